Background: an optimization exercise with open tools, aiming at small area. Do not read the settings as production practice.
At most, simulation tests tie the RTL to the original design; equivalence was not proved.
Runs are listed by start time; runs that overlapped did not see each other's results, and the first one shown may already differ from the original design.
Not every run is shown, and edits may drop behaviour that the tests do not exercise.
Function not checked in runs 1 and 5: the RTL went through the layout flow alone.
No activity file was given, so power comes from the tool's default toggle rates.

[flow/design.v]
module bsd_chan (
    input  wire               clk,
    input  wire               rst,
    input  wire               bit_en,      
    input  wire               din,         
    input  wire               restart,     
    input  wire               blk_end,     
    input  wire               order4,      
    input  wire [5:0]         fast_r,
    input  wire signed [17:0] fr3_neg,     
    input  wire signed [11:0] fr2_neg,     
    input  wire signed [6:0]  fr1_neg,     
    input  wire               fast_en,
    input  wire signed [19:0] th_lo,       
    input  wire signed [19:0] th_hi,       
    input  wire signed [19:0] th_lo_in,    
    input  wire signed [19:0] th_hi_in,    
    input  wire [2:0]         fast_cnt,
    input  wire [12:0]        stuck_n,
    output reg  signed [37:0] s_data,
    output reg  signed [16:0] fast_val,
    output reg                fast_out,
    output wire               stuck
);
    wire signed [37:0] x = din ? 38'sd1 : -38'sd1;
    reg  signed [37:0] integ [0:3];
    reg  signed [37:0] comb_d [0:3];
    reg  signed [37:0] i_new [0:3];
    reg  signed [37:0] c_val [0:4];
    integer k;
    always @(*) begin
        if (restart) begin
            i_new[0] = x;
            i_new[1] = x;
            i_new[2] = x;
            i_new[3] = x;
        end else begin
            i_new[0] = integ[0] + x;
            i_new[1] = integ[1] + i_new[0];
            i_new[2] = integ[2] + i_new[1];
            i_new[3] = integ[3] + i_new[2];
        end
        c_val[0] = order4 ? i_new[3] : i_new[2];
        for (k = 0; k < 4; k = k + 1)
            c_val[k+1] = c_val[k] - comb_d[k];
    end
    always @(posedge clk) begin
        if (rst) begin
            for (k = 0; k < 4; k = k + 1) begin
                integ[k]  <= 38'sd0;
                comb_d[k] <= 38'sd0;
            end
            s_data <= 38'sd0;
        end else if (bit_en) begin
            for (k = 0; k < 4; k = k + 1)
                integ[k] <= i_new[k];
            if (restart) begin
                for (k = 0; k < 4; k = k + 1)
                    comb_d[k] <= 38'sd0;
            end else if (blk_end) begin
                for (k = 0; k < 4; k = k + 1)
                    comb_d[k] <= c_val[k];
                s_data <= order4 ? c_val[4] : c_val[3];
            end
        end
    end
    reg               hist1 [0:31];    
    reg signed [6:0]  hist2 [0:31];    
    reg signed [11:0] hist3 [0:31];    
    reg signed [6:0]  box1;
    reg signed [11:0] box2;
    reg signed [16:0] box3;
    wire [5:0] tap_m1 = fast_r - 6'd1;
    wire [4:0] tap    = tap_m1[4:0];
    wire signed [6:0]  x_f     = din ? 7'sd1 : -7'sd1;
    wire signed [6:0]  old1    = hist1[tap] ? 7'sd1 : -7'sd1;
    wire signed [6:0]  box1_n  = box1 + x_f - old1;
    wire signed [11:0] box2_n  = box2 + box1_n - hist2[tap];
    wire signed [16:0] box3_n  = box3 + box2_n - hist3[tap];
    wire signed [19:0] v = box3_n;
    wire out_now = (v < th_lo) || (v > th_hi);
    wire in_now  = (v >= th_lo_in) && (v <= th_hi_in);
    reg  [2:0] cnt_out, cnt_in;
    wire [2:0] cnt_out_n = out_now ? ((cnt_out == 3'd4) ? 3'd4 : cnt_out + 3'd1) : 3'd0;
    wire [2:0] cnt_in_n  = in_now  ? ((cnt_in  == 3'd4) ? 3'd4 : cnt_in  + 3'd1) : 3'd0;
    always @(posedge clk) begin
        if (rst) begin
            for (k = 0; k < 32; k = k + 1) begin
                hist1[k] <= 1'b0;
                hist2[k] <= fr1_neg;
                hist3[k] <= fr2_neg;
            end
            box1     <= fr1_neg;
            box2     <= fr2_neg;
            box3     <= fr3_neg[16:0];
            fast_val <= fr3_neg[16:0];
            fast_out <= 1'b0;
            cnt_out  <= 3'd0;
            cnt_in   <= 3'd0;
        end else begin
            if (bit_en) begin
                hist1[0] <= din;
                hist2[0] <= box1_n;
                hist3[0] <= box2_n;
                for (k = 1; k < 32; k = k + 1) begin
                    hist1[k] <= hist1[k-1];
                    hist2[k] <= hist2[k-1];
                    hist3[k] <= hist3[k-1];
                end
                box1     <= box1_n;
                box2     <= box2_n;
                box3     <= box3_n;
                fast_val <= box3_n;
                cnt_out  <= cnt_out_n;
                cnt_in   <= cnt_in_n;
                if (!fast_en)
                    fast_out <= 1'b0;
                else if (!fast_out && cnt_out_n >= fast_cnt)
                    fast_out <= 1'b1;
                else if (fast_out && cnt_in_n >= fast_cnt)
                    fast_out <= 1'b0;
            end else if (!fast_en) begin
                fast_out <= 1'b0;
            end
        end
    end
    reg [12:0] run_len;
    reg        last_bit;
    always @(posedge clk) begin
        if (rst) begin
            run_len  <= 13'd0;
            last_bit <= 1'b0;
        end else if (bit_en) begin
            last_bit <= din;
            if (run_len != 13'd0 && din == last_bit)
                run_len <= (run_len == 13'h1fff) ? run_len : run_len + 13'd1;
            else
                run_len <= 13'd1;
        end
    end
    assign stuck = (run_len >= stuck_n);
endmodule
module bsd_group (
    input  wire         clk,
    input  wire         rst,
    input  wire         bit_en,
    input  wire [3:0]   sdin,
    input  wire         sync,
    input  wire         order4,
    input  wire [9:0]   dec_r,
    input  wire [5:0]   fast_r,
    input  wire         fast_en,
    input  wire [17:0]  fast_lo,
    input  wire [17:0]  fast_hi,
    input  wire [16:0]  fast_hyst,
    input  wire [2:0]   fast_cnt,
    input  wire [12:0]  stuck_n,
    output reg          s_valid,
    output wire [151:0] s_data,
    output wire [67:0]  fast_val,
    output wire [3:0]   fast_out,
    output wire [3:0]   stuck
);
    localparam NCH = 4;
    reg  sync_pend;
    wire restart = sync | sync_pend;
    reg  [9:0] blk_cnt;
    wire [9:0] blk_cnt_n = restart ? 10'd1 : blk_cnt + 10'd1;
    wire       blk_end   = (blk_cnt_n == dec_r);
    always @(posedge clk) begin
        if (rst) begin
            sync_pend <= 1'b0;
            blk_cnt   <= 10'd0;
            s_valid   <= 1'b0;
        end else begin
            s_valid <= bit_en && blk_end;
            if (bit_en) begin
                sync_pend <= 1'b0;
                blk_cnt   <= blk_end ? 10'd0 : blk_cnt_n;
            end else if (sync) begin
                sync_pend <= 1'b1;
            end
        end
    end
    wire [11:0] fr2 = fast_r * fast_r;
    wire [17:0] fr3 = fr2 * fast_r;
    wire signed [6:0]  fr1_neg = -$signed({1'b0, fast_r});
    wire signed [11:0] fr2_neg = -$signed(fr2);
    wire signed [17:0] fr3_neg = -$signed(fr3);
    wire signed [19:0] th_lo    = $signed(fast_lo);
    wire signed [19:0] th_hi    = $signed(fast_hi);
    wire signed [19:0] th_lo_in = th_lo + $signed({3'b000, fast_hyst});
    wire signed [19:0] th_hi_in = th_hi - $signed({3'b000, fast_hyst});
    genvar c;
    generate
        for (c = 0; c < NCH; c = c + 1) begin : g_ch
            bsd_chan u_ch (
                .clk      (clk),
                .rst      (rst),
                .bit_en   (bit_en),
                .din      (sdin[c]),
                .restart  (restart),
                .blk_end  (blk_end),
                .order4   (order4),
                .fast_r   (fast_r),
                .fr3_neg  (fr3_neg),
                .fr2_neg  (fr2_neg),
                .fr1_neg  (fr1_neg),
                .fast_en  (fast_en),
                .th_lo    (th_lo),
                .th_hi    (th_hi),
                .th_lo_in (th_lo_in),
                .th_hi_in (th_hi_in),
                .fast_cnt (fast_cnt),
                .stuck_n  (stuck_n),
                .s_data   (s_data[38*c +: 38]),
                .fast_val (fast_val[17*c +: 17]),
                .fast_out (fast_out[c]),
                .stuck    (stuck[c])
            );
        end
    endgenerate
endmodule
[flow/run.sh]
#!/bin/bash
# synth_recipe.tcl (not shown) runs the flow's synth.tcl, then flattens the netlist and writes it again
# the make line also repeats each setting of config.mk as NAME=value (left out here)
make -C /OpenROAD-flow-scripts/flow DESIGN_CONFIG=/design/flow/config.mk WORK_HOME=/design/flow/orfs CLKGATE_MAP_FILE= SYNTH_SCRIPT=/design/flow/synth_recipe.tcl finish
[flow/config.mk]
export PLATFORM = sky130hd
export DESIGN_NAME = bsd_group
export DESIGN_NICKNAME = bsd_group
export VERILOG_FILES = /design/flow/design.v
export SDC_FILE = /design/flow/constraint.sdc
export NUM_CORES = 4
export LEC_CHECK = 0
export CAP_MARGIN = 20
export CORE_MARGIN = 2
export CORE_UTILIZATION = 40
export SLEW_MARGIN = 20
[flow/constraint.sdc]
create_clock -name core_clock -period 25.0 [get_ports {clk}]
set_input_delay 5.0000 -clock core_clock [delete_from_list [all_inputs] [get_ports {clk}]]
set_output_delay 5.0000 -clock core_clock [all_outputs]
set_load 0.01 [all_outputs]
==> metrics.csv, run 1 <==
stage,metric,value,unit
finish,area_delta_synth_final,11.0,%
sta,max_freq,51.0,MHz
detailed_routing,wl_per_cell,22.5,um
sta,finalHoldViolCount,0,
die,die_y,786,um
global_route,grt_usage,24.5,%
finish,drive_above_1_share,4.94,%
die,start_util,40.1,%
synth,netlist_area,245000,um^2
sta,rsz0062_at_grt,no,
die,core_area,610000,um^2
sta,period_share,78.4,%
die,core.rowCount,287,
die,die_w,786,um
synth,synth_seq_area_share,42.5,%
cts,postCtsHoldBufs,0,
sta,final-max-slew-violation-count,0,
global_route,grt_first_pass_wirelength,1180000,um
sta,worst_slew_pin_slew,1.27,ns
synth,syn_avg_cell_area,9.09,um^2
detailed_routing,viasPerCell,5.68,
global_route,grt_pass1_vias,189000,
detailed_routing,drtAntennaViolNets,0,
setup_path,reg2reg_depth,67,
setup_path,cp_slowest_stage_delay,0.64,ns
cts,insertion_delay,1.11,ns
die,io_pins,324,
setup_path,cp_common_cell,a21oi_1,
synth,ys_seq_elements,3993,
setup_path,start_kind,primary input,
worst_hold_path,min_from,g_ch[1].u_ch.integ[0][25],
finish,nets,28900,
detailed_routing,num_vias,200000,
detailed_routing,drt_iter0_markers,21400,
place,io_buffers,323,
setup_path,arrival,20.48,ns
setup_path,r2r-end,g_ch[0].u_ch.s_data[37],
synth,async_reset_ff_share,0,%
cts,clock_path_buffers,4,
cts,post-cts-setup-buffers,0,
cts,cts_made_buffers,456,
cts,cts-root-buf,clkbuf_16,
synth,syn_inst,27000,
sta,fin_skew,0.154,ns
run,maxCapViolCount,0,
sta,final.min_clock_period,19.60,ns
worst_hold_path,holdPathStages,2,
worst_hold_path,hold-path-endpoint,g_ch[1].u_ch.integ[0][25],
detailed_routing,dr.pass1.iters,6,
sta,setup_ws,5.40,ns
synth,synth_edf_count,2405,
setup_path,critPathKind,in2reg,
sta,maxSlewHeadroom,14.6,%
place,dp_slack,4.53,ns
cts,cts_max_level,5,
place,gp_congestion,0.895,
global_route,grt_max_degree,218,
setup_path,required,25.87,ns
setup_path,endpoint_kind,flip-flop,
setup_path,critPathSlowestCell,buf_4,
setup_path,path_max_fanout,46,
status,status,no timing/DRC/antenna violations,
detailed_routing,wirelength,791000,um
synth,ys_types,107,
setup_path,r2r_start,g_ch[0].u_ch.integ[0][0],
cts,cts_tree,done,
cts,clock_sinks,3993,
cts,cts-resized-gates,0,
detailed_routing,drc,0,
setup_path,rrSetupSlack,10.27,ns
synth,synth_ff_type,edfxtp_1,
place,hpwl,529000,um
worst_hold_path,hold_path.class,reg2reg,
global_route,gr-total-overflow,0,
global_route,grt_antenna_before_repair,44,
synth,yosysWarningCount,9,
die,die-area,619000,um^2
sta,setup_tns,0,ns
cts,path_clk_slew,0.06,ns
sta,setup_viol,0,
==> cells by family after synthesis <==
family | share of synthesized area (%)
AOI/OAI and AO/OA | 22.9
and+or+nand+nor | 9.66
buffers and inverters | 7.87
DFF | 42.5
adders and majority gates | 11.2
xor gates and xnor gates | 4.84
muxes | 1.07
==> synth_stat cells (135+ instances only) <==
cell         n  area share [%]
inv_1     3720             5.7
o21ai_0   3420             7.0
edfxtp_1  2405              29
ha_1      1872             9.6
nand2_1   1800             2.8
nor2_1    1770             2.7
dfxtp_1   1588              13
a21oi_1   1452             3.0
clkbuf_1  1261             1.9
a22oi_1   1044             3.2
xnor2_1    959             3.4
a21o_1     596             1.8
a22o_1     383             1.4
xor2_1     371             1.3
o21a_1     364             1.1
nand3_1    297            0.61
nand4_1    297            0.76
a221oi_1   296             1.1
o21bai_1   276            0.85
nor3_1     275            0.56
mux2i_1    255             1.0
a211oi_1   224            0.69
fa_1       202             1.7
nand2b_1   201            0.51
nor2b_1    186            0.48
buf_1      137            0.21
a31oi_1    135            0.34
==> state kept, by name (all words and copies together), names as in the netlist, named ones only <==
| signal | count |
|---|---|
| g_ch.u_ch.hist3 | 1500 |
| g_ch.u_ch.hist2 | 775 |
| g_ch.u_ch.comb_d | 608 |
| g_ch.u_ch.integ | 608 |
| g_ch.u_ch.s_data | 152 |
| g_ch.u_ch.hist1 | 124 |
| g_ch.u_ch.fast_val | 68 |
| g_ch.u_ch.run_len | 52 |
| g_ch.u_ch.box2 | 36 |
| g_ch.u_ch.box1 | 25 |
| g_ch.u_ch.cnt_in | 12 |
| g_ch.u_ch.cnt_out | 12 |
| blk_cnt | 10 |
| g_ch.u_ch.fast_out | 4 |
| g_ch.u_ch.last_bit | 4 |
| s_valid | 1 |
| sync_pend | 1 |
==> per-stage QoR <==
| stage | util (%) | cells | hold WS, ns | cell area, um^2 |
|---|---|---|---|---|
| 6_report | 44.5 | 35200 | 0.437 | 272000 |
| 5_1_grt | 44.5 | 35200 | 0.448 | 272000 |
| 4_1_cts | 44.5 | 35200 | 0.441 | 272000 |
| 3_5_place_dp | 42.1 | 34300 | 0.433 | 257000 |
| 3_3_place_gp | 42.1 | 34300 | 0.428 | 257000 |
| 2_1_floorplan | - | 27000 | 0.420 | 245000 |
==> routing by layer <==
metal  up-vias  wire, um  global-route usage (%)
met5         -        86                       0
met4        12     33100                    9.06
met3      1254     66400                    3.90
met2      7174    350000                    38.6
met1     96700    342000                    34.0
li1      94700         -                       -
==> critical path, delay by kind of cell <==
family | cells | cell delay (ns)
and+or+nand+nor | 12 | 2.30
buffers and inverters | 4 | 1.30
AOI/OAI and AO/OA | 37 | 7.42
xor gates and xnor gates | 9 | 1.44
muxes | 1 | 0.19
adders and majority gates | 8 | 2.76
==> final cells by class <==
| cell class | instances | area, um^2 |
|---|---|---|
| fillers | 58900 | 339000 |
| multi-input cells | 17800 | 122000 |
| flip-flops and latches | 3993 | 104000 |
| inverters | 3721 | 14000 |
| clock buffers | 616 | 12500 |
| well taps | 8092 | 10100 |
| repair buffers | 699 | 6380 |
| clock inverters | 233 | 2530 |
| diodes | 9 | 22.5 |
==> worst max path at each step <==
stage,end,startpoint,cells after the start
floorplan,g_ch[3].u_ch.cnt_in[1],rst,5
global placement,g_ch[0].u_ch.s_data[37],sdin[0],71
detailed placement,g_ch[1].u_ch.s_data[37],sdin[1],68
CTS,g_ch[0].u_ch.s_data[37],sdin[0],71
global route,g_ch[3].u_ch.s_data[37],sdin[3],69
finish,g_ch[0].u_ch.s_data[37],sdin[0],71
==> layout by cell type, fill, tap and decap left out, drive strengths merged, types with 276 or more instances in the layout <==
cell / instances
inv: 3731
o21ai: 3434
edfxtp: 2405
ha: 1872
nand2: 1800
nor2: 1771
dfxtp: 1588
a21oi: 1458
a22oi: 1044
xnor2: 964
clkbuf: 616
a21o: 596
a22o: 383
buf: 379
xor2: 371
o21a: 364
clkdlybuf4s50: 320
a221oi: 298
nand4: 297
nand3: 297
o21bai: 276
Power of run 1 is left out: the tool's default activity adds up to more than one toggle a clock period on the data nets, which glitch-free logic cannot reach.
==> run 2, diff against run 1 <==
==> flow/design.v (replaced) <==
module bsd_chan (
    input  wire               clk,
    input  wire               rst,
    input  wire               bit_en,      
    input  wire               din,         
    input  wire               restart,     
    input  wire               comb_pend,   
    input  wire               order4,      
    input  wire [4:0]         tap,         
    input  wire               ok1,         
    input  wire               ok2,
    input  wire               ok3,
    input  wire [15:0]        fr3h,        
    input  wire               fr_par,      
    input  wire               fast_en,
    input  wire [17:0]        n_lo,        
    input  wire [17:0]        n_hi,        
    input  wire [17:0]        n_lo_in,     
    input  wire [17:0]        n_hi_in,     
    input  wire [2:0]         fast_cnt,
    input  wire [12:0]        stuck_n,
    output wire [37:0]        s_data,
    output wire [16:0]        fast_val,
    output reg                fast_out,
    output wire               stuck
);
    integer k;
    reg  [36:0] integ [0:3];
    reg  [36:0] comb_d [0:3];
    wire [36:0] ia0 = restart ? 37'd0 : integ[0];
    wire [36:0] ia1 = restart ? 37'd0 : integ[1];
    wire [36:0] ia2 = restart ? 37'd0 : integ[2];
    wire [36:0] ia3 = (restart || !order4) ? 37'd0 : integ[3];
    wire [36:0] i_new0, i_new1, i_new2, i_new3;
    rc_add #(37) u_i0 (.a(ia0), .b({{36{~din}}, 1'b1}), .ci(1'b0), .s(i_new0));
    rc_add #(37) u_i1 (.a(ia1), .b(i_new0), .ci(1'b0), .s(i_new1));
    rc_add #(37) u_i2 (.a(ia2), .b(i_new1), .ci(1'b0), .s(i_new2));
    rc_add #(37) u_i3 (.a(ia3), .b(i_new2), .ci(1'b0), .s(i_new3));
    wire [36:0] c_val0 = integ[3];
    wire [36:0] c_val1, c_val2, c_val3, c_val4;
    rc_add #(37) u_c0 (.a(c_val0), .b(~comb_d[0]), .ci(1'b1), .s(c_val1));
    rc_add #(37) u_c1 (.a(c_val1), .b(~comb_d[1]), .ci(1'b1), .s(c_val2));
    rc_add #(37) u_c2 (.a(c_val2), .b(~comb_d[2]), .ci(1'b1), .s(c_val3));
    rc_add #(37) u_c3 (.a(c_val3), .b(~comb_d[3]), .ci(1'b1), .s(c_val4));
    wire [36:0] s_res = c_val4;
    wire        s_pos = (s_res[35:0] == 36'd0) && dl1[0];    
    assign s_data = {s_res[36] && !s_pos, s_res};
    always @(posedge clk) begin
        if (bit_en) begin
            integ[0] <= i_new0;
            integ[1] <= i_new1;
            integ[2] <= i_new2;
            integ[3] <= i_new3;
            if (restart) begin
                for (k = 0; k < 4; k = k + 1)
                    comb_d[k] <= 37'd0;
            end else if (comb_pend) begin
                comb_d[0] <= c_val0;
                comb_d[1] <= c_val1;
                comb_d[2] <= c_val2;
                comb_d[3] <= order4 ? c_val3 : 37'd0;
            end
        end
    end
    reg [31:0] dl1, dl2, dl3;           
    wire b1 = dl1[tap] && ok1;          
    wire b2 = dl2[tap] && ok2;          
    wire b3 = dl3[tap] && ok3;          
    reg [6:0]  e1, e1d;
    reg [11:0] e2;
    reg [15:0] h3;
    wire [2:0] t1 = {2'b00, din} + {2'b00, b2} - {1'b0, b1, 1'b0};
    wire [2:0] t2 = {2'b00, b1}  + {2'b00, b3} - {1'b0, b2, 1'b0};
    wire [6:0] e1_n, e1d_n;
    rc_add #(7) u_e1  (.a(e1),  .b({{4{t1[2]}}, t1}), .ci(1'b0), .s(e1_n));
    rc_add #(7) u_e1d (.a(e1d), .b({{4{t2[2]}}, t2}), .ci(1'b0), .s(e1d_n));
    wire [7:0] de1;
    rc_add #(8) u_de1 (.a({e1_n[6], e1_n}), .b(~{e1d_n[6], e1d_n}), .ci(1'b1), .s(de1));
    wire [11:0] e2_n;
    rc_add #(12) u_e2 (.a(e2), .b({{4{de1[7]}}, de1}), .ci(1'b0), .s(e2_n));
    wire [15:0] h3_n;
    rc_add #(16) u_h3 (.a(h3), .b({{4{e2_n[11]}}, e2_n}), .ci(1'b0), .s(h3_n));
    assign fast_val = {h3, fr_par};
    wire [17:0] v = {~h3_n[15], h3_n, fr_par};    
    wire c_lo, c_hi, c_lo_in, c_hi_in;
    rc_cmp #(18) u_lo    (.a(v), .nb(n_lo),    .ci(1'b1), .co(c_lo));      
    rc_cmp #(18) u_hi    (.a(v), .nb(n_hi),    .ci(1'b0), .co(c_hi));      
    rc_cmp #(18) u_lo_in (.a(v), .nb(n_lo_in), .ci(1'b1), .co(c_lo_in));   
    rc_cmp #(18) u_hi_in (.a(v), .nb(n_hi_in), .ci(1'b0), .co(c_hi_in));   
    wire out_now = !c_lo || c_hi;
    wire in_now  = c_lo_in && !c_hi_in;
    reg  [2:0] cnt_out, cnt_in;
    wire [2:0] cnt_out_n = out_now ? ((cnt_out == 3'd4) ? 3'd4 : cnt_out + 3'd1) : 3'd0;
    wire [2:0] cnt_in_n  = in_now  ? ((cnt_in  == 3'd4) ? 3'd4 : cnt_in  + 3'd1) : 3'd0;
    always @(posedge clk) begin
        if (bit_en) begin
            dl1 <= {dl1[30:0], din};
            dl2 <= {dl2[30:0], b1};
            dl3 <= {dl3[30:0], b2};
        end
        if (rst) begin
            e1       <= 7'd0;
            e1d      <= 7'd0;
            e2       <= 12'd0;
            h3       <= fr3h;
            fast_out <= 1'b0;
            cnt_out  <= 3'd0;
            cnt_in   <= 3'd0;
        end else begin
            if (bit_en) begin
                e1       <= e1_n;
                e1d      <= e1d_n;
                e2       <= e2_n;
                h3       <= h3_n;
                cnt_out  <= cnt_out_n;
                cnt_in   <= cnt_in_n;
                if (!fast_en)
                    fast_out <= 1'b0;
                else if (!fast_out && cnt_out_n >= fast_cnt)
                    fast_out <= 1'b1;
                else if (fast_out && cnt_in_n >= fast_cnt)
                    fast_out <= 1'b0;
            end else if (!fast_en) begin
                fast_out <= 1'b0;
            end
        end
    end
    reg  [12:0] run_len;
    wire [12:0] run_inc;
    rc_add #(13) u_run (.a(run_len), .b(13'd0), .ci(1'b1), .s(run_inc));
    wire run_ge;
    rc_cmp #(13) u_stuck (.a(run_len), .nb(~stuck_n), .ci(1'b1), .co(run_ge));
    always @(posedge clk) begin
        if (rst) begin
            run_len <= 13'd0;
        end else if (bit_en) begin
            if (run_len != 13'd0 && din == dl1[0])
                run_len <= (&run_len) ? run_len : run_inc;
            else
                run_len <= 13'd1;
        end
    end
    assign stuck = run_ge;
endmodule
module rc_add #(parameter W = 8) (
    input  wire [W-1:0] a,
    input  wire [W-1:0] b,
    input  wire         ci,
    output reg  [W-1:0] s
);
    reg c;
    integer i;
    always @(*) begin
        c = ci;
        for (i = 0; i < W; i = i + 1) begin
            s[i] = a[i] ^ b[i] ^ c;
            c    = (a[i] & b[i]) | (c & (a[i] ^ b[i]));
        end
    end
endmodule
module rc_cmp #(parameter W = 8) (
    input  wire [W-1:0] a,
    input  wire [W-1:0] nb,
    input  wire         ci,
    output reg          co
);
    integer i;
    always @(*) begin
        co = ci;
        for (i = 0; i < W; i = i + 1)
            co = (a[i] & nb[i]) | (co & a[i]) | (co & nb[i]);
    end
endmodule
module bsd_group (
    input  wire         clk,
    input  wire         rst,
    input  wire         bit_en,
    input  wire [3:0]   sdin,
    input  wire         sync,
    input  wire         order4,
    input  wire [9:0]   dec_r,
    input  wire [5:0]   fast_r,
    input  wire         fast_en,
    input  wire [17:0]  fast_lo,
    input  wire [17:0]  fast_hi,
    input  wire [16:0]  fast_hyst,
    input  wire [2:0]   fast_cnt,
    input  wire [12:0]  stuck_n,
    output reg          s_valid,
    output wire [151:0] s_data,
    output wire [67:0]  fast_val,
    output wire [3:0]   fast_out,
    output wire [3:0]   stuck
);
    localparam NCH = 4;
    reg  sync_pend;
    wire restart = sync | sync_pend;
    reg  [9:0] blk_cnt;
    wire [9:0] blk_inc;
    rc_add #(10) u_blk_inc (.a(blk_cnt), .b(10'd0), .ci(1'b1), .s(blk_inc));
    wire [9:0] blk_cnt_n = restart ? 10'd1 : blk_inc;
    wire       blk_end   = (blk_cnt_n == dec_r);
    reg  comb_pend;
    reg  fr_par;
    always @(posedge clk) begin
        if (rst) begin
            sync_pend <= 1'b1;
            blk_cnt   <= 10'd0;
            s_valid   <= 1'b0;
            comb_pend <= 1'b0;
            fr_par    <= fast_r[0];
        end else begin
            s_valid <= bit_en && blk_end;
            if (bit_en) begin
                sync_pend <= 1'b0;
                blk_cnt   <= blk_end ? 10'd0 : blk_cnt_n;
                comb_pend <= blk_end;
            end else if (sync) begin
                sync_pend <= 1'b1;
            end
        end
    end
    reg  [6:0] nb_cnt;
    wire [6:0] nb_inc;
    rc_add #(7) u_nb_inc (.a(nb_cnt), .b(7'd0), .ci(1'b1), .s(nb_inc));
    always @(posedge clk) begin
        if (rst)
            nb_cnt <= 7'd0;
        else if (bit_en && nb_cnt != 7'd96)
            nb_cnt <= nb_inc;
    end
    wire [6:0] fr_x1 = {1'b0, fast_r};
    wire [6:0] fr_x2 = {fast_r, 1'b0};
    wire [6:0] fr_x3;
    rc_add #(7) u_fr_x3 (.a(fr_x1), .b(fr_x2), .ci(1'b0), .s(fr_x3));
    wire ok1, ok2, ok3;      
    rc_cmp #(7) u_ok1 (.a(nb_cnt), .nb(~fr_x1), .ci(1'b1), .co(ok1));
    rc_cmp #(7) u_ok2 (.a(nb_cnt), .nb(~fr_x2), .ci(1'b1), .co(ok2));
    rc_cmp #(7) u_ok3 (.a(nb_cnt), .nb(~fr_x3), .ci(1'b1), .co(ok3));
    reg [15:0] fr3h;
    always @(*) begin
        case (fast_r)
            6'd0: fr3h = 16'h0000;
            6'd1: fr3h = 16'hffff;
            6'd2: fr3h = 16'hfffc;
            6'd3: fr3h = 16'hfff2;
            6'd4: fr3h = 16'hffe0;
            6'd5: fr3h = 16'hffc1;
            6'd6: fr3h = 16'hff94;
            6'd7: fr3h = 16'hff54;
            6'd8: fr3h = 16'hff00;
            6'd9: fr3h = 16'hfe93;
            6'd10: fr3h = 16'hfe0c;
            6'd11: fr3h = 16'hfd66;
            6'd12: fr3h = 16'hfca0;
            6'd13: fr3h = 16'hfbb5;
            6'd14: fr3h = 16'hfaa4;
            6'd15: fr3h = 16'hf968;
            6'd16: fr3h = 16'hf800;
            6'd17: fr3h = 16'hf667;
            6'd18: fr3h = 16'hf49c;
            6'd19: fr3h = 16'hf29a;
            6'd20: fr3h = 16'hf060;
            6'd21: fr3h = 16'hede9;
            6'd22: fr3h = 16'heb34;
            6'd23: fr3h = 16'he83c;
            6'd24: fr3h = 16'he500;
            6'd25: fr3h = 16'he17b;
            6'd26: fr3h = 16'hddac;
            6'd27: fr3h = 16'hd98e;
            6'd28: fr3h = 16'hd520;
            6'd29: fr3h = 16'hd05d;
            6'd30: fr3h = 16'hcb44;
            6'd31: fr3h = 16'hc5d0;
            6'd32: fr3h = 16'hc000;
            6'd33: fr3h = 16'hb9cf;
            6'd34: fr3h = 16'hb33c;
            6'd35: fr3h = 16'hac42;
            6'd36: fr3h = 16'ha4e0;
            6'd37: fr3h = 16'h9d11;
            6'd38: fr3h = 16'h94d4;
            6'd39: fr3h = 16'h8c24;
            6'd40: fr3h = 16'h8300;
            6'd41: fr3h = 16'h7963;
            6'd42: fr3h = 16'h6f4c;
            6'd43: fr3h = 16'h64b6;
            6'd44: fr3h = 16'h59a0;
            6'd45: fr3h = 16'h4e05;
            6'd46: fr3h = 16'h41e4;
            6'd47: fr3h = 16'h3538;
            6'd48: fr3h = 16'h2800;
            6'd49: fr3h = 16'h1a37;
            6'd50: fr3h = 16'h0bdc;
            6'd51: fr3h = 16'hfcea;
            6'd52: fr3h = 16'hed60;
            6'd53: fr3h = 16'hdd39;
            6'd54: fr3h = 16'hcc74;
            6'd55: fr3h = 16'hbb0c;
            6'd56: fr3h = 16'ha900;
            6'd57: fr3h = 16'h964b;
            6'd58: fr3h = 16'h82ec;
            6'd59: fr3h = 16'h6ede;
            6'd60: fr3h = 16'h5a20;
            6'd61: fr3h = 16'h44ad;
            6'd62: fr3h = 16'h2e84;
            6'd63: fr3h = 16'h17a0;
            default: fr3h = 16'h0000;
        endcase
    end
    wire [18:0] lo_in, hi_in;
    rc_add #(19) u_lo_in (.a({fast_lo[17], fast_lo}), .b({2'b00, fast_hyst}),  .ci(1'b0), .s(lo_in));
    rc_add #(19) u_hi_in (.a({fast_hi[17], fast_hi}), .b(~{2'b00, fast_hyst}), .ci(1'b1), .s(hi_in));
    wire [17:0] lo_in_s = (lo_in[18] != lo_in[17]) ? 18'h1ffff : lo_in[17:0];
    wire [17:0] hi_in_s = (hi_in[18] != hi_in[17]) ? 18'h20000 : hi_in[17:0];
    wire [4:0] tap = fast_r[4:0] - 5'd1;
    genvar c;
    generate
        for (c = 0; c < NCH; c = c + 1) begin : g_ch
            bsd_chan u_ch (
                .clk       (clk),
                .rst       (rst),
                .bit_en    (bit_en),
                .din       (sdin[c]),
                .restart   (restart),
                .comb_pend (comb_pend),
                .order4    (order4),
                .tap       (tap),
                .ok1       (ok1),
                .ok2       (ok2),
                .ok3       (ok3),
                .fr3h      (fr3h),
                .fr_par    (fr_par),
                .fast_en   (fast_en),
                .n_lo      (~{~fast_lo[17], fast_lo[16:0]}),
                .n_hi      (~{~fast_hi[17], fast_hi[16:0]}),
                .n_lo_in   (~{~lo_in_s[17], lo_in_s[16:0]}),
                .n_hi_in   (~{~hi_in_s[17], hi_in_s[16:0]}),
                .fast_cnt  (fast_cnt),
                .stuck_n   (stuck_n),
                .s_data    (s_data[38*c +: 38]),
                .fast_val  (fast_val[17*c +: 17]),
                .fast_out  (fast_out[c]),
                .stuck     (stuck[c])
            );
        end
    endgenerate
endmodule
==> metrics.csv, run 2 <==
stage,metric,value,unit,change
global_route,gr-total-overflow,0,,unchanged
sta,max_freq,41.2,MHz,was 51.0 MHz
synth,ys_top_cells_by_area,"edfxtp_1 (46%), fa_1 (24%), inv_1 (4.3%)",,"was edfxtp_1 (29%), dfxtp_1 (13%), ha_1 (9.6%)"
cts,postCtsHoldBufs,0,,unchanged
place,io_buffers,323,,unchanged
setup_path,crit_end,s_data[37],,was g_ch[0].u_ch.s_data[37]
die,io_pins,324,,unchanged
cts,cts_max_level,4,,was 5
worst_hold_path,hold_path.class,reg2reg,,unchanged
synth,syn_avg_cell_area,13.5,um^2,was 9.09 um^2
synth,synth_seq_area_share,49.4,%,was 42.5%
sta,setup_viol,0,,unchanged
setup_path,r2r_start,sync_pend,,was g_ch[0].u_ch.integ[0][0]
die,die-area,273000,um^2,"was 619,000 um^2"
detailed_routing,num_vias,61000,,"was 200,000"
place,placedCellCount,11600,,"was 34,300"
worst_hold_path,min_from,g_ch[3].u_ch.dl1[22],,was g_ch[1].u_ch.integ[0][25]
setup_path,required,20.00,ns,was 25.87 ns
die,core.rowCount,190,,was 287
setup_path,r2r-end,g_ch[2].u_ch.integ[3][36],,was g_ch[0].u_ch.s_data[37]
detailed_routing,drtAntennaViolNets,0,,unchanged
synth,synth_largest_area_cell,edfxtp_1,,unchanged
synth,yosysMostFrequentCell,edfxtp_1,,was inv_1
setup_path,critPathKind,reg2out,,was in2reg
sta,period_share,97.1,%,was 78.4%
cts,clock_sinks,1837,,"was 3,993"
finish,top_regs,"g_ch.u_ch.comb_d: 592 flops, g_ch.u_ch.integ: 592 flops",,"was g_ch.u_ch.hist3: 1500 flops, g_ch.u_ch.hist2: 775 flops"
cts,clock_path_buffers,4,,unchanged
place,hpwl,182000,um,"was 529,000 um"
cts,cts-root-buf,clkbuf_16,,unchanged
synth,synth_ff_type,edfxtp_1,,unchanged
finish,final_common_cell,edfxtp_1,,was inv_1
sta,worst_slew_pin_slew,1.14,ns,was 1.27 ns
setup_path,crit_start,g_ch[0].u_ch.integ[3][0],,was sdin[0]
setup_path,critPathSlowestCell,fa_1,,was buf_4
detailed_routing,drt_iter0_markers,5122,,"was 21,400"
synth,yosys.area.top_type_share,45.6,%,was 29.5%
die,die_y,523,um,was 786 um
global_route,grt_antenna_before_repair,14,,was 44
finish,fin_cells,12000,,"was 35,200"
die,die_w,523,um,was 786 um
finish,drive_above_1_share,7.88,%,was 4.94%
synth,yosysWarningCount,15,,was 9
detailed_routing,wirelength,249000,um,"was 791,000 um"
finish,area_delta_synth_final,13.1,%,was 11.0%
setup_path,rrSetupSlack,7.36,ns,was 10.27 ns
cts,path_clk_slew,0.06,ns,about the same
die,start_util,40.2,%,was 40.1%
synth,async_reset_ff_share,0,%,unchanged
synth,synth_common_cells,"edfxtp_1 (1,633), fa_1 (1,316), inv_1 (1,237)",,"was inv_1 (3,720), o21ai_0 (3,420), edfxtp_1 (2,405)"
setup_path,arrival,19.26,ns,was 20.48 ns
setup_path,cp_common_cell,fa_1,,was a21oi_1
detailed_routing,dr.pass1.iters,6,,unchanged
die,core_area,268000,um^2,"was 610,000 um^2"
global_route,grt_first_pass_wirelength,391000,um,"was 1,180,000 um"
detailed_routing,drc,0,,unchanged
sta,finalHoldViolCount,0,,unchanged
cts,insertion_delay,0.90,ns,was 1.11 ns
sta,final.min_clock_period,24.26,ns,was 19.60 ns
global_route,grt_max_degree,200,,was 218
detailed_routing,viasPerCell,5.07,,was 5.68
setup_path,cp_slowest_stage_delay,0.58,ns,was 0.64 ns
finish,nets,9904,,"was 28,900"
synth,syn_inst,7987,,"was 27,000"
sta,fin_skew,0.100,ns,was 0.154 ns
synth,netlist_area,108000,um^2,"was 245,000 um^2"
run,maxCapViolCount,0,,unchanged
place,dp_slack,0.0996,ns,was 4.53 ns
place,gp_congestion,0.921,,was 0.895
setup_path,reg2reg_depth,45,,was 67
sta,final-max-slew-violation-count,0,,unchanged
sta,setup_ws,0.736,ns,was 5.40 ns
setup_path,path_max_fanout,3,,was 46
synth,ys_seq_elements,1837,,"was 3,993"
setup_path,start_kind,flip-flop,,was primary input
finish,mostFrequentLayoutCells,"edfxtp_1 (1,633), inv_1 (1,232), fa_1 (1,184), nor2_1 (738), and2_1 (569)",,"was inv_1 (3,714), o21ai_0 (3,418), edfxtp_1 (2,405), ha_1 (1,872), nand2_1 (1,784)"
setup_path,endpoint_kind,primary output,,was flip-flop
finish,fillers,23900,,"was 58,900"
detailed_routing,wl_per_cell,20.7,um,was 22.5 um
cts,cts_tree,done,,unchanged
global_route,grt_usage,18.4,%,was 24.5%
synth,ys_types,85,,was 107
cts,cts_made_buffers,211,,was 456
sta,maxSlewHeadroom,23.6,%,was 14.6%
global_route,grt_pass1_vias,64900,,"was 189,000"
synth,synth_edf_count,1633,,"was 2,405"
status,status,no timing/DRC/antenna violations,,unchanged
==> run 2: area by class of cell <==
class                   count  area, um^2  share of cell area [%]
well taps                3552        4440                    3.65
repair buffers            408        3930                    3.23
flip-flops and latches   1837       53100                    43.7
multi-input cells        4610       49200                    40.4
clock buffers             271        5640                    4.63
diodes                     10        25.0                  0.0206
clock inverters            99         717                   0.589
inverters                1243        4670                    3.83
==> run 2: worst max-delay path: cells and delay by family (launching register included) <==
family / cells / cell delay [ns]
adders and majority gates: 39 / 16.84
AOI/OAI and AO/OA: 1 / 0.26
buffers and inverters: 5 / 0.59
and+or+nand+nor: 2 / 0.37
DFF: 1 / 0.35
==> run 2: per-stage QoR <==
| stage | utilization (%) | TNS [ns] | area, um^2 | hold slack [ns] |
|---|---|---|---|---|
| CTS | 45.3 | 0 | 121000 | 0.397 |
| global placement | 42.9 | 0 | 115000 | 0.425 |
| detailed placement | 42.9 | 0 | 115000 | 0.429 |
| floorplan | - | 0 | 108000 | 0.421 |
| finish | 45.5 | 0 | 122000 | 0.401 |
| global route | 45.5 | -0.00339 | 122000 | 0.415 |
==> run 2: worst min path at each step <==
stage                                       to  cells past startpoint
after floorplan           g_ch[0].u_ch.dl1[13]                      0
after global placement    g_ch[0].u_ch.dl1[15]                      0
after detailed placement   g_ch[1].u_ch.dl1[2]                      0
after CTS                 g_ch[3].u_ch.dl1[23]                      0
after global routing      g_ch[1].u_ch.dl3[15]                      0
final                     g_ch[3].u_ch.dl1[23]                      0
==> run 2: logic make-up after synthesis <==
kind of cell | after synthesis | synth area share (%)
AO/OA/AOI/OAI | 771 | 4.82
adder cells (fa/ha/maj) | 1572 | 27.3
buffers and inverters | 1540 | 5.42
AND/OR/NAND/NOR | 1935 | 8.72
multiplexers | 204 | 3.32
XOR/XNOR | 128 | 1.07
flip-flops | 1837 | 49.4
==> run 2: what timing repair did <==
| item | in CTS | in global routing |
|---|---|---|
| setup buffers | 0 | 1 |
| endpoints found under the setup margin | 12 | 13 |
| pin swaps | 18 | 28 |
| resized for setup | 55 | 91 |
==> run 2: layer usage <==
layer  vias to the layer above  part of all wire (%)  track usage, %
met2                      1536                    48            29.8
met4                         6                   3.0            5.68
li1                      27400                     -               -
met1                     31700                    43            25.7
met3                       396                   5.5            2.76
met5                         -                 0.012               0
Power of run 2 is left out for the same reason.
==> run 3, diff against run 2 <==
--- a/flow/design.v
+++ b/flow/design.v
@@ -4,6 +4,8 @@
     input  wire               bit_en,      
     input  wire               din,         
     input  wire               restart,     
+    input  wire               restart_n,   
+    input  wire               rs_n,        
     input  wire               comb_pend,   
     input  wire               order4,      
     input  wire [4:0]         tap,         
@@ -26,39 +28,40 @@
 );
     integer k;
     reg  [36:0] integ [0:3];
-    reg  [36:0] comb_d [0:3];
-    wire [36:0] ia0 = restart ? 37'd0 : integ[0];
-    wire [36:0] ia1 = restart ? 37'd0 : integ[1];
-    wire [36:0] ia2 = restart ? 37'd0 : integ[2];
-    wire [36:0] ia3 = (restart || !order4) ? 37'd0 : integ[3];
+    reg  [36:0] comb_n [0:3];    
+    wire [36:0] ia0 = integ[0] & {37{rs_n}};
+    wire [36:0] ia1 = integ[1] & {37{rs_n}};
+    wire [36:0] ia2 = integ[2] & {37{rs_n}};
+    wire [36:0] ia3 = integ[3] & {37{rs_n && order4}};
+    wire        xn  = ~din && bit_en;
     wire [36:0] i_new0, i_new1, i_new2, i_new3;
-    rc_add #(37) u_i0 (.a(ia0), .b({{36{~din}}, 1'b1}), .ci(1'b0), .s(i_new0));
-    rc_add #(37) u_i1 (.a(ia1), .b(i_new0), .ci(1'b0), .s(i_new1));
-    rc_add #(37) u_i2 (.a(ia2), .b(i_new1), .ci(1'b0), .s(i_new2));
-    rc_add #(37) u_i3 (.a(ia3), .b(i_new2), .ci(1'b0), .s(i_new3));
+    rc_add #(37) u_i0 (.a(ia0), .b({{36{xn}}, bit_en}), .ci(1'b0), .s(i_new0));
+    rc_add #(37) u_i1 (.a(ia1), .b(i_new0 & {37{bit_en}}), .ci(1'b0), .s(i_new1));
+    rc_add #(37) u_i2 (.a(ia2), .b(i_new1 & {37{bit_en}}), .ci(1'b0), .s(i_new2));
+    rc_add #(37) u_i3 (.a(ia3), .b(i_new2 & {37{bit_en || !order4}}), .ci(1'b0), .s(i_new3));
     wire [36:0] c_val0 = integ[3];
     wire [36:0] c_val1, c_val2, c_val3, c_val4;
-    rc_add #(37) u_c0 (.a(c_val0), .b(~comb_d[0]), .ci(1'b1), .s(c_val1));
-    rc_add #(37) u_c1 (.a(c_val1), .b(~comb_d[1]), .ci(1'b1), .s(c_val2));
-    rc_add #(37) u_c2 (.a(c_val2), .b(~comb_d[2]), .ci(1'b1), .s(c_val3));
-    rc_add #(37) u_c3 (.a(c_val3), .b(~comb_d[3]), .ci(1'b1), .s(c_val4));
+    rc_add #(37) u_c0 (.a(c_val0), .b(comb_n[0]), .ci(1'b1), .s(c_val1));
+    rc_add #(37) u_c1 (.a(c_val1), .b(comb_n[1]), .ci(1'b1), .s(c_val2));
+    rc_add #(37) u_c2 (.a(c_val2), .b(comb_n[2]), .ci(1'b1), .s(c_val3));
+    rc_add #(37) u_c3 (.a(c_val3), .b(comb_n[3]), .ci(1'b1), .s(c_val4));
     wire [36:0] s_res = c_val4;
     wire        s_pos = (s_res[35:0] == 36'd0) && dl1[0];    
     assign s_data = {s_res[36] && !s_pos, s_res};
     always @(posedge clk) begin
+        integ[0] <= i_new0;
+        integ[1] <= i_new1;
+        integ[2] <= i_new2;
+        integ[3] <= i_new3;
         if (bit_en) begin
-            integ[0] <= i_new0;
-            integ[1] <= i_new1;
-            integ[2] <= i_new2;
-            integ[3] <= i_new3;
             if (restart) begin
                 for (k = 0; k < 4; k = k + 1)
-                    comb_d[k] <= 37'd0;
+                    comb_n[k] <= ~37'd0;
             end else if (comb_pend) begin
-                comb_d[0] <= c_val0;
-                comb_d[1] <= c_val1;
-                comb_d[2] <= c_val2;
-                comb_d[3] <= order4 ? c_val3 : 37'd0;
+                comb_n[0] <= ~(c_val0 & {37{restart_n}});
+                comb_n[1] <= ~(c_val1 & {37{restart_n}});
+                comb_n[2] <= ~(c_val2 & {37{restart_n}});
+                comb_n[3] <= ~(c_val3 & {37{restart_n && order4}});
             end
         end
     end
@@ -127,7 +130,7 @@
     end
     reg  [12:0] run_len;
     wire [12:0] run_inc;
-    rc_add #(13) u_run (.a(run_len), .b(13'd0), .ci(1'b1), .s(run_inc));
+    rc_inc #(13) u_run (.a(run_len), .s(run_inc));
     wire run_ge;
     rc_cmp #(13) u_stuck (.a(run_len), .nb(~stuck_n), .ci(1'b1), .co(run_ge));
     always @(posedge clk) begin
@@ -146,17 +149,48 @@
     input  wire [W-1:0] a,
     input  wire [W-1:0] b,
     input  wire         ci,
-    output reg  [W-1:0] s
+    output wire [W-1:0] s
 );
-    reg c;
-    integer i;
-    always @(*) begin
-        c = ci;
-        for (i = 0; i < W; i = i + 1) begin
-            s[i] = a[i] ^ b[i] ^ c;
-            c    = (a[i] & b[i]) | (c & (a[i] ^ b[i]));
+    wire [W:0] c;
+    assign c[0] = ci;
+    genvar i;
+    generate
+        for (i = 0; i < W; i = i + 1) begin : g_bit
+            fa1 u_fa (.a(a[i]), .b(b[i]), .ci(c[i]), .s(s[i]), .co(c[i+1]));
         end
-    end
+    endgenerate
+endmodule
+module rc_inc #(parameter W = 8) (
+    input  wire [W-1:0] a,
+    output wire [W-1:0] s
+);
+    wire [W:0] c;
+    assign c[0] = 1'b1;
+    genvar i;
+    generate
+        for (i = 0; i < W; i = i + 1) begin : g_bit
+            ha1 u_ha (.a(a[i]), .b(c[i]), .s(s[i]), .co(c[i+1]));
+        end
+    endgenerate
+endmodule
+module ha1 (
+    input  wire a,
+    input  wire b,
+    output wire s,
+    output wire co
+);
+    assign s  = a ^ b;
+    assign co = a & b;
+endmodule
+module fa1 (
+    input  wire a,
+    input  wire b,
+    input  wire ci,
+    output wire s,
+    output wire co
+);
+    assign s  = a ^ b ^ ci;
+    assign co = (a & b) | (ci & (a ^ b));
 endmodule
 module rc_cmp #(parameter W = 8) (
     input  wire [W-1:0] a,
@@ -197,7 +231,7 @@
     wire restart = sync | sync_pend;
     reg  [9:0] blk_cnt;
     wire [9:0] blk_inc;
-    rc_add #(10) u_blk_inc (.a(blk_cnt), .b(10'd0), .ci(1'b1), .s(blk_inc));
+    rc_inc #(10) u_blk_inc (.a(blk_cnt), .s(blk_inc));
     wire [9:0] blk_cnt_n = restart ? 10'd1 : blk_inc;
     wire       blk_end   = (blk_cnt_n == dec_r);
     reg  comb_pend;
@@ -222,7 +256,7 @@
     end
     reg  [6:0] nb_cnt;
     wire [6:0] nb_inc;
-    rc_add #(7) u_nb_inc (.a(nb_cnt), .b(7'd0), .ci(1'b1), .s(nb_inc));
+    rc_inc #(7) u_nb_inc (.a(nb_cnt), .s(nb_inc));
     always @(posedge clk) begin
         if (rst)
             nb_cnt <= 7'd0;
@@ -322,6 +356,8 @@
                 .bit_en    (bit_en),
                 .din       (sdin[c]),
                 .restart   (restart),
+                .restart_n (~restart),
+                .rs_n      (~(restart && bit_en)),
                 .comb_pend (comb_pend),
                 .order4    (order4),
                 .tap       (tap),
--- a/flow/config.mk
+++ b/flow/config.mk
@@ -7,5 +7,11 @@
 export LEC_CHECK = 0
 export CAP_MARGIN = 20
 export CORE_MARGIN = 2
-export CORE_UTILIZATION = 40
+export CORE_UTILIZATION = 65
+export CTS_BUF_LIST = sky130_fd_sc_hd__clkbuf_16
+export CTS_CLUSTER_DIAMETER = 80
+export CTS_CLUSTER_SIZE = 26
+export PLACE_DENSITY = 0.75
 export SLEW_MARGIN = 20
+export SYNTH_HIERARCHICAL = 1
+export SYNTH_MINIMUM_KEEP_SIZE = 0
==> metrics.csv, run 3 <==
stage,metric,value,unit,change
finish,mostFrequentLayoutCells,"fa_1 (1,429), edfxtp_1 (1,041), and2_1 (913), dfxtp_1 (796), nand2_1 (723)",,"was edfxtp_1 (1,633), inv_1 (1,232), fa_1 (1,184), nor2_1 (738), and2_1 (569)"
cts,cts_max_level,3,,was 4
setup_path,start_kind,flip-flop,,unchanged
synth,synth_common_cells,"fa_1 (1,429), edfxtp_1 (1,041), and2_1 (913)",,"was edfxtp_1 (1,633), fa_1 (1,316), inv_1 (1,237)"
setup_path,critPathSlowestCell,fa_1,,unchanged
cts,cts-resized-gates,0,,was 55
synth,yosys.area.top_type_share,30.4,%,was 45.6%
cts,clock_sinks,1837,,unchanged
cts,post-cts-setup-buffers,0,,unchanged
setup_path,reg2reg_depth,47,,was 45
sta,period_share,95.4,%,was 97.1%
setup_path,cp_slowest_stage_delay,0.50,ns,was 0.58 ns
synth,synth_largest_area_cell,edfxtp_1,,unchanged
synth,ys_seq_elements,1837,,unchanged
finish,nets,9417,,"was 9,904"
run,maxCapViolCount,0,,unchanged
synth,ys_types,76,,was 85
setup_path,required,20.00,ns,about the same
detailed_routing,dr.pass1.iters,5,,was 6
finish,top_regs,"g_ch.u_ch.comb_n: 592 flops, g_ch.u_ch.integ: 592 flops",,"was g_ch.u_ch.comb_d: 592 flops, g_ch.u_ch.integ: 592 flops"
place,placedCellCount,9723,,"was 11,600"
sta,worst_slew_pin_slew,1.30,ns,was 1.14 ns
die,die_w,402,um,was 523 um
sta,setup_viol,0,,unchanged
sta,setup_tns,0,ns,unchanged
cts,cts_tree,done,,unchanged
die,die_y,402,um,was 523 um
place,io_buffers,323,,unchanged
setup_path,crit_family,adder cells,,unchanged
finish,drive_above_1_share,5.90,%,was 7.88%
cts,cts_made_buffers,98,,was 211
global_route,gr-total-overflow,0,,unchanged
setup_path,r2r-end,g_ch[1].u_ch.integ[3][36],,was g_ch[2].u_ch.integ[3][36]
sta,max_freq,41.9,MHz,was 41.2 MHz
detailed_routing,num_vias,58500,,"was 61,000"
place,placedInstanceArea,108000,um^2,"was 115,000 um^2"
setup_path,path_max_fanout,2,,was 3
synth,synth_edf_count,1041,,"was 1,633"
place,gp_congestion,0.918,,was 0.921
global_route,grt_first_pass_wirelength,339000,um,"was 391,000 um"
synth,synth_seq_area_share,45.9,%,was 49.4%
setup_path,rrSetupSlack,6.28,ns,was 7.36 ns
sta,rsz0062_at_grt,no,,
worst_hold_path,hold_path.class,reg2reg,,unchanged
synth,netlist_area,103000,um^2,"was 108,000 um^2"
setup_path,endpoint_kind,primary output,,unchanged
finish,fin_area,112000,um^2,"was 122,000 um^2"
synth,syn_avg_cell_area,13.7,um^2,was 13.5 um^2
cts,clock_path_buffers,3,,was 4
global_route,grt_max_degree,142,,was 200
finish,final_common_cell,fa_1,,was edfxtp_1
die,core.rowCount,146,,was 190
worst_hold_path,holdPathStages,0,,unchanged
synth,yosysWarningCount,15,,unchanged
global_route,grt_antenna_before_repair,12,,was 14
detailed_routing,drtAntennaViolNets,0,,unchanged
cts,postCtsHoldBufs,0,,unchanged
die,core_area,158000,um^2,"was 268,000 um^2"
global_route,grt_pass1_vias,62100,,"was 64,900"
place,hpwl,147000,um,"was 182,000 um"
sta,maxSlewHeadroom,12.4,%,was 23.6%
finish,fin_cells,9913,,"was 12,000"
die,start_util,65.2,%,was 40.2%
setup_path,worst-path-buf-inv,1,,was 5
synth,ys_top_cells_by_area,"edfxtp_1 (30%), fa_1 (28%), dfxtp_1 (15%)",,"was edfxtp_1 (46%), fa_1 (24%), inv_1 (4.3%)"
die,io_pins,324,,unchanged
detailed_routing,wl_per_cell,20.7,um,about the same
synth,yosysMostFrequentCell,fa_1,,was edfxtp_1
detailed_routing,drc,0,,unchanged
die,die-area,162000,um^2,"was 273,000 um^2"
global_route,grt_usage,26.4,%,was 18.4%
worst_hold_path,hold-path-endpoint,g_ch[2].u_ch.dl2[16],,was g_ch[3].u_ch.dl1[23]
status,status,no timing/DRC/antenna violations,,unchanged
sta,fin_skew,0.0824,ns,was 0.100 ns
setup_path,critPathKind,reg2out,,unchanged
cts,path_clk_slew,0.09,ns,was 0.06 ns
setup_path,arrival,18.86,ns,was 19.26 ns
synth,async_reset_ff_share,0,%,unchanged
finish,area_delta_synth_final,8.75,%,was 13.1%
sta,final.min_clock_period,23.86,ns,was 24.26 ns
sta,final-max-slew-violation-count,0,,unchanged
sta,finalHoldViolCount,0,,unchanged
detailed_routing,wirelength,205000,um,"was 249,000 um"
cts,cts-root-buf,clkbuf_16,,unchanged
cts,insertion_delay,0.77,ns,was 0.90 ns
setup_path,cp_common_cell,fa_1,,unchanged
synth,synth_ff_type,edfxtp_1,,unchanged
detailed_routing,viasPerCell,5.90,,was 5.07
synth,syn_inst,7495,,"was 7,987"
detailed_routing,drt_iter0_markers,5037,,"was 5,122"
worst_hold_path,min_from,g_ch[2].u_ch.dl2[15],,was g_ch[3].u_ch.dl1[22]
setup_path,r2r_start,sync_pend,,unchanged
==> run 3: cell types whose count changed after synthesis, sizes merged, moves of 70 or more <==
cell / previous run / this run
inv: 1239 / 218
dfxtp: 204 / 796
edfxtp: 1633 / 1041
nor2: 741 / 229
nand2: 343 / 726
and2: 570 / 913
and3: 9 / 167
fa: 1316 / 1429
mux2i: 81 / 186
nand3: 18 / 102
xnor2: 84 / 4
a22oi: 62 / 132
==> run 3: metrics by stage <==
stage               utilization, %  worst slack, ns  hold slack, ns
finish                        70.9             1.14           0.420
global route                  70.9            0.565           0.415
floorplan                        -             1.07           0.417
global placement              68.7             1.48           0.422
CTS                           70.9             1.02           0.408
detailed placement            68.7             1.21           0.428
==> run 3: routing by layer <==
metal  part of all wire, %  vias up  GRT usage, %
li1                      -    26300             -
met2                    49     1610          42.6
met5                 0.014        -             0
met3                   6.2      280          3.77
met4                   2.4        4          6.69
met1                    42    30300          38.5
==> run 3: worst max-delay path by stage <==
stage | from | end | cells past startpoint
finish | g_ch[2].u_ch.comb_n[0][0] | s_data[113] | 43
global route | g_ch[1].u_ch.comb_n[0][0] | s_data[75] | 42
CTS | g_ch[1].u_ch.integ[3][0] | s_data[75] | 42
detailed placement | sync | g_ch[1].u_ch.integ[3][36] | 48
global placement | sync | g_ch[1].u_ch.integ[3][36] | 48
floorplan | bit_en | g_ch[0].u_ch.integ[3][36] | 44
==> run 3: area by class of cell <==
type	instances	area, um^2
fillers	10700	45900
clock buffers	101	2530
repair buffers	385	3750
well taps	2072	2590
flip-flops and latches	1837	47200
diodes	5	12.5
multi-input cells	5212	54100
inverters	218	826
clock inverters	83	906
==> run 3: cells by family after synthesis <==
family,Yosys count,synth area share [%]
flops,1837,45.9
simple gates,2336,11.8
buf+inv,522,2.04
compound gates,798,5.29
fa+ha+maj,1624,30.1
xor+xnor,10,0.0851
other cells,16,0.0584
mux,352,4.83
==> run 3: per-module statistics from Yosys (local to each module, per instance), a selection <==
module | flops+latches | cells inside
bsd_group | 21 | 419
bsd_chan | 454 | 1210
fa1 | 0 | 1
ha1 | 0 | 1
Power of run 3 is not shown: the default activity estimate is doubtful for this run.
==> run 4, diff against run 3 <==
--- a/flow/design.v
+++ b/flow/design.v
@@ -3,11 +3,12 @@
     input  wire               rst,
     input  wire               bit_en,      
     input  wire               din,         
-    input  wire               restart,     
-    input  wire               restart_n,   
-    input  wire               rs_n,        
-    input  wire               comb_pend,   
-    input  wire               order4,      
+    input  wire [26:0]        cw0,         
+    input  wire [26:0]        cw1,
+    input  wire [26:0]        cw2,
+    input  wire [26:0]        cw3,
+    input  wire               a_sh,        
+    input  wire               a_kp,        
     input  wire [4:0]         tap,         
     input  wire               ok1,         
     input  wire               ok2,
@@ -27,44 +28,29 @@
     output wire               stuck
 );
     integer k;
-    reg  [36:0] integ [0:3];
-    reg  [36:0] comb_n [0:3];    
-    wire [36:0] ia0 = integ[0] & {37{rs_n}};
-    wire [36:0] ia1 = integ[1] & {37{rs_n}};
-    wire [36:0] ia2 = integ[2] & {37{rs_n}};
-    wire [36:0] ia3 = integ[3] & {37{rs_n && order4}};
-    wire        xn  = ~din && bit_en;
-    wire [36:0] i_new0, i_new1, i_new2, i_new3;
-    rc_add #(37) u_i0 (.a(ia0), .b({{36{xn}}, bit_en}), .ci(1'b0), .s(i_new0));
-    rc_add #(37) u_i1 (.a(ia1), .b(i_new0 & {37{bit_en}}), .ci(1'b0), .s(i_new1));
-    rc_add #(37) u_i2 (.a(ia2), .b(i_new1 & {37{bit_en}}), .ci(1'b0), .s(i_new2));
-    rc_add #(37) u_i3 (.a(ia3), .b(i_new2 & {37{bit_en || !order4}}), .ci(1'b0), .s(i_new3));
-    wire [36:0] c_val0 = integ[3];
-    wire [36:0] c_val1, c_val2, c_val3, c_val4;
-    rc_add #(37) u_c0 (.a(c_val0), .b(comb_n[0]), .ci(1'b1), .s(c_val1));
-    rc_add #(37) u_c1 (.a(c_val1), .b(comb_n[1]), .ci(1'b1), .s(c_val2));
-    rc_add #(37) u_c2 (.a(c_val2), .b(comb_n[2]), .ci(1'b1), .s(c_val3));
-    rc_add #(37) u_c3 (.a(c_val3), .b(comb_n[3]), .ci(1'b1), .s(c_val4));
-    wire [36:0] s_res = c_val4;
-    wire        s_pos = (s_res[35:0] == 36'd0) && dl1[0];    
-    assign s_data = {s_res[36] && !s_pos, s_res};
+    reg  [36:0] acc0, acc1;
+    reg  [35:0] acc2;
+    reg  [32:0] acc3;
+    wire xn = ~din && bit_en;          
+    wire [36:0] base0 = (acc1 & {37{a_sh}}) | (acc0 & {37{a_kp}});
+    wire [36:0] base1 = ({acc2[35], acc2} & {37{a_sh}}) | (acc1 & {37{a_kp}});
+    wire [35:0] base2 = ({{3{acc3[32]}}, acc3} & {36{a_sh}}) | (acc2 & {36{a_kp}});
+    wire [32:0] base3 = acc3 & {33{a_kp}};
+    wire [36:0] acc0_n, acc1_n;
+    wire [35:0] acc2_n;
+    wire [32:0] acc3_n;
+    rc_add #(37) u_a0 (.a(base0), .b({{10{xn}}, cw0 ^ {27{xn}}}), .ci(xn), .s(acc0_n));
+    rc_add #(37) u_a1 (.a(base1), .b({{10{xn}}, cw1 ^ {27{xn}}}), .ci(xn), .s(acc1_n));
+    rc_add #(36) u_a2 (.a(base2), .b({{9{xn}},  cw2 ^ {27{xn}}}), .ci(xn), .s(acc2_n));
+    rc_add #(33) u_a3 (.a(base3), .b({{6{xn}},  cw3 ^ {27{xn}}}), .ci(xn), .s(acc3_n));
     always @(posedge clk) begin
-        integ[0] <= i_new0;
-        integ[1] <= i_new1;
-        integ[2] <= i_new2;
-        integ[3] <= i_new3;
-        if (bit_en) begin
-            if (restart) begin
-                for (k = 0; k < 4; k = k + 1)
-                    comb_n[k] <= ~37'd0;
-            end else if (comb_pend) begin
-                comb_n[0] <= ~(c_val0 & {37{restart_n}});
-                comb_n[1] <= ~(c_val1 & {37{restart_n}});
-                comb_n[2] <= ~(c_val2 & {37{restart_n}});
-                comb_n[3] <= ~(c_val3 & {37{restart_n && order4}});
-            end
-        end
+        acc0 <= acc0_n;
+        acc1 <= acc1_n;
+        acc2 <= acc2_n;
+        acc3 <= acc3_n;
     end
+    wire s_pos = (acc0[35:0] == 36'd0) && dl1[0];    
+    assign s_data = {acc0[36] && !s_pos, acc0};
     reg [31:0] dl1, dl2, dl3;           
     wire b1 = dl1[tap] && ok1;          
     wire b2 = dl2[tap] && ok2;          
@@ -72,17 +58,19 @@
     reg [6:0]  e1, e1d;
     reg [11:0] e2;
     reg [15:0] h3;
-    wire [2:0] t1 = {2'b00, din} + {2'b00, b2} - {1'b0, b1, 1'b0};
-    wire [2:0] t2 = {2'b00, b1}  + {2'b00, b3} - {1'b0, b2, 1'b0};
+    wire [2:0] t1r = {2'b00, din} + {2'b00, b2} - {1'b0, b1, 1'b0};
+    wire [2:0] t2r = {2'b00, b1}  + {2'b00, b3} - {1'b0, b2, 1'b0};
+    wire [2:0] t1  = t1r & {3{bit_en}};
+    wire [2:0] t2  = t2r & {3{bit_en}};
     wire [6:0] e1_n, e1d_n;
     rc_add #(7) u_e1  (.a(e1),  .b({{4{t1[2]}}, t1}), .ci(1'b0), .s(e1_n));
     rc_add #(7) u_e1d (.a(e1d), .b({{4{t2[2]}}, t2}), .ci(1'b0), .s(e1d_n));
     wire [7:0] de1;
     rc_add #(8) u_de1 (.a({e1_n[6], e1_n}), .b(~{e1d_n[6], e1d_n}), .ci(1'b1), .s(de1));
     wire [11:0] e2_n;
-    rc_add #(12) u_e2 (.a(e2), .b({{4{de1[7]}}, de1}), .ci(1'b0), .s(e2_n));
+    rc_add #(12) u_e2 (.a(e2), .b({{4{de1[7]}}, de1} & {12{bit_en}}), .ci(1'b0), .s(e2_n));
     wire [15:0] h3_n;
-    rc_add #(16) u_h3 (.a(h3), .b({{4{e2_n[11]}}, e2_n}), .ci(1'b0), .s(h3_n));
+    rc_add #(16) u_h3 (.a(h3), .b({{4{e2_n[11]}}, e2_n} & {16{bit_en}}), .ci(1'b0), .s(h3_n));
     assign fast_val = {h3, fr_par};
     wire [17:0] v = {~h3_n[15], h3_n, fr_par};    
     wire c_lo, c_hi, c_lo_in, c_hi_in;
@@ -110,11 +98,11 @@
             cnt_out  <= 3'd0;
             cnt_in   <= 3'd0;
         end else begin
+            e1  <= e1_n;
+            e1d <= e1d_n;
+            e2  <= e2_n;
+            h3  <= h3_n;
             if (bit_en) begin
-                e1       <= e1_n;
-                e1d      <= e1d_n;
-                e2       <= e2_n;
-                h3       <= h3_n;
                 cnt_out  <= cnt_out_n;
                 cnt_in   <= cnt_in_n;
                 if (!fast_en)
@@ -205,6 +193,63 @@
             co = (a[i] & nb[i]) | (co & a[i]) | (co & nb[i]);
     end
 endmodule
+module rc_addc #(parameter W = 8) (
+    input  wire [W-1:0] a,
+    input  wire [W-1:0] b,
+    output wire [W:0]   s
+);
+    wire [W:0] c;
+    assign c[0] = 1'b0;
+    genvar i;
+    generate
+        for (i = 0; i < W; i = i + 1) begin : g_bit
+            fa1 u_fa (.a(a[i]), .b(b[i]), .ci(c[i]), .s(s[i]), .co(c[i+1]));
+        end
+    endgenerate
+    assign s[W] = c[W];
+endmodule
+module rc_mul #(parameter NA = 8, parameter NB = 8) (
+    input  wire [NA-1:0]    a,
+    input  wire [NB-1:0]    b,
+    output wire [NA+NB-1:0] p
+);
+    wire [NA-1:0] hi [0:NB-1];    
+    assign p[0]  = a[0] & b[0];
+    assign hi[0] = {1'b0, a[NA-1:1] & {(NA-1){b[0]}}};
+    genvar j;
+    generate
+        for (j = 1; j < NB; j = j + 1) begin : g_row
+            wire [NA:0] s;
+            rc_addc #(NA) u_row (.a(hi[j-1]), .b(a & {NA{b[j]}}), .s(s));
+            assign p[j]  = s[0];
+            assign hi[j] = s[NA:1];
+        end
+    endgenerate
+    assign p[NA+NB-1:NB] = hi[NB-1];
+endmodule
+module div3 #(parameter W = 8) (
+    input  wire [W-1:0] a,
+    output wire [W-1:0] q
+);
+    wire [1:0] r [0:W];
+    assign r[W] = 2'd0;
+    genvar i;
+    generate
+        for (i = W - 1; i >= 0; i = i - 1) begin : g_bit
+            div3_step u_st (.r(r[i+1]), .a(a[i]), .q(q[i]), .ro(r[i]));
+        end
+    endgenerate
+endmodule
+module div3_step (
+    input  wire [1:0] r,
+    input  wire       a,
+    output wire       q,
+    output wire [1:0] ro
+);
+    assign q     = r[1] | (r[0] & a);
+    assign ro[1] = (r[0] & ~a) | (r[1] & a);
+    assign ro[0] = (~r[1] & ~r[0] & a) | (r[1] & ~a);
+endmodule
 module bsd_group (
     input  wire         clk,
     input  wire         rst,
@@ -254,6 +299,85 @@
             end
         end
     end
+    wire       en    = bit_en;
+    wire       bend  = bit_en && blk_end;
+    wire [9:0] pos   = restart ? 10'd0 : blk_cnt;
+    wire [8:0]  rm1 = dec_r[8:0] - 9'd1;
+    wire [8:0]  rm2 = dec_r[8:0] - 9'd2;
+    wire [18:0] p_q;
+    rc_mul #(10, 9) u_mq (.a(dec_r), .b(rm1), .p(p_q));        
+    wire [16:0] q   = p_q[17:1];                                
+    wire [25:0] p_t;
+    rc_mul #(17, 9) u_mt (.a(q), .b(rm2), .p(p_t));            
+    wire [25:0] p_t3;
+    div3 #(26) u_d3 (.a(p_t), .q(p_t3));
+    wire [24:0] t   = p_t3[24:0];                               
+    wire [17:0] q1;
+    rc_add #(18) u_q1  (.a({1'b0, q}), .b({8'd0, dec_r}),      .ci(1'b0), .s(q1));    
+    wire [24:0] t1, t2;
+    rc_add #(25) u_t1  (.a(t),  .b({8'd0, q}),  .ci(1'b0), .s(t1));    
+    rc_add #(25) u_t2  (.a(t1), .b({7'd0, q1}), .ci(1'b0), .s(t2));    
+    wire [26:0] sv0 = order4 ? {2'b00, t2}  : {9'd0, q1};
+    wire [18:0] sd0 = order4 ? {1'b1, ~q1} : {10'h3ff, ~rm1};
+    wire        cfix = restart && order4;
+    wire [26:0] sv1 = order4 ? {t1, 2'b00}  : {10'd0, q};
+    wire [18:0] sd1 = {9'd0, dec_r};
+    wire [26:0] sv2 = {2'b00, t & {25{order4}}};
+    wire [18:0] sd2 = {2'b00, q & {17{order4}}};
+    wire [11:0] i3;
+    rc_add #(12) u_i3 (.a({2'b00, pos}), .b({1'b0, pos, 1'b0}), .ci(1'b0), .s(i3));
+    wire [11:0] r_i, i3_2r, r_3i;
+    rc_add #(12) u_ri   (.a({2'b00, dec_r}), .b(~{2'b00, pos}),         .ci(1'b1), .s(r_i));
+    rc_add #(12) u_i3r  (.a(i3),             .b(~{1'b0, dec_r, 1'b0}),  .ci(1'b1), .s(i3_2r));
+    rc_add #(12) u_r3i  (.a({2'b00, dec_r}), .b(~i3),                   .ci(1'b1), .s(r_3i));
+    wire [11:0] d2_0 = order4 ? r_i   : 12'd1;
+    wire [11:0] d2_1 = order4 ? i3_2r : 12'hffe;
+    wire [11:0] d2_2 = order4 ? r_3i  : 12'd1;
+    wire [11:0] d2_3 = order4 ? {2'b00, pos} : 12'd0;
+    reg  [26:0] gv0, gv1, gv2, gv3;
+    reg  [18:0] gd0, gd1, gd2, gd3;
+    wire [26:0] cv0 = restart ? sv0 : gv0;
+    wire [26:0] cv1 = restart ? sv1 : gv1;
+    wire [26:0] cv2 = restart ? sv2 : gv2;
+    wire [26:0] cv3 = restart ? 27'd0 : gv3;
+    wire [18:0] cd0 = restart ? sd0 : gd0;
+    wire [18:0] cd1 = restart ? sd1 : gd1;
+    wire [18:0] cd2 = restart ? sd2 : gd2;
+    wire [18:0] cd3 = restart ? 19'd0 : gd3;
+    wire [18:0] cd0g = cd0 & {19{en}};
+    wire [18:0] cd1g = cd1 & {19{en}};
+    wire [18:0] cd2g = cd2 & {19{en}};
+    wire [18:0] cd3g = cd3 & {19{en}};
+    wire [26:0] nv0, nv1, nv2, nv3;
+    rc_add #(27) u_nv0 (.a(cv0), .b({{8{cd0g[18]}}, cd0g}), .ci(cfix && en), .s(nv0));
+    rc_add #(27) u_nv1 (.a(cv1), .b({{8{cd1g[18]}}, cd1g}), .ci(1'b0), .s(nv1));
+    rc_add #(27) u_nv2 (.a(cv2), .b({{8{cd2g[18]}}, cd2g}), .ci(1'b0), .s(nv2));
+    rc_add #(27) u_nv3 (.a(cv3), .b({{8{cd3g[18]}}, cd3g}), .ci(1'b0), .s(nv3));
+    wire [11:0] d2_0g = d2_0 & {12{en}};
+    wire [11:0] d2_1g = d2_1 & {12{en}};
+    wire [11:0] d2_2g = d2_2 & {12{en}};
+    wire [11:0] d2_3g = d2_3 & {12{en}};
+    wire [18:0] nd0, nd1, nd2, nd3;
+    rc_add #(19) u_nd0 (.a(cd0), .b({{7{d2_0g[11]}}, d2_0g}), .ci(cfix), .s(nd0));
+    rc_add #(19) u_nd1 (.a(cd1), .b({{7{d2_1g[11]}}, d2_1g}), .ci(1'b0), .s(nd1));
+    rc_add #(19) u_nd2 (.a(cd2), .b({{7{d2_2g[11]}}, d2_2g}), .ci(1'b0), .s(nd2));
+    rc_add #(19) u_nd3 (.a(cd3), .b({{7{d2_3g[11]}}, d2_3g}), .ci(1'b0), .s(nd3));
+    always @(posedge clk) begin
+        gv0 <= bend ? nv1 : nv0;
+        gv1 <= bend ? nv2 : nv1;
+        gv2 <= bend ? nv3 : nv2;
+        gv3 <= bend ? 27'd0 : nv3;
+        gd0 <= bend ? nd1 : nd0;
+        gd1 <= bend ? nd2 : nd1;
+        gd2 <= bend ? nd3 : nd2;
+        gd3 <= bend ? 19'd0 : nd3;
+    end
+    wire [26:0] cw0 = cv0 & {27{en}};
+    wire [26:0] cw1 = cv1 & {27{en}};
+    wire [26:0] cw2 = cv2 & {27{en}};
+    wire [26:0] cw3 = cv3 & {27{en}};
+    wire a_sh = en && comb_pend && !restart;
+    wire a_kp = !en || (!comb_pend && !restart);
     reg  [6:0] nb_cnt;
     wire [6:0] nb_inc;
     rc_inc #(7) u_nb_inc (.a(nb_cnt), .s(nb_inc));
@@ -355,11 +479,12 @@
                 .rst       (rst),
                 .bit_en    (bit_en),
                 .din       (sdin[c]),
-                .restart   (restart),
-                .restart_n (~restart),
-                .rs_n      (~(restart && bit_en)),
-                .comb_pend (comb_pend),
-                .order4    (order4),
+                .cw0       (cw0),
+                .cw1       (cw1),
+                .cw2       (cw2),
+                .cw3       (cw3),
+                .a_sh      (a_sh),
+                .a_kp      (a_kp),
                 .tap       (tap),
                 .ok1       (ok1),
                 .ok2       (ok2),
--- a/flow/config.mk
+++ b/flow/config.mk
@@ -8,9 +8,9 @@
 export CAP_MARGIN = 20
 export CORE_MARGIN = 2
 export CORE_UTILIZATION = 65
-export CTS_BUF_LIST = sky130_fd_sc_hd__clkbuf_16
-export CTS_CLUSTER_DIAMETER = 80
-export CTS_CLUSTER_SIZE = 26
+export CTS_BUF_LIST = sky130_fd_sc_hd__clkbuf_8
+export CTS_CLUSTER_DIAMETER = 60
+export CTS_CLUSTER_SIZE = 14
 export PLACE_DENSITY = 0.75
 export SLEW_MARGIN = 20
 export SYNTH_HIERARCHICAL = 1
==> metrics.csv, run 4 <==
stage,metric,value,unit,change
sta,period_share,181,%,was 95.4%
worst_hold_path,hold_path.class,reg2reg,,unchanged
setup_path,critPathKind,in2reg,,was reg2out
global_route,grt_max_degree,180,,was 142
global_route,grtUsageMet2,56.9,%,was 42.6%
finish,top_regs,"g_ch.u_ch.acc0: 148 flops, g_ch.u_ch.acc1: 148 flops, g_ch.u_ch.acc2: 144 flops",,"was g_ch.u_ch.comb_n: 592 flops, g_ch.u_ch.integ: 592 flops"
setup_path,required,25.80,ns,was 20.00 ns
detailed_routing,wirelength,257000,um,"was 205,000 um"
detailed_routing,drt_iter0_markers,6174,,"was 5,037"
global_route,top_usage_layer,met2,,unchanged
sta,worst_hold_slack,0.423,ns,was 0.420 ns
setup_path,cp_slowest_stage_delay,0.62,ns,was 0.50 ns
setup_path,cp_common_cell,fa_2,,was fa_1
global_route,gr-total-overflow,0,,unchanged
place,io_buffers,323,,unchanged
finish,fillers,9830,,"was 10,700"
detailed_routing,viasPerCell,6.23,,was 5.90
sta,fin_skew,0.0747,ns,was 0.0824 ns
detailed_routing,drc,0,,unchanged
place,gp_congestion,0.940,,was 0.918
setup_path,endpoint_kind,flip-flop,,was primary output
cts,cts-root-buf,clkbuf_8,,was clkbuf_16
worst_hold_path,holdPathStages,0,,unchanged
setup_path,arrival,46.14,ns,was 18.86 ns
sta,worst_slew_pin_slew,1.13,ns,was 1.30 ns
sta,max_freq,22.1,MHz,was 41.9 MHz
sta,rsz0062_at_grt,yes,,was no
detailed_routing,drtAntennaViolNets,0,,unchanged
die,core.rowCount,139,,was 146
finish,final_common_cell,dfxtp_1,,was fa_1
sta,final-max-slew-violation-count,0,,unchanged
setup_path,critPathSlowestCell,fa_2,,was fa_1
status,status,finished with violations,,was no timing/DRC/antenna violations
synth,syn_inst,7723,,"was 7,495"
sta,maxSlewHeadroom,23.9,%,was 12.4%
detailed_routing,dr.pass1.iters,7,,was 5
detailed_routing,num_vias,63700,,"was 58,500"
synth,netlist_area,94300,um^2,"was 103,000 um^2"
die,die_y,385,um,was 402 um
die,die-area,148000,um^2,"was 162,000 um^2"
global_route,gr-usage-met3,5.95,%,was 3.77%
place,hpwl,193000,um,"was 147,000 um"
finish,nets,9786,,"was 9,417"
cts,path_clk_slew,0.09,ns,about the same
setup_path,r2r_start,sync_pend,,unchanged
sta,finalHoldViolCount,0,,unchanged
cts,insertion_delay,0.94,ns,was 0.77 ns
cts,cts_made_buffers,137,,was 98
synth,yosysWarningCount,14,,was 15
sta,setup_viol,513,,was 0
detailed_routing,wl_per_cell,25.1,um,was 20.7 um
cts,cts_max_level,4,,was 3
finish,mostFrequentLayoutCells,"dfxtp_1 (1,024), fa_1 (682), fa_2 (651), and2_1 (574), a22o_1 (428)",,"was fa_1 (1,429), edfxtp_1 (1,041), and2_1 (913), dfxtp_1 (796), nand2_1 (723)"
global_route,grt_use_met1,47.8,%,was 38.5%
run,maxCapViolCount,0,,unchanged
synth,syn_avg_cell_area,12.2,um^2,was 13.7 um^2
status,violatedChecks,setup timing,,
finish,drive_above_1_share,19.9,%,was 5.90%
setup_path,reg2reg_depth,41,,was 47
cts,cts_tree,done,,unchanged
die,io_pins,324,,unchanged
cts,clock_sinks,1409,,"was 1,837"
setup_path,path_max_fanout,4,,was 2
worst_hold_path,min_from,g_ch[2].u_ch.dl1[22],,was g_ch[2].u_ch.dl2[15]
global_route,grt_pass1_vias,65700,,"was 62,100"
sta,final.min_clock_period,45.34,ns,was 23.86 ns
setup_path,start_kind,primary input,,was flip-flop
global_route,grt_usage,35.3,%,was 26.4%
global_route,grt_first_pass_wirelength,397000,um,"was 339,000 um"
cts,clock_path_buffers,3,,unchanged
sta,setup_ws,-20.34,ns,was 1.14 ns
setup_path,crit_start,dec_r[0],,was g_ch[2].u_ch.comb_n[0][0]
die,start_util,65.6,%,was 65.2%
finish,area_delta_synth_final,12.6,%,was 8.75%
global_route,grt_antenna_before_repair,15,,was 12
cts,postCtsHoldBufs,0,,unchanged
die,core_area,144000,um^2,"was 158,000 um^2"
die,die_w,385,um,was 402 um
## run 4: stage by stage
stage                     util [%]  std cells  area [um^2]  setup slack, ns  setup TNS [ns]
after floorplan                  -       7829        96000           -21.32        -6370.98
after global placement        70.9       9939       102000           -23.75        -7502.42
after detailed placement      70.9       9939       102000           -24.27        -7685.00
after CTS                     73.3      10200       105000           -20.55        -6657.50
after global routing          73.8      10200       106000           -21.11        -6870.92
final                         73.8      10200       106000           -20.34        -6525.54
## run 4: final cells by class
cell class / count / area (um^2) / share of cell area [%]
tap: 1903 / 2380 / 2.24
antenna: 12 / 30.0 / 0.0283
clock buffer: 143 / 1970 / 1.85
timing repair buffer: 663 / 5900 / 5.56
sequential: 1409 / 32100 / 30.2
inverter: 250 / 951 / 0.895
clock inverter: 96 / 722 / 0.680
multi-input combinational: 5756 / 62200 / 58.6
## run 4: routing by layer
layer,vias up,routed length [um]
li1,27800,-
met1,32800,102000
met2,2564,125000
met3,550,18800
met4,8,12100
met5,-,42
## run 4: worst paths after layout
check / to / slack (ns)
setup reg to reg: g_ch[3].u_ch.acc1[36] / 7.76
setup / recovery: g_ch[0].u_ch.acc0[36] / -20.34
hold reg to reg: g_ch[2].u_ch.dl1[23] / 0.42
hold / removal: g_ch[2].u_ch.dl1[23] / 0.42
## run 4: worst max-delay path: cells and delay by family
kind | cells | cell delay, ns
XOR/XNOR | 1 | 0.12
AO/OA/AOI/OAI | 2 | 0.31
adder cells (fa/ha/maj) | 80 | 32.25
AND/OR/NAND/NOR | 3 | 0.51
buffers and inverters | 5 | 0.44
multiplexers | 26 | 7.52
## run 4: timing repair
action / CTS / global route
endpoints found under the setup margin: 513 / 513
pin swaps: 200 / 92
setup buffers: 27 / 15
resized for setup: 208 / 170
Power of run 4 is not shown: default switching activity piles up to over one toggle a cycle in this logic, so the estimate is an artifact.
==> run 5, diff against run 4 <==
--- a/flow/design.v
+++ b/flow/design.v
@@ -63,21 +63,21 @@
     wire [2:0] t1  = t1r & {3{bit_en}};
     wire [2:0] t2  = t2r & {3{bit_en}};
     wire [6:0] e1_n, e1d_n;
-    rc_add #(7) u_e1  (.a(e1),  .b({{4{t1[2]}}, t1}), .ci(1'b0), .s(e1_n));
-    rc_add #(7) u_e1d (.a(e1d), .b({{4{t2[2]}}, t2}), .ci(1'b0), .s(e1d_n));
+    rc_addx #(7, 7, 0) u_e1  (.a(e1),  .b({{4{t1[2]}}, t1}), .ci(1'b0), .s(e1_n));
+    rc_addx #(7, 7, 0) u_e1d (.a(e1d), .b({{4{t2[2]}}, t2}), .ci(1'b0), .s(e1d_n));
     wire [7:0] de1;
-    rc_add #(8) u_de1 (.a({e1_n[6], e1_n}), .b(~{e1d_n[6], e1d_n}), .ci(1'b1), .s(de1));
+    rc_addx #(8, 8, 2) u_de1 (.a({e1_n[6], e1_n}), .b(~{e1d_n[6], e1d_n}), .ci(1'b1), .s(de1));
     wire [11:0] e2_n;
-    rc_add #(12) u_e2 (.a(e2), .b({{4{de1[7]}}, de1} & {12{bit_en}}), .ci(1'b0), .s(e2_n));
+    rc_addx #(12, 12, 0) u_e2 (.a(e2), .b({{4{de1[7]}}, de1} & {12{bit_en}}), .ci(1'b0), .s(e2_n));
     wire [15:0] h3_n;
-    rc_add #(16) u_h3 (.a(h3), .b({{4{e2_n[11]}}, e2_n} & {16{bit_en}}), .ci(1'b0), .s(h3_n));
+    rc_addx #(16, 16, 0) u_h3 (.a(h3), .b({{4{e2_n[11]}}, e2_n} & {16{bit_en}}), .ci(1'b0), .s(h3_n));
     assign fast_val = {h3, fr_par};
     wire [17:0] v = {~h3_n[15], h3_n, fr_par};    
     wire c_lo, c_hi, c_lo_in, c_hi_in;
-    rc_cmp #(18) u_lo    (.a(v), .nb(n_lo),    .ci(1'b1), .co(c_lo));      
-    rc_cmp #(18) u_hi    (.a(v), .nb(n_hi),    .ci(1'b0), .co(c_hi));      
-    rc_cmp #(18) u_lo_in (.a(v), .nb(n_lo_in), .ci(1'b1), .co(c_lo_in));   
-    rc_cmp #(18) u_hi_in (.a(v), .nb(n_hi_in), .ci(1'b0), .co(c_hi_in));   
+    rc_cmpk #(18, 1) u_lo    (.a(v), .nb(n_lo),    .co(c_lo));      
+    rc_cmpk #(18, 0) u_hi    (.a(v), .nb(n_hi),    .co(c_hi));      
+    rc_cmpk #(18, 1) u_lo_in (.a(v), .nb(n_lo_in), .co(c_lo_in));   
+    rc_cmpk #(18, 0) u_hi_in (.a(v), .nb(n_hi_in), .co(c_hi_in));   
     wire out_now = !c_lo || c_hi;
     wire in_now  = c_lo_in && !c_hi_in;
     reg  [2:0] cnt_out, cnt_in;
@@ -120,7 +120,7 @@
     wire [12:0] run_inc;
     rc_inc #(13) u_run (.a(run_len), .s(run_inc));
     wire run_ge;
-    rc_cmp #(13) u_stuck (.a(run_len), .nb(~stuck_n), .ci(1'b1), .co(run_ge));
+    rc_cmpk #(13, 1) u_stuck (.a(run_len), .nb(~stuck_n), .co(run_ge));
     always @(posedge clk) begin
         if (rst) begin
             run_len <= 13'd0;
@@ -180,18 +180,81 @@
     assign s  = a ^ b ^ ci;
     assign co = (a & b) | (ci & (a ^ b));
 endmodule
-module rc_cmp #(parameter W = 8) (
+module rc_cmpk #(parameter W = 8, parameter CI = 1) (
     input  wire [W-1:0] a,
     input  wire [W-1:0] nb,
-    input  wire         ci,
-    output reg          co
+    output wire         co
 );
-    integer i;
-    always @(*) begin
-        co = ci;
-        for (i = 0; i < W; i = i + 1)
-            co = (a[i] & nb[i]) | (co & a[i]) | (co & nb[i]);
-    end
+    wire [W-1:0] c;
+    assign c[0] = (CI != 0) ? (a[0] | nb[0]) : (a[0] & nb[0]);
+    genvar i;
+    generate
+        for (i = 1; i < W; i = i + 1) begin : g_bit
+            maj1 u_mj (.a(a[i]), .b(nb[i]), .c(c[i-1]), .y(c[i]));
+        end
+    endgenerate
+    assign co = c[W-1];
+endmodule
+module maj1 (
+    input  wire a,
+    input  wire b,
+    input  wire c,
+    output wire y
+);
+    assign y = (a & b) | (a & c) | (b & c);
+endmodule
+module rc_addx #(parameter W = 8, parameter WB = 8, parameter CI = 1) (
+    input  wire [W-1:0]  a,
+    input  wire [WB-1:0] b,
+    input  wire          ci,
+    output wire [W-1:0]  s
+);
+    wire [W:0] c;
+    genvar i;
+    generate
+        if (CI == 0) begin : g_c0
+            ha1 u_ha (.a(a[0]), .b(b[0]), .s(s[0]), .co(c[1]));
+        end else if (CI == 1) begin : g_c1
+            fa1 u_fa (.a(a[0]), .b(b[0]), .ci(ci), .s(s[0]), .co(c[1]));
+        end else begin : g_c2
+            assign s[0] = ~(a[0] ^ b[0]);
+            assign c[1] = a[0] | b[0];
+        end
+        for (i = 1; i < W; i = i + 1) begin : g_bit
+            if (i < WB) begin : g_f
+                fa1 u_fa (.a(a[i]), .b(b[i]), .ci(c[i]), .s(s[i]), .co(c[i+1]));
+            end else begin : g_h
+                ha1 u_ha (.a(a[i]), .b(c[i]), .s(s[i]), .co(c[i+1]));
+            end
+        end
+    endgenerate
+endmodule
+module rc_addxc #(parameter W = 8, parameter WB = 8, parameter CI = 1) (
+    input  wire [W-1:0]  a,
+    input  wire [WB-1:0] b,
+    input  wire          ci,
+    output wire [W:0]    s
+);
+    wire [W:0] c;
+    genvar i;
+    generate
+        if (CI == 0) begin : g_c0
+            ha1 u_ha (.a(a[0]), .b(b[0]), .s(s[0]), .co(c[1]));
+        end else if (CI == 1) begin : g_c1
+            fa1 u_fa (.a(a[0]), .b(b[0]), .ci(ci), .s(s[0]), .co(c[1]));
+        end else begin : g_c2
+            assign s[0] = ~(a[0] ^ b[0]);
+            assign c[1] = a[0] | b[0];
+        end
+        for (i = 1; i < W; i = i + 1) begin : g_bit
+            if (i < WB) begin : g_f
+                fa1 u_fa (.a(a[i]), .b(b[i]), .ci(c[i]), .s(s[i]), .co(c[i+1]));
+            end else begin : g_h
+                ha1 u_ha (.a(a[i]), .b(c[i]), .s(s[i]), .co(c[i+1]));
+            end
+        end
+    endgenerate
+    assign s[W] = c[W];
 endmodule
 module rc_addc #(parameter W = 8) (
     input  wire [W-1:0] a,
@@ -231,11 +294,12 @@
     input  wire [W-1:0] a,
     output wire [W-1:0] q
 );
-    wire [1:0] r [0:W];
-    assign r[W] = 2'd0;
+    wire [1:0] r [0:W-1];
+    assign q[W-1]   = 1'b0;
+    assign r[W-1]   = {1'b0, a[W-1]};
     genvar i;
     generate
-        for (i = W - 1; i >= 0; i = i - 1) begin : g_bit
+        for (i = W - 2; i >= 0; i = i - 1) begin : g_bit
             div3_step u_st (.r(r[i+1]), .a(a[i]), .q(q[i]), .ro(r[i]));
         end
     endgenerate
@@ -313,10 +377,10 @@
     div3 #(26) u_d3 (.a(p_t), .q(p_t3));
     wire [24:0] t   = p_t3[24:0];                               
     wire [17:0] q1;
-    rc_add #(18) u_q1  (.a({1'b0, q}), .b({8'd0, dec_r}),      .ci(1'b0), .s(q1));    
+    rc_addxc #(17, 10, 0) u_q1 (.a(q), .b(dec_r), .ci(1'b0), .s(q1));          
     wire [24:0] t1, t2;
-    rc_add #(25) u_t1  (.a(t),  .b({8'd0, q}),  .ci(1'b0), .s(t1));    
-    rc_add #(25) u_t2  (.a(t1), .b({7'd0, q1}), .ci(1'b0), .s(t2));    
+    rc_addx #(25, 17, 0) u_t1 (.a(t),  .b(q),  .ci(1'b0), .s(t1));    
+    rc_addx #(25, 18, 0) u_t2 (.a(t1), .b(q1), .ci(1'b0), .s(t2));    
     wire [26:0] sv0 = order4 ? {2'b00, t2}  : {9'd0, q1};
     wire [18:0] sd0 = order4 ? {1'b1, ~q1} : {10'h3ff, ~rm1};
     wire        cfix = restart && order4;
@@ -324,10 +388,14 @@
     wire [18:0] sd1 = {9'd0, dec_r};
     wire [26:0] sv2 = {2'b00, t & {25{order4}}};
     wire [18:0] sd2 = {2'b00, q & {17{order4}}};
-    wire [11:0] i3;
-    rc_add #(12) u_i3 (.a({2'b00, pos}), .b({1'b0, pos, 1'b0}), .ci(1'b0), .s(i3));
-    wire [11:0] r_i, i3_2r, r_3i;
-    rc_add #(12) u_ri   (.a({2'b00, dec_r}), .b(~{2'b00, pos}),         .ci(1'b1), .s(r_i));
+    wire [11:0] i3;                     
+    wire [10:0] i3h;
+    rc_addxc #(10, 9, 0) u_i3 (.a(pos), .b(pos[9:1]), .ci(1'b0), .s(i3h));
+    assign i3 = {i3h, pos[0]};
+    wire [11:0] i3_2r, r_3i;
+    wire [9:0]  r_i10;                  
+    rc_addx #(10, 10, 2) u_ri (.a(dec_r), .b(~pos), .ci(1'b1), .s(r_i10));
+    wire [11:0] r_i = {2'b00, r_i10};
     rc_add #(12) u_i3r  (.a(i3),             .b(~{1'b0, dec_r, 1'b0}),  .ci(1'b1), .s(i3_2r));
     rc_add #(12) u_r3i  (.a({2'b00, dec_r}), .b(~i3),                   .ci(1'b1), .s(r_3i));
     wire [11:0] d2_0 = order4 ? r_i   : 12'd1;
@@ -350,18 +418,18 @@
     wire [18:0] cd3g = cd3 & {19{en}};
     wire [26:0] nv0, nv1, nv2, nv3;
     rc_add #(27) u_nv0 (.a(cv0), .b({{8{cd0g[18]}}, cd0g}), .ci(cfix && en), .s(nv0));
-    rc_add #(27) u_nv1 (.a(cv1), .b({{8{cd1g[18]}}, cd1g}), .ci(1'b0), .s(nv1));
-    rc_add #(27) u_nv2 (.a(cv2), .b({{8{cd2g[18]}}, cd2g}), .ci(1'b0), .s(nv2));
-    rc_add #(27) u_nv3 (.a(cv3), .b({{8{cd3g[18]}}, cd3g}), .ci(1'b0), .s(nv3));
+    rc_addx #(27, 27, 0) u_nv1 (.a(cv1), .b({{8{cd1g[18]}}, cd1g}), .ci(1'b0), .s(nv1));
+    rc_addx #(27, 27, 0) u_nv2 (.a(cv2), .b({{8{cd2g[18]}}, cd2g}), .ci(1'b0), .s(nv2));
+    rc_addx #(27, 27, 0) u_nv3 (.a(cv3), .b({{8{cd3g[18]}}, cd3g}), .ci(1'b0), .s(nv3));
     wire [11:0] d2_0g = d2_0 & {12{en}};
     wire [11:0] d2_1g = d2_1 & {12{en}};
     wire [11:0] d2_2g = d2_2 & {12{en}};
     wire [11:0] d2_3g = d2_3 & {12{en}};
     wire [18:0] nd0, nd1, nd2, nd3;
     rc_add #(19) u_nd0 (.a(cd0), .b({{7{d2_0g[11]}}, d2_0g}), .ci(cfix), .s(nd0));
-    rc_add #(19) u_nd1 (.a(cd1), .b({{7{d2_1g[11]}}, d2_1g}), .ci(1'b0), .s(nd1));
-    rc_add #(19) u_nd2 (.a(cd2), .b({{7{d2_2g[11]}}, d2_2g}), .ci(1'b0), .s(nd2));
-    rc_add #(19) u_nd3 (.a(cd3), .b({{7{d2_3g[11]}}, d2_3g}), .ci(1'b0), .s(nd3));
+    rc_addx #(19, 19, 0) u_nd1 (.a(cd1), .b({{7{d2_1g[11]}}, d2_1g}), .ci(1'b0), .s(nd1));
+    rc_addx #(19, 19, 0) u_nd2 (.a(cd2), .b({{7{d2_2g[11]}}, d2_2g}), .ci(1'b0), .s(nd2));
+    rc_addx #(19, 19, 0) u_nd3 (.a(cd3), .b({{7{d2_3g[11]}}, d2_3g}), .ci(1'b0), .s(nd3));
     always @(posedge clk) begin
         gv0 <= bend ? nv1 : nv0;
         gv1 <= bend ? nv2 : nv1;
@@ -389,12 +457,14 @@
     end
     wire [6:0] fr_x1 = {1'b0, fast_r};
     wire [6:0] fr_x2 = {fast_r, 1'b0};
-    wire [6:0] fr_x3;
-    rc_add #(7) u_fr_x3 (.a(fr_x1), .b(fr_x2), .ci(1'b0), .s(fr_x3));
+    wire [6:0] fr_x3;                   
+    wire [6:0] fr_x3h;
+    rc_addxc #(6, 5, 0) u_fr_x3 (.a(fast_r), .b(fast_r[5:1]), .ci(1'b0), .s(fr_x3h));
+    assign fr_x3 = {fr_x3h[5:0], fast_r[0]};
     wire ok1, ok2, ok3;      
-    rc_cmp #(7) u_ok1 (.a(nb_cnt), .nb(~fr_x1), .ci(1'b1), .co(ok1));
-    rc_cmp #(7) u_ok2 (.a(nb_cnt), .nb(~fr_x2), .ci(1'b1), .co(ok2));
-    rc_cmp #(7) u_ok3 (.a(nb_cnt), .nb(~fr_x3), .ci(1'b1), .co(ok3));
+    rc_cmpk #(7, 1) u_ok1 (.a(nb_cnt), .nb(~fr_x1), .co(ok1));
+    rc_cmpk #(7, 1) u_ok2 (.a(nb_cnt), .nb(~fr_x2), .co(ok2));
+    rc_cmpk #(7, 1) u_ok3 (.a(nb_cnt), .nb(~fr_x3), .co(ok3));
     reg [15:0] fr3h;
     always @(*) begin
         case (fast_r)
@@ -466,8 +536,11 @@
         endcase
     end
     wire [18:0] lo_in, hi_in;
-    rc_add #(19) u_lo_in (.a({fast_lo[17], fast_lo}), .b({2'b00, fast_hyst}),  .ci(1'b0), .s(lo_in));
-    rc_add #(19) u_hi_in (.a({fast_hi[17], fast_hi}), .b(~{2'b00, fast_hyst}), .ci(1'b1), .s(hi_in));
+    rc_addx #(19, 17, 0) u_lo_in (.a({fast_lo[17], fast_lo}), .b(fast_hyst), .ci(1'b0), .s(lo_in));
+    wire [17:0] hi_lo17;
+    rc_addxc #(17, 17, 2) u_hi_in (.a(fast_hi[16:0]), .b(~fast_hyst), .ci(1'b1), .s(hi_lo17));
+    wire        hi_c = hi_lo17[17];
+    assign hi_in = {fast_hi[17] ^ (!hi_c && !fast_hi[17]), fast_hi[17] ^ !hi_c, hi_lo17[16:0]};
     wire [17:0] lo_in_s = (lo_in[18] != lo_in[17]) ? 18'h1ffff : lo_in[17:0];
     wire [17:0] hi_in_s = (hi_in[18] != hi_in[17]) ? 18'h20000 : hi_in[17:0];
     wire [4:0] tap = fast_r[4:0] - 5'd1;
==> flow/flow/run.sh (new file) <==
#!/bin/bash
# Layout flow: the standard layout (standard.sh, which runs ORFS on
# config.mk with flow/config.mk's settings), with two changes to how the
# layout is made:
#  - the buffers ORFS puts on every input and output port are buf_1 cells
#    (ORFS otherwise picks clkdlybuf4s50_1, 2.7 times the area);
#  - CTS does not add dummy loads to balance the clock tree (the arguments
#    are otherwise the ones ORFS builds from flow/config.mk's CTS settings).
# ORFS writes each step's full log under orfs/logs/; this script's own
# output goes to flow_run.log.
set -euo pipefail
exec > flow_run.log 2>&1
export BUFFER_PORTS_ARGS="-buffer_cell sky130_fd_sc_hd__buf_1"
export CTS_ARGS="-sink_clustering_enable -repair_clock_nets -sink_clustering_size 14 -sink_clustering_max_diameter 60 -buf_list sky130_fd_sc_hd__clkbuf_8 -dont_use_dummy_load"
bash standard.sh
==> flow/standard.sh (new file) <==
#!/bin/bash
# synth_recipe.tcl (not shown) runs the flow's synth.tcl, then flattens the netlist and writes it again
# the make line also repeats each setting of config.mk as NAME=value (left out here)
make -C /OpenROAD-flow-scripts/flow DESIGN_CONFIG=/design/flow/config.mk WORK_HOME=/design/flow/orfs CLKGATE_MAP_FILE= SYNTH_SCRIPT=/design/flow/synth_recipe.tcl "${@:-finish}"
removed: flow/run.sh
==> metrics.csv, run 5 <==
stage,metric,value,unit,change
run,maxCapViolCount,0,,unchanged
setup_path,cp_common_cell,fa_2,,unchanged
die,die-area,145000,um^2,"was 148,000 um^2"
sta,setup_ws,-20.10,ns,was -20.34 ns
detailed_routing,drt_iter0_markers,4495,,"was 6,174"
sta,setup_viol,513,,unchanged
cts,clock_path_buffers,3,,unchanged
die,die_w,381,um,was 385 um
finish,top_regs,"g_ch.u_ch.acc0: 148 flops, g_ch.u_ch.acc1: 148 flops, g_ch.u_ch.acc2: 144 flops",,unchanged
sta,rsz0062_at_grt,yes,,unchanged
global_route,gr-total-overflow,0,,unchanged
sta,max_freq,22.2,MHz,was 22.1 MHz
die,start_util,65.4,%,was 65.6%
global_route,grt_pass1_vias,61200,,"was 65,700"
cts,path_clk_slew,0.09,ns,about the same
die,core_area,141000,um^2,"was 144,000 um^2"
sta,fin_skew,0.104,ns,was 0.0747 ns
die,core.rowCount,138,,was 139
detailed_routing,dr.pass1.iters,6,,was 7
sta,maxSlewHeadroom,25.9,%,was 23.9%
finish,drive_above_1_share,24.4,%,was 19.9%
detailed_routing,drtAntennaViolNets,0,,unchanged
synth,syn_avg_cell_area,12.6,um^2,was 12.2 um^2
cts,cts_made_buffers,134,,was 137
place,placedInstanceArea,98500,um^2,"was 102,000 um^2"
setup_path,critPathSlowestCell,fa_2,,unchanged
setup_path,path_max_fanout,4,,unchanged
worst_hold_path,hold_path.class,reg2reg,,unchanged
detailed_routing,drc,0,,unchanged
setup_path,required,25.76,ns,was 25.80 ns
sta,period_share,180,%,was 181%
sta,worst_slew_pin_slew,1.10,ns,was 1.13 ns
finish,ff_latch_area,32100,um^2,unchanged
sta,final-max-slew-violation-count,0,,unchanged
detailed_routing,wl_per_cell,23.9,um,was 25.1 um
place,gp_congestion,0.893,,was 0.940
cts,cts-root-buf,clkbuf_8,,unchanged
status,status,finished with violations,,unchanged
synth,syn_inst,7343,,"was 7,723"
setup_path,critPathKind,in2reg,,unchanged
cts,cts_tree,done,,unchanged
setup_path,start_kind,primary input,,unchanged
place,hpwl,174000,um,"was 193,000 um"
detailed_routing,num_vias,57600,,"was 63,700"
sta,final.min_clock_period,45.10,ns,was 45.34 ns
setup_path,endpoint_kind,flip-flop,,unchanged
place,io_buffers,323,,unchanged
finish,fillers,9694,,"was 9,830"
setup_path,cp_slowest_stage_delay,0.61,ns,was 0.62 ns
status,violatedChecks,setup timing,,unchanged
setup_path,arrival,45.86,ns,was 46.14 ns
detailed_routing,viasPerCell,5.99,,was 6.23
global_route,grt_max_degree,191,,was 180
synth,netlist_area,92500,um^2,"was 94,300 um^2"
cts,clock_sinks,1409,,unchanged
detailed_routing,wirelength,230000,um,"was 257,000 um"
cts,postCtsHoldBufs,0,,unchanged
finish,final_common_cell,dfxtp_1,,unchanged
finish,nets,9283,,"was 9,786"
finish,fin_area,101000,um^2,"was 106,000 um^2"
cts,cts_max_level,4,,unchanged
synth,yosysWarningCount,11,,was 14
cts,insertion_delay,0.89,ns,was 0.94 ns
die,io_pins,324,,unchanged
sta,finalHoldViolCount,0,,unchanged
finish,mostFrequentLayoutCells,"dfxtp_1 (1,024), fa_2 (649), and2_1 (619), fa_1 (616), a22o_1 (425)",,"was dfxtp_1 (1,024), fa_1 (682), fa_2 (651), and2_1 (574), a22o_1 (428)"
global_route,grt_usage,32.3,%,was 35.3%
finish,area_delta_synth_final,9.66,%,was 12.6%
global_route,grt_antenna_before_repair,11,,was 15
global_route,grt_first_pass_wirelength,362000,um,"was 397,000 um"
die,die_y,381,um,was 385 um
finish,multiInputGateArea,60300,um^2,"was 62,200 um^2"
==> run 5: cell types whose count changed in the layout (fill, tap and decap cells not counted), sizes merged, moves of 68 or more <==
cell / before / now
a21oi: 244 / 120
a22oi: 132 / 0
buf: 346 / 623
clkdlybuf4s50: 316 / 0
conb: 141 / 54
fa: 1333 / 1265
maj3: 54 / 338
o22ai: 88 / 1
==> run 5: worst paths after layout <==
path	startpoint	end	slack, ns	depth (start not counted)
min reg2reg	g_ch[2].u_ch.dl3[24]	g_ch[2].u_ch.dl3[25]	0.40	0
min	g_ch[2].u_ch.dl3[24]	g_ch[2].u_ch.dl3[25]	0.40	0
max reg2reg	sync_pend	g_ch[0].u_ch.acc1[36]	8.34	42
max	dec_r[1]	g_ch[2].u_ch.acc0[36]	-20.10	115
==> run 5: worst max-delay path, delay by kind of cell <==
family	cells	cell delay, ns
compound gates	2	0.35
xor+xnor	1	0.14
fa+ha+maj	80	32.23
buf+inv	4	0.33
mux	25	7.24
simple gates	3	0.55
==> run 5: cell type report <==
cell class	instances	share of cell area (%)
Sequential cell	1409	31.6
Multi-Input combinational cell	5281	59.4
Clock buffer	134	1.82
Timing Repair Buffer	628	3.80
Antenna cell	7	0.0173
Inverter	269	1.01
Tap cell	1890	2.33
==> run 5: timing repair <==
action	CTS	global route
setup buffers	18	9
pin swaps	120	67
hold endpoints to repair	0	0
resized for setup	224	36
endpoints found under the setup margin	513	513
==> run 5: layer usage <==
| layer | track usage [%] | up-vias | wire length (um) |
|---|---|---|---|
| met3 | 5.69 | 423 | 13800 |
| met1 | 43.7 | 29900 | 93600 |
| li1 | - | 25600 | - |
| met4 | 12.1 | 8 | 9620 |
| met2 | 52.7 | 1697 | 113000 |
| met5 | 0 | - | 56 |
==> run 5: per-stage QoR <==
step                      util (%)  setup TNS [ns]  cells  hold slack, ns  setup slack [ns]
after floorplan                  -        -6414.25   7370           0.417            -20.47
after global placement        69.7        -6894.32   9450           0.421            -21.49
after detailed placement      69.7        -7071.44   9450           0.423            -22.00
after CTS                     71.6        -6361.38   9602           0.399            -20.11
after global routing          71.8        -6723.90   9615           0.407            -20.92
final                         71.8        -6355.92   9618           0.401            -20.10
Power of run 5 is left out for the same reason.
==> run 6, diff against run 5 <==
==> flow/design.v: back to that of run 3 <==
==> flow/run.sh (new file) <==
#!/bin/bash
# synth_recipe.tcl (not shown) runs the flow's synth.tcl, then flattens the netlist and writes it again
# the make line also repeats each setting of config.mk as NAME=value (left out here)
make -C /OpenROAD-flow-scripts/flow DESIGN_CONFIG=/design/flow/config.mk WORK_HOME=/design/flow/orfs CLKGATE_MAP_FILE= SYNTH_SCRIPT=/design/flow/synth_recipe.tcl finish
removed: flow/flow/run.sh
removed: flow/standard.sh
==> metrics.csv, run 6 <==
stage,metric,value,unit,change
sta,fin_skew,0.0583,ns,was 0.104 ns
sta,worst_slew_pin_slew,1.25,ns,was 1.10 ns
detailed_routing,drt_iter0_markers,4579,,"was 4,495"
cts,post-cts-setup-buffers,0,,was 18
die,die_y,402,um,was 381 um
setup_path,cp_slowest_stage_delay,0.62,ns,was 0.61 ns
setup_path,path_max_fanout,3,,was 4
cts,clock_path_buffers,3,,unchanged
cts,insertion_delay,0.93,ns,was 0.89 ns
synth,synth_ff_type,edfxtp_1,,
sta,setup_tns,0,ns,was -6355.92 ns
synth,synth_common_cells,"fa_1 (1,429), edfxtp_1 (1,041), and2_1 (913)",,
place,io_buffers,323,,unchanged
setup_path,worst-path-buf-inv,1,,was 4
setup_path,critPathSlowestCell,fa_1,,was fa_2
synth,synth-compound-area-share,5.29,%,
finish,mostFrequentLayoutCells,"fa_1 (1,429), edfxtp_1 (1,041), and2_1 (913), dfxtp_1 (796), nand2_1 (723)",,"was dfxtp_1 (1,024), fa_2 (649), and2_1 (619), fa_1 (616), a22o_1 (425)"
synth,ys_types,76,,
global_route,grt_antenna_before_repair,11,,unchanged
cts,cts_tree,done,,unchanged
synth,synth_edf_count,1041,,
die,die-area,162000,um^2,"was 145,000 um^2"
cts,cts-resized-gates,0,,was 224
die,core_area,158000,um^2,"was 141,000 um^2"
sta,finalHoldViolCount,0,,unchanged
setup_path,rrSetupSlack,6.47,ns,was 8.34 ns
detailed_routing,viasPerCell,5.87,,was 5.99
synth,async_reset_ff_share,0,%,
setup_path,critPathKind,reg2out,,was in2reg
setup_path,required,20.00,ns,was 25.76 ns
synth,yosysMostFrequentCell,fa_1,,
detailed_routing,drtAntennaViolNets,0,,unchanged
synth,synth-adder-area-share,30.1,%,
global_route,grt_max_degree,142,,was 191
global_route,grt_first_pass_wirelength,339000,um,"was 362,000 um"
synth,ys_seq_elements,1837,,
sta,maxSlewHeadroom,16.1,%,was 25.9%
place,hpwl,147000,um,"was 174,000 um"
sta,rsz0062_at_grt,no,,was yes
global_route,gr-total-overflow,0,,unchanged
synth,yosysWarningCount,15,,was 11
synth,synth_seq_area_share,45.9,%,
sta,max_freq,41.7,MHz,was 22.2 MHz
detailed_routing,drc,0,,unchanged
setup_path,endpoint_kind,primary output,,was flip-flop
setup_path,cp_common_cell,fa_1,,was fa_2
sta,period_share,96.0,%,was 180%
detailed_routing,wl_per_cell,20.5,um,was 23.9 um
finish,final_common_cell,fa_1,,was dfxtp_1
synth,syn_inst,7495,,"was 7,343"
sta,final-max-slew-violation-count,0,,unchanged
worst_hold_path,hold_path.class,reg2reg,,unchanged
die,start_util,65.2,%,was 65.4%
setup_path,crit_family,adder cells,,unchanged
status,status,no timing/DRC/antenna violations,,was finished with violations
synth,ys_top_cells_by_area,"edfxtp_1 (30%), fa_1 (28%), dfxtp_1 (15%)",,
detailed_routing,dr.pass1.iters,7,,was 6
die,io_pins,324,,unchanged
cts,clock_sinks,1837,,"was 1,409"
global_route,grt_pass1_vias,62500,,"was 61,200"
synth,synth-simple-area-share,11.8,%,
synth,yosys.area.top_type_share,30.4,%,
synth,yosys-mux-area-fraction,4.83,%,
die,die_w,402,um,was 381 um
sta,final.min_clock_period,24.00,ns,was 45.10 ns
cts,postCtsHoldBufs,0,,unchanged
synth,synth_largest_area_cell,edfxtp_1,,
finish,top_regs,"g_ch.u_ch.comb_n: 592 flops, g_ch.u_ch.integ: 592 flops",,"was g_ch.u_ch.acc0: 148 flops, g_ch.u_ch.acc1: 148 flops, g_ch.u_ch.acc2: 144 flops"
run,maxCapViolCount,0,,unchanged
cts,cts_max_level,4,,unchanged
setup_path,start_kind,flip-flop,,was primary input
die,core.rowCount,146,,was 138
finish,nets,9481,,"was 9,283"
finish,drive_above_1_share,6.53,%,was 24.4%
sta,setup_viol,0,,was 513
place,gp_congestion,0.918,,was 0.893
cts,cts-root-buf,clkbuf_8,,unchanged
detailed_routing,num_vias,58800,,"was 57,600"
cts,path_clk_slew,0.09,ns,about the same
detailed_routing,wirelength,205000,um,"was 230,000 um"
setup_path,arrival,19.00,ns,was 45.86 ns
synth,netlist_area,103000,um^2,"was 92,500 um^2"
finish,area_delta_synth_final,8.62,%,was 9.66%
global_route,grt_usage,26.5,%,was 32.3%
synth,synth_comb_area_leader,adder cells,,
synth,syn_avg_cell_area,13.7,um^2,was 12.6 um^2
cts,cts_made_buffers,163,,was 134
synth,synthXorXnorAreaFrac,0.0851,%,
[run 6: cell count changes in the layout (fill, tap and decap cells not counted), moves of 124 or more]
| cell | delta |
|---|---|
| fa_2 | -649 |
| a22o_1 | -422 |
| and2_1 | +294 |
| a22oi_1 | +124 |
| nor2b_1 | -134 |
| maj3_2 | -316 |
| nand2_1 | +379 |
| buf_1 | -316 |
| fa_1 | +813 |
| dfxtp_1 | -228 |
| clkdlybuf4s50_1 | +319 |
| buf_4 | -216 |
| edfxtp_1 | +656 |
| xnor2_1 | -363 |
[run 6: worst paths after layout]
kind | startpoint | to | cells after the start
worst max register to register | sync_pend | g_ch[1].u_ch.integ[3][36] | 47
worst min register to register | g_ch[1].u_ch.dl2[18] | g_ch[1].u_ch.dl2[19] | 0
worst max-delay path | g_ch[1].u_ch.integ[3][0] | s_data[75] | 42
worst min-delay path | g_ch[1].u_ch.dl2[18] | g_ch[1].u_ch.dl2[19] | 0
[run 6: cell type report]
class	instances	area (um^2)
Antenna cell	6	15.0
Sequential cell	1837	47200
Timing Repair Buffer	384	3740
Clock buffer	174	2390
Clock inverter	124	901
Fill cell	10700	46000
Inverter	218	826
Tap cell	2072	2590
Multi-Input combinational cell	5212	54100
[run 6: logic make-up (layout without fill, tap and decap cells)]
group / Yosys count / in the layout
fa+ha+maj: 1624 / 1624
mux: 352 / 352
compound gates: 798 / 798
simple gates: 2336 / 2336
other cells: 16 / 98
xor+xnor: 10 / 10
flops: 1837 / 1837
buf+inv: 522 / 900
[run 6: routing by layer]
layer  global-route usage [%]  vias up  routed length [um]
li1                         -    26400                   -
met1                     38.0    30400               85500
met2                     42.6     1682              101000
met3                     4.77      341               14000
met4                     6.95        6                4800
met5                        0        -                  38
[run 6: worst register-to-register path, delay by kind of cell, from the launching register on]
kind / cells / cell delay, ns
adders and majority gates: 40 / 16.24
DFF: 1 / 0.38
and+or+nand+nor: 6 / 1.46
buffers and inverters: 1 / 0.35
[run 6: modules after synthesis (local to each module, per instance), excerpt]
module	times used	flip-flops and latches
bsd_chan	4	454
fa1	1429	0
ha1	69	0
bsd_group	1	21
[run 6: per-stage QoR]
step	setup slack (ns)	hold WS, ns	instances	utilization [%]	instance area (um^2)
after floorplan	1.07	0.417	7571	-	103000
after global placement	1.48	0.422	9723	68.7	108000
after detailed placement	1.21	0.428	9723	68.7	108000
after CTS	0.805	0.392	10000	70.8	112000
after global routing	0.334	0.411	10000	70.8	112000
final	1.00	0.412	10000	70.8	112000
Power of run 6 is not shown: the default activity estimate is doubtful for this run.
==> run 7, diff against run 6 <==
--- a/flow/design.v
+++ b/flow/design.v
@@ -35,16 +35,16 @@
     wire [36:0] ia3 = integ[3] & {37{rs_n && order4}};
     wire        xn  = ~din && bit_en;
     wire [36:0] i_new0, i_new1, i_new2, i_new3;
-    rc_add #(37) u_i0 (.a(ia0), .b({{36{xn}}, bit_en}), .ci(1'b0), .s(i_new0));
-    rc_add #(37) u_i1 (.a(ia1), .b(i_new0 & {37{bit_en}}), .ci(1'b0), .s(i_new1));
-    rc_add #(37) u_i2 (.a(ia2), .b(i_new1 & {37{bit_en}}), .ci(1'b0), .s(i_new2));
-    rc_add #(37) u_i3 (.a(ia3), .b(i_new2 & {37{bit_en || !order4}}), .ci(1'b0), .s(i_new3));
+    rc_addx #(37, 37, 0) u_i0 (.a(ia0), .b({{36{xn}}, bit_en}), .ci(1'b0), .s(i_new0));
+    rc_addx #(37, 37, 0) u_i1 (.a(ia1), .b(i_new0 & {37{bit_en}}), .ci(1'b0), .s(i_new1));
+    rc_addx #(37, 37, 0) u_i2 (.a(ia2), .b(i_new1 & {37{bit_en}}), .ci(1'b0), .s(i_new2));
+    rc_addx #(37, 37, 0) u_i3 (.a(ia3), .b(i_new2 & {37{bit_en || !order4}}), .ci(1'b0), .s(i_new3));
     wire [36:0] c_val0 = integ[3];
     wire [36:0] c_val1, c_val2, c_val3, c_val4;
-    rc_add #(37) u_c0 (.a(c_val0), .b(comb_n[0]), .ci(1'b1), .s(c_val1));
-    rc_add #(37) u_c1 (.a(c_val1), .b(comb_n[1]), .ci(1'b1), .s(c_val2));
-    rc_add #(37) u_c2 (.a(c_val2), .b(comb_n[2]), .ci(1'b1), .s(c_val3));
-    rc_add #(37) u_c3 (.a(c_val3), .b(comb_n[3]), .ci(1'b1), .s(c_val4));
+    rc_addx #(37, 37, 2) u_c0 (.a(c_val0), .b(comb_n[0]), .ci(1'b1), .s(c_val1));
+    rc_addx #(37, 37, 2) u_c1 (.a(c_val1), .b(comb_n[1]), .ci(1'b1), .s(c_val2));
+    rc_addx #(37, 37, 2) u_c2 (.a(c_val2), .b(comb_n[2]), .ci(1'b1), .s(c_val3));
+    rc_addx #(37, 37, 2) u_c3 (.a(c_val3), .b(comb_n[3]), .ci(1'b1), .s(c_val4));
     wire [36:0] s_res = c_val4;
     wire        s_pos = (s_res[35:0] == 36'd0) && dl1[0];    
     assign s_data = {s_res[36] && !s_pos, s_res};
@@ -72,24 +72,26 @@
     reg [6:0]  e1, e1d;
     reg [11:0] e2;
     reg [15:0] h3;
-    wire [2:0] t1 = {2'b00, din} + {2'b00, b2} - {1'b0, b1, 1'b0};
-    wire [2:0] t2 = {2'b00, b1}  + {2'b00, b3} - {1'b0, b2, 1'b0};
+    wire [2:0] t1r = {2'b00, din} + {2'b00, b2} - {1'b0, b1, 1'b0};
+    wire [2:0] t2r = {2'b00, b1}  + {2'b00, b3} - {1'b0, b2, 1'b0};
+    wire [2:0] t1  = t1r & {3{bit_en}};
+    wire [2:0] t2  = t2r & {3{bit_en}};
     wire [6:0] e1_n, e1d_n;
-    rc_add #(7) u_e1  (.a(e1),  .b({{4{t1[2]}}, t1}), .ci(1'b0), .s(e1_n));
-    rc_add #(7) u_e1d (.a(e1d), .b({{4{t2[2]}}, t2}), .ci(1'b0), .s(e1d_n));
+    rc_addx #(7, 7, 0) u_e1  (.a(e1),  .b({{4{t1[2]}}, t1}), .ci(1'b0), .s(e1_n));
+    rc_addx #(7, 7, 0) u_e1d (.a(e1d), .b({{4{t2[2]}}, t2}), .ci(1'b0), .s(e1d_n));
     wire [7:0] de1;
-    rc_add #(8) u_de1 (.a({e1_n[6], e1_n}), .b(~{e1d_n[6], e1d_n}), .ci(1'b1), .s(de1));
+    rc_addx #(8, 8, 2) u_de1 (.a({e1_n[6], e1_n}), .b(~{e1d_n[6], e1d_n}), .ci(1'b1), .s(de1));
     wire [11:0] e2_n;
-    rc_add #(12) u_e2 (.a(e2), .b({{4{de1[7]}}, de1}), .ci(1'b0), .s(e2_n));
+    rc_addx #(12, 12, 0) u_e2 (.a(e2), .b({{4{de1[7]}}, de1} & {12{bit_en}}), .ci(1'b0), .s(e2_n));
     wire [15:0] h3_n;
-    rc_add #(16) u_h3 (.a(h3), .b({{4{e2_n[11]}}, e2_n}), .ci(1'b0), .s(h3_n));
+    rc_addx #(16, 16, 0) u_h3 (.a(h3), .b({{4{e2_n[11]}}, e2_n} & {16{bit_en}}), .ci(1'b0), .s(h3_n));
     assign fast_val = {h3, fr_par};
     wire [17:0] v = {~h3_n[15], h3_n, fr_par};    
     wire c_lo, c_hi, c_lo_in, c_hi_in;
-    rc_cmp #(18) u_lo    (.a(v), .nb(n_lo),    .ci(1'b1), .co(c_lo));      
-    rc_cmp #(18) u_hi    (.a(v), .nb(n_hi),    .ci(1'b0), .co(c_hi));      
-    rc_cmp #(18) u_lo_in (.a(v), .nb(n_lo_in), .ci(1'b1), .co(c_lo_in));   
-    rc_cmp #(18) u_hi_in (.a(v), .nb(n_hi_in), .ci(1'b0), .co(c_hi_in));   
+    rc_cmpk #(18, 1) u_lo    (.a(v), .nb(n_lo),    .co(c_lo));      
+    rc_cmpk #(18, 0) u_hi    (.a(v), .nb(n_hi),    .co(c_hi));      
+    rc_cmpk #(18, 1) u_lo_in (.a(v), .nb(n_lo_in), .co(c_lo_in));   
+    rc_cmpk #(18, 0) u_hi_in (.a(v), .nb(n_hi_in), .co(c_hi_in));   
     wire out_now = !c_lo || c_hi;
     wire in_now  = c_lo_in && !c_hi_in;
     reg  [2:0] cnt_out, cnt_in;
@@ -110,11 +112,11 @@
             cnt_out  <= 3'd0;
             cnt_in   <= 3'd0;
         end else begin
+            e1  <= e1_n;
+            e1d <= e1d_n;
+            e2  <= e2_n;
+            h3  <= h3_n;
             if (bit_en) begin
-                e1       <= e1_n;
-                e1d      <= e1d_n;
-                e2       <= e2_n;
-                h3       <= h3_n;
                 cnt_out  <= cnt_out_n;
                 cnt_in   <= cnt_in_n;
                 if (!fast_en)
@@ -132,7 +134,7 @@
     wire [12:0] run_inc;
     rc_inc #(13) u_run (.a(run_len), .s(run_inc));
     wire run_ge;
-    rc_cmp #(13) u_stuck (.a(run_len), .nb(~stuck_n), .ci(1'b1), .co(run_ge));
+    rc_cmpk #(13, 1) u_stuck (.a(run_len), .nb(~stuck_n), .co(run_ge));
     always @(posedge clk) begin
         if (rst) begin
             run_len <= 13'd0;
@@ -192,18 +194,96 @@
     assign s  = a ^ b ^ ci;
     assign co = (a & b) | (ci & (a ^ b));
 endmodule
-module rc_cmp #(parameter W = 8) (
+module rc_cmpk #(parameter W = 8, parameter CI = 1) (
     input  wire [W-1:0] a,
     input  wire [W-1:0] nb,
-    input  wire         ci,
-    output reg          co
+    output wire         co
 );
-    integer i;
-    always @(*) begin
-        co = ci;
-        for (i = 0; i < W; i = i + 1)
-            co = (a[i] & nb[i]) | (co & a[i]) | (co & nb[i]);
-    end
+    wire [W-1:0] c;
+    assign c[0] = (CI != 0) ? (a[0] | nb[0]) : (a[0] & nb[0]);
+    genvar i;
+    generate
+        for (i = 1; i < W; i = i + 1) begin : g_bit
+            maj1 u_mj (.a(a[i]), .b(nb[i]), .c(c[i-1]), .y(c[i]));
+        end
+    endgenerate
+    assign co = c[W-1];
+endmodule
+module maj1 (
+    input  wire a,
+    input  wire b,
+    input  wire c,
+    output wire y
+);
+    assign y = (a & b) | (a & c) | (b & c);
+endmodule
+module rc_addx #(parameter W = 8, parameter WB = 8, parameter CI = 1) (
+    input  wire [W-1:0]  a,
+    input  wire [WB-1:0] b,
+    input  wire          ci,
+    output wire [W-1:0]  s
+);
+    wire [W:0] c;
+    genvar i;
+    generate
+        if (CI == 0) begin : g_c0
+            ha1 u_ha (.a(a[0]), .b(b[0]), .s(s[0]), .co(c[1]));
+        end else if (CI == 1) begin : g_c1
+            fa1 u_fa (.a(a[0]), .b(b[0]), .ci(ci), .s(s[0]), .co(c[1]));
+        end else begin : g_c2
+            assign s[0] = ~(a[0] ^ b[0]);
+            assign c[1] = a[0] | b[0];
+        end
+        for (i = 1; i < W; i = i + 1) begin : g_bit
+            if (i < WB) begin : g_f
+                fa1 u_fa (.a(a[i]), .b(b[i]), .ci(c[i]), .s(s[i]), .co(c[i+1]));
+            end else begin : g_h
+                ha1 u_ha (.a(a[i]), .b(c[i]), .s(s[i]), .co(c[i+1]));
+            end
+        end
+    endgenerate
+endmodule
+module rc_addxc #(parameter W = 8, parameter WB = 8, parameter CI = 1) (
+    input  wire [W-1:0]  a,
+    input  wire [WB-1:0] b,
+    input  wire          ci,
+    output wire [W:0]    s
+);
+    wire [W:0] c;
+    genvar i;
+    generate
+        if (CI == 0) begin : g_c0
+            ha1 u_ha (.a(a[0]), .b(b[0]), .s(s[0]), .co(c[1]));
+        end else if (CI == 1) begin : g_c1
+            fa1 u_fa (.a(a[0]), .b(b[0]), .ci(ci), .s(s[0]), .co(c[1]));
+        end else begin : g_c2
+            assign s[0] = ~(a[0] ^ b[0]);
+            assign c[1] = a[0] | b[0];
+        end
+        for (i = 1; i < W; i = i + 1) begin : g_bit
+            if (i < WB) begin : g_f
+                fa1 u_fa (.a(a[i]), .b(b[i]), .ci(c[i]), .s(s[i]), .co(c[i+1]));
+            end else begin : g_h
+                ha1 u_ha (.a(a[i]), .b(c[i]), .s(s[i]), .co(c[i+1]));
+            end
+        end
+    endgenerate
+    assign s[W] = c[W];
+endmodule
+module rc_addc #(parameter W = 8) (
+    input  wire [W-1:0] a,
+    input  wire [W-1:0] b,
+    output wire [W:0]   s
+);
+    wire [W:0] c;
+    assign c[0] = 1'b0;
+    genvar i;
+    generate
+        for (i = 0; i < W; i = i + 1) begin : g_bit
+            fa1 u_fa (.a(a[i]), .b(b[i]), .ci(c[i]), .s(s[i]), .co(c[i+1]));
+        end
+    endgenerate
+    assign s[W] = c[W];
 endmodule
 module bsd_group (
     input  wire         clk,
@@ -265,12 +345,14 @@
     end
     wire [6:0] fr_x1 = {1'b0, fast_r};
     wire [6:0] fr_x2 = {fast_r, 1'b0};
-    wire [6:0] fr_x3;
-    rc_add #(7) u_fr_x3 (.a(fr_x1), .b(fr_x2), .ci(1'b0), .s(fr_x3));
+    wire [6:0] fr_x3;                   
+    wire [6:0] fr_x3h;
+    rc_addxc #(6, 5, 0) u_fr_x3 (.a(fast_r), .b(fast_r[5:1]), .ci(1'b0), .s(fr_x3h));
+    assign fr_x3 = {fr_x3h[5:0], fast_r[0]};
     wire ok1, ok2, ok3;      
-    rc_cmp #(7) u_ok1 (.a(nb_cnt), .nb(~fr_x1), .ci(1'b1), .co(ok1));
-    rc_cmp #(7) u_ok2 (.a(nb_cnt), .nb(~fr_x2), .ci(1'b1), .co(ok2));
-    rc_cmp #(7) u_ok3 (.a(nb_cnt), .nb(~fr_x3), .ci(1'b1), .co(ok3));
+    rc_cmpk #(7, 1) u_ok1 (.a(nb_cnt), .nb(~fr_x1), .co(ok1));
+    rc_cmpk #(7, 1) u_ok2 (.a(nb_cnt), .nb(~fr_x2), .co(ok2));
+    rc_cmpk #(7, 1) u_ok3 (.a(nb_cnt), .nb(~fr_x3), .co(ok3));
     reg [15:0] fr3h;
     always @(*) begin
         case (fast_r)
@@ -342,8 +424,11 @@
         endcase
     end
     wire [18:0] lo_in, hi_in;
-    rc_add #(19) u_lo_in (.a({fast_lo[17], fast_lo}), .b({2'b00, fast_hyst}),  .ci(1'b0), .s(lo_in));
-    rc_add #(19) u_hi_in (.a({fast_hi[17], fast_hi}), .b(~{2'b00, fast_hyst}), .ci(1'b1), .s(hi_in));
+    rc_addx #(19, 17, 0) u_lo_in (.a({fast_lo[17], fast_lo}), .b(fast_hyst), .ci(1'b0), .s(lo_in));
+    wire [17:0] hi_lo17;
+    rc_addxc #(17, 17, 2) u_hi_in (.a(fast_hi[16:0]), .b(~fast_hyst), .ci(1'b1), .s(hi_lo17));
+    wire        hi_c = hi_lo17[17];
+    assign hi_in = {fast_hi[17] ^ (!hi_c && !fast_hi[17]), fast_hi[17] ^ !hi_c, hi_lo17[16:0]};
     wire [17:0] lo_in_s = (lo_in[18] != lo_in[17]) ? 18'h1ffff : lo_in[17:0];
     wire [17:0] hi_in_s = (hi_in[18] != hi_in[17]) ? 18'h20000 : hi_in[17:0];
     wire [4:0] tap = fast_r[4:0] - 5'd1;
==> flow/flow/run.sh (new file) <==
#!/bin/bash
# Layout flow: the standard layout (standard.sh, which runs ORFS on
# config.mk with flow/config.mk's settings), with two changes to how the
# layout is made:
#  - the buffers ORFS puts on every input and output port are buf_1 cells
#    (ORFS otherwise picks clkdlybuf4s50_1, 2.7 times the area);
#  - CTS does not add dummy loads to balance the clock tree (the arguments
#    are otherwise the ones ORFS builds from flow/config.mk's CTS settings).
# ORFS writes each step's full log under orfs/logs/; this script's own
# output goes to flow_run.log.
set -euo pipefail
exec > flow_run.log 2>&1
export BUFFER_PORTS_ARGS="-buffer_cell sky130_fd_sc_hd__buf_1"
export CTS_ARGS="-sink_clustering_enable -repair_clock_nets -sink_clustering_size 14 -sink_clustering_max_diameter 60 -buf_list sky130_fd_sc_hd__clkbuf_8 -dont_use_dummy_load"
bash standard.sh
==> flow/standard.sh (new file) <==
#!/bin/bash
# synth_recipe.tcl (not shown) runs the flow's synth.tcl, then flattens the netlist and writes it again
# the make line also repeats each setting of config.mk as NAME=value (left out here)
make -C /OpenROAD-flow-scripts/flow DESIGN_CONFIG=/design/flow/config.mk WORK_HOME=/design/flow/orfs CLKGATE_MAP_FILE= SYNTH_SCRIPT=/design/flow/synth_recipe.tcl "${@:-finish}"
removed: flow/run.sh
==> metrics.csv, run 7 <==
stage,metric,value,unit,change
status,status,no timing/DRC/antenna violations,,unchanged
power,p_leak,38.8,nW,
sta,fin_skew,0.0593,ns,was 0.0583 ns
power,power.density,99.9,nW/um^2,
power,total_power,10.6,mW,
global_route,grt_antenna_before_repair,8,,was 11
setup_path,reg2reg_depth,47,,unchanged
detailed_routing,wl_met1,80400,um,"was 85,500 um"
setup_path,required,20.00,ns,about the same
die,core.rowCount,144,,was 146
die,io_pins,324,,unchanged
setup_path,path_max_fanout,2,,was 3
die,die_w,397,um,was 402 um
power,p_comb_share,47.0,%,
global_route,grt_max_degree,154,,was 142
sta,final.min_clock_period,23.49,ns,was 24.00 ns
die,die-area,157000,um^2,"was 162,000 um^2"
finish,drive_above_1_share,10.5,%,was 6.53%
sta,period_share,94.0,%,was 96.0%
synth,syn_avg_cell_area,14.0,um^2,was 13.7 um^2
setup_path,cp_slowest_stage_delay,0.56,ns,was 0.62 ns
place,io_buffers,323,,unchanged
detailed_routing,num_vias,52600,,"was 58,800"
cts,cts-root-buf,clkbuf_8,,unchanged
finish,final_common_cell,fa_1,,unchanged
power,peakVddDrop,0.0969,mV,
finish,mostFrequentLayoutCells,"fa_1 (1,368), and2_1 (1,001), edfxtp_1 (977), dfxtp_1 (860), nand2_1 (726)",,"was fa_1 (1,429), edfxtp_1 (1,041), and2_1 (913), dfxtp_1 (796), nand2_1 (723)"
cts,post-cts-setup-buffers,0,,unchanged
power,netSwitchingPower,3.92,mW,
cts,insertion_delay,0.88,ns,was 0.93 ns
finish,area_delta_synth_final,5.47,%,was 8.62%
cts,path_clk_slew,0.09,ns,about the same
detailed_routing,drtAntennaViolNets,0,,unchanged
detailed_routing,drc,0,,unchanged
power,intPower,6.65,mW,
global_route,gr-total-overflow,0,,unchanged
sta,final-max-slew-violation-count,0,,unchanged
die,core_area,154000,um^2,"was 158,000 um^2"
sta,setup_viol,0,,unchanged
place,hpwl,131000,um,"was 147,000 um"
detailed_routing,met2_length,84900,um,"was 101,000 um"
place,placedCellCount,9299,,"was 9,723"
power,seqPwrFrac,38.8,%,
global_route,grt_first_pass_wirelength,300000,um,"was 339,000 um"
cts,cts-resized-gates,0,,unchanged
detailed_routing,drt_iter0_markers,3156,,"was 4,579"
sta,rsz0062_at_grt,no,,unchanged
die,die_y,397,um,was 402 um
sta,maxSlewHeadroom,26.5,%,was 16.1%
finish,top_regs,"g_ch.u_ch.comb_n: 592 flops, g_ch.u_ch.integ: 592 flops",,unchanged
setup_path,critPathSlowestCell,fa_1,,unchanged
worst_hold_path,hold_path.class,reg2reg,,unchanged
setup_path,start_kind,flip-flop,,unchanged
global_route,grt_pass1_vias,56900,,"was 62,500"
detailed_routing,wirelength,178000,um,"was 205,000 um"
global_route,grt_usage,23.9,%,was 26.5%
synth,netlist_area,100000,um^2,"was 103,000 um^2"
setup_path,cp_common_cell,fa_1,,unchanged
synth,yosysWarningCount,12,,was 15
cts,postCtsHoldBufs,0,,unchanged
cts,cts_max_level,4,,unchanged
cts,cts_made_buffers,158,,was 163
synth,syn_inst,7168,,"was 7,495"
power,power_frac_clock,14.2,%,
run,maxCapViolCount,0,,unchanged
setup_path,arrival,18.49,ns,was 19.00 ns
place,gp_congestion,0.868,,was 0.918
worst_hold_path,holdPathStages,0,,unchanged
finish,nets,9075,,"was 9,481"
finish,fin_cells,9462,,"was 10,000"
sta,worst_hold_slack,0.421,ns,was 0.412 ns
detailed_routing,wl_per_cell,18.8,um,was 20.5 um
detailed_routing,highest_layer,met5,,unchanged
sta,finalHoldViolCount,0,,unchanged
detailed_routing,met3_length,8460,um,"was 14,000 um"
cts,clock_path_buffers,3,,unchanged
detailed_routing,viasPerCell,5.56,,was 5.87
detailed_routing,dr.pass1.iters,5,,was 7
die,start_util,65.2,%,about the same
sta,max_freq,42.6,MHz,was 41.7 MHz
setup_path,critPathKind,reg2out,,unchanged
cts,cts_tree,done,,unchanged
sta,setup_tns,0,ns,unchanged
setup_path,endpoint_kind,primary output,,unchanged
sta,worst_slew_pin_slew,1.10,ns,was 1.25 ns
cts,clock_sinks,1837,,unchanged
power,sw_frac_of_total,37.1,%,
[run 7: changes by cell type in the layout (fill, tap and decap cells not counted), moves of 72 or more]
cell             delta
and2_1             +88
o22ai_1            -76
a22oi_1           -124
clkdlybuf4s50_1   -319
a21oi_1            -72
conb_1             -84
buf_1             +318
nor2b_1            +97
mux2i_1           -156
nor2_1             -82
maj3_2            +316
[run 7: cell type report]
class | instances | area (um^2)
fillers | 10700 | 47900
repair buffers | 390 | 1760
well taps | 2044 | 2560
multi-input cells | 4741 | 51600
inverters | 287 | 1080
clock buffers | 158 | 2170
diodes | 5 | 12.5
flip-flops and latches | 1837 | 46600
[run 7: metrics by stage]
stage	setup WS [ns]	utilization, %	area, um^2
6_report	1.51	68.8	106000
5_1_grt	0.812	68.8	106000
4_1_cts	1.26	68.7	106000
3_5_place_dp	1.76	67.3	103000
3_3_place_gp	2.10	67.3	103000
2_1_floorplan	0.778	-	100000
[run 7: power by group through the flow]
stage	Combinational [mW]	Sequential (mW)	Clock, mW
detailed placement	5.03	4.17	0
CTS	5.06	4.11	1.55
finish	4.97	4.10	1.50
global route	5.60	4.18	1.65
global placement	4.87	4.16	0
floorplan	3.72	4.10	0
[run 7: critical path: cells and delay by family (launching register included)]
kind / cells / cell delay (ns)
buffers and inverters: 4 / 0.46
adders and majority gates: 39 / 15.72
and+or+nand+nor: 2 / 0.65
DFF: 1 / 0.37
AOI/OAI and AO/OA: 1 / 0.38
[run 7: final timing paths]
kind	startpoint	to	slack (ns)
worst min register to register	g_ch[3].u_ch.dl3[7]	g_ch[3].u_ch.dl3[8]	0.42
worst min-delay path	g_ch[3].u_ch.dl3[7]	g_ch[3].u_ch.dl3[8]	0.42
worst max-delay path	g_ch[0].u_ch.comb_n[0][0]	s_data[37]	1.51
worst max register to register	sync_pend	g_ch[1].u_ch.integ[3][36]	6.93
[run 7: routing by layer]
metal,global-route usage (%),vias up
met1,35.3,27000
met2,37.7,1078
met5,0,-
met3,3.73,262
met4,6.00,6
li1,-,24200
==> run 8, diff against run 7 <==
--- a/flow/design.v
+++ b/flow/design.v
@@ -29,16 +29,18 @@
     integer k;
     reg  [36:0] integ [0:3];
     reg  [36:0] comb_n [0:3];    
-    wire [36:0] ia0 = integ[0] & {37{rs_n}};
-    wire [36:0] ia1 = integ[1] & {37{rs_n}};
-    wire [36:0] ia2 = integ[2] & {37{rs_n}};
-    wire [36:0] ia3 = integ[3] & {37{rs_n && order4}};
+    reg  [36:0] ni0, ni2;
+    wire        rs  = ~rs_n;
+    wire [36:0] nia0 = ni0 | {37{rs}};                        
+    wire [36:0] ia1  = integ[1] & {37{rs_n}};
+    wire [36:0] nia2 = ni2 | {37{rs}};
+    wire [36:0] ia3  = integ[3] & {37{rs_n && order4}};
     wire        xn  = ~din && bit_en;
-    wire [36:0] i_new0, i_new1, i_new2, i_new3;
-    rc_addx #(37, 37, 0) u_i0 (.a(ia0), .b({{36{xn}}, bit_en}), .ci(1'b0), .s(i_new0));
-    rc_addx #(37, 37, 0) u_i1 (.a(ia1), .b(i_new0 & {37{bit_en}}), .ci(1'b0), .s(i_new1));
-    rc_addx #(37, 37, 0) u_i2 (.a(ia2), .b(i_new1 & {37{bit_en}}), .ci(1'b0), .s(i_new2));
-    rc_addx #(37, 37, 0) u_i3 (.a(ia3), .b(i_new2 & {37{bit_en || !order4}}), .ci(1'b0), .s(i_new3));
+    wire [36:0] n_new0, i_new1, n_new2, i_new3;               
+    rc_addx #(37, 37, 2) u_i0 (.a(nia0), .b(~{{36{xn}}, bit_en}), .ci(1'b1), .s(n_new0));
+    rc_addx #(37, 37, 0) u_i1 (.a(ia1), .b(~(n_new0 | {37{~bit_en}})), .ci(1'b0), .s(i_new1));
+    rc_addx #(37, 37, 2) u_i2 (.a(nia2), .b(~(i_new1 & {37{bit_en}})), .ci(1'b1), .s(n_new2));
+    rc_addx #(37, 37, 0) u_i3 (.a(ia3), .b(~(n_new2 | {37{~(bit_en || !order4)}})), .ci(1'b0), .s(i_new3));
     wire [36:0] c_val0 = integ[3];
     wire [36:0] c_val1, c_val2, c_val3, c_val4;
     rc_addx #(37, 37, 2) u_c0 (.a(c_val0), .b(comb_n[0]), .ci(1'b1), .s(c_val1));
@@ -49,9 +51,9 @@
     wire        s_pos = (s_res[35:0] == 36'd0) && dl1[0];    
     assign s_data = {s_res[36] && !s_pos, s_res};
     always @(posedge clk) begin
-        integ[0] <= i_new0;
+        ni0      <= n_new0;
         integ[1] <= i_new1;
-        integ[2] <= i_new2;
+        ni2      <= n_new2;
         integ[3] <= i_new3;
         if (bit_en) begin
             if (restart) begin
==> metrics.csv, run 8 <==
stage,metric,value,unit,change
detailed_routing,wl_per_cell,19.3,um,was 18.8 um
detailed_routing,viasPerCell,5.62,,was 5.56
synth,yosysWarningCount,12,,unchanged
power,netSwitchingPower,4.24,mW,was 3.92 mW
detailed_routing,drt_iter0_markers,3322,,"was 3,156"
sta,setup_ws,1.65,ns,was 1.51 ns
run,maxCapViolCount,0,,unchanged
finish,fillers,10600,,"was 10,700"
sta,maxSlewHeadroom,23.8,%,was 26.5%
die,core_area,152000,um^2,"was 154,000 um^2"
cts,cts_tree,done,,unchanged
sta,rsz0062_at_grt,no,,unchanged
place,hpwl,134000,um,"was 131,000 um"
sta,finalHoldViolCount,0,,unchanged
detailed_routing,num_vias,53400,,"was 52,600"
sta,setup_viol,0,,unchanged
sta,fin_skew,0.123,ns,was 0.0593 ns
power,total_power,11.1,mW,was 10.6 mW
sta,final.min_clock_period,23.35,ns,was 23.49 ns
finish,area_delta_synth_final,5.64,%,was 5.47%
place,placedCellCount,9347,,"was 9,299"
sta,period_share,93.4,%,was 94.0%
finish,largest_register_ffs,592,,
cts,cts_made_buffers,162,,was 158
cts,clock_sinks,1837,,unchanged
power,p_leak,36.6,nW,was 38.8 nW
synth,netlist_area,99400,um^2,"was 100,000 um^2"
cts,insertion_delay,0.93,ns,was 0.88 ns
synth,syn_avg_cell_area,13.7,um^2,was 14.0 um^2
synth,syn_inst,7227,,"was 7,168"
setup_path,critPathSlowestCell,fa_1,,unchanged
power,peakVddDrop,0.103,mV,was 0.0969 mV
setup_path,crit_family,adder cells,,unchanged
die,io_pins,324,,unchanged
global_route,grt_antenna_before_repair,6,,was 8
power,p_comb_share,49.2,%,was 47.0%
setup_path,required,20.00,ns,about the same
setup_path,r2r_start,sync_pend,,unchanged
worst_hold_path,hold_path.class,reg2reg,,unchanged
power,seqPwrFrac,37.1,%,was 38.8%
setup_path,path_max_fanout,2,,unchanged
finish,regMostFlops,g_ch.u_ch.comb_n,,
power,power.density,105,nW/um^2,was 99.9 nW/um^2
cts,post-cts-setup-buffers,0,,unchanged
detailed_routing,drc,0,,unchanged
cts,cts_max_level,4,,unchanged
finish,final_common_cell,fa_1,,unchanged
finish,mostFrequentLayoutCells,"fa_1 (1,368), edfxtp_1 (977), nand2_1 (894), dfxtp_1 (860), nor2_1 (427)",,"was fa_1 (1,368), and2_1 (1,001), edfxtp_1 (977), dfxtp_1 (860), nand2_1 (726)"
global_route,grt_first_pass_wirelength,310000,um,"was 300,000 um"
worst_hold_path,min_from,g_ch[2].u_ch.integ[3][3],,was g_ch[3].u_ch.dl3[7]
setup_path,endpoint_kind,primary output,,unchanged
setup_path,rrSetupSlack,6.61,ns,was 6.93 ns
global_route,gr-total-overflow,0,,unchanged
global_route,grt_max_degree,140,,was 154
detailed_routing,drtAntennaViolNets,0,,unchanged
place,gp_congestion,0.904,,was 0.868
setup_path,start_kind,flip-flop,,unchanged
cts,path_clk_slew,0.08,ns,was 0.09 ns
finish,fin_util,69.1,%,was 68.8%
power,sw_frac_of_total,38.3,%,was 37.1%
power,power_frac_clock,13.7,%,was 14.2%
sta,setup_tns,0,ns,unchanged
sta,max_freq,42.8,MHz,was 42.6 MHz
die,die-area,156000,um^2,"was 157,000 um^2"
place,io_buffers,323,,unchanged
status,status,no timing/DRC/antenna violations,,unchanged
global_route,grt_usage,24.9,%,was 23.9%
die,die_w,395,um,was 397 um
detailed_routing,wirelength,184000,um,"was 178,000 um"
sta,worst_slew_pin_slew,1.13,ns,was 1.10 ns
die,core.rowCount,143,,was 144
setup_path,cp_slowest_stage_delay,0.59,ns,was 0.56 ns
setup_path,crit_start,g_ch[0].u_ch.comb_n[0][0],,unchanged
power,intPower,6.83,mW,was 6.65 mW
finish,drive_above_1_share,10.7,%,was 10.5%
detailed_routing,dr.pass1.iters,6,,was 5
finish,fin_cells,9517,,"was 9,462"
setup_path,arrival,18.35,ns,was 18.49 ns
cts,clock_path_buffers,3,,unchanged
place,dp_slack,1.67,ns,was 1.76 ns
die,start_util,65.4,%,was 65.2%
finish,nets,9145,,"was 9,075"
sta,final-max-slew-violation-count,0,,unchanged
global_route,grt_pass1_vias,58300,,"was 56,900"
cts,cts-root-buf,clkbuf_8,,unchanged
setup_path,cp_common_cell,fa_1,,unchanged
die,die_y,395,um,was 397 um
cts,cts-resized-gates,0,,unchanged
cts,postCtsHoldBufs,0,,unchanged
setup_path,critPathKind,reg2out,,unchanged
setup_path,worst-path-buf-inv,3,,was 4
finish,top_regs,"g_ch.u_ch.comb_n: 592 flops, g_ch.u_ch.integ: 296 flops",,"was g_ch.u_ch.comb_n: 592 flops, g_ch.u_ch.integ: 592 flops"
==> run 8: per-stage QoR <==
stage	area (um^2)	hold WS (ns)
floorplan	99400	0.421
global placement	103000	0.423
detailed placement	103000	0.430
CTS	105000	0.403
global route	105000	0.412
finish	105000	0.405
==> run 8: cell type report <==
cell class | instances | area [um^2] | share of cell area, %
Sequential cell | 1837 | 46600 | 44.4
Clock buffer | 162 | 2230 | 2.12
Antenna cell | 5 | 12.5 | 0.0119
Inverter | 315 | 1190 | 1.13
Timing Repair Buffer | 401 | 1900 | 1.81
Multi-Input combinational cell | 4767 | 50500 | 48.2
Tap cell | 2030 | 2540 | 2.42
==> run 8: path summary, 6_finish.rpt <==
check        cells past startpoint                   endpoint
min reg2reg                      1  g_ch[2].u_ch.comb_n[0][3]
max reg2reg                     50  g_ch[3].u_ch.integ[3][36]
max                             45                 s_data[37]
min                              1  g_ch[2].u_ch.comb_n[0][3]
==> run 8: power groups by stage <==
stage | sequential [mW] | combinational (mW) | clock [mW]
3_3_place_gp | 4.16 | 5.31 | 0
2_1_floorplan | 4.11 | 4.04 | 0
6_report | 4.11 | 5.44 | 1.52
5_1_grt | 4.18 | 6.11 | 1.67
4_1_cts | 4.12 | 5.52 | 1.57
3_5_place_dp | 4.17 | 5.48 | 0
==> run 8: routing by layer <==
layer | share of wire [%] | global-route usage (%) | vias up
met2 | 50 | 40.9 | 1044
li1 | - | - | 24400
met5 | 0.0065 | 0 | -
met3 | 4.5 | 3.96 | 261
met1 | 44 | 35.5 | 27800
met4 | 2.1 | 5.80 | 2
==> run 8: worst register-to-register path, delay by kind of cell, from the launching register on <==
family,cells,cell delay [ns]
adders and majority gates,40,15.87
buffers and inverters,4,0.81
DFF,1,0.35
and+or+nand+nor,6,1.29
==> run 9, diff against run 8 <==
--- a/flow/flow/run.sh
+++ b/flow/flow/run.sh
@@ -11,5 +11,5 @@
 set -euo pipefail
 exec > flow_run.log 2>&1
 export BUFFER_PORTS_ARGS="-buffer_cell sky130_fd_sc_hd__buf_1"
-export CTS_ARGS="-sink_clustering_enable -repair_clock_nets -sink_clustering_size 14 -sink_clustering_max_diameter 60 -buf_list sky130_fd_sc_hd__clkbuf_8 -dont_use_dummy_load"
+export CTS_ARGS="-sink_clustering_enable -repair_clock_nets -sink_clustering_size 8 -sink_clustering_max_diameter 40 -buf_list sky130_fd_sc_hd__clkbuf_4 -dont_use_dummy_load"
 bash standard.sh
--- a/flow/config.mk
+++ b/flow/config.mk
@@ -8,9 +8,9 @@
 export CAP_MARGIN = 20
 export CORE_MARGIN = 2
 export CORE_UTILIZATION = 65
-export CTS_BUF_LIST = sky130_fd_sc_hd__clkbuf_8
-export CTS_CLUSTER_DIAMETER = 60
-export CTS_CLUSTER_SIZE = 14
+export CTS_BUF_LIST = sky130_fd_sc_hd__clkbuf_4
+export CTS_CLUSTER_DIAMETER = 40
+export CTS_CLUSTER_SIZE = 8
 export PLACE_DENSITY = 0.75
 export SLEW_MARGIN = 20
 export SYNTH_HIERARCHICAL = 1
==> metrics.csv, run 9 <==
stage,metric,value,unit,change
status,status,no timing/DRC/antenna violations,,unchanged
power,power_frac_clock,13.9,%,was 13.7%
power,p_comb_share,49.1,%,was 49.2%
power,seqPwrFrac,37.0,%,was 37.1%
finish,area_delta_synth_final,5.71,%,was 5.64%
worst_hold_path,holdPathStages,0,,was 1
setup_path,critPathSlowestCell,fa_1,,unchanged
power,netSwitchingPower,4.28,mW,was 4.24 mW
global_route,grt_max_degree,140,,unchanged
finish,fin_util,69.1,%,about the same
finish,fillers,10700,,"was 10,600"
finish,regMostFlops,g_ch.u_ch.comb_n,,unchanged
setup_path,path_max_fanout,2,,unchanged
detailed_routing,num_vias,54200,,"was 53,400"
cts,clock_path_buffers,4,,was 3
power,intPower,6.81,mW,was 6.83 mW
synth,syn_avg_cell_area,13.7,um^2,unchanged
setup_path,rrSetupSlack,6.64,ns,was 6.61 ns
die,die_w,395,um,unchanged
worst_hold_path,hold_path.class,reg2reg,,unchanged
finish,mostFrequentLayoutCells,"fa_1 (1,368), edfxtp_1 (977), nand2_1 (894), dfxtp_1 (860), nor2_1 (427)",,unchanged
power,power.density,106,nW/um^2,was 105 nW/um^2
setup_path,endpoint_kind,primary output,,unchanged
global_route,grt_pass1_vias,59500,,"was 58,300"
worst_hold_path,min_from,g_ch[1].u_ch.dl1[1],,was g_ch[2].u_ch.integ[3][3]
detailed_routing,viasPerCell,5.61,,was 5.62
finish,nets,9288,,"was 9,145"
sta,maxSlewHeadroom,26.4,%,was 23.8%
finish,final_common_cell,fa_1,,unchanged
synth,syn_inst,7227,,unchanged
setup_path,reg2reg_depth,50,,unchanged
die,core.rowCount,143,,unchanged
sta,rsz0062_at_grt,no,,unchanged
cts,cts-root-buf,clkbuf_4,,was clkbuf_8
die,die_y,395,um,unchanged
sta,setup_tns,0,ns,unchanged
place,gp_congestion,0.904,,unchanged
worst_hold_path,hold-path-endpoint,g_ch[1].u_ch.dl1[2],,was g_ch[2].u_ch.comb_n[0][3]
run,maxCapViolCount,0,,unchanged
finish,top_regs,"g_ch.u_ch.comb_n: 592 flops, g_ch.u_ch.integ: 296 flops",,unchanged
synth,yosysWarningCount,12,,unchanged
setup_path,critPathKind,reg2out,,unchanged
sta,final-max-slew-violation-count,0,,unchanged
cts,clock_sinks,1837,,unchanged
cts,cts_made_buffers,305,,was 162
power,p_leak,36.8,nW,was 36.6 nW
power,sw_frac_of_total,38.6,%,was 38.3%
setup_path,start_kind,flip-flop,,unchanged
global_route,grt_usage,25.1,%,was 24.9%
cts,cts_max_level,5,,was 4
die,core_area,152000,um^2,unchanged
die,start_util,65.4,%,unchanged
detailed_routing,dr.pass1.iters,8,,was 6
setup_path,arrival,18.67,ns,was 18.35 ns
power,total_power,11.1,mW,about the same
global_route,gr-total-overflow,0,,unchanged
detailed_routing,drtAntennaViolNets,0,,unchanged
global_route,grt_first_pass_wirelength,313000,um,"was 310,000 um"
cts,cts_tree,done,,unchanged
sta,final.min_clock_period,23.67,ns,was 23.35 ns
cts,insertion_delay,1.30,ns,was 0.93 ns
cts,postCtsHoldBufs,0,,unchanged
detailed_routing,drc,0,,unchanged
sta,max_freq,42.2,MHz,was 42.8 MHz
cts,cts-resized-gates,0,,unchanged
sta,worst_slew_pin_slew,1.09,ns,was 1.13 ns
detailed_routing,drt_iter0_markers,3316,,"was 3,322"
setup_path,r2r-end,g_ch[3].u_ch.integ[3][36],,unchanged
sta,setup_viol,0,,unchanged
cts,path_clk_slew,0.08,ns,about the same
sta,period_share,94.7,%,was 93.4%
detailed_routing,wl_per_cell,19.1,um,was 19.3 um
power,peakVddDrop,0.104,mV,was 0.103 mV
setup_path,r2r_start,sync_pend,,unchanged
sta,finalHoldViolCount,0,,unchanged
setup_path,cp_common_cell,fa_1,,unchanged
detailed_routing,wirelength,185000,um,"was 184,000 um"
place,hpwl,134000,um,unchanged
die,die-area,156000,um^2,unchanged
setup_path,cp_slowest_stage_delay,0.58,ns,was 0.59 ns
finish,drive_above_1_share,12.4,%,was 10.7%
die,io_pins,324,,unchanged
place,io_buffers,323,,unchanged
setup_path,required,20.00,ns,about the same
sta,fin_skew,0.117,ns,was 0.123 ns
cts,post-cts-setup-buffers,0,,unchanged
synth,netlist_area,99400,um^2,unchanged
global_route,grt_antenna_before_repair,12,,was 6
finish,largest_register_ffs,592,,unchanged
## run 9: cell count changes in the layout (fill, tap and decap cells not counted), sizes merged
cell	previous run	this run
diode	5	9
clkbuf	167	310
## run 9: through the flow
| step | hold WS [ns] | cell area (um^2) | cells | worst slack [ns] |
|---|---|---|---|---|
| after floorplan | 0.421 | 99400 | 7228 | 1.76 |
| after global placement | 0.423 | 103000 | 9346 | 1.96 |
| after detailed placement | 0.430 | 103000 | 9347 | 1.67 |
| after CTS | 0.421 | 105000 | 9652 | 1.03 |
| after global routing | 0.438 | 105000 | 9661 | 0.584 |
| final | 0.412 | 105000 | 9664 | 1.33 |
## run 9: worst max path at each step
stage / from / end / slack (ns) / cells past startpoint
floorplan: bit_en / g_ch[0].u_ch.integ[3][36] / 1.76 / 45
global placement: sync / g_ch[3].u_ch.integ[3][36] / 1.96 / 51
detailed placement: sync / g_ch[3].u_ch.integ[3][36] / 1.67 / 51
CTS: g_ch[0].u_ch.comb_n[0][0] / s_data[37] / 1.03 / 45
global route: g_ch[2].u_ch.comb_n[0][0] / s_data[113] / 0.58 / 45
finish: g_ch[0].u_ch.comb_n[0][0] / s_data[37] / 1.33 / 45
## run 9: final cells by class
| cell class | instances | area (um^2) | area share [%] |
|---|---|---|---|
| inverters | 315 | 1190 | 1.13 |
| multi-input cells | 4767 | 50500 | 48.1 |
| clock buffers | 305 | 2290 | 2.18 |
| flip-flops and latches | 1837 | 46600 | 44.3 |
| repair buffers | 401 | 1900 | 1.81 |
| diodes | 9 | 22.5 | 0.0214 |
| well taps | 2030 | 2540 | 2.42 |
## run 9: metal layers
layer / global-route usage (%) / wire [um] / vias up
met5: 0 / 13 / -
met4: 7.78 / 4710 / 2
met2: 40.3 / 90600 / 1289
met1: 34.9 / 78500 / 27800
met3: 5.24 / 11100 / 327
li1: - / - / 24800
## run 9: worst max-delay path: cells and delay by family (launching register included)
kind,cells,cell delay [ns]
AO/OA/AOI/OAI,1,0.26
adder cells (fa/ha/maj),39,16.11
buffers and inverters,3,0.23
flip-flops,1,0.37
AND/OR/NAND/NOR,2,0.40
## run 9: power by group through the flow
stage	registers, mW	clock network (mW)	logic (mW)
final	4.11	1.54	5.44
after global routing	4.18	1.74	6.10
after CTS	4.12	1.61	5.52
after detailed placement	4.17	0	5.48
after global placement	4.16	0	5.31
after floorplan	4.11	0	4.04
==> run 10, diff against run 9 <==
--- a/flow/design.v
+++ b/flow/design.v
@@ -28,22 +28,22 @@
 );
     integer k;
     reg  [36:0] integ [0:3];
-    reg  [36:0] comb_n [0:3];    
+    reg  [36:0] comb_n [1:3];    
     reg  [36:0] ni0, ni2;
     wire        rs  = ~rs_n;
     wire [36:0] nia0 = ni0 | {37{rs}};                        
     wire [36:0] ia1  = integ[1] & {37{rs_n}};
-    wire [36:0] nia2 = ni2 | {37{rs}};
-    wire [36:0] ia3  = integ[3] & {37{rs_n && order4}};
+    wire        bs   = comb_pend && bit_en;                   
+    wire [36:0] nia2 = ni2 | {37{rs || (bs && !order4)}};
+    wire [36:0] ia3  = integ[3] & {37{rs_n && order4 && !bs}};
     wire        xn  = ~din && bit_en;
     wire [36:0] n_new0, i_new1, n_new2, i_new3;               
     rc_addx #(37, 37, 2) u_i0 (.a(nia0), .b(~{{36{xn}}, bit_en}), .ci(1'b1), .s(n_new0));
     rc_addx #(37, 37, 0) u_i1 (.a(ia1), .b(~(n_new0 | {37{~bit_en}})), .ci(1'b0), .s(i_new1));
     rc_addx #(37, 37, 2) u_i2 (.a(nia2), .b(~(i_new1 & {37{bit_en}})), .ci(1'b1), .s(n_new2));
     rc_addx #(37, 37, 0) u_i3 (.a(ia3), .b(~(n_new2 | {37{~(bit_en || !order4)}})), .ci(1'b0), .s(i_new3));
-    wire [36:0] c_val0 = integ[3];
-    wire [36:0] c_val1, c_val2, c_val3, c_val4;
-    rc_addx #(37, 37, 2) u_c0 (.a(c_val0), .b(comb_n[0]), .ci(1'b1), .s(c_val1));
+    wire [36:0] c_val1 = integ[3];
+    wire [36:0] c_val2, c_val3, c_val4;
     rc_addx #(37, 37, 2) u_c1 (.a(c_val1), .b(comb_n[1]), .ci(1'b1), .s(c_val2));
     rc_addx #(37, 37, 2) u_c2 (.a(c_val2), .b(comb_n[2]), .ci(1'b1), .s(c_val3));
     rc_addx #(37, 37, 2) u_c3 (.a(c_val3), .b(comb_n[3]), .ci(1'b1), .s(c_val4));
@@ -57,10 +57,9 @@
         integ[3] <= i_new3;
         if (bit_en) begin
             if (restart) begin
-                for (k = 0; k < 4; k = k + 1)
+                for (k = 1; k < 4; k = k + 1)
                     comb_n[k] <= ~37'd0;
             end else if (comb_pend) begin
-                comb_n[0] <= ~(c_val0 & {37{restart_n}});
                 comb_n[1] <= ~(c_val1 & {37{restart_n}});
                 comb_n[2] <= ~(c_val2 & {37{restart_n}});
                 comb_n[3] <= ~(c_val3 & {37{restart_n && order4}});
--- a/flow/flow/run.sh
+++ b/flow/flow/run.sh
@@ -11,5 +11,5 @@
 set -euo pipefail
 exec > flow_run.log 2>&1
 export BUFFER_PORTS_ARGS="-buffer_cell sky130_fd_sc_hd__buf_1"
-export CTS_ARGS="-sink_clustering_enable -repair_clock_nets -sink_clustering_size 8 -sink_clustering_max_diameter 40 -buf_list sky130_fd_sc_hd__clkbuf_4 -dont_use_dummy_load"
+export CTS_ARGS="-sink_clustering_enable -repair_clock_nets -sink_clustering_size 14 -sink_clustering_max_diameter 60 -buf_list sky130_fd_sc_hd__clkbuf_8 -dont_use_dummy_load"
 bash standard.sh
--- a/flow/config.mk
+++ b/flow/config.mk
@@ -8,9 +8,9 @@
 export CAP_MARGIN = 20
 export CORE_MARGIN = 2
 export CORE_UTILIZATION = 65
-export CTS_BUF_LIST = sky130_fd_sc_hd__clkbuf_4
-export CTS_CLUSTER_DIAMETER = 40
-export CTS_CLUSTER_SIZE = 8
+export CTS_BUF_LIST = sky130_fd_sc_hd__clkbuf_8
+export CTS_CLUSTER_DIAMETER = 60
+export CTS_CLUSTER_SIZE = 14
 export PLACE_DENSITY = 0.75
 export SLEW_MARGIN = 20
 export SYNTH_HIERARCHICAL = 1
==> metrics.csv, run 10 <==
stage,metric,value,unit,change
status,status,no timing/DRC/antenna violations,,unchanged
global_route,grt_first_pass_wirelength,291000,um,"was 313,000 um"
finish,regMostFlops,g_ch.u_ch.comb_n,,unchanged
power,sw_frac_of_total,38.3,%,was 38.6%
finish,largest_register_ffs,444,,was 592
setup_path,critPathKind,reg2out,,unchanged
setup_path,endpoint_kind,primary output,,unchanged
die,core_area,140000,um^2,"was 152,000 um^2"
sta,worst_hold_slack,0.379,ns,was 0.412 ns
detailed_routing,num_vias,49800,,"was 54,200"
cts,path_clk_slew,0.09,ns,was 0.08 ns
cts,cts-root-buf,clkbuf_8,,was clkbuf_4
synth,netlist_area,91600,um^2,"was 99,400 um^2"
sta,finalHoldViolCount,0,,unchanged
sta,setup_ws,2.20,ns,was 1.33 ns
cts,cts-resized-gates,0,,unchanged
sta,fin_skew,0.0817,ns,was 0.117 ns
synth,syn_avg_cell_area,13.6,um^2,was 13.7 um^2
place,gp_congestion,0.897,,was 0.904
setup_path,start_kind,flip-flop,,unchanged
global_route,grt_max_degree,218,,was 140
cts,clock_path_buffers,3,,was 4
setup_path,cp_common_cell,fa_1,,unchanged
setup_path,critPathSlowestCell,nor4_1,,was fa_1
global_route,gr-total-overflow,0,,unchanged
place,hpwl,132000,um,"was 134,000 um"
cts,insertion_delay,0.89,ns,was 1.30 ns
die,start_util,65.6,%,was 65.4%
place,dp_slack,1.83,ns,was 1.67 ns
setup_path,path_max_fanout,3,,was 2
cts,postCtsHoldBufs,0,,unchanged
finish,multiInputGateArea,47200,um^2,"was 50,500 um^2"
finish,fin_cells,8891,,"was 9,664"
place,io_buffers,323,,unchanged
detailed_routing,dr.pass1.iters,5,,was 8
detailed_routing,drtAntennaViolNets,0,,unchanged
power,p_comb_share,48.7,%,was 49.1%
sta,period_share,91.2,%,was 94.7%
setup_path,arrival,17.80,ns,was 18.67 ns
power,intPower,6.28,mW,was 6.81 mW
sta,max_freq,43.9,MHz,was 42.2 MHz
sta,setup_tns,0,ns,unchanged
power,p_leak,34.3,nW,was 36.8 nW
global_route,grt_antenna_before_repair,33,,was 12
power,peakVddDrop,0.0941,mV,was 0.104 mV
finish,final_common_cell,fa_1,,unchanged
synth,yosysWarningCount,12,,unchanged
die,die_y,379,um,was 395 um
sta,maxSlewHeadroom,21.6,%,was 26.4%
finish,area_delta_synth_final,5.58,%,was 5.71%
sta,setup_viol,0,,unchanged
sta,worst_slew_pin_slew,1.18,ns,was 1.09 ns
cts,cts_tree,done,,unchanged
finish,drive_above_1_share,12.8,%,was 12.4%
finish,fillers,9828,,"was 10,700"
die,die-area,144000,um^2,"was 156,000 um^2"
synth,syn_inst,6749,,"was 7,227"
detailed_routing,drt_iter0_markers,3522,,"was 3,316"
setup_path,cp_slowest_stage_delay,0.73,ns,was 0.58 ns
setup_path,required,20.00,ns,about the same
cts,clock_sinks,1689,,"was 1,837"
sta,final-max-slew-violation-count,0,,unchanged
cts,cts_made_buffers,149,,was 305
power,power.density,105,nW/um^2,was 106 nW/um^2
detailed_routing,wl_per_cell,19.8,um,was 19.1 um
finish,nets,8519,,"was 9,288"
detailed_routing,viasPerCell,5.60,,was 5.61
power,netSwitchingPower,3.91,mW,was 4.28 mW
cts,cts_max_level,4,,was 5
power,power_frac_clock,13.7,%,was 13.9%
cts,post-cts-setup-buffers,0,,unchanged
finish,ff_latch_area,42100,um^2,"was 46,600 um^2"
detailed_routing,wirelength,176000,um,"was 185,000 um"
place,placedCellCount,8732,,"was 9,347"
die,core.rowCount,137,,was 143
worst_hold_path,hold_path.class,reg2reg,,unchanged
die,io_pins,324,,unchanged
detailed_routing,drc,0,,unchanged
power,seqPwrFrac,37.6,%,was 37.0%
finish,top_regs,"g_ch.u_ch.comb_n: 444 flops, g_ch.u_ch.integ: 296 flops",,"was g_ch.u_ch.comb_n: 592 flops, g_ch.u_ch.integ: 296 flops"
run,maxCapViolCount,0,,unchanged
global_route,grt_pass1_vias,53900,,"was 59,500"
sta,final.min_clock_period,22.80,ns,was 23.67 ns
die,die_w,379,um,was 395 um
finish,mostFrequentLayoutCells,"fa_1 (1,224), dfxtp_1 (860), edfxtp_1 (829), nand2_1 (725), nor2_1 (435)",,"was fa_1 (1,368), edfxtp_1 (977), nand2_1 (894), dfxtp_1 (860), nor2_1 (427)"
global_route,grt_usage,26.1,%,was 25.1%
sta,rsz0062_at_grt,no,,unchanged
## run 10: worst max-delay path: cells and delay by family, from the launching register on
| family | cells | cell delay (ns) |
|---|---|---|
| compound gates | 1 | 0.28 |
| flops | 1 | 0.37 |
| simple gates | 2 | 0.92 |
| fa+ha+maj | 38 | 15.11 |
| buf+inv | 3 | 0.24 |
## run 10: stage by stage
step | util, % | cell area [um^2] | total power [mW]
2_1_floorplan | - | 91600 | 7.47
3_3_place_gp | 67.7 | 94500 | 8.71
3_5_place_dp | 67.7 | 94600 | 8.85
4_1_cts | 69.2 | 96600 | 10.3
5_1_grt | 69.2 | 96700 | 11.1
6_report | 69.2 | 96700 | 10.2
## run 10: metal layers
| metal | up-vias | track usage (%) | wire length (um) |
|---|---|---|---|
| met5 | - | 0 | 258 |
| met4 | 38 | 6.03 | 3810 |
| met1 | 25800 | 37.7 | 76800 |
| met3 | 237 | 7.75 | 13600 |
| met2 | 1002 | 39.4 | 81500 |
| li1 | 22700 | - | - |
## run 10: layout make-up
class | count | share of cell area, %
antenna | 8 | 0.0207
clock buffer | 149 | 2.12
inverter | 311 | 1.21
multi-input combinational | 4467 | 48.8
sequential | 1689 | 43.5
tap | 1876 | 2.43
timing repair buffer | 391 | 1.84
## run 10: path summary, 6_finish.rpt
path / depth (start not counted) / to / startpoint / slack, ns
hold / removal: 0 / g_ch[1].u_ch.dl3[9] / g_ch[1].u_ch.dl3[8] / 0.38
setup / recovery: 44 / s_data[37] / g_ch[0].u_ch.integ[3][0] / 2.20
hold reg to reg: 0 / g_ch[1].u_ch.dl3[9] / g_ch[1].u_ch.dl3[8] / 0.38
setup reg to reg: 49 / g_ch[0].u_ch.integ[3][36] / sync_pend / 7.27
## run 10: power by group through the flow
stage	clock network, mW	registers, mW	logic [mW]
floorplan	0	3.82	3.65
global placement	0	3.88	4.83
detailed placement	0	3.89	4.96
CTS	1.45	3.84	5.02
global route	1.55	3.90	5.61
finish	1.40	3.83	4.96
==> run 11, diff against run 10 <==
--- a/flow/design.v
+++ b/flow/design.v
@@ -70,20 +70,15 @@
     wire b1 = dl1[tap] && ok1;          
     wire b2 = dl2[tap] && ok2;          
     wire b3 = dl3[tap] && ok3;          
-    reg [6:0]  e1, e1d;
+    reg [7:0]  g1;
     reg [11:0] e2;
     reg [15:0] h3;
-    wire [2:0] t1r = {2'b00, din} + {2'b00, b2} - {1'b0, b1, 1'b0};
-    wire [2:0] t2r = {2'b00, b1}  + {2'b00, b3} - {1'b0, b2, 1'b0};
-    wire [2:0] t1  = t1r & {3{bit_en}};
-    wire [2:0] t2  = t2r & {3{bit_en}};
-    wire [6:0] e1_n, e1d_n;
-    rc_addx #(7, 7, 0) u_e1  (.a(e1),  .b({{4{t1[2]}}, t1}), .ci(1'b0), .s(e1_n));
-    rc_addx #(7, 7, 0) u_e1d (.a(e1d), .b({{4{t2[2]}}, t2}), .ci(1'b0), .s(e1d_n));
-    wire [7:0] de1;
-    rc_addx #(8, 8, 2) u_de1 (.a({e1_n[6], e1_n}), .b(~{e1d_n[6], e1d_n}), .ci(1'b1), .s(de1));
+    wire [3:0] ur = {2'b00, b2, b2} + {3'b000, din} - {2'b00, b1, b1} - {3'b000, b3};
+    wire [3:0] u  = ur & {4{bit_en}};
+    wire [7:0] g1_n;
+    rc_addx #(8, 8, 0) u_g1 (.a(g1), .b({{4{u[3]}}, u}), .ci(1'b0), .s(g1_n));
     wire [11:0] e2_n;
-    rc_addx #(12, 12, 0) u_e2 (.a(e2), .b({{4{de1[7]}}, de1} & {12{bit_en}}), .ci(1'b0), .s(e2_n));
+    rc_addx #(12, 12, 0) u_e2 (.a(e2), .b({{4{g1_n[7]}}, g1_n} & {12{bit_en}}), .ci(1'b0), .s(e2_n));
     wire [15:0] h3_n;
     rc_addx #(16, 16, 0) u_h3 (.a(h3), .b({{4{e2_n[11]}}, e2_n} & {16{bit_en}}), .ci(1'b0), .s(h3_n));
     assign fast_val = {h3, fr_par};
@@ -105,16 +100,14 @@
             dl3 <= {dl3[30:0], b2};
         end
         if (rst) begin
-            e1       <= 7'd0;
-            e1d      <= 7'd0;
+            g1       <= 8'd0;
             e2       <= 12'd0;
             h3       <= fr3h;
             fast_out <= 1'b0;
             cnt_out  <= 3'd0;
             cnt_in   <= 3'd0;
         end else begin
-            e1  <= e1_n;
-            e1d <= e1d_n;
+            g1  <= g1_n;
             e2  <= e2_n;
             h3  <= h3_n;
             if (bit_en) begin
==> metrics.csv, run 11 <==
stage,metric,value,unit,change
die,core.rowCount,136,,was 137
setup_path,arrival,17.78,ns,was 17.80 ns
die,core_area,137000,um^2,"was 140,000 um^2"
finish,regMostFlops,g_ch.u_ch.comb_n,,unchanged
sta,maxSlewHeadroom,27.4,%,was 21.6%
run,maxCapViolCount,0,,unchanged
power,p_leak,33.6,nW,was 34.3 nW
finish,largest_register_ffs,444,,unchanged
cts,clock_sinks,1665,,"was 1,689"
detailed_routing,num_vias,48300,,"was 49,800"
sta,period_share,91.1,%,was 91.2%
power,peakVddDrop,0.0803,mV,was 0.0941 mV
setup_path,reg2reg_depth,49,,unchanged
sta,fin_skew,0.108,ns,was 0.0817 ns
setup_path,cp_slowest_stage_delay,0.56,ns,was 0.73 ns
sta,worst_hold_slack,0.419,ns,was 0.379 ns
global_route,top_usage_layer,met2,,unchanged
global_route,grtUsageMet2,40.3,%,was 39.4%
setup_path,required,20.00,ns,about the same
setup_path,crit_cells,44,,unchanged
die,die_w,375,um,was 379 um
synth,yosysWarningCount,12,,unchanged
finish,drive_above_1_share,13.8,%,was 12.8%
cts,clock_path_buffers,3,,unchanged
finish,top_regs,"g_ch.u_ch.comb_n: 444 flops, g_ch.u_ch.integ: 296 flops",,unchanged
cts,post-cts-setup-buffers,0,,unchanged
cts,cts-resized-gates,0,,unchanged
cts,postCtsHoldBufs,0,,unchanged
global_route,grt_use_met1,39.3,%,was 37.7%
global_route,grt_usage,26.1,%,about the same
global_route,grt_first_pass_wirelength,289000,um,"was 291,000 um"
setup_path,cp_common_cell,fa_1,,unchanged
setup_path,start_kind,flip-flop,,unchanged
cts,path_clk_slew,0.09,ns,about the same
global_route,grt_antenna_before_repair,14,,was 33
global_route,gr-usage-met3,4.86,%,was 7.75%
synth,syn_inst,6502,,"was 6,749"
setup_path,critPathKind,reg2out,,unchanged
place,gp_congestion,0.884,,was 0.897
die,start_util,65.3,%,was 65.6%
finish,mostFrequentLayoutCells,"fa_1 (1,180), dfxtp_1 (836), edfxtp_1 (829), nand2_1 (680), nor2_1 (457)",,"was fa_1 (1,224), dfxtp_1 (860), edfxtp_1 (829), nand2_1 (725), nor2_1 (435)"
finish,area_delta_synth_final,5.72,%,was 5.58%
setup_path,rrSetupSlack,6.92,ns,was 7.27 ns
sta,final.min_clock_period,22.78,ns,was 22.80 ns
sta,worst_slew_pin_slew,1.08,ns,was 1.18 ns
detailed_routing,wl_per_cell,20.2,um,was 19.8 um
die,die-area,141000,um^2,"was 144,000 um^2"
setup_path,critPathSlowestCell,fa_1,,was nor4_1
cts,cts-root-buf,clkbuf_8,,unchanged
global_route,grt_max_degree,120,,was 218
place,io_buffers,323,,unchanged
cts,cts_tree,done,,unchanged
sta,rsz0062_at_grt,no,,unchanged
cts,cts_made_buffers,149,,unchanged
detailed_routing,viasPerCell,5.63,,was 5.60
sta,final-max-slew-violation-count,0,,unchanged
setup_path,path_max_fanout,3,,unchanged
detailed_routing,drtAntennaViolNets,0,,unchanged
power,power.density,102,nW/um^2,was 105 nW/um^2
global_route,grt_pass1_vias,52300,,"was 53,900"
setup_path,crit_family,adder cells,,unchanged
worst_hold_path,hold_path.class,reg2reg,,unchanged
sta,setup_viol,0,,unchanged
finish,final_common_cell,fa_1,,unchanged
cts,cts_max_level,4,,unchanged
finish,nets,8244,,"was 8,519"
detailed_routing,drc,0,,unchanged
worst_hold_path,holdPathStages,0,,unchanged
detailed_routing,drt_iter0_markers,3206,,"was 3,522"
setup_path,endpoint_kind,primary output,,unchanged
sta,finalHoldViolCount,0,,unchanged
die,io_pins,324,,unchanged
finish,fin_util,69.0,%,was 69.2%
place,hpwl,127000,um,"was 132,000 um"
setup_path,worst-path-buf-inv,3,,unchanged
sta,setup_tns,0,ns,unchanged
cts,insertion_delay,0.90,ns,was 0.89 ns
detailed_routing,dr.pass1.iters,6,,was 5
detailed_routing,wirelength,173000,um,"was 176,000 um"
global_route,gr-total-overflow,0,,unchanged
synth,netlist_area,89600,um^2,"was 91,600 um^2"
sta,max_freq,43.9,MHz,about the same
die,die_y,375,um,was 379 um
synth,syn_avg_cell_area,13.8,um^2,was 13.6 um^2
status,status,no timing/DRC/antenna violations,,unchanged
==> run 11: final cells by class <==
cell class | instances | area (um^2)
Tap cell | 1794 | 2240
Multi-Input combinational cell | 4303 | 45900
Clock buffer | 149 | 2050
Fill cell | 9583 | 42500
Antenna cell | 6 | 15.0
Timing Repair Buffer | 397 | 1790
Inverter | 270 | 1030
Sequential cell | 1665 | 41600
==> run 11: final timing paths <==
path	start	end
max	g_ch[2].u_ch.integ[3][0]	s_data[113]
min	g_ch[3].u_ch.dl1[26]	g_ch[3].u_ch.dl1[27]
max reg2reg	sync_pend	g_ch[2].u_ch.integ[3][36]
min reg2reg	g_ch[3].u_ch.dl1[26]	g_ch[3].u_ch.dl1[27]
==> run 11: per-layer routing <==
metal / share of wire, % / wire (um) / up-vias
met3: 5.7 / 9870 / 211
met1: 45 / 78700 / 25000
li1: - / - / 22000
met4: 1.8 / 3110 / 10
met5: 0.040 / 69 / -
met2: 47 / 81500 / 1104
==> run 11: metrics by stage <==
step | std cells | total power, mW | instance area, um^2 | worst slack [ns]
floorplan | 6503 | 7.03 | 89600 | 1.79
global placement | 8429 | 8.15 | 92600 | 2.40
detailed placement | 8429 | 8.27 | 92600 | 2.04
CTS | 8578 | 9.74 | 94700 | 2.11
global route | 8582 | 10.4 | 94700 | 1.67
finish | 8584 | 9.62 | 94700 | 2.22
==> run 11: power by group <==
| group | total, mW | leakage [nW] | switching [mW] | internal (mW) |
|---|---|---|---|---|
| sequential | 3.79 | 13.8 | 0.310 | 3.48 |
| combinational | 4.44 | 18.8 | 2.44 | 2.00 |
| clock | 1.39 | 1.07 | 0.854 | 0.532 |
==> run 11: worst register-to-register path, delay by kind of cell, from the launching register on <==
family                     cells  cell delay [ns]
buffers and inverters          3             0.38
adders and majority gates     40            16.36
and+or+nand+nor                6             1.00
DFF                            1             0.33
==> run 12, diff against run 11 <==
--- a/flow/flow/run.sh
+++ b/flow/flow/run.sh
@@ -11,5 +11,5 @@
 set -euo pipefail
 exec > flow_run.log 2>&1
 export BUFFER_PORTS_ARGS="-buffer_cell sky130_fd_sc_hd__buf_1"
-export CTS_ARGS="-sink_clustering_enable -repair_clock_nets -sink_clustering_size 14 -sink_clustering_max_diameter 60 -buf_list sky130_fd_sc_hd__clkbuf_8 -dont_use_dummy_load"
+export CTS_ARGS="-sink_clustering_enable -repair_clock_nets -sink_clustering_size 18 -sink_clustering_max_diameter 70 -buf_list sky130_fd_sc_hd__clkbuf_8 -dont_use_dummy_load"
 bash standard.sh
--- a/flow/config.mk
+++ b/flow/config.mk
@@ -9,8 +9,8 @@
 export CORE_MARGIN = 2
 export CORE_UTILIZATION = 65
 export CTS_BUF_LIST = sky130_fd_sc_hd__clkbuf_8
-export CTS_CLUSTER_DIAMETER = 60
-export CTS_CLUSTER_SIZE = 14
+export CTS_CLUSTER_DIAMETER = 70
+export CTS_CLUSTER_SIZE = 18
 export PLACE_DENSITY = 0.75
 export SLEW_MARGIN = 20
 export SYNTH_HIERARCHICAL = 1
==> metrics.csv, run 12 <==
stage,metric,value,unit,change
power,power.density,101,nW/um^2,was 102 nW/um^2
detailed_routing,drtAntennaViolNets,0,,unchanged
finish,drive_above_1_share,13.4,%,was 13.8%
die,die-area,141000,um^2,unchanged
die,core_area,137000,um^2,unchanged
detailed_routing,viasPerCell,5.64,,was 5.63
finish,nets,8214,,"was 8,244"
synth,syn_avg_cell_area,13.8,um^2,unchanged
global_route,grt_first_pass_wirelength,288000,um,"was 289,000 um"
setup_path,crit_family,adder cells,,unchanged
sta,fin_skew,0.0812,ns,was 0.108 ns
sta,final-max-slew-violation-count,0,,unchanged
setup_path,arrival,17.80,ns,was 17.78 ns
sta,final.min_clock_period,22.80,ns,was 22.78 ns
sta,finalHoldViolCount,0,,unchanged
status,status,no timing/DRC/antenna violations,,unchanged
global_route,gr-total-overflow,0,,unchanged
global_route,grt_usage,25.9,%,was 26.1%
place,io_buffers,323,,unchanged
finish,top_regs,"g_ch.u_ch.comb_n: 444 flops, g_ch.u_ch.integ: 296 flops",,unchanged
global_route,grt_antenna_before_repair,14,,unchanged
setup_path,crit_start,g_ch[2].u_ch.integ[3][0],,unchanged
finish,final_common_cell,fa_1,,unchanged
setup_path,critPathKind,reg2out,,unchanged
setup_path,endpoint_kind,primary output,,unchanged
cts,clock_path_buffers,3,,unchanged
place,dp_slack,2.04,ns,unchanged
power,peakVddDrop,0.0856,mV,was 0.0803 mV
finish,regMostFlops,g_ch.u_ch.comb_n,,unchanged
sta,period_share,91.2,%,was 91.1%
cts,postCtsHoldBufs,0,,unchanged
sta,setup_ws,2.20,ns,was 2.22 ns
run,maxCapViolCount,0,,unchanged
finish,fillers,9617,,"was 9,583"
setup_path,cp_slowest_stage_delay,0.55,ns,was 0.56 ns
die,core.rowCount,136,,unchanged
detailed_routing,drc,0,,unchanged
detailed_routing,wl_per_cell,20.2,um,about the same
die,io_pins,324,,unchanged
cts,path_clk_slew,0.11,ns,was 0.09 ns
sta,rsz0062_at_grt,no,,unchanged
cts,cts_max_level,3,,was 4
detailed_routing,num_vias,48200,,"was 48,300"
setup_path,critPathSlowestCell,fa_1,,unchanged
cts,post-cts-setup-buffers,0,,unchanged
setup_path,worst-path-buf-inv,3,,unchanged
sta,setup_tns,0,ns,unchanged
setup_path,start_kind,flip-flop,,unchanged
detailed_routing,dr.pass1.iters,7,,was 6
worst_hold_path,hold_path.class,reg2reg,,unchanged
synth,netlist_area,89600,um^2,unchanged
sta,setup_viol,0,,unchanged
die,die_w,375,um,unchanged
setup_path,cp_common_cell,fa_1,,unchanged
finish,largest_register_ffs,444,,unchanged
global_route,grt_pass1_vias,52000,,"was 52,300"
place,hpwl,127000,um,unchanged
sta,worst_slew_pin_slew,1.07,ns,was 1.08 ns
setup_path,r2r_start,sync_pend,,unchanged
setup_path,required,20.00,ns,about the same
synth,syn_inst,6502,,unchanged
sta,worst_hold_slack,0.410,ns,was 0.419 ns
cts,insertion_delay,0.88,ns,was 0.90 ns
sta,max_freq,43.9,MHz,about the same
cts,cts-resized-gates,0,,unchanged
detailed_routing,drt_iter0_markers,3247,,"was 3,206"
worst_hold_path,min_from,g_ch[1].u_ch.dl2[8],,was g_ch[3].u_ch.dl1[26]
finish,mostFrequentLayoutCells,"fa_1 (1,180), dfxtp_1 (836), edfxtp_1 (829), nand2_1 (680), nor2_1 (457)",,unchanged
place,gp_congestion,0.884,,unchanged
synth,yosysWarningCount,12,,unchanged
power,p_leak,33.4,nW,was 33.6 nW
cts,clock_sinks,1665,,unchanged
die,die_y,375,um,unchanged
sta,maxSlewHeadroom,28.9,%,was 27.4%
finish,area_delta_synth_final,5.26,%,was 5.72%
global_route,grt_max_degree,120,,unchanged
die,start_util,65.3,%,unchanged
detailed_routing,wirelength,173000,um,about the same
cts,cts_made_buffers,119,,was 149
setup_path,path_max_fanout,3,,unchanged
cts,cts_tree,done,,unchanged
cts,cts-root-buf,clkbuf_8,,unchanged
run 12: changes by cell type in the layout (fill, tap and decap cells not counted), sizes merged:
cell / previous run / this run
clkbuf: 153 / 123
run 12: through the flow:
stage                     util (%)  cells  total power [mW]  instance area [um^2]
after floorplan                  -   6503              7.03                 89600
after global placement        67.5   8429              8.15                 92600
after detailed placement      67.5   8429              8.27                 92600
after CTS                     68.7   8548              9.59                 94300
after global routing          68.7   8551              10.3                 94300
final                         68.7   8554              9.49                 94300
run 12: metal layers:
metal  wire [um]  track usage (%)  vias to the layer above
met2       80700             39.9                     1061
met4        3380             4.99                       10
met1       78900             39.4                    25000
li1            -                -                    21900
met3        9600             4.70                      219
met5          62                0                        -
run 12: cell type report:
type | count | area (um^2) | share of cell area [%]
multi-input cells | 4303 | 45900 | 48.7
flip-flops and latches | 1665 | 41600 | 44.2
well taps | 1794 | 2240 | 2.38
repair buffers | 397 | 1790 | 1.90
clock buffers | 119 | 1640 | 1.74
inverters | 270 | 1030 | 1.10
diodes | 6 | 15.0 | 0.0159
run 12: power by group:
part	total (mW)	internal, mW	switching [mW]
Combinational	4.45	2.00	2.45
Sequential	3.79	3.48	0.310
Clock	1.25	0.424	0.830
run 12: final timing paths:
path / cells past startpoint / slack (ns) / endpoint
max reg2reg: 49 / 6.85 / g_ch[2].u_ch.integ[3][36]
max: 44 / 2.20 / s_data[113]
min reg2reg: 0 / 0.41 / g_ch[1].u_ch.dl2[9]
min: 0 / 0.41 / g_ch[1].u_ch.dl2[9]
==> run 13, diff against run 12 <==
--- a/flow/design.v
+++ b/flow/design.v
@@ -8,7 +8,7 @@
     input  wire               rs_n,        
     input  wire               comb_pend,   
     input  wire               order4,      
-    input  wire [4:0]         tap,         
+    input  wire [31:0]        tap_oh,      
     input  wire               ok1,         
     input  wire               ok2,
     input  wire               ok3,
@@ -67,9 +67,9 @@
         end
     end
     reg [31:0] dl1, dl2, dl3;           
-    wire b1 = dl1[tap] && ok1;          
-    wire b2 = dl2[tap] && ok2;          
-    wire b3 = dl3[tap] && ok3;          
+    wire b1 = |(dl1 & tap_oh) && ok1;   
+    wire b2 = |(dl2 & tap_oh) && ok2;   
+    wire b3 = |(dl3 & tap_oh) && ok3;   
     reg [7:0]  g1;
     reg [11:0] e2;
     reg [15:0] h3;
@@ -425,7 +425,8 @@
     assign hi_in = {fast_hi[17] ^ (!hi_c && !fast_hi[17]), fast_hi[17] ^ !hi_c, hi_lo17[16:0]};
     wire [17:0] lo_in_s = (lo_in[18] != lo_in[17]) ? 18'h1ffff : lo_in[17:0];
     wire [17:0] hi_in_s = (hi_in[18] != hi_in[17]) ? 18'h20000 : hi_in[17:0];
-    wire [4:0] tap = fast_r[4:0] - 5'd1;
+    wire [4:0]  tap    = fast_r[4:0] - 5'd1;
+    wire [31:0] tap_oh = 32'd1 << tap;
     genvar c;
     generate
         for (c = 0; c < NCH; c = c + 1) begin : g_ch
@@ -439,7 +440,7 @@
                 .rs_n      (~(restart && bit_en)),
                 .comb_pend (comb_pend),
                 .order4    (order4),
-                .tap       (tap),
+                .tap_oh    (tap_oh),
                 .ok1       (ok1),
                 .ok2       (ok2),
                 .ok3       (ok3),
--- a/flow/config.mk
+++ b/flow/config.mk
@@ -7,11 +7,11 @@
 export LEC_CHECK = 0
 export CAP_MARGIN = 20
 export CORE_MARGIN = 2
-export CORE_UTILIZATION = 65
+export CORE_UTILIZATION = 78
 export CTS_BUF_LIST = sky130_fd_sc_hd__clkbuf_8
 export CTS_CLUSTER_DIAMETER = 70
 export CTS_CLUSTER_SIZE = 18
-export PLACE_DENSITY = 0.75
+export PLACE_DENSITY = 0.88
 export SLEW_MARGIN = 20
 export SYNTH_HIERARCHICAL = 1
 export SYNTH_MINIMUM_KEEP_SIZE = 0
==> metrics.csv, run 13 <==
stage,metric,value,unit,change
detailed_routing,num_vias,52300,,"was 48,200"
global_route,grt_antenna_before_repair,11,,was 14
finish,area_delta_synth_final,5.07,%,was 5.26%
cts,post-cts-setup-buffers,0,,unchanged
detailed_routing,dr.pass1.iters,6,,was 7
synth,netlist_area,89200,um^2,"was 89,600 um^2"
die,core_area,114000,um^2,"was 137,000 um^2"
sta,setup_viol,0,,unchanged
place,hpwl,145000,um,"was 127,000 um"
die,die_w,342,um,was 375 um
place,placedInstanceArea,92100,um^2,"was 92,600 um^2"
sta,maxSlewHeadroom,21.2,%,was 28.9%
sta,max_freq,43.4,MHz,was 43.9 MHz
finish,top_regs,"g_ch.u_ch.comb_n: 444 flops, g_ch.u_ch.integ: 296 flops",,unchanged
detailed_routing,viasPerCell,6.17,,was 5.64
sta,final-max-slew-violation-count,0,,unchanged
setup_path,required,25.67,ns,was 20.00 ns
finish,fin_area,93700,um^2,"was 94,300 um^2"
detailed_routing,drt_iter0_markers,4792,,"was 3,247"
power,p_leak,32.9,nW,was 33.4 nW
detailed_routing,drc,0,,unchanged
die,start_util,78.3,%,was 65.3%
power,peakVddDrop,0.0885,mV,was 0.0856 mV
worst_hold_path,hold_path.class,reg2reg,,unchanged
power,power.density,100,nW/um^2,was 101 nW/um^2
power,total_power,9.38,mW,was 9.49 mW
global_route,grt_usage,35.3,%,was 25.9%
setup_path,arrival,23.71,ns,was 17.80 ns
die,die-area,117000,um^2,"was 141,000 um^2"
global_route,gr-total-overflow,0,,unchanged
synth,yosysWarningCount,12,,unchanged
setup_path,start_kind,primary input,,was flip-flop
setup_path,path_max_fanout,58,,was 3
setup_path,endpoint_kind,flip-flop,,was primary output
sta,period_share,92.2,%,was 91.2%
setup_path,critPathSlowestCell,fa_1,,unchanged
finish,final_common_cell,fa_1,,unchanged
synth,syn_inst,6666,,"was 6,502"
sta,rsz0062_at_grt,no,,unchanged
sta,finalHoldViolCount,0,,unchanged
die,core.rowCount,124,,was 136
cts,cts-root-buf,clkbuf_8,,unchanged
finish,nets,8413,,"was 8,214"
cts,cts_tree,done,,unchanged
cts,cts-resized-gates,0,,unchanged
synth,syn_avg_cell_area,13.4,um^2,was 13.8 um^2
setup_path,critPathKind,in2reg,,was reg2out
place,io_buffers,323,,unchanged
cts,cts_max_level,3,,unchanged
sta,setup_tns,0,ns,unchanged
detailed_routing,drtAntennaViolNets,0,,unchanged
finish,regMostFlops,g_ch.u_ch.comb_n,,unchanged
cts,insertion_delay,0.88,ns,about the same
run,maxCapViolCount,0,,unchanged
place,gp_congestion,0.958,,was 0.884
die,die_y,342,um,was 375 um
sta,final.min_clock_period,23.04,ns,was 22.80 ns
detailed_routing,wirelength,199000,um,"was 173,000 um"
finish,largest_register_ffs,444,,unchanged
cts,clock_path_buffers,3,,unchanged
cts,clock_sinks,1665,,unchanged
cts,cts_made_buffers,111,,was 119
sta,fin_skew,0.125,ns,was 0.0812 ns
status,status,no timing/DRC/antenna violations,,unchanged
global_route,grt_first_pass_wirelength,317000,um,"was 288,000 um"
sta,worst_slew_pin_slew,1.18,ns,was 1.07 ns
detailed_routing,wl_per_cell,23.5,um,was 20.2 um
cts,postCtsHoldBufs,0,,unchanged
global_route,grt_max_degree,94,,was 120
global_route,grt_pass1_vias,57200,,"was 52,000"
die,io_pins,324,,unchanged
finish,fin_util,82.3,%,was 68.7%
cts,path_clk_slew,0.11,ns,about the same
finish,drive_above_1_share,12.7,%,was 13.4%
setup_path,cp_common_cell,fa_1,,unchanged
setup_path,cp_slowest_stage_delay,0.56,ns,was 0.55 ns
finish,mostFrequentLayoutCells,"fa_1 (1,180), dfxtp_1 (836), edfxtp_1 (829), nand2_1 (719), nor2_1 (403)",,"was fa_1 (1,180), dfxtp_1 (836), edfxtp_1 (829), nand2_1 (680), nor2_1 (457)"
[run 13: cell count changes in the layout (fill, tap and decap cells not counted), moves of 32 or more]
cell,delta
a22oi_1,+108
mux4_2,-98
nor2_1,-54
or2_1,+52
or2_2,-52
nand4_1,+46
a21oi_2,+40
nand2_1,+39
nand3_2,+39
mux2i_1,-36
nor2_2,+32
[run 13: layer usage]
metal | part of all wire, % | track usage, % | vias up
li1 | - | - | 22700
met1 | 37 | 47.0 | 26900
met2 | 51 | 59.5 | 2162
met3 | 7.4 | 6.55 | 517
met4 | 3.9 | 12.0 | 6
met5 | 0.019 | 0 | -
[run 13: worst paths after layout]
path                                 start                        end  slack [ns]  cells after the start
hold / removal    g_ch[3].u_ch.integ[3][2]  g_ch[3].u_ch.comb_n[1][2]        0.39                      1
setup / recovery                      sync  g_ch[1].u_ch.integ[3][36]        1.96                     51
setup reg to reg                 sync_pend  g_ch[1].u_ch.integ[3][36]        5.86                     50
hold reg to reg   g_ch[3].u_ch.integ[3][2]  g_ch[3].u_ch.comb_n[1][2]        0.39                      1
[run 13: layout make-up]
| class | instances | area, um^2 |
|---|---|---|
| well taps | 1512 | 1890 |
| repair buffers | 417 | 1930 |
| flip-flops and latches | 1665 | 41600 |
| diodes | 9 | 22.5 |
| clock buffers | 111 | 1530 |
| fillers | 5839 | 20200 |
| multi-input cells | 4485 | 45700 |
| inverters | 271 | 1020 |
[run 13: per-stage QoR]
step	hold slack [ns]	instances	worst slack [ns]
global route	0.404	8468	1.35
detailed placement	0.436	8350	1.23
CTS	0.408	8461	1.95
floorplan	0.426	6667	1.84
global placement	0.428	8350	1.92
finish	0.393	8470	1.96
[run 13: worst max-delay path: cells and delay by family]
kind                     cells  cell delay (ns)
adder cells (fa/ha/maj)     40            16.14
AND/OR/NAND/NOR              6             1.38
buffers and inverters        5             1.12
[run 13: power by group]
part	switching (mW)	total, mW	internal, mW	leakage [nW]
Clock	0.820	1.22	0.396	0.798
Sequential	0.331	3.81	3.48	13.8
Combinational	2.48	4.36	1.88	18.4
Total	3.63	9.38	5.76	32.9
==> run 14, diff against run 13 <==
--- a/flow/config.mk
+++ b/flow/config.mk
@@ -7,11 +7,11 @@
 export LEC_CHECK = 0
 export CAP_MARGIN = 20
 export CORE_MARGIN = 2
-export CORE_UTILIZATION = 78
+export CORE_UTILIZATION = 65
 export CTS_BUF_LIST = sky130_fd_sc_hd__clkbuf_8
 export CTS_CLUSTER_DIAMETER = 70
 export CTS_CLUSTER_SIZE = 18
-export PLACE_DENSITY = 0.88
+export PLACE_DENSITY = 0.75
 export SLEW_MARGIN = 20
 export SYNTH_HIERARCHICAL = 1
 export SYNTH_MINIMUM_KEEP_SIZE = 0
==> metrics.csv, run 14 <==
stage,metric,value,unit,change
status,status,no timing/DRC/antenna violations,,unchanged
cts,clock_sinks,1665,,unchanged
sta,rsz0062_at_grt,no,,unchanged
setup_path,path_max_fanout,3,,was 58
die,die_y,374,um,was 342 um
sta,fin_skew,0.107,ns,was 0.125 ns
finish,nets,8409,,"was 8,413"
setup_path,r2r-end,g_ch[2].u_ch.integ[3][36],,was g_ch[1].u_ch.integ[3][36]
cts,cts-resized-gates,0,,unchanged
power,sw_frac_of_total,38.0,%,was 38.7%
detailed_routing,wl_per_cell,21.4,um,was 23.5 um
die,start_util,65.6,%,was 78.3%
place,hpwl,138000,um,"was 145,000 um"
die,die_w,374,um,was 342 um
power,power_frac_clock,13.4,%,was 13.0%
global_route,grt_pass1_vias,55000,,"was 57,200"
detailed_routing,drc,0,,unchanged
setup_path,rrSetupSlack,6.87,ns,was 5.86 ns
finish,drive_above_1_share,12.7,%,about the same
setup_path,crit_start,g_ch[0].u_ch.integ[3][0],,was sync
detailed_routing,wirelength,187000,um,"was 199,000 um"
synth,syn_avg_cell_area,13.4,um^2,unchanged
cts,post-cts-setup-buffers,0,,unchanged
detailed_routing,num_vias,50200,,"was 52,300"
global_route,grt_antenna_before_repair,13,,was 11
worst_hold_path,hold_path.class,reg2reg,,unchanged
setup_path,cp_common_cell,fa_1,,unchanged
global_route,grt_first_pass_wirelength,305000,um,"was 317,000 um"
cts,cts_made_buffers,116,,was 111
cts,insertion_delay,0.90,ns,was 0.88 ns
power,power.density,98.2,nW/um^2,was 100 nW/um^2
detailed_routing,drtAntennaViolNets,0,,unchanged
sta,final.min_clock_period,23.05,ns,was 23.04 ns
sta,worst_slew_pin_slew,1.33,ns,was 1.18 ns
synth,netlist_area,89200,um^2,unchanged
cts,cts_max_level,3,,unchanged
global_route,grt_usage,27.9,%,was 35.3%
die,die-area,140000,um^2,"was 117,000 um^2"
sta,max_freq,43.4,MHz,about the same
place,gp_congestion,0.923,,was 0.958
sta,setup_tns,0,ns,unchanged
power,peakVddDrop,0.0932,mV,was 0.0885 mV
power,netSwitchingPower,3.51,mW,was 3.63 mW
sta,finalHoldViolCount,0,,unchanged
cts,postCtsHoldBufs,0,,unchanged
detailed_routing,dr.pass1.iters,6,,unchanged
finish,fillers,9741,,"was 5,839"
sta,maxSlewHeadroom,11.0,%,was 21.2%
cts,cts-root-buf,clkbuf_8,,unchanged
setup_path,endpoint_kind,primary output,,was flip-flop
finish,final_common_cell,fa_1,,unchanged
setup_path,r2r_start,sync_pend,,unchanged
finish,mostFrequentLayoutCells,"fa_1 (1,180), dfxtp_1 (836), edfxtp_1 (829), nand2_1 (719), and2_1 (403)",,"was fa_1 (1,180), dfxtp_1 (836), edfxtp_1 (829), nand2_1 (719), nor2_1 (403)"
sta,final-max-slew-violation-count,0,,unchanged
setup_path,reg2reg_depth,50,,unchanged
setup_path,cp_slowest_stage_delay,0.54,ns,was 0.56 ns
global_route,grt_max_degree,207,,was 94
sta,setup_viol,0,,unchanged
power,p_leak,33.0,nW,was 32.9 nW
finish,regMostFlops,g_ch.u_ch.comb_n,,unchanged
finish,area_delta_synth_final,5.51,%,was 5.07%
finish,top_regs,"g_ch.u_ch.comb_n: 444 flops, g_ch.u_ch.integ: 296 flops",,unchanged
setup_path,critPathSlowestCell,nor4_1,,was fa_1
synth,syn_inst,6666,,unchanged
setup_path,arrival,18.05,ns,was 23.71 ns
detailed_routing,viasPerCell,5.75,,was 6.17
power,p_comb_share,45.6,%,was 46.5%
detailed_routing,drt_iter0_markers,4261,,"was 4,792"
sta,period_share,92.2,%,about the same
global_route,gr-total-overflow,0,,unchanged
cts,path_clk_slew,0.12,ns,was 0.11 ns
die,core_area,136000,um^2,"was 114,000 um^2"
setup_path,required,20.00,ns,was 25.67 ns
setup_path,start_kind,flip-flop,,was primary input
die,core.rowCount,135,,was 124
cts,clock_path_buffers,3,,unchanged
cts,cts_tree,done,,unchanged
synth,yosysWarningCount,12,,unchanged
finish,fin_area,94100,um^2,"was 93,700 um^2"
setup_path,crit_end,s_data[37],,was g_ch[1].u_ch.integ[3][36]
power,seqPwrFrac,41.0,%,was 40.6%
finish,largest_register_ffs,444,,unchanged
place,io_buffers,323,,unchanged
die,io_pins,324,,unchanged
power,intPower,5.73,mW,was 5.76 mW
setup_path,critPathKind,reg2out,,was in2reg
place,placedInstanceArea,92400,um^2,"was 92,100 um^2"
run,maxCapViolCount,0,,unchanged
## run 14: cell type report
type                    count  area [um^2]  area share [%]
multi-input cells        4485        45700            48.5
flip-flops and latches   1665        41600            44.3
well taps                1781         2230            2.37
repair buffers            408         1900            2.02
clock buffers             116         1600            1.70
inverters                 271         1020            1.08
diodes                      9         22.5          0.0239
## run 14: power groups by stage
stage	sequential (mW)	combinational, mW	clock, mW
after floorplan	3.76	3.06	0
after global placement	3.84	4.12	0
final	3.79	4.21	1.24
after CTS	3.80	4.27	1.28
after detailed placement	3.85	4.24	0
after global routing	3.86	4.75	1.36
## run 14: worst min path at each step
stage / startpoint / endpoint / slack (ns) / depth (start not counted)
after floorplan: g_ch[0].u_ch.dl2[19] / g_ch[0].u_ch.dl2[20] / 0.43 / 0
after global placement: g_ch[3].u_ch.dl2[7] / g_ch[3].u_ch.dl2[8] / 0.43 / 0
after detailed placement: g_ch[3].u_ch.dl2[29] / g_ch[3].u_ch.dl2[30] / 0.43 / 0
after CTS: g_ch[3].u_ch.dl3[1] / g_ch[3].u_ch.dl3[2] / 0.38 / 0
after global routing: g_ch[3].u_ch.dl3[1] / g_ch[3].u_ch.dl3[2] / 0.39 / 0
final: g_ch[3].u_ch.dl3[1] / g_ch[3].u_ch.dl3[2] / 0.38 / 0
## run 14: layer usage
metal	track usage, %	wire length [um]
met1	37.2	74600
met2	45.5	91200
met3	6.56	14200
met4	9.08	7160
met5	0	88
## run 14: per-stage QoR
stage	instances	hold WS, ns	worst slack [ns]	utilization [%]	total power [mW]
3_3_place_gp	8608	0.429	1.89	68.1	7.96
3_5_place_dp	8610	0.434	1.64	68.1	8.08
5_1_grt	8733	0.385	1.40	69.3	9.97
2_1_floorplan	6667	0.426	1.84	-	6.82
4_1_cts	8726	0.380	1.84	69.2	9.35
6_report	8735	0.380	1.95	69.3	9.24
## run 14: worst max-delay path, delay by kind of cell, from the launching register on
family | cells | cell delay (ns)
adder cells (fa/ha/maj) | 38 | 15.45
AND/OR/NAND/NOR | 2 | 0.82
flip-flops | 1 | 0.37
AO/OA/AOI/OAI | 1 | 0.30
buffers and inverters | 3 | 0.26
==> run 15, diff against run 14 <==
--- a/flow/design.v
+++ b/flow/design.v
@@ -27,22 +27,21 @@
     output wire               stuck
 );
     integer k;
-    reg  [36:0] integ [0:3];
     reg  [36:0] comb_n [1:3];    
-    reg  [36:0] ni0, ni2;
+    reg  [36:0] ni0, i1, ni2, i3;
     wire        rs  = ~rs_n;
     wire [36:0] nia0 = ni0 | {37{rs}};                        
-    wire [36:0] ia1  = integ[1] & {37{rs_n}};
+    wire [36:0] ia1  = i1 & {37{rs_n}};
     wire        bs   = comb_pend && bit_en;                   
     wire [36:0] nia2 = ni2 | {37{rs || (bs && !order4)}};
-    wire [36:0] ia3  = integ[3] & {37{rs_n && order4 && !bs}};
+    wire [36:0] ia3  = i3 & {37{rs_n && order4 && !bs}};
     wire        xn  = ~din && bit_en;
     wire [36:0] n_new0, i_new1, n_new2, i_new3;               
     rc_addx #(37, 37, 2) u_i0 (.a(nia0), .b(~{{36{xn}}, bit_en}), .ci(1'b1), .s(n_new0));
     rc_addx #(37, 37, 0) u_i1 (.a(ia1), .b(~(n_new0 | {37{~bit_en}})), .ci(1'b0), .s(i_new1));
     rc_addx #(37, 37, 2) u_i2 (.a(nia2), .b(~(i_new1 & {37{bit_en}})), .ci(1'b1), .s(n_new2));
     rc_addx #(37, 37, 0) u_i3 (.a(ia3), .b(~(n_new2 | {37{~(bit_en || !order4)}})), .ci(1'b0), .s(i_new3));
-    wire [36:0] c_val1 = integ[3];
+    wire [36:0] c_val1 = i3;
     wire [36:0] c_val2, c_val3, c_val4;
     rc_addx #(37, 37, 2) u_c1 (.a(c_val1), .b(comb_n[1]), .ci(1'b1), .s(c_val2));
     rc_addx #(37, 37, 2) u_c2 (.a(c_val2), .b(comb_n[2]), .ci(1'b1), .s(c_val3));
@@ -51,10 +50,10 @@
     wire        s_pos = (s_res[35:0] == 36'd0) && dl1[0];    
     assign s_data = {s_res[36] && !s_pos, s_res};
     always @(posedge clk) begin
-        ni0      <= n_new0;
-        integ[1] <= i_new1;
-        ni2      <= n_new2;
-        integ[3] <= i_new3;
+        ni0 <= n_new0;
+        i1  <= i_new1;
+        ni2 <= n_new2;
+        i3  <= i_new3;
         if (bit_en) begin
             if (restart) begin
                 for (k = 1; k < 4; k = k + 1)
@@ -141,21 +140,6 @@
     end
     assign stuck = run_ge;
 endmodule
-module rc_add #(parameter W = 8) (
-    input  wire [W-1:0] a,
-    input  wire [W-1:0] b,
-    input  wire         ci,
-    output wire [W-1:0] s
-);
-    wire [W:0] c;
-    assign c[0] = ci;
-    genvar i;
-    generate
-        for (i = 0; i < W; i = i + 1) begin : g_bit
-            fa1 u_fa (.a(a[i]), .b(b[i]), .ci(c[i]), .s(s[i]), .co(c[i+1]));
-        end
-    endgenerate
-endmodule
 module rc_inc #(parameter W = 8) (
     input  wire [W-1:0] a,
     output wire [W-1:0] s
@@ -263,21 +247,6 @@
         end
     endgenerate
     assign s[W] = c[W];
-endmodule
-module rc_addc #(parameter W = 8) (
-    input  wire [W-1:0] a,
-    input  wire [W-1:0] b,
-    output wire [W:0]   s
-);
-    wire [W:0] c;
-    assign c[0] = 1'b0;
-    genvar i;
-    generate
-        for (i = 0; i < W; i = i + 1) begin : g_bit
-            fa1 u_fa (.a(a[i]), .b(b[i]), .ci(c[i]), .s(s[i]), .co(c[i+1]));
-        end
-    endgenerate
-    assign s[W] = c[W];
 endmodule
 module bsd_group (
     input  wire         clk,
==> metrics.csv, run 15 <==
stage,metric,value,unit,change
die,core.rowCount,135,,unchanged
detailed_routing,met2_length,90800,um,"was 91,200 um"
finish,area_delta_synth_final,5.45,%,was 5.51%
die,die_y,374,um,unchanged
synth,yosysWarningCount,10,,was 12
setup_path,path_max_fanout,2,,was 3
die,core_area,136000,um^2,unchanged
sta,worst_slew_pin_slew,1.21,ns,was 1.33 ns
synth,syn_inst,6666,,unchanged
setup_path,arrival,18.08,ns,was 18.05 ns
place,placedInstanceArea,92400,um^2,about the same
global_route,grt_max_degree,180,,was 207
finish,mostFrequentLayoutCells,"fa_1 (1,180), dfxtp_1 (836), edfxtp_1 (829), nand2_1 (719)",,"was fa_1 (1,180), dfxtp_1 (836), edfxtp_1 (829), nand2_1 (719), and2_1 (403)"
power,peakVddDrop,0.0849,mV,was 0.0932 mV
power,p_leak,32.9,nW,was 33.0 nW
die,die_w,374,um,unchanged
cts,insertion_delay,0.92,ns,was 0.90 ns
sta,rsz0062_at_grt,no,,unchanged
detailed_routing,wl_per_cell,21.3,um,was 21.4 um
finish,drive_above_1_share,12.6,%,was 12.7%
sta,setup_ws,1.92,ns,was 1.95 ns
cts,postCtsHoldBufs,0,,unchanged
sta,period_share,92.3,%,was 92.2%
cts,post-cts-setup-buffers,0,,unchanged
cts,clock_path_buffers,3,,unchanged
finish,final_common_cell,fa_1,,unchanged
global_route,grt_antenna_before_repair,19,,was 13
detailed_routing,drtAntennaViolNets,0,,unchanged
sta,setup_tns,0,ns,unchanged
setup_path,cp_common_cell,fa_1,,unchanged
global_route,grt_usage,27.6,%,was 27.9%
sta,worst_hold_slack,0.392,ns,was 0.380 ns
setup_path,worst-path-buf-inv,3,,unchanged
detailed_routing,wl_met1,74600,um,about the same
power,power.density,98.2,nW/um^2,about the same
detailed_routing,num_vias,50300,,"was 50,200"
setup_path,crit_family,adder cells,,unchanged
detailed_routing,wirelength,186000,um,"was 187,000 um"
sta,setup_viol,0,,unchanged
sta,final-max-slew-violation-count,0,,unchanged
sta,maxSlewHeadroom,19.3,%,was 11.0%
setup_path,critPathKind,reg2out,,unchanged
place,io_buffers,323,,unchanged
setup_path,start_kind,flip-flop,,unchanged
cts,cts_max_level,3,,unchanged
finish,nets,8399,,"was 8,409"
global_route,gr-total-overflow,0,,unchanged
cts,cts-root-buf,clkbuf_8,,unchanged
detailed_routing,dr.pass1.iters,6,,unchanged
finish,largest_register_ffs,444,,unchanged
status,status,no timing/DRC/antenna violations,,unchanged
finish,regMostFlops,g_ch.u_ch.comb_n,,unchanged
run,maxCapViolCount,0,,unchanged
setup_path,endpoint_kind,primary output,,unchanged
place,dp_slack,1.42,ns,was 1.64 ns
cts,clock_sinks,1665,,unchanged
setup_path,critPathSlowestCell,nor4_1,,unchanged
cts,cts_tree,done,,unchanged
place,gp_congestion,0.934,,was 0.923
die,die-area,140000,um^2,unchanged
detailed_routing,drt_iter0_markers,3959,,"was 4,261"
die,io_pins,324,,unchanged
sta,fin_skew,0.178,ns,was 0.107 ns
setup_path,cp_slowest_stage_delay,0.80,ns,was 0.54 ns
global_route,grt_first_pass_wirelength,302000,um,"was 305,000 um"
global_route,grt_pass1_vias,54800,,"was 55,000"
detailed_routing,viasPerCell,5.77,,was 5.75
detailed_routing,met3_length,13000,um,"was 14,200 um"
cts,cts_made_buffers,115,,was 116
place,hpwl,138000,um,about the same
detailed_routing,drc,0,,unchanged
setup_path,required,20.00,ns,about the same
worst_hold_path,hold_path.class,reg2reg,,unchanged
finish,fin_area,94000,um^2,"was 94,100 um^2"
cts,cts-resized-gates,0,,unchanged
detailed_routing,highest_layer,met5,,unchanged
sta,final.min_clock_period,23.08,ns,was 23.05 ns
cts,path_clk_slew,0.11,ns,was 0.12 ns
synth,syn_avg_cell_area,13.4,um^2,unchanged
die,start_util,65.6,%,unchanged
synth,netlist_area,89200,um^2,unchanged
sta,finalHoldViolCount,0,,unchanged
sta,max_freq,43.3,MHz,was 43.4 MHz
[run 15: changes by cell type in the layout (fill, tap and decap cells not counted), sizes merged]
cell    previous run  this run
buf              403       394
diode              9         7
clkbuf           121       120
[run 15: path summary, 6_finish.rpt]
kind	startpoint	endpoint	slack (ns)	depth (start not counted)
max	g_ch[3].u_ch.comb_n[1][0]	s_data[151]	1.92	44
min	g_ch[3].u_ch.dl2[29]	g_ch[3].u_ch.dl2[30]	0.39	0
max reg2reg	sync_pend	g_ch[3].u_ch.i3[36]	6.27	46
min reg2reg	g_ch[3].u_ch.dl2[29]	g_ch[3].u_ch.dl2[30]	0.39	0
[run 15: cell type report]
cell class | count | area [um^2]
Fill cell | 9481 | 41800
Tap cell | 1781 | 2230
Sequential cell | 1665 | 41600
Clock buffer | 115 | 1580
Multi-Input combinational cell | 4485 | 45700
Inverter | 271 | 1020
Timing Repair Buffer | 399 | 1860
Antenna cell | 7 | 17.5
[run 15: where the power goes]
group | switching [mW] | internal [mW]
combinational | 2.36 | 1.85
sequential | 0.310 | 3.47
clock | 0.830 | 0.410
[run 15: metrics by stage]
stage,util (%),total power [mW],instances
6_report,69.2,9.23,8723
3_5_place_dp,68.0,8.08,8600
3_3_place_gp,68.0,7.95,8599
5_1_grt,69.2,9.95,8721
2_1_floorplan,-,6.82,6667
4_1_cts,69.2,9.34,8715
[run 15: layer usage]
metal / vias up / track usage, %
met3: 361 / 5.20
met2: 1449 / 45.4
li1: 22700 / -
met1: 25800 / 37.5
met4: 16 / 9.26
met5: - / 0
[run 15: worst reg2reg max path, delay by kind of cell (launching register included)]
kind,cells,cell delay [ns]
buffers and inverters,2,1.10
DFF,1,0.33
adders and majority gates,38,15.66
and+or+nand+nor,6,1.53

==> static timing again, ports no longer ideal <==
In the flow no input, the clock included, has a driving cell. The finished layouts below were timed again as built, in two steps.
Step 1, drivers: a clkbuf_16 drives clk and a buf_2 each remaining input, both assumed.
Step 2 times the ports against the registers' clock, not the clock port: input delays grow and output delays shrink by t, the midpoint of the rising clock arrivals with the driver on.
a / b / c = ideal ports / drivers / drivers and shift; a / b = the first two.
| run | shift t [ns] | slack for setup (ns) | worst slew at a driven data input, ns | pins driven straight from the clock port |
|---|---|---|---|---|
| run 1 | 1.159 | 5.396 / 5.502 / 4.343 | 0.41 | 1 |
| run 2 | 0.938 | 0.736 / 0.647 / 1.585 | 0.12 | 1 |
| run 3 | 0.824 | 1.139 / 1.045 / 1.125 | 0.31 | 1 |
| run 4 | 0.980 | -20.343 / -20.344 / -21.324 | 0.22 | 1 |
| run 5 | 0.919 | -20.102 / -20.085 / -21.005 | 0.20 | 1 |
| run 6 | 0.994 | 1.003 / 0.919 / 1.284 | 0.30 | 1 |
| run 7 | 0.947 | 1.511 / 1.427 / 2.045 | 0.15 | 1 |
| run 8 | 0.948 | 1.645 / 1.569 / 1.798 | 0.08 | 1 |
| run 9 | 1.321 | 1.327 / 1.240 / 1.806 | 0.09 | 1 |
| run 10 | 0.941 | 2.196 / 2.115 / 2.009 | 0.18 | 1 |
| run 11 | 0.925 | 2.220 / 2.144 / 2.089 | 0.24 | 1 |
| run 12 | 0.904 | 2.197 / 2.122 / 2.060 | 0.24 | 1 |
| run 13 | 0.882 | 1.959 / 1.973 / 1.129 | 0.22 | 1 |
| run 14 | 0.916 | 1.947 / 1.875 / 1.637 | 0.15 | 1 |
| run 15 | 0.901 | 1.921 / 1.846 / 1.566 | 0.19 | 1 |
The setup slack of run 1, which loses most, moves by +0.106 ns with the drivers and by -1.053 ns with both steps.
